From an optimization exercise on the open Yosys and OpenROAD flow, aimed at small area, a short achievable clock period and few clock cycles per item; shortcuts taken in it are not production practice.
At most, simulation tests tie the RTL to the original design; equivalence was not proved.
The runs stand in the order in which they began. Some may have run side by side, so a run need not build on the results above it, and the first need not be the original design.
Not every run is shown, and edits may drop behaviour that the tests do not exercise.
No functional check of the RTL was part of runs 1 to 3 and 11.

$ cat flow/design.v
module aes_sbox (
    input  wire [7:0] a,
    output reg  [7:0] y
);
    always @(*) begin
        case (a)
            8'h00: y = 8'h63;
            8'h01: y = 8'h7c;
            8'h02: y = 8'h77;
            8'h03: y = 8'h7b;
            8'h04: y = 8'hf2;
            8'h05: y = 8'h6b;
            8'h06: y = 8'h6f;
            8'h07: y = 8'hc5;
            8'h08: y = 8'h30;
            8'h09: y = 8'h01;
            8'h0a: y = 8'h67;
            8'h0b: y = 8'h2b;
            8'h0c: y = 8'hfe;
            8'h0d: y = 8'hd7;
            8'h0e: y = 8'hab;
            8'h0f: y = 8'h76;
            8'h10: y = 8'hca;
            8'h11: y = 8'h82;
            8'h12: y = 8'hc9;
            8'h13: y = 8'h7d;
            8'h14: y = 8'hfa;
            8'h15: y = 8'h59;
            8'h16: y = 8'h47;
            8'h17: y = 8'hf0;
            8'h18: y = 8'had;
            8'h19: y = 8'hd4;
            8'h1a: y = 8'ha2;
            8'h1b: y = 8'haf;
            8'h1c: y = 8'h9c;
            8'h1d: y = 8'ha4;
            8'h1e: y = 8'h72;
            8'h1f: y = 8'hc0;
            8'h20: y = 8'hb7;
            8'h21: y = 8'hfd;
            8'h22: y = 8'h93;
            8'h23: y = 8'h26;
            8'h24: y = 8'h36;
            8'h25: y = 8'h3f;
            8'h26: y = 8'hf7;
            8'h27: y = 8'hcc;
            8'h28: y = 8'h34;
            8'h29: y = 8'ha5;
            8'h2a: y = 8'he5;
            8'h2b: y = 8'hf1;
            8'h2c: y = 8'h71;
            8'h2d: y = 8'hd8;
            8'h2e: y = 8'h31;
            8'h2f: y = 8'h15;
            8'h30: y = 8'h04;
            8'h31: y = 8'hc7;
            8'h32: y = 8'h23;
            8'h33: y = 8'hc3;
            8'h34: y = 8'h18;
            8'h35: y = 8'h96;
            8'h36: y = 8'h05;
            8'h37: y = 8'h9a;
            8'h38: y = 8'h07;
            8'h39: y = 8'h12;
            8'h3a: y = 8'h80;
            8'h3b: y = 8'he2;
            8'h3c: y = 8'heb;
            8'h3d: y = 8'h27;
            8'h3e: y = 8'hb2;
            8'h3f: y = 8'h75;
            8'h40: y = 8'h09;
            8'h41: y = 8'h83;
            8'h42: y = 8'h2c;
            8'h43: y = 8'h1a;
            8'h44: y = 8'h1b;
            8'h45: y = 8'h6e;
            8'h46: y = 8'h5a;
            8'h47: y = 8'ha0;
            8'h48: y = 8'h52;
            8'h49: y = 8'h3b;
            8'h4a: y = 8'hd6;
            8'h4b: y = 8'hb3;
            8'h4c: y = 8'h29;
            8'h4d: y = 8'he3;
            8'h4e: y = 8'h2f;
            8'h4f: y = 8'h84;
            8'h50: y = 8'h53;
            8'h51: y = 8'hd1;
            8'h52: y = 8'h00;
            8'h53: y = 8'hed;
            8'h54: y = 8'h20;
            8'h55: y = 8'hfc;
            8'h56: y = 8'hb1;
            8'h57: y = 8'h5b;
            8'h58: y = 8'h6a;
            8'h59: y = 8'hcb;
            8'h5a: y = 8'hbe;
            8'h5b: y = 8'h39;
            8'h5c: y = 8'h4a;
            8'h5d: y = 8'h4c;
            8'h5e: y = 8'h58;
            8'h5f: y = 8'hcf;
            8'h60: y = 8'hd0;
            8'h61: y = 8'hef;
            8'h62: y = 8'haa;
            8'h63: y = 8'hfb;
            8'h64: y = 8'h43;
            8'h65: y = 8'h4d;
            8'h66: y = 8'h33;
            8'h67: y = 8'h85;
            8'h68: y = 8'h45;
            8'h69: y = 8'hf9;
            8'h6a: y = 8'h02;
            8'h6b: y = 8'h7f;
            8'h6c: y = 8'h50;
            8'h6d: y = 8'h3c;
            8'h6e: y = 8'h9f;
            8'h6f: y = 8'ha8;
            8'h70: y = 8'h51;
            8'h71: y = 8'ha3;
            8'h72: y = 8'h40;
            8'h73: y = 8'h8f;
            8'h74: y = 8'h92;
            8'h75: y = 8'h9d;
            8'h76: y = 8'h38;
            8'h77: y = 8'hf5;
            8'h78: y = 8'hbc;
            8'h79: y = 8'hb6;
            8'h7a: y = 8'hda;
            8'h7b: y = 8'h21;
            8'h7c: y = 8'h10;
            8'h7d: y = 8'hff;
            8'h7e: y = 8'hf3;
            8'h7f: y = 8'hd2;
            8'h80: y = 8'hcd;
            8'h81: y = 8'h0c;
            8'h82: y = 8'h13;
            8'h83: y = 8'hec;
            8'h84: y = 8'h5f;
            8'h85: y = 8'h97;
            8'h86: y = 8'h44;
            8'h87: y = 8'h17;
            8'h88: y = 8'hc4;
            8'h89: y = 8'ha7;
            8'h8a: y = 8'h7e;
            8'h8b: y = 8'h3d;
            8'h8c: y = 8'h64;
            8'h8d: y = 8'h5d;
            8'h8e: y = 8'h19;
            8'h8f: y = 8'h73;
            8'h90: y = 8'h60;
            8'h91: y = 8'h81;
            8'h92: y = 8'h4f;
            8'h93: y = 8'hdc;
            8'h94: y = 8'h22;
            8'h95: y = 8'h2a;
            8'h96: y = 8'h90;
            8'h97: y = 8'h88;
            8'h98: y = 8'h46;
            8'h99: y = 8'hee;
            8'h9a: y = 8'hb8;
            8'h9b: y = 8'h14;
            8'h9c: y = 8'hde;
            8'h9d: y = 8'h5e;
            8'h9e: y = 8'h0b;
            8'h9f: y = 8'hdb;
            8'ha0: y = 8'he0;
            8'ha1: y = 8'h32;
            8'ha2: y = 8'h3a;
            8'ha3: y = 8'h0a;
            8'ha4: y = 8'h49;
            8'ha5: y = 8'h06;
            8'ha6: y = 8'h24;
            8'ha7: y = 8'h5c;
            8'ha8: y = 8'hc2;
            8'ha9: y = 8'hd3;
            8'haa: y = 8'hac;
            8'hab: y = 8'h62;
            8'hac: y = 8'h91;
            8'had: y = 8'h95;
            8'hae: y = 8'he4;
            8'haf: y = 8'h79;
            8'hb0: y = 8'he7;
            8'hb1: y = 8'hc8;
            8'hb2: y = 8'h37;
            8'hb3: y = 8'h6d;
            8'hb4: y = 8'h8d;
            8'hb5: y = 8'hd5;
            8'hb6: y = 8'h4e;
            8'hb7: y = 8'ha9;
            8'hb8: y = 8'h6c;
            8'hb9: y = 8'h56;
            8'hba: y = 8'hf4;
            8'hbb: y = 8'hea;
            8'hbc: y = 8'h65;
            8'hbd: y = 8'h7a;
            8'hbe: y = 8'hae;
            8'hbf: y = 8'h08;
            8'hc0: y = 8'hba;
            8'hc1: y = 8'h78;
            8'hc2: y = 8'h25;
            8'hc3: y = 8'h2e;
            8'hc4: y = 8'h1c;
            8'hc5: y = 8'ha6;
            8'hc6: y = 8'hb4;
            8'hc7: y = 8'hc6;
            8'hc8: y = 8'he8;
            8'hc9: y = 8'hdd;
            8'hca: y = 8'h74;
            8'hcb: y = 8'h1f;
            8'hcc: y = 8'h4b;
            8'hcd: y = 8'hbd;
            8'hce: y = 8'h8b;
            8'hcf: y = 8'h8a;
            8'hd0: y = 8'h70;
            8'hd1: y = 8'h3e;
            8'hd2: y = 8'hb5;
            8'hd3: y = 8'h66;
            8'hd4: y = 8'h48;
            8'hd5: y = 8'h03;
            8'hd6: y = 8'hf6;
            8'hd7: y = 8'h0e;
            8'hd8: y = 8'h61;
            8'hd9: y = 8'h35;
            8'hda: y = 8'h57;
            8'hdb: y = 8'hb9;
            8'hdc: y = 8'h86;
            8'hdd: y = 8'hc1;
            8'hde: y = 8'h1d;
            8'hdf: y = 8'h9e;
            8'he0: y = 8'he1;
            8'he1: y = 8'hf8;
            8'he2: y = 8'h98;
            8'he3: y = 8'h11;
            8'he4: y = 8'h69;
            8'he5: y = 8'hd9;
            8'he6: y = 8'h8e;
            8'he7: y = 8'h94;
            8'he8: y = 8'h9b;
            8'he9: y = 8'h1e;
            8'hea: y = 8'h87;
            8'heb: y = 8'he9;
            8'hec: y = 8'hce;
            8'hed: y = 8'h55;
            8'hee: y = 8'h28;
            8'hef: y = 8'hdf;
            8'hf0: y = 8'h8c;
            8'hf1: y = 8'ha1;
            8'hf2: y = 8'h89;
            8'hf3: y = 8'h0d;
            8'hf4: y = 8'hbf;
            8'hf5: y = 8'he6;
            8'hf6: y = 8'h42;
            8'hf7: y = 8'h68;
            8'hf8: y = 8'h41;
            8'hf9: y = 8'h99;
            8'hfa: y = 8'h2d;
            8'hfb: y = 8'h0f;
            8'hfc: y = 8'hb0;
            8'hfd: y = 8'h54;
            8'hfe: y = 8'hbb;
            8'hff: y = 8'h16;
            default: y = 8'h00;
        endcase
    end
endmodule
module aes_inv_sbox (
    input  wire [7:0] a,
    output reg  [7:0] y
);
    always @(*) begin
        case (a)
            8'h00: y = 8'h52;
            8'h01: y = 8'h09;
            8'h02: y = 8'h6a;
            8'h03: y = 8'hd5;
            8'h04: y = 8'h30;
            8'h05: y = 8'h36;
            8'h06: y = 8'ha5;
            8'h07: y = 8'h38;
            8'h08: y = 8'hbf;
            8'h09: y = 8'h40;
            8'h0a: y = 8'ha3;
            8'h0b: y = 8'h9e;
            8'h0c: y = 8'h81;
            8'h0d: y = 8'hf3;
            8'h0e: y = 8'hd7;
            8'h0f: y = 8'hfb;
            8'h10: y = 8'h7c;
            8'h11: y = 8'he3;
            8'h12: y = 8'h39;
            8'h13: y = 8'h82;
            8'h14: y = 8'h9b;
            8'h15: y = 8'h2f;
            8'h16: y = 8'hff;
            8'h17: y = 8'h87;
            8'h18: y = 8'h34;
            8'h19: y = 8'h8e;
            8'h1a: y = 8'h43;
            8'h1b: y = 8'h44;
            8'h1c: y = 8'hc4;
            8'h1d: y = 8'hde;
            8'h1e: y = 8'he9;
            8'h1f: y = 8'hcb;
            8'h20: y = 8'h54;
            8'h21: y = 8'h7b;
            8'h22: y = 8'h94;
            8'h23: y = 8'h32;
            8'h24: y = 8'ha6;
            8'h25: y = 8'hc2;
            8'h26: y = 8'h23;
            8'h27: y = 8'h3d;
            8'h28: y = 8'hee;
            8'h29: y = 8'h4c;
            8'h2a: y = 8'h95;
            8'h2b: y = 8'h0b;
            8'h2c: y = 8'h42;
            8'h2d: y = 8'hfa;
            8'h2e: y = 8'hc3;
            8'h2f: y = 8'h4e;
            8'h30: y = 8'h08;
            8'h31: y = 8'h2e;
            8'h32: y = 8'ha1;
            8'h33: y = 8'h66;
            8'h34: y = 8'h28;
            8'h35: y = 8'hd9;
            8'h36: y = 8'h24;
            8'h37: y = 8'hb2;
            8'h38: y = 8'h76;
            8'h39: y = 8'h5b;
            8'h3a: y = 8'ha2;
            8'h3b: y = 8'h49;
            8'h3c: y = 8'h6d;
            8'h3d: y = 8'h8b;
            8'h3e: y = 8'hd1;
            8'h3f: y = 8'h25;
            8'h40: y = 8'h72;
            8'h41: y = 8'hf8;
            8'h42: y = 8'hf6;
            8'h43: y = 8'h64;
            8'h44: y = 8'h86;
            8'h45: y = 8'h68;
            8'h46: y = 8'h98;
            8'h47: y = 8'h16;
            8'h48: y = 8'hd4;
            8'h49: y = 8'ha4;
            8'h4a: y = 8'h5c;
            8'h4b: y = 8'hcc;
            8'h4c: y = 8'h5d;
            8'h4d: y = 8'h65;
            8'h4e: y = 8'hb6;
            8'h4f: y = 8'h92;
            8'h50: y = 8'h6c;
            8'h51: y = 8'h70;
            8'h52: y = 8'h48;
            8'h53: y = 8'h50;
            8'h54: y = 8'hfd;
            8'h55: y = 8'hed;
            8'h56: y = 8'hb9;
            8'h57: y = 8'hda;
            8'h58: y = 8'h5e;
            8'h59: y = 8'h15;
            8'h5a: y = 8'h46;
            8'h5b: y = 8'h57;
            8'h5c: y = 8'ha7;
            8'h5d: y = 8'h8d;
            8'h5e: y = 8'h9d;
            8'h5f: y = 8'h84;
            8'h60: y = 8'h90;
            8'h61: y = 8'hd8;
            8'h62: y = 8'hab;
            8'h63: y = 8'h00;
            8'h64: y = 8'h8c;
            8'h65: y = 8'hbc;
            8'h66: y = 8'hd3;
            8'h67: y = 8'h0a;
            8'h68: y = 8'hf7;
            8'h69: y = 8'he4;
            8'h6a: y = 8'h58;
            8'h6b: y = 8'h05;
            8'h6c: y = 8'hb8;
            8'h6d: y = 8'hb3;
            8'h6e: y = 8'h45;
            8'h6f: y = 8'h06;
            8'h70: y = 8'hd0;
            8'h71: y = 8'h2c;
            8'h72: y = 8'h1e;
            8'h73: y = 8'h8f;
            8'h74: y = 8'hca;
            8'h75: y = 8'h3f;
            8'h76: y = 8'h0f;
            8'h77: y = 8'h02;
            8'h78: y = 8'hc1;
            8'h79: y = 8'haf;
            8'h7a: y = 8'hbd;
            8'h7b: y = 8'h03;
            8'h7c: y = 8'h01;
            8'h7d: y = 8'h13;
            8'h7e: y = 8'h8a;
            8'h7f: y = 8'h6b;
            8'h80: y = 8'h3a;
            8'h81: y = 8'h91;
            8'h82: y = 8'h11;
            8'h83: y = 8'h41;
            8'h84: y = 8'h4f;
            8'h85: y = 8'h67;
            8'h86: y = 8'hdc;
            8'h87: y = 8'hea;
            8'h88: y = 8'h97;
            8'h89: y = 8'hf2;
            8'h8a: y = 8'hcf;
            8'h8b: y = 8'hce;
            8'h8c: y = 8'hf0;
            8'h8d: y = 8'hb4;
            8'h8e: y = 8'he6;
            8'h8f: y = 8'h73;
            8'h90: y = 8'h96;
            8'h91: y = 8'hac;
            8'h92: y = 8'h74;
            8'h93: y = 8'h22;
            8'h94: y = 8'he7;
            8'h95: y = 8'had;
            8'h96: y = 8'h35;
            8'h97: y = 8'h85;
            8'h98: y = 8'he2;
            8'h99: y = 8'hf9;
            8'h9a: y = 8'h37;
            8'h9b: y = 8'he8;
            8'h9c: y = 8'h1c;
            8'h9d: y = 8'h75;
            8'h9e: y = 8'hdf;
            8'h9f: y = 8'h6e;
            8'ha0: y = 8'h47;
            8'ha1: y = 8'hf1;
            8'ha2: y = 8'h1a;
            8'ha3: y = 8'h71;
            8'ha4: y = 8'h1d;
            8'ha5: y = 8'h29;
            8'ha6: y = 8'hc5;
            8'ha7: y = 8'h89;
            8'ha8: y = 8'h6f;
            8'ha9: y = 8'hb7;
            8'haa: y = 8'h62;
            8'hab: y = 8'h0e;
            8'hac: y = 8'haa;
            8'had: y = 8'h18;
            8'hae: y = 8'hbe;
            8'haf: y = 8'h1b;
            8'hb0: y = 8'hfc;
            8'hb1: y = 8'h56;
            8'hb2: y = 8'h3e;
            8'hb3: y = 8'h4b;
            8'hb4: y = 8'hc6;
            8'hb5: y = 8'hd2;
            8'hb6: y = 8'h79;
            8'hb7: y = 8'h20;
            8'hb8: y = 8'h9a;
            8'hb9: y = 8'hdb;
            8'hba: y = 8'hc0;
            8'hbb: y = 8'hfe;
            8'hbc: y = 8'h78;
            8'hbd: y = 8'hcd;
            8'hbe: y = 8'h5a;
            8'hbf: y = 8'hf4;
            8'hc0: y = 8'h1f;
            8'hc1: y = 8'hdd;
            8'hc2: y = 8'ha8;
            8'hc3: y = 8'h33;
            8'hc4: y = 8'h88;
            8'hc5: y = 8'h07;
            8'hc6: y = 8'hc7;
            8'hc7: y = 8'h31;
            8'hc8: y = 8'hb1;
            8'hc9: y = 8'h12;
            8'hca: y = 8'h10;
            8'hcb: y = 8'h59;
            8'hcc: y = 8'h27;
            8'hcd: y = 8'h80;
            8'hce: y = 8'hec;
            8'hcf: y = 8'h5f;
            8'hd0: y = 8'h60;
            8'hd1: y = 8'h51;
            8'hd2: y = 8'h7f;
            8'hd3: y = 8'ha9;
            8'hd4: y = 8'h19;
            8'hd5: y = 8'hb5;
            8'hd6: y = 8'h4a;
            8'hd7: y = 8'h0d;
            8'hd8: y = 8'h2d;
            8'hd9: y = 8'he5;
            8'hda: y = 8'h7a;
            8'hdb: y = 8'h9f;
            8'hdc: y = 8'h93;
            8'hdd: y = 8'hc9;
            8'hde: y = 8'h9c;
            8'hdf: y = 8'hef;
            8'he0: y = 8'ha0;
            8'he1: y = 8'he0;
            8'he2: y = 8'h3b;
            8'he3: y = 8'h4d;
            8'he4: y = 8'hae;
            8'he5: y = 8'h2a;
            8'he6: y = 8'hf5;
            8'he7: y = 8'hb0;
            8'he8: y = 8'hc8;
            8'he9: y = 8'heb;
            8'hea: y = 8'hbb;
            8'heb: y = 8'h3c;
            8'hec: y = 8'h83;
            8'hed: y = 8'h53;
            8'hee: y = 8'h99;
            8'hef: y = 8'h61;
            8'hf0: y = 8'h17;
            8'hf1: y = 8'h2b;
            8'hf2: y = 8'h04;
            8'hf3: y = 8'h7e;
            8'hf4: y = 8'hba;
            8'hf5: y = 8'h77;
            8'hf6: y = 8'hd6;
            8'hf7: y = 8'h26;
            8'hf8: y = 8'he1;
            8'hf9: y = 8'h69;
            8'hfa: y = 8'h14;
            8'hfb: y = 8'h63;
            8'hfc: y = 8'h55;
            8'hfd: y = 8'h21;
            8'hfe: y = 8'h0c;
            8'hff: y = 8'h7d;
            default: y = 8'h00;
        endcase
    end
endmodule
module aes_enc_round (
    input  wire [127:0] s,
    input  wire [127:0] rk,
    input  wire         last,
    output wire [127:0] y
);
    wire [127:0] sb;
    wire [127:0] sr;
    wire [127:0] mc;
    genvar i;
    generate
        for (i = 0; i < 16; i = i + 1) begin : g_sub
            aes_sbox u_sbox (.a(s[127-8*i -: 8]), .y(sb[127-8*i -: 8]));
        end
        for (i = 0; i < 16; i = i + 1) begin : g_shift
            assign sr[127-8*i -: 8] = sb[127-8*((i%4) + 4*(((i/4) + (i%4)) % 4)) -: 8];
        end
        for (i = 0; i < 4; i = i + 1) begin : g_mix
            aes_mixcol u_mix (.a(sr[127-32*i -: 32]), .y(mc[127-32*i -: 32]));
        end
    endgenerate
    assign y = (last ? sr : mc) ^ rk;
endmodule
module aes_dec_round (
    input  wire [127:0] s,
    input  wire [127:0] rk,
    input  wire         last,
    output wire [127:0] y
);
    wire [127:0] isr;
    wire [127:0] isb;
    wire [127:0] ark;
    wire [127:0] imc;
    genvar i;
    generate
        for (i = 0; i < 16; i = i + 1) begin : g_shift
            assign isr[127-8*i -: 8] = s[127-8*((i%4) + 4*(((i/4) + 4 - (i%4)) % 4)) -: 8];
        end
        for (i = 0; i < 16; i = i + 1) begin : g_sub
            aes_inv_sbox u_isbox (.a(isr[127-8*i -: 8]), .y(isb[127-8*i -: 8]));
        end
        assign ark = isb ^ rk;
        for (i = 0; i < 4; i = i + 1) begin : g_mix
            aes_inv_mixcol u_imix (.a(ark[127-32*i -: 32]), .y(imc[127-32*i -: 32]));
        end
    endgenerate
    assign y = last ? ark : imc;
endmodule
module aes_xtime (
    input  wire [7:0] a,
    output wire [7:0] y
);
    assign y = {a[6:0], 1'b0} ^ (a[7] ? 8'h1b : 8'h00);
endmodule
module aes_mixcol (
    input  wire [31:0] a,
    output wire [31:0] y
);
    wire [7:0] a0 = a[31:24];
    wire [7:0] a1 = a[23:16];
    wire [7:0] a2 = a[15:8];
    wire [7:0] a3 = a[7:0];
    wire [7:0] x0, x1, x2, x3;
    aes_xtime u_x0 (.a(a0), .y(x0));
    aes_xtime u_x1 (.a(a1), .y(x1));
    aes_xtime u_x2 (.a(a2), .y(x2));
    aes_xtime u_x3 (.a(a3), .y(x3));
    assign y[31:24] = x0 ^ x1 ^ a1 ^ a2 ^ a3;
    assign y[23:16] = a0 ^ x1 ^ x2 ^ a2 ^ a3;
    assign y[15:8]  = a0 ^ a1 ^ x2 ^ x3 ^ a3;
    assign y[7:0]   = x0 ^ a0 ^ a1 ^ a2 ^ x3;
endmodule
module aes_inv_mixcol (
    input  wire [31:0] a,
    output wire [31:0] y
);
    wire [7:0] a0 = a[31:24];
    wire [7:0] a1 = a[23:16];
    wire [7:0] a2 = a[15:8];
    wire [7:0] a3 = a[7:0];
    wire [7:0] b0, b1, b2, b3;    
    wire [7:0] c0, c1, c2, c3;    
    wire [7:0] d0, d1, d2, d3;    
    aes_xtime u_b0 (.a(a0), .y(b0));
    aes_xtime u_b1 (.a(a1), .y(b1));
    aes_xtime u_b2 (.a(a2), .y(b2));
    aes_xtime u_b3 (.a(a3), .y(b3));
    aes_xtime u_c0 (.a(b0), .y(c0));
    aes_xtime u_c1 (.a(b1), .y(c1));
    aes_xtime u_c2 (.a(b2), .y(c2));
    aes_xtime u_c3 (.a(b3), .y(c3));
    aes_xtime u_d0 (.a(c0), .y(d0));
    aes_xtime u_d1 (.a(c1), .y(d1));
    aes_xtime u_d2 (.a(c2), .y(d2));
    aes_xtime u_d3 (.a(c3), .y(d3));
    wire [7:0] e0 = d0 ^ c0 ^ b0, e1 = d1 ^ c1 ^ b1, e2 = d2 ^ c2 ^ b2, e3 = d3 ^ c3 ^ b3;
    wire [7:0] m0 = d0 ^ b0 ^ a0, m1 = d1 ^ b1 ^ a1, m2 = d2 ^ b2 ^ a2, m3 = d3 ^ b3 ^ a3;
    wire [7:0] n0 = d0 ^ c0 ^ a0, n1 = d1 ^ c1 ^ a1, n2 = d2 ^ c2 ^ a2, n3 = d3 ^ c3 ^ a3;
    wire [7:0] p0 = d0 ^ a0,      p1 = d1 ^ a1,      p2 = d2 ^ a2,      p3 = d3 ^ a3;
    assign y[31:24] = e0 ^ m1 ^ n2 ^ p3;
    assign y[23:16] = p0 ^ e1 ^ m2 ^ n3;
    assign y[15:8]  = n0 ^ p1 ^ e2 ^ m3;
    assign y[7:0]   = m0 ^ n1 ^ p2 ^ e3;
endmodule
module aes256_key_fwd (
    input  wire [255:0] k,
    input  wire [3:0]   r,
    output wire [255:0] kn
);
    wire [31:0] w0 = k[255:224];
    wire [31:0] w1 = k[223:192];
    wire [31:0] w2 = k[191:160];
    wire [31:0] w3 = k[159:128];
    wire [31:0] w7 = k[31:0];
    wire        even = ~r[0];
    wire [31:0] sin  = even ? {w7[23:0], w7[31:24]} : w7;
    wire [31:0] sout;
    wire [7:0]  rcon = 8'h01 << r[3:1];
    aes_sbox u_s0 (.a(sin[31:24]), .y(sout[31:24]));
    aes_sbox u_s1 (.a(sin[23:16]), .y(sout[23:16]));
    aes_sbox u_s2 (.a(sin[15:8]),  .y(sout[15:8]));
    aes_sbox u_s3 (.a(sin[7:0]),   .y(sout[7:0]));
    wire [31:0] t  = sout ^ {(even ? rcon : 8'h00), 24'h0};
    wire [31:0] n0 = w0 ^ t;
    wire [31:0] n1 = w1 ^ n0;
    wire [31:0] n2 = w2 ^ n1;
    wire [31:0] n3 = w3 ^ n2;
    assign kn = {k[127:0], n0, n1, n2, n3};
endmodule
module aes256_key_inv (
    input  wire [255:0] k,
    input  wire [3:0]   r,
    output wire [255:0] kp
);
    wire [31:0] w3 = k[159:128];
    wire [31:0] w4 = k[127:96];
    wire [31:0] w5 = k[95:64];
    wire [31:0] w6 = k[63:32];
    wire [31:0] w7 = k[31:0];
    wire [3:0]  rp   = r - 4'd1;
    wire        even = ~rp[0];
    wire [31:0] sin  = even ? {w3[23:0], w3[31:24]} : w3;
    wire [31:0] sout;
    wire [7:0]  rcon = 8'h01 << rp[3:1];
    aes_sbox u_s0 (.a(sin[31:24]), .y(sout[31:24]));
    aes_sbox u_s1 (.a(sin[23:16]), .y(sout[23:16]));
    aes_sbox u_s2 (.a(sin[15:8]),  .y(sout[15:8]));
    aes_sbox u_s3 (.a(sin[7:0]),   .y(sout[7:0]));
    wire [31:0] t  = sout ^ {(even ? rcon : 8'h00), 24'h0};
    wire [31:0] p0 = w4 ^ t;
    wire [31:0] p1 = w5 ^ w4;
    wire [31:0] p2 = w6 ^ w5;
    wire [31:0] p3 = w7 ^ w6;
    assign kp = {p0, p1, p2, p3, k[255:128]};
endmodule
module xts_line_engine (
    input  wire         clk,
    input  wire         rst,
    input  wire         in_valid,
    output wire         in_ready,
    input  wire         in_decrypt,
    input  wire [255:0] in_key1,
    input  wire [255:0] in_key2,
    input  wire [39:0]  in_line,
    input  wire [47:0]  in_gen,
    input  wire [511:0] in_data,
    output wire         out_valid,
    input  wire         out_ready,
    output wire [511:0] out_data
);
    localparam [1:0] S_IDLE  = 2'd0;
    localparam [1:0] S_TWEAK = 2'd1;
    localparam [1:0] S_BLOCK = 2'd2;
    localparam [1:0] S_OUT   = 2'd3;
    reg  [1:0]   state;
    reg  [3:0]   rnd;         
    reg  [1:0]   blk;         
    reg          dec;         
    reg  [255:0] kt;          
    reg  [255:0] k1_first;    
    reg  [255:0] k1_last;     
    reg  [255:0] kw;          
    reg  [127:0] st;          
    reg  [127:0] tw;          
    reg  [511:0] buffer;      
    assign in_ready  = (state == S_IDLE);
    assign out_valid = (state == S_OUT);
    assign out_data  = buffer;
    function automatic [127:0] bswap128(input [127:0] x);
        integer b;
        begin
            for (b = 0; b < 16; b = b + 1)
                bswap128[8*b +: 8] = x[8*(15-b) +: 8];
        end
    endfunction
    function automatic [255:0] bswap256(input [255:0] x);
        integer b;
        begin
            for (b = 0; b < 32; b = b + 1)
                bswap256[8*b +: 8] = x[8*(31-b) +: 8];
        end
    endfunction
    wire         in_tweak = (state == S_TWEAK);
    wire         use_dec  = dec & ~in_tweak;
    wire [127:0] rk       = in_tweak ? kt[255:128] : kw[255:128];
    wire         last     = (rnd == 4'd14);
    reg  [127:0] blk_data;
    always @(*) begin
        case (blk)
            2'd0: blk_data = buffer[127:0];
            2'd1: blk_data = buffer[255:128];
            2'd2: blk_data = buffer[383:256];
            default: blk_data = buffer[511:384];
        endcase
    end
    wire [127:0] first_in = bswap128(in_tweak ? tw : (blk_data ^ tw));
    wire [127:0] enc_y;
    wire [127:0] dec_y;
    aes_enc_round u_enc (.s(st), .rk(rk), .last(last), .y(enc_y));
    aes_dec_round u_dec (.s(st), .rk(rk), .last(last), .y(dec_y));
    wire [127:0] round_y = (rnd == 4'd0) ? (first_in ^ rk)
                         : (use_dec ? dec_y : enc_y);
    wire [255:0] kt_next;
    wire [255:0] kw_fwd;
    wire [255:0] kw_back;
    aes256_key_fwd u_kt  (.k(kt), .r(rnd), .kn(kt_next));
    aes256_key_fwd u_kwf (.k(kw), .r(rnd), .kn(kw_fwd));
    aes256_key_inv u_kwb (.k(kw), .r(4'd14 - rnd), .kp(kw_back));
    wire [127:0] blk_out  = bswap128(round_y) ^ tw;
    wire [127:0] tw_alpha = {tw[126:0], 1'b0} ^ {120'h0, (tw[127] ? 8'h87 : 8'h00)};
    always @(posedge clk) begin
        if (rst) begin
            state <= S_IDLE;
            rnd   <= 4'd0;
            blk   <= 2'd0;
        end else begin
            case (state)
                S_IDLE: begin
                    if (in_valid) begin
                        state    <= S_TWEAK;
                        rnd      <= 4'd0;
                        blk      <= 2'd0;
                        dec      <= in_decrypt;
                        kt       <= bswap256(in_key2);
                        k1_first <= bswap256(in_key1);
                        kw       <= bswap256(in_key1);
                        tw       <= {40'h0, in_gen, in_line};
                        buffer   <= in_data;
                    end
                end
                S_TWEAK: begin
                    st  <= round_y;
                    kt  <= kt_next;
                    rnd <= rnd + 4'd1;
                    if (!last) kw <= kw_fwd;
                    if (last) begin
                        tw      <= bswap128(round_y);
                        k1_last <= kw;
                        if (!dec) kw <= k1_first;
                        rnd     <= 4'd0;
                        state   <= S_BLOCK;
                    end
                end
                S_BLOCK: begin
                    st  <= round_y;
                    rnd <= rnd + 4'd1;
                    kw  <= dec ? kw_back : kw_fwd;
                    if (last) begin
                        case (blk)
                            2'd0: buffer[127:0]   <= blk_out;
                            2'd1: buffer[255:128] <= blk_out;
                            2'd2: buffer[383:256] <= blk_out;
                            default: buffer[511:384] <= blk_out;
                        endcase
                        tw  <= tw_alpha;
                        kw  <= dec ? k1_last : k1_first;
                        rnd <= 4'd0;
                        blk <= blk + 2'd1;
                        if (blk == 2'd3) state <= S_OUT;
                    end
                end
                default: begin  
                    if (out_ready) state <= S_IDLE;
                end
            endcase
        end
    end
endmodule
$ cat flow/run.sh
#!/bin/bash
# synth_recipe.tcl (not shown) runs the flow's synth.tcl, then flattens the netlist and writes it again
# the make line also repeats each setting of config.mk as NAME=value (left out here)
make -C /OpenROAD-flow-scripts/flow DESIGN_CONFIG=/design/flow/config.mk WORK_HOME=/design/flow/orfs CLKGATE_MAP_FILE= SYNTH_SCRIPT=/design/flow/synth_recipe.tcl finish
$ cat flow/config.mk
export PLATFORM = sky130hd
export DESIGN_NAME = xts_line_engine
export DESIGN_NICKNAME = xts_line_engine
export VERILOG_FILES = /design/flow/design.v
export SDC_FILE = /design/flow/constraint.sdc
export NUM_CORES = 8
export LEC_CHECK = 0
export CAP_MARGIN = 20
export CORE_MARGIN = 2
export CORE_UTILIZATION = 18
export PLACE_DENSITY = 0.3
export SLEW_MARGIN = 20
$ cat flow/constraint.sdc
create_clock -name core_clock -period 10.0 [get_ports {clk}]
set_input_delay 2.0000 -clock core_clock [delete_from_list [all_inputs] [get_ports {clk}]]
set_output_delay 2.0000 -clock core_clock [all_outputs]
set_load 0.01 [all_outputs]
==> results of run 1 <==
==> per-layer routing <==
metal	vias up	wire (um)	track usage
li1	132000	-	-
met1	172000	1110000	0.468
met2	24200	1150000	0.537
met3	5242	298000	0.119
met4	222	281000	0.304
met5	-	1490	0
==> critical path, stage by stage, from the launching register on <==
cell      delay [ns]
dfxtp_1         0.38
inv_1           0.17
ha_4            0.62
buf_12          0.40
buf_12          0.31
mux2i_1         0.83
xor2_1          0.31
xnor2_1         0.61
xnor3_1         0.58
xnor3_1         0.44
o211a_1         0.23
or2_1           0.57
buf_4           0.43
ha_1            0.25
inv_1           0.36
nor3_1          0.12
buf_4           0.22
o21ai_0         0.70
nand2_1         0.12
o22ai_1         0.19
o21ai_0         0.11
a222oi_1        0.81
buf_4           0.22
==> area by class of cell <==
cell class                 instances  area share
antenna                          592     0.00463
tap                            18800      0.0737
multi-input combinational      27300       0.568
sequential                      2057       0.185
clock inverter                   169     0.00581
inverter                         737     0.00878
clock buffer                     424      0.0277
timing repair buffer            4593       0.127
==> sequential cells by signal, indices dropped and copies added (netlist names), 128 cells and up <==
| name | count |
|---|---|
| kw | 256 |
| k1_first | 256 |
| k1_last | 256 |
| u_dec.g_sub.u_isbox.y | 128 |
| st | 128 |
| kt | 256 |
| tw | 128 |
| buffer | 512 |
==> logic make-up (layout without fill, tap and decap cells) <==
family	count (synthesis)	in the layout
AND/OR/NAND/NOR	10100	10100
adder cells (fa/ha/maj)	525	525
XOR/XNOR	2034	2034
flip-flops	2057	2057
multiplexers	1171	1171
buffers and inverters	4350	5923
other	0	592
AO/OA/AOI/OAI	13400	13400
==> stage by stage <==
step	cell area [um^2]	instances	utilization	setup WS [ns]
after detailed placement	307000	53500	0.218	1.17
after global routing	319000	54500	0.227	0.891
after CTS	318000	54100	0.226	1.19
after global placement	307000	53500	0.218	0.0398
final	320000	54700	0.227	0.834
after floorplan	255000	33700	-	0.0441
==> path summary, 6_finish.rpt <==
check	from	end	slack, ns	cells after the start
setup / recovery	state[1]$_SDFFE_PP0P_	u_dec.g_sub[7].u_isbox.y[6]$_DFF_P_	0.83	22
hold reg to reg	kt[50]$_DFFE_PP_	kt[178]$_DFFE_PP_	0.45	1
setup reg to reg	state[1]$_SDFFE_PP0P_	u_dec.g_sub[7].u_isbox.y[6]$_DFF_P_	0.83	22
hold / removal	kt[50]$_DFFE_PP_	kt[178]$_DFFE_PP_	0.45	1
==> cell usage in the layout, fill, tap and decap left out, types with 671 or more instances in the layout <==
cell type	count
xnor2_1	1045
inv_1	671
buf_4	2799
nor3_1	988
nand2_1	3442
clkdlybuf4s50_1	1616
a31oi_1	790
nand3_1	1236
a21oi_1	2740
nor2_1	2893
o21ai_0	3296
o211ai_1	902
edfxtp_1	1793
==> flow_metrics.env, run 1 <==
export IMPL_dr_pass1_iters=8
export IMPL_yosys_area_top_type="edfxtp_1"
export IMPL_antenna_found_initial=663
export IMPL_grt_start_max_net_pins=240
export IMPL_fin_tns_setup_ns=0
export IMPL_ant_nets=0
export IMPL_coreArea_um2=1410000
export IMPL_synth_common_cells="3461 x nand2_1, 3359 x o21ai_0, 2975 x nor2_1"
export IMPL_min_path_type="flip-flop to flip-flop"
export IMPL_seq_area_um2=59100
export IMPL_via_per_inst=6.11
export IMPL_cts_buffers=332
export IMPL_muxShareOfSynthArea=0.0523
export IMPL_syn_to_final_growth_pct=25.6
export IMPL_fin_crit_sh=0.917
export IMPL_fillers=158000
export IMPL_cts_tree="built"
export IMPL_grt_pass1_wl_mm=3550
export IMPL_finalSetupViolCount=0
export IMPL_track_usage=0.378
export IMPL_synth_adder_area_share=0.0258
export IMPL_synthXorXnorAreaFrac=0.0933
export IMPL_period_needed_ns=9.17
export IMPL_endpoint_kind="flip-flop"
export IMPL_ys_seq_elements=2057
export IMPL_insertion_delay_ns=1.22
export IMPL_cts_reportedPaths_clkPinSlew_ns=0.07
export IMPL_rows=436
export IMPL_crit_fanout=31
export IMPL_wl_per_cell_um=51.9
export IMPL_synth_top_area_share=0.212
export IMPL_synth_compound_area_share=0.352
export IMPL_drive_above_1_share=0.138
export IMPL_gp_congestion=1.04
export IMPL_ioPinCount=1631
export IMPL_worstSetupStartpointType="flip-flop"
export IMPL_rsz0062_at_grt="false"
export IMPL_ys_flop_type="edfxtp_1"
export IMPL_drv_slew=0
export IMPL_die_area_um2=1420000
export IMPL_fmax_mhz=109
export IMPL_cts_sinks=2057
export IMPL_status="complete, no violations"
export IMPL_ys_warn_count=3
export IMPL_postCtsHoldBufs=0
export IMPL_hold_ws_ns=0.450
export IMPL_num_vias=334000
export IMPL_io_buffers=1630
export IMPL_layout_nets=36600
export IMPL_synth_enable_flop_cells=1793
export IMPL_synth_most_common_cell="nand2_1"
export IMPL_required_ns=11.06
export IMPL_die_height_mm=1.19
export IMPL_clock_root_buffer="clkbuf_16"
export IMPL_finalHoldViolCount=0
export IMPL_synth_area_top_cells="edfxtp_1 21%, o21ai_0 6.6%, a21oi_1 5.4%, nand2_1 5.1%, nor2_1 4.4%"
export IMPL_synth_area_um2=255000
export IMPL_drc=0
export IMPL_ys_seq_area_frac=0.232
export IMPL_drt_total_wl_mm=2840
export IMPL_cts_buffer_depth=5
export IMPL_synthCells=33700
export IMPL_syn_nets=35300
export IMPL_htree_levels=5
export IMPL_max_cap_violations=0
export IMPL_grt_overflow_total=0
export IMPL_worst_pin_slew_ns=1.45
export IMPL_crit_type="flip-flop to flip-flop"
export IMPL_cts_resized_gates=0
export IMPL_start_util=0.181
export IMPL_first_iter_violations=54000
export IMPL_synth_comb_area_leader="compound AO/OA/AOI/OAI gates"
export IMPL_crit_arrival_ns=10.22
export IMPL_async_flop_share=0
export IMPL_synth_cell_types=132
export IMPL_syn_avg_cell_area_um2=7.56
export IMPL_fin_skew_ns=0.167
export IMPL_fp_dieW_mm=1.19
export IMPL_grt_pass1_vias=306000
export IMPL_place_hpwl_mm=2230
export IMPL_multi_input_area_um2=181000
export IMPL_post_cts_buffers=0
export IMPL_synthSimpleGateAreaFrac=0.176
export IMPL_slew_headroom=0.0323
Power of run 1 is left out: the tool's default activity adds up to more than one toggle a clock period on the data nets, which glitch-free logic cannot reach.
==> inputs of run 2 (changes only) <==
==> flow/design.v (replaced) <==
module sbox_top (input wire [7:0] a, output wire [17:0] p);
    wire T1 = a[4] ^ a[7];
    wire T2 = a[2] ^ a[7];
    wire T3 = a[1] ^ a[7];
    wire T4 = a[2] ^ a[4];
    wire T6 = a[1] ^ a[3] ^ a[4] ^ a[7];
    wire T8 = a[0] ^ a[1] ^ a[3] ^ a[4] ^ a[7];
    wire T9 = a[0] ^ a[5] ^ a[6];
    wire T10 = a[1] ^ a[3] ^ a[4] ^ a[5] ^ a[6] ^ a[7];
    wire T13 = a[1] ^ a[2] ^ a[4] ^ a[7];
    wire T14 = a[1] ^ a[2] ^ a[3] ^ a[4] ^ a[6] ^ a[7];
    wire T15 = a[1] ^ a[2] ^ a[3] ^ a[6];
    wire T16 = a[1] ^ a[2] ^ a[3] ^ a[5];
    wire T17 = a[0] ^ a[1] ^ a[2] ^ a[3] ^ a[6];
    wire T19 = a[0] ^ a[4] ^ a[5] ^ a[6];
    wire T20 = a[0] ^ a[5] ^ a[6] ^ a[7];
    wire T22 = a[0] ^ a[1] ^ a[5] ^ a[6];
    wire T23 = a[0] ^ a[1] ^ a[2] ^ a[5] ^ a[6] ^ a[7];
    wire T24 = a[1] ^ a[2] ^ a[3] ^ a[4] ^ a[5] ^ a[6];
    wire T25 = a[1] ^ a[2] ^ a[3] ^ a[5] ^ a[7];
    wire T26 = a[2] ^ a[3] ^ a[5] ^ a[7];
    wire T27 = a[2] ^ a[4] ^ a[5] ^ a[7];
    wire U7 = a[0];
    wire M1 = T13 & T6;
    wire M2 = T23 & T8;
    wire M3 = T14 ^ M1;
    wire M4 = T19 & U7;
    wire M5 = M4 ^ M1;
    wire M6 = T3 & T16;
    wire M7 = T22 & T9;
    wire M8 = T26 ^ M6;
    wire M9 = T20 & T17;
    wire M10 = M9 ^ M6;
    wire M11 = T1 & T15;
    wire M12 = T4 & T27;
    wire M13 = M12 ^ M11;
    wire M14 = T2 & T10;
    wire M15 = M14 ^ M11;
    wire M16 = M3 ^ M2;
    wire M17 = M5 ^ T24;
    wire M18 = M8 ^ M7;
    wire M19 = M10 ^ M15;
    wire M20 = M16 ^ M13;
    wire M21 = M17 ^ M15;
    wire M22 = M18 ^ M13;
    wire M23 = M19 ^ T25;
    wire M24 = M22 ^ M23;
    wire M25 = M22 & M20;
    wire M26 = M21 ^ M25;
    wire M27 = M20 ^ M21;
    wire M28 = M23 ^ M25;
    wire M29 = M28 & M27;
    wire M30 = M26 & M24;
    wire M31 = M20 & M23;
    wire M32 = M27 & M31;
    wire M33 = M27 ^ M25;
    wire M34 = M21 & M22;
    wire M35 = M24 & M34;
    wire M36 = M24 ^ M25;
    wire M37 = M21 ^ M29;
    wire M38 = M32 ^ M33;
    wire M39 = M23 ^ M30;
    wire M40 = M35 ^ M36;
    wire M41 = M38 ^ M40;
    wire M42 = M37 ^ M39;
    wire M43 = M37 ^ M38;
    wire M44 = M39 ^ M40;
    wire M45 = M42 ^ M41;
    wire M46 = M44 & T6;
    wire M47 = M40 & T8;
    wire M48 = M39 & U7;
    wire M49 = M43 & T16;
    wire M50 = M38 & T9;
    wire M51 = M37 & T17;
    wire M52 = M42 & T15;
    wire M53 = M45 & T27;
    wire M54 = M41 & T10;
    wire M55 = M44 & T13;
    wire M56 = M40 & T23;
    wire M57 = M39 & T19;
    wire M58 = M43 & T3;
    wire M59 = M38 & T22;
    wire M60 = M37 & T20;
    wire M61 = M42 & T1;
    wire M62 = M45 & T4;
    wire M63 = M41 & T2;
    assign p = {M63, M62, M61, M60, M59, M58, M57, M56, M55, M54, M53, M52, M51, M50, M49, M48, M47, M46};
endmodule
module sbox_bot (input wire [17:0] p, output wire [7:0] y);
    assign y[0] = ~(p[0] ^ p[2] ^ p[3] ^ p[5] ^ p[12] ^ p[13] ^ p[15] ^ p[16]);
    assign y[1] = ~(p[4] ^ p[5] ^ p[7] ^ p[8] ^ p[12] ^ p[13] ^ p[15] ^ p[16]);
    assign y[2] = p[0] ^ p[2] ^ p[3] ^ p[4] ^ p[7] ^ p[8] ^ p[10] ^ p[11] ^ p[12] ^ p[14] ^ p[15] ^ p[16];
    assign y[3] = p[1] ^ p[2] ^ p[4] ^ p[5] ^ p[9] ^ p[10] ^ p[15] ^ p[16];
    assign y[4] = p[0] ^ p[1] ^ p[3] ^ p[4] ^ p[9] ^ p[10] ^ p[15] ^ p[16];
    assign y[5] = ~(p[0] ^ p[2] ^ p[6] ^ p[8] ^ p[12] ^ p[14] ^ p[15] ^ p[17]);
    assign y[6] = ~(p[0] ^ p[1] ^ p[6] ^ p[7] ^ p[9] ^ p[10] ^ p[15] ^ p[16]);
    assign y[7] = p[3] ^ p[4] ^ p[6] ^ p[7] ^ p[9] ^ p[10] ^ p[15] ^ p[16];
endmodule
module aes_sbox (input wire [7:0] a, output wire [7:0] y);
    wire [17:0] p;
    sbox_top u_t (.a(a), .p(p));
    sbox_bot u_b (.p(p), .y(y));
endmodule
module sbox_dual_top (input wire [7:0] a, input wire dec, output wire [17:0] p);
    wire T1 = dec ? (a[3] ^ a[4]) : (a[4] ^ a[7]);
    wire T2 = dec ? (~(a[6] ^ a[7])) : (a[2] ^ a[7]);
    wire T3 = dec ? (a[0] ^ a[1] ^ a[3] ^ a[4]) : (a[1] ^ a[7]);
    wire T4 = dec ? (~(a[3] ^ a[4] ^ a[6] ^ a[7])) : (a[2] ^ a[4]);
    wire T6 = dec ? (a[2] ^ a[4] ^ a[5] ^ a[6]) : (a[1] ^ a[3] ^ a[4] ^ a[7]);
    wire T8 = dec ? (~(a[4] ^ a[6] ^ a[7])) : (a[0] ^ a[1] ^ a[3] ^ a[4] ^ a[7]);
    wire T9 = dec ? (~(a[0] ^ a[3] ^ a[4])) : (a[0] ^ a[5] ^ a[6]);
    wire T10 = dec ? (a[0] ^ a[3] ^ a[6] ^ a[7]) : (a[1] ^ a[3] ^ a[4] ^ a[5] ^ a[6] ^ a[7]);
    wire T13 = dec ? (~(a[0] ^ a[1] ^ a[6] ^ a[7])) : (a[1] ^ a[2] ^ a[4] ^ a[7]);
    wire T14 = dec ? (~(a[0] ^ a[1] ^ a[2] ^ a[3] ^ a[6] ^ a[7])) : (a[1] ^ a[2] ^ a[3] ^ a[4] ^ a[6] ^ a[7]);
    wire T15 = dec ? (~(a[0] ^ a[1] ^ a[2] ^ a[4] ^ a[6] ^ a[7])) : (a[1] ^ a[2] ^ a[3] ^ a[6]);
    wire T16 = dec ? (~(a[1] ^ a[3] ^ a[5] ^ a[6])) : (a[1] ^ a[2] ^ a[3] ^ a[5]);
    wire T17 = dec ? (a[0] ^ a[1] ^ a[4] ^ a[5] ^ a[6]) : (a[0] ^ a[1] ^ a[2] ^ a[3] ^ a[6]);
    wire T19 = dec ? (~(a[0] ^ a[1] ^ a[4] ^ a[6])) : (a[0] ^ a[4] ^ a[5] ^ a[6]);
    wire T20 = dec ? (~(a[0] ^ a[1] ^ a[3] ^ a[6])) : (a[0] ^ a[5] ^ a[6] ^ a[7]);
    wire T22 = dec ? (~(a[4] ^ a[6])) : (a[0] ^ a[1] ^ a[5] ^ a[6]);
    wire T23 = dec ? (a[4] ^ a[7]) : (a[0] ^ a[1] ^ a[2] ^ a[5] ^ a[6] ^ a[7]);
    wire T24 = dec ? (~(a[0] ^ a[3])) : (a[1] ^ a[2] ^ a[3] ^ a[4] ^ a[5] ^ a[6]);
    wire T25 = dec ? (~(a[3] ^ a[4] ^ a[5])) : (a[1] ^ a[2] ^ a[3] ^ a[5] ^ a[7]);
    wire T26 = dec ? (~(a[0] ^ a[4] ^ a[5] ^ a[6])) : (a[2] ^ a[3] ^ a[5] ^ a[7]);
    wire T27 = dec ? (~(a[1] ^ a[2] ^ a[3] ^ a[4])) : (a[2] ^ a[4] ^ a[5] ^ a[7]);
    wire U7 = dec ? (~(a[2] ^ a[5] ^ a[7])) : (a[0]);
    wire M1 = T13 & T6;
    wire M2 = T23 & T8;
    wire M3 = T14 ^ M1;
    wire M4 = T19 & U7;
    wire M5 = M4 ^ M1;
    wire M6 = T3 & T16;
    wire M7 = T22 & T9;
    wire M8 = T26 ^ M6;
    wire M9 = T20 & T17;
    wire M10 = M9 ^ M6;
    wire M11 = T1 & T15;
    wire M12 = T4 & T27;
    wire M13 = M12 ^ M11;
    wire M14 = T2 & T10;
    wire M15 = M14 ^ M11;
    wire M16 = M3 ^ M2;
    wire M17 = M5 ^ T24;
    wire M18 = M8 ^ M7;
    wire M19 = M10 ^ M15;
    wire M20 = M16 ^ M13;
    wire M21 = M17 ^ M15;
    wire M22 = M18 ^ M13;
    wire M23 = M19 ^ T25;
    wire M24 = M22 ^ M23;
    wire M25 = M22 & M20;
    wire M26 = M21 ^ M25;
    wire M27 = M20 ^ M21;
    wire M28 = M23 ^ M25;
    wire M29 = M28 & M27;
    wire M30 = M26 & M24;
    wire M31 = M20 & M23;
    wire M32 = M27 & M31;
    wire M33 = M27 ^ M25;
    wire M34 = M21 & M22;
    wire M35 = M24 & M34;
    wire M36 = M24 ^ M25;
    wire M37 = M21 ^ M29;
    wire M38 = M32 ^ M33;
    wire M39 = M23 ^ M30;
    wire M40 = M35 ^ M36;
    wire M41 = M38 ^ M40;
    wire M42 = M37 ^ M39;
    wire M43 = M37 ^ M38;
    wire M44 = M39 ^ M40;
    wire M45 = M42 ^ M41;
    wire M46 = M44 & T6;
    wire M47 = M40 & T8;
    wire M48 = M39 & U7;
    wire M49 = M43 & T16;
    wire M50 = M38 & T9;
    wire M51 = M37 & T17;
    wire M52 = M42 & T15;
    wire M53 = M45 & T27;
    wire M54 = M41 & T10;
    wire M55 = M44 & T13;
    wire M56 = M40 & T23;
    wire M57 = M39 & T19;
    wire M58 = M43 & T3;
    wire M59 = M38 & T22;
    wire M60 = M37 & T20;
    wire M61 = M42 & T1;
    wire M62 = M45 & T4;
    wire M63 = M41 & T2;
    assign p = {M63, M62, M61, M60, M59, M58, M57, M56, M55, M54, M53, M52, M51, M50, M49, M48, M47, M46};
endmodule
module sbox_dual_bot (input wire [17:0] p, input wire dec, output wire [7:0] y);
    assign y[0] = dec ? (p[9] ^ p[11] ^ p[15] ^ p[17]) : (~(p[0] ^ p[2] ^ p[3] ^ p[5] ^ p[12] ^ p[13] ^ p[15] ^ p[16]));
    assign y[1] = dec ? (p[3] ^ p[4] ^ p[6] ^ p[7] ^ p[12] ^ p[13] ^ p[15] ^ p[16]) : (~(p[4] ^ p[5] ^ p[7] ^ p[8] ^ p[12] ^ p[13] ^ p[15] ^ p[16]));
    assign y[2] = dec ? (p[0] ^ p[1] ^ p[4] ^ p[5] ^ p[6] ^ p[8] ^ p[12] ^ p[13] ^ p[15] ^ p[16]) : (p[0] ^ p[2] ^ p[3] ^ p[4] ^ p[7] ^ p[8] ^ p[10] ^ p[11] ^ p[12] ^ p[14] ^ p[15] ^ p[16]);
    assign y[3] = dec ? (p[0] ^ p[2] ^ p[4] ^ p[5] ^ p[6] ^ p[7] ^ p[10] ^ p[11] ^ p[12] ^ p[13] ^ p[15] ^ p[17]) : (p[1] ^ p[2] ^ p[4] ^ p[5] ^ p[9] ^ p[10] ^ p[15] ^ p[16]);
    assign y[4] = dec ? (p[0] ^ p[2] ^ p[6] ^ p[8] ^ p[12] ^ p[13] ^ p[15] ^ p[16]) : (p[0] ^ p[1] ^ p[3] ^ p[4] ^ p[9] ^ p[10] ^ p[15] ^ p[16]);
    assign y[5] = dec ? (p[1] ^ p[2] ^ p[3] ^ p[4] ^ p[6] ^ p[8] ^ p[10] ^ p[11] ^ p[12] ^ p[14] ^ p[15] ^ p[16]) : (~(p[0] ^ p[2] ^ p[6] ^ p[8] ^ p[12] ^ p[14] ^ p[15] ^ p[17]));
    assign y[6] = dec ? (p[1] ^ p[2] ^ p[3] ^ p[4] ^ p[6] ^ p[8] ^ p[9] ^ p[10] ^ p[13] ^ p[14] ^ p[15] ^ p[17]) : (~(p[0] ^ p[1] ^ p[6] ^ p[7] ^ p[9] ^ p[10] ^ p[15] ^ p[16]));
    assign y[7] = dec ? (p[3] ^ p[5] ^ p[6] ^ p[8] ^ p[12] ^ p[13] ^ p[15] ^ p[16]) : (p[3] ^ p[4] ^ p[6] ^ p[7] ^ p[9] ^ p[10] ^ p[15] ^ p[16]);
endmodule
module round_s1 (
    input  wire [127:0] x,
    input  wire         dec,
    output wire [287:0] mid
);
    genvar i;
    generate
        for (i = 0; i < 16; i = i + 1) begin : g
            sbox_dual_top u (.a(x[8*i +: 8]), .dec(dec), .p(mid[18*i +: 18]));
        end
    endgenerate
endmodule
module round_s2 (
    input  wire [287:0] mid,
    input  wire         dec,
    input  wire         last,
    input  wire [127:0] k,
    output wire [127:0] y
);
    wire [127:0] sb, sr, isr, ua, mc;
    genvar i;
    generate
        for (i = 0; i < 16; i = i + 1) begin : g_sb
            sbox_dual_bot u (.p(mid[18*i +: 18]), .dec(dec), .y(sb[8*i +: 8]));
        end
        for (i = 0; i < 16; i = i + 1) begin : g_sr
            assign sr[127-8*i -: 8]  = sb[127-8*((i%4) + 4*(((i/4) + (i%4)) % 4)) -: 8];
            assign isr[127-8*i -: 8] = sb[127-8*((i%4) + 4*(((i/4) + 4 - (i%4)) % 4)) -: 8];
        end
        for (i = 0; i < 4; i = i + 1) begin : g_mc
            aes_mixcol_dual u (.a(ua[127-32*i -: 32]), .dec(dec), .y(mc[127-32*i -: 32]));
        end
    endgenerate
    assign ua = dec ? isr : sr;
    assign y = (last ? ua : mc) ^ k;
endmodule
module aes_xtime (
    input  wire [7:0] a,
    output wire [7:0] y
);
    assign y = {a[6:0], 1'b0} ^ (a[7] ? 8'h1b : 8'h00);
endmodule
module aes_mixcol_dual (
    input  wire [31:0] a,
    input  wire        dec,
    output wire [31:0] y
);
    wire [7:0] a0 = a[31:24];
    wire [7:0] a1 = a[23:16];
    wire [7:0] a2 = a[15:8];
    wire [7:0] a3 = a[7:0];
    wire [7:0] u0, u1, v0, v1;
    aes_xtime x_u0 (.a(a0 ^ a2), .y(u0));
    aes_xtime x_u1 (.a(u0), .y(u1));
    aes_xtime x_v0 (.a(a1 ^ a3), .y(v0));
    aes_xtime x_v1 (.a(v0), .y(v1));
    wire [7:0] p = dec ? u1 : 8'h00;
    wire [7:0] q = dec ? v1 : 8'h00;
    wire [7:0] b0 = a0 ^ p;
    wire [7:0] b1 = a1 ^ q;
    wire [7:0] b2 = a2 ^ p;
    wire [7:0] b3 = a3 ^ q;
    wire [7:0] x0, x1, x2, x3;
    aes_xtime u_x0 (.a(b0), .y(x0));
    aes_xtime u_x1 (.a(b1), .y(x1));
    aes_xtime u_x2 (.a(b2), .y(x2));
    aes_xtime u_x3 (.a(b3), .y(x3));
    assign y[31:24] = x0 ^ x1 ^ b1 ^ b2 ^ b3;
    assign y[23:16] = b0 ^ x1 ^ x2 ^ b2 ^ b3;
    assign y[15:8]  = b0 ^ b1 ^ x2 ^ x3 ^ b3;
    assign y[7:0]   = x0 ^ b0 ^ b1 ^ b2 ^ x3;
endmodule
module aes_mixcol (
    input  wire [31:0] a,
    output wire [31:0] y
);
    wire [7:0] a0 = a[31:24];
    wire [7:0] a1 = a[23:16];
    wire [7:0] a2 = a[15:8];
    wire [7:0] a3 = a[7:0];
    wire [7:0] x0, x1, x2, x3;
    aes_xtime u_x0 (.a(a0), .y(x0));
    aes_xtime u_x1 (.a(a1), .y(x1));
    aes_xtime u_x2 (.a(a2), .y(x2));
    aes_xtime u_x3 (.a(a3), .y(x3));
    assign y[31:24] = x0 ^ x1 ^ a1 ^ a2 ^ a3;
    assign y[23:16] = a0 ^ x1 ^ x2 ^ a2 ^ a3;
    assign y[15:8]  = a0 ^ a1 ^ x2 ^ x3 ^ a3;
    assign y[7:0]   = x0 ^ a0 ^ a1 ^ a2 ^ x3;
endmodule
module eround_s1 (
    input  wire [127:0] x,
    output wire [287:0] mid
);
    genvar i;
    generate
        for (i = 0; i < 16; i = i + 1) begin : g
            sbox_top u (.a(x[8*i +: 8]), .p(mid[18*i +: 18]));
        end
    endgenerate
endmodule
module eround_s2 (
    input  wire [287:0] mid,
    input  wire         last,
    input  wire [127:0] k,
    output wire [127:0] y
);
    wire [127:0] sb, sr, mc;
    genvar i;
    generate
        for (i = 0; i < 16; i = i + 1) begin : g_sb
            sbox_bot u (.p(mid[18*i +: 18]), .y(sb[8*i +: 8]));
        end
        for (i = 0; i < 16; i = i + 1) begin : g_sr
            assign sr[127-8*i -: 8] = sb[127-8*((i%4) + 4*(((i/4) + (i%4)) % 4)) -: 8];
        end
        for (i = 0; i < 4; i = i + 1) begin : g_mc
            aes_mixcol u (.a(sr[127-32*i -: 32]), .y(mc[127-32*i -: 32]));
        end
    endgenerate
    assign y = (last ? sr : mc) ^ k;
endmodule
module aes_inv_mixcol (
    input  wire [31:0] a,
    output wire [31:0] y
);
    wire [7:0] u0, u1, v0, v1;
    aes_xtime x_u0 (.a(a[31:24] ^ a[15:8]), .y(u0));
    aes_xtime x_u1 (.a(u0), .y(u1));
    aes_xtime x_v0 (.a(a[23:16] ^ a[7:0]), .y(v0));
    aes_xtime x_v1 (.a(v0), .y(v1));
    aes_mixcol u_m (.a(a ^ {u1, v1, u1, v1}), .y(y));
endmodule
module key_step_a (
    input  wire [255:0] k,
    input  wire         inv,
    input  wire         rot,
    output wire [71:0]  p
);
    wire [31:0] w   = inv ? k[159:128] : k[31:0];
    wire [31:0] sin = rot ? {w[23:0], w[31:24]} : w;
    sbox_top u_s0 (.a(sin[31:24]), .p(p[71:54]));
    sbox_top u_s1 (.a(sin[23:16]), .p(p[53:36]));
    sbox_top u_s2 (.a(sin[15:8]),  .p(p[35:18]));
    sbox_top u_s3 (.a(sin[7:0]),   .p(p[17:0]));
endmodule
module key_step_sub (
    input  wire [71:0] p,
    output wire [31:0] s
);
    sbox_bot u_s0 (.p(p[71:54]), .y(s[31:24]));
    sbox_bot u_s1 (.p(p[53:36]), .y(s[23:16]));
    sbox_bot u_s2 (.p(p[35:18]), .y(s[15:8]));
    sbox_bot u_s3 (.p(p[17:0]),  .y(s[7:0]));
endmodule
module key_step_next (
    input  wire [255:0] k,
    input  wire [31:0]  s,
    input  wire         inv,
    input  wire [7:0]   rcon,
    output wire [255:0] kn
);
    wire [31:0] w0 = k[255:224];
    wire [31:0] w1 = k[223:192];
    wire [31:0] w2 = k[191:160];
    wire [31:0] w3 = k[159:128];
    wire [31:0] w4 = k[127:96];
    wire [31:0] w5 = k[95:64];
    wire [31:0] w6 = k[63:32];
    wire [31:0] w7 = k[31:0];
    wire [31:0] t  = s ^ {rcon, 24'h0};
    wire [31:0] n0 = w0 ^ t;
    wire [31:0] n1 = w1 ^ n0;
    wire [31:0] n2 = w2 ^ n1;
    wire [31:0] n3 = w3 ^ n2;
    wire [31:0] p0 = w4 ^ t;
    wire [31:0] p1 = w5 ^ w4;
    wire [31:0] p2 = w6 ^ w5;
    wire [31:0] p3 = w7 ^ w6;
    assign kn = inv ? {p0, p1, p2, p3, k[255:128]} : {k[127:0], n0, n1, n2, n3};
endmodule
module xts_line_engine (
    input  wire         clk,
    input  wire         rst,
    input  wire         in_valid,
    output wire         in_ready,
    input  wire         in_decrypt,
    input  wire [255:0] in_key1,
    input  wire [255:0] in_key2,
    input  wire [39:0]  in_line,
    input  wire [47:0]  in_gen,
    input  wire [511:0] in_data,
    output wire         out_valid,
    input  wire         out_ready,
    output wire [511:0] out_data
);
    function automatic [127:0] bswap128(input [127:0] x);
        integer b;
        begin
            for (b = 0; b < 16; b = b + 1)
                bswap128[8*b +: 8] = x[8*(15-b) +: 8];
        end
    endfunction
    function automatic [255:0] bswap256(input [255:0] x);
        integer b;
        begin
            for (b = 0; b < 32; b = b + 1)
                bswap256[8*b +: 8] = x[8*(31-b) +: 8];
        end
    endfunction
    function automatic [127:0] mul_a(input [127:0] t);
        mul_a = {t[126:0], 1'b0} ^ {120'h0, (t[127] ? 8'h87 : 8'h00)};
    endfunction
    function automatic [127:0] mul_ainv(input [127:0] u);
        reg [127:0] v;
        begin
            v = u ^ {120'h0, (u[0] ? 8'h87 : 8'h00)};
            mul_ainv = {u[0], v[127:1]};
        end
    endfunction
    function automatic [7:0] rcon_of(input [3:0] i);
        rcon_of = i[0] ? 8'h00 : (8'h01 << i[3:1]);
    endfunction
    reg  [4:0]   dcnt;       
    reg  [4:0]   tcnt;       
    reg          has_n;      
    reg          t_done;     
    reg          d_valid;    
    reg          out_full;   
    reg          sw1;        
    reg          wr1;        
    reg          ld1;        
    reg          in_rdy;
    reg          n_dec;      
    reg          d_dec;      
    reg          go;         
    reg          en;         
    reg          ldsel;      
    reg          dec1;       
    reg          last2;      
    reg  [511:0] buffer;
    reg  [255:0] k1c;        
    reg  [255:0] k1n;        
    reg  [255:0] k2;         
    reg  [127:0] tc;         
    reg  [127:0] tr2;        
    reg  [287:0] tr1;        
    reg  [71:0]  ks1;        
    reg  [3:0]   ks_i;
    reg  [71:0]  kc1;        
    reg  [3:0]   kc_i;
    assign in_ready  = in_rdy;
    assign out_valid = out_full;
    assign out_data  = buffer;
    wire acc  = in_valid & in_rdy;
    wire take = out_full & out_ready;
    wire d0   = (dcnt == 5'd0);
    wire ldn  = go & has_n;
    wire wr   = go & d_valid;
    wire tact = has_n & ~t_done;
    wire [4:0] dcnt_n     = d0 ? {4'd0, go} : ((dcnt == 5'd27) ? 5'd0 : dcnt + 5'd1);
    wire       d0_n       = (dcnt_n == 5'd0);
    wire       has_n_n    = acc | (has_n & ~ldn);
    wire       t_done_n   = ~(acc | ldn) & (t_done | (tact & (tcnt == 5'd27)));
    wire       d_valid_n  = go ? has_n : d_valid;
    wire       out_full_n = wr1 | (out_full & ~take);
    wire       n_dec_n    = acc ? in_decrypt : n_dec;
    wire       d_dec_n    = ldn ? n_dec : d_dec;
    wire       go_n       = d0_n & ((has_n_n & t_done_n) | (d_valid_n & ~has_n_n & ~out_full_n));
    always @(posedge clk) begin
        if (rst) begin
            dcnt     <= 5'd0;
            tcnt     <= 5'd0;
            has_n    <= 1'b0;
            t_done   <= 1'b0;
            d_valid  <= 1'b0;
            out_full <= 1'b0;
            sw1      <= 1'b0;
            wr1      <= 1'b0;
            ld1      <= 1'b0;
            in_rdy   <= 1'b1;
            n_dec    <= 1'b0;
            d_dec    <= 1'b0;
            go       <= 1'b0;
            en       <= 1'b0;
            ldsel    <= 1'b1;
            dec1     <= 1'b0;
            last2    <= 1'b1;
        end else begin
            dcnt     <= dcnt_n;
            has_n    <= has_n_n;
            t_done   <= t_done_n;
            d_valid  <= d_valid_n;
            out_full <= out_full_n;
            sw1      <= go;
            wr1      <= wr;
            ld1      <= ldn;
            in_rdy   <= ~has_n_n & ~out_full_n & (dcnt_n != 5'd1) & ~(d0_n & d_valid_n);
            n_dec    <= n_dec_n;
            d_dec    <= d_dec_n;
            go       <= go_n;
            en       <= ~d0_n | go_n;
            ldsel    <= (dcnt_n[4:1] == 4'd0);
            dec1     <= d0_n ? n_dec_n : d_dec_n;
            last2    <= d0_n | (dcnt_n == 5'd27);
            if (acc)
                tcnt <= 5'd0;
            else if (tact)
                tcnt <= tcnt + 5'd1;
        end
    end
    wire [127:0] tweak_in = bswap128({40'h0, in_gen, in_line});
    wire [255:0] key1_in  = bswap256(in_key1);
    wire [255:0] key2_in  = bswap256(in_key2);
    wire [287:0] te_mid;
    wire [127:0] te_y;
    eround_s1 u_te1 (.x(tr2), .mid(te_mid));
    eround_s2 u_te2 (.mid(tr1), .last(tcnt == 5'd27), .k(k2[127:0]), .y(te_y));
    wire [71:0]  ks_p;
    wire [31:0]  ks_s;
    wire [255:0] k2_next, k1n_next;
    wire [3:0]   ks_idx = tcnt[4:1];
    key_step_a    u_ksa (.k(tcnt[0] ? k1n : k2), .inv(1'b0), .rot(~ks_idx[0]), .p(ks_p));
    key_step_sub  u_kss (.p(ks1), .s(ks_s));
    key_step_next u_kn2 (.k(k2),  .s(ks_s), .inv(1'b0), .rcon(rcon_of(ks_i)), .kn(k2_next));
    key_step_next u_kn1 (.k(k1n), .s(ks_s), .inv(1'b0), .rcon(rcon_of(ks_i)), .kn(k1n_next));
    wire [127:0] tn = bswap128(tr2);
    always @(posedge clk) begin
        tr1  <= te_mid;
        ks1  <= ks_p;
        ks_i <= ks_idx;
        if (acc) begin
            k2    <= key2_in;
            k1n   <= key1_in;
            tr2   <= tweak_in ^ key2_in[255:128];
        end else begin
            if (tact & tcnt[0])
                tr2 <= te_y;
            else if (go)
                tr2 <= bswap128(mul_a(tn));
            if (tact & tcnt[0] & (tcnt != 5'd27))
                k2 <= k2_next;
            if (tact & ~tcnt[0] & (tcnt != 5'd0) & n_dec)
                k1n <= k1n_next;
        end
    end
    wire [127:0] k1c_hi = k1c[255:128];
    wire [127:0] k1c_hi_imc;
    genvar c;
    generate
        for (c = 0; c < 4; c = c + 1) begin : g_kimc
            aes_inv_mixcol u (.a(k1c_hi[127-32*c -: 32]), .y(k1c_hi_imc[127-32*c -: 32]));
        end
    endgenerate
    wire [127:0] rk2 = d_dec ? (last2 ? k1c_hi : k1c_hi_imc) : k1c[127:0];
    wire [127:0] rk0 = n_dec ? k1n[127:0] : k1n[255:128];
    wire [127:0] tn2 = mul_a(mul_a(tn));
    wire [127:0] tc2 = mul_a(mul_a(tc));
    wire [127:0] r2_0, r2_1;
    wire [127:0] res0 = bswap128(r2_0) ^ tc;
    wire [127:0] res1 = bswap128(r2_1) ^ tc2;
    data_unit u_d0 (
        .clk(clk), .en(en), .ldsel(ldsel),
        .ld(bswap128(buffer[127:0]) ^ (bswap128(tn) ^ rk0)),
        .dec1(dec1), .dec2(d_dec), .last2(last2), .rk(rk2), .r2(r2_0)
    );
    data_unit u_d1 (
        .clk(clk), .en(en), .ldsel(ldsel),
        .ld(bswap128(buffer[383:256]) ^ (bswap128(tn2) ^ rk0)),
        .dec1(dec1), .dec2(d_dec), .last2(last2), .rk(rk2), .r2(r2_1)
    );
    wire [3:0]   kc_q   = dcnt[4:1];
    wire [3:0]   kc_idx = d_dec ? (4'd12 - kc_q) : kc_q;
    wire [71:0]  kc_p;
    wire [31:0]  kc_s;
    wire [255:0] k1c_next;
    key_step_a    u_kca (.k(k1c), .inv(d_dec), .rot(~kc_idx[0]), .p(kc_p));
    key_step_sub  u_kcs (.p(kc1), .s(kc_s));
    key_step_next u_kcn (.k(k1c), .s(kc_s), .inv(d_dec), .rcon(rcon_of(kc_i)), .kn(k1c_next));
    always @(posedge clk) begin
        kc1  <= kc_p;
        kc_i <= kc_idx;
        if (ldn)
            k1c <= k1n;
        else if (~dcnt[0] & ~d0)
            k1c <= k1c_next;
        if (go)
            tc <= mul_a(tc);
        else if (ld1)
            tc <= mul_ainv(tn);
    end
    always @(posedge clk) begin
        if (acc) begin
            buffer <= in_data;
        end else if (go | sw1) begin
            buffer[127:0]   <= buffer[255:128];
            buffer[255:128] <= res0;
            buffer[383:256] <= buffer[511:384];
            buffer[511:384] <= res1;
        end
    end
endmodule
module data_unit (
    input  wire         clk,
    input  wire         en,
    input  wire         ldsel,
    input  wire [127:0] ld,
    input  wire         dec1,
    input  wire         dec2,
    input  wire         last2,
    input  wire [127:0] rk,
    output reg  [127:0] r2
);
    reg  [287:0] r1;
    wire [287:0] mid;
    wire [127:0] y;
    round_s1 u_s1 (.x(ldsel ? ld : r2), .dec(dec1), .mid(mid));
    round_s2 u_s2 (.mid(r1), .dec(dec2), .last(last2), .k(rk), .y(y));
    always @(posedge clk) begin
        if (en) begin
            r1 <= mid;
            r2 <= y;
        end
    end
endmodule
--- a/flow/config.mk
+++ b/flow/config.mk
@@ -9,4 +9,4 @@
 export CORE_MARGIN = 2
-export CORE_UTILIZATION = 18
-export PLACE_DENSITY = 0.3
+export CORE_UTILIZATION = 45
+export PLACE_DENSITY = 0.6
 export SLEW_MARGIN = 20
==> flow_metrics.env, run 2 <==
export IMPL_utilization=0.523
export IMPL_dr_pass1_iters=7
export IMPL_drt_total_wl_mm=1500
export IMPL_status="complete, no violations"
export IMPL_seq_area_um2=80400
export IMPL_fp_dieW_um=755
export IMPL_hold_path_startpoint="d_valid$_SDFF_PP0_"
export IMPL_reg2reg_slack_ns=2.46
export IMPL_crit_fanout=45
export IMPL_finalSetupViolCount=0
export IMPL_regMostFlops="buffer"
export IMPL_worstSetupStartpointType="flip-flop"
export IMPL_max_cap_violations=0
export IMPL_gp_congestion=1.18
export IMPL_ant_nets=0
export IMPL_synth_most_common_cell="xnor2_1"
export IMPL_place_hpwl_mm=1260
export IMPL_grt_pass1_vias=203000
export IMPL_fin_tns_setup_ns=0
export IMPL_multi_input_area_um2=168000
export IMPL_cts_buffers=352
export IMPL_wl_per_cell_um=41.1
export IMPL_fillers=51700
export IMPL_synth_top_area_share=0.280
export IMPL_first_iter_violations=37600
export IMPL_period_needed_ns=7.54
export IMPL_dp_cells=35700
export IMPL_cts_buffer_depth=4
export IMPL_required_ns=10.75
export IMPL_io_buffers=1630
export IMPL_post_cts_buffers=0
export IMPL_die_area_um2=570000
export IMPL_drv_slew=0
export IMPL_syn_nets=28700
export IMPL_cts_sinks=2833
export IMPL_antenna_found_initial=259
export IMPL_grt_pass1_wl_mm=1930
export IMPL_cts_tree="built"
export IMPL_async_flop_share=0
export IMPL_fin_crit_sh=0.754
export IMPL_final_common_cell="xnor2_1"
export IMPL_die_height_um=755
export IMPL_grt_start_max_net_pins=213
export IMPL_yosys_area_top_type="edfxtp_1"
export IMPL_track_usage=0.507
export IMPL_hold_path_end="wr1$_SDFF_PP0_"
export IMPL_synth_area_um2=254000
export IMPL_crit_type="flip-flop to flip-flop"
export IMPL_coreArea_um2=561000
export IMPL_ioPinCount=1631
export IMPL_num_vias=225000
export IMPL_min_path_type="flip-flop to flip-flop"
export IMPL_syn_avg_cell_area_um2=9.20
export IMPL_rsz0062_at_grt="false"
export IMPL_instances_no_fill=36600
export IMPL_insertion_delay_ns=1.15
export IMPL_rows=275
export IMPL_synth_area_top_cells="edfxtp_1 28%, xnor2_1 23%, xor2_1 9.3%, nand2_1 5.4%, xnor3_1 4.8%"
export IMPL_synth_common_cells="6654 x xnor2_1, 3657 x nand2_1, 2717 x nor2_1"
export IMPL_finalHoldViolCount=0
export IMPL_ff2ff_path_depth=14
export IMPL_ys_warn_count=2
export IMPL_drive_above_1_share=0.0705
export IMPL_min_path_cells=1
export IMPL_synth_enable_flop_cells=2368
export IMPL_ys_seq_area_frac=0.317
export IMPL_largest_reg_flops=512
export IMPL_syn_to_final_growth_pct=15.7
export IMPL_htree_levels=5
export IMPL_ys_flop_type="edfxtp_1"
export IMPL_layout_nets=29700
export IMPL_drc=0
export IMPL_endpoint_kind="flip-flop"
export IMPL_worst_pin_slew_ns=1.40
export IMPL_synth_cell_types=110
export IMPL_postCtsHoldBufs=0
export IMPL_worstReg2RegStart="n_dec$_SDFF_PP0_"
export IMPL_fin_skew_ns=0.150
export IMPL_slew_headroom=0.0630
export IMPL_fmax_mhz=133
export IMPL_final_cell_mix="6563 x xnor2_1, 3652 x nand2_1, 2716 x nor2_1, 2671 x xor2_1, 2368 x edfxtp_1"
export IMPL_clock_root_buffer="clkbuf_16"
export IMPL_cts_reportedPaths_clkPinSlew_ns=0.07
export IMPL_via_per_inst=6.14
export IMPL_start_util=0.452
export IMPL_crit_arrival_ns=8.28
export IMPL_synthCells=27600
export IMPL_grt_overflow_total=0
export IMPL_ys_seq_elements=2833
export IMPL_rr_endpoint="u_d1.r1[178]$_DFFE_PP_"
export IMPL_cts_resized_gates=0
## run 2: per-layer routing
layer | global-route usage | wire, um | share of wire
met5 | 0.00311 | 841 | 0.00056
met4 | 0.450 | 165000 | 0.11
met3 | 0.244 | 235000 | 0.16
met2 | 0.663 | 564000 | 0.38
met1 | 0.610 | 537000 | 0.36
## run 2: area by class of cell
class | instances | share of cell area
clock buffer | 448 | 0.0334
timing repair buffer | 2345 | 0.0771
tap | 7479 | 0.0319
clock inverter | 200 | 0.00764
inverter | 166 | 0.00222
antenna | 208 | 0.00177
sequential | 2833 | 0.274
multi-input combinational | 22900 | 0.572
## run 2: through the flow
stage          cell area, um^2  setup slack, ns  hold slack [ns]
6_report                293000             2.46            0.527
3_5_place_dp            281000             2.96            0.491
4_1_cts                 293000             2.83            0.519
5_1_grt                 293000             2.51            0.530
2_1_floorplan           254000            0.218            0.350
3_3_place_gp            279000             1.58            0.492
## run 2: critical path, stage by stage, from the launching register on
cell and delay [ns]:
dfxtp_4 0.72, buf_12 0.60, buf_4 0.54, mux2i_4 0.90, xnor2_1 0.46, xor2_1 0.25, a21oi_1 0.71, xnor3_1 0.52
o21ai_0 0.21, xor2_1 0.41, nor2_1 0.15, xnor3_1 0.59, nor2_1 0.10, a221o_1 0.37, a211oi_1 0.45
## run 2: how the worst max path moves through the flow
stage	cells after the start	to	from
after global routing	15	u_d1.r1[170]$_DFFE_PP_	n_dec$_SDFF_PP0_
after global placement	14	u_d1.r1[178]$_DFFE_PP_	n_dec$_SDFF_PP0_
after CTS	13	u_d1.r1[178]$_DFFE_PP_	n_dec$_SDFF_PP0_
after detailed placement	13	u_d1.r1[178]$_DFFE_PP_	n_dec$_SDFF_PP0_
after floorplan	6	buffer[0]$_DFFE_PP_	in_valid
final	14	u_d1.r1[178]$_DFFE_PP_	n_dec$_SDFF_PP0_
## run 2: cells by family after synthesis
family | synth area share
simple gates | 0.117
xor+xnor | 0.383
buf+inv | 0.0289
compound gates | 0.108
flops | 0.317
fa+ha+maj | 0.00101
mux | 0.0453
Power of run 2 is left out for the same reason.
==> inputs of run 3 (changes only) <==
--- a/flow/design.v
+++ b/flow/design.v
@@ -441,3 +441,4 @@
     reg          last2;      
-    reg  [511:0] buffer;
+    reg  [511:0] buffer;     
+    reg  [511:0] obuf;       
     reg  [255:0] k1c;        
@@ -452,5 +453,6 @@
     reg  [3:0]   kc_i;
+    reg  [127:0] rk0;        
     assign in_ready  = in_rdy;
     assign out_valid = out_full;
-    assign out_data  = buffer;
+    assign out_data  = obuf;
     wire acc  = in_valid & in_rdy;
@@ -469,3 +471,4 @@
     wire       d_dec_n    = ldn ? n_dec : d_dec;
-    wire       go_n       = d0_n & ((has_n_n & t_done_n) | (d_valid_n & ~has_n_n & ~out_full_n));
+    wire       go_n       = d0_n & ~(d_valid_n & out_full_n) &
+                            ((has_n_n & t_done_n) | (d_valid_n & ~has_n_n));
     always @(posedge clk) begin
@@ -498,3 +501,3 @@
             ld1      <= ldn;
-            in_rdy   <= ~has_n_n & ~out_full_n & (dcnt_n != 5'd1) & ~(d0_n & d_valid_n);
+            in_rdy   <= ~has_n_n;
             n_dec    <= n_dec_n;
@@ -507,3 +510,3 @@
             if (acc)
-                tcnt <= 5'd0;
+                tcnt <= 5'd1;
             else if (tact)
@@ -517,3 +520,3 @@
     wire [127:0] te_y;
-    eround_s1 u_te1 (.x(tr2), .mid(te_mid));
+    eround_s1 u_te1 (.x(in_rdy ? (tweak_in ^ key2_in[255:128]) : tr2), .mid(te_mid));
     eround_s2 u_te2 (.mid(tr1), .last(tcnt == 5'd27), .k(k2[127:0]), .y(te_y));
@@ -522,4 +525,5 @@
     wire [255:0] k2_next, k1n_next;
-    wire [3:0]   ks_idx = tcnt[4:1];
-    key_step_a    u_ksa (.k(tcnt[0] ? k1n : k2), .inv(1'b0), .rot(~ks_idx[0]), .p(ks_p));
+    wire [3:0]   ks_idx = in_rdy ? 4'd0 : tcnt[4:1];
+    key_step_a    u_ksa (.k(in_rdy ? key2_in : (tcnt[0] ? k1n : k2)), .inv(1'b0),
+                         .rot(in_rdy | ~ks_idx[0]), .p(ks_p));
     key_step_sub  u_kss (.p(ks1), .s(ks_s));
@@ -535,3 +539,2 @@
             k1n   <= key1_in;
-            tr2   <= tweak_in ^ key2_in[255:128];
         end else begin
@@ -556,3 +559,4 @@
     wire [127:0] rk2 = d_dec ? (last2 ? k1c_hi : k1c_hi_imc) : k1c[127:0];
-    wire [127:0] rk0 = n_dec ? k1n[127:0] : k1n[255:128];
+    always @(posedge clk)
+        rk0 <= n_dec ? k1n[127:0] : k1n[255:128];
     wire [127:0] tn2 = mul_a(mul_a(tn));
@@ -595,7 +599,13 @@
             buffer <= in_data;
-        end else if (go | sw1) begin
+        end else if (go) begin
             buffer[127:0]   <= buffer[255:128];
-            buffer[255:128] <= res0;
             buffer[383:256] <= buffer[511:384];
-            buffer[511:384] <= res1;
+        end
+    end
+    always @(posedge clk) begin
+        if (wr | wr1) begin
+            obuf[127:0]   <= obuf[255:128];
+            obuf[255:128] <= res0;
+            obuf[383:256] <= obuf[511:384];
+            obuf[511:384] <= res1;
         end
==> flow/flow/run.sh (new file) <==
#!/bin/bash
# Layout flow: the standard flow (standard.sh), with the standard
# synthesis run first and unchanged, then the layout steps with a tighter
# setup-repair target (flow/setup_margin.txt, in ns of slack at the 10 ns
# clock) so repair_timing also works on paths shorter than the clock period.
# Each make run's output goes to its own log file here.
set -euo pipefail
MARGIN=$(cat flow/setup_margin.txt)
bash standard.sh synth > synth.log 2>&1
bash standard.sh SETUP_SLACK_MARGIN=$MARGIN finish > layout.log 2>&1
==> flow/flow/setup_margin.txt (new file) <==
6.0
==> flow/standard.sh (new file) <==
#!/bin/bash
# synth_recipe.tcl (not shown) runs the flow's synth.tcl, then flattens the netlist and writes it again
# the make line also repeats each setting of config.mk as NAME=value (left out here)
make -C /OpenROAD-flow-scripts/flow DESIGN_CONFIG=/design/flow/config.mk WORK_HOME=/design/flow/orfs CLKGATE_MAP_FILE= SYNTH_SCRIPT=/design/flow/synth_recipe.tcl "${@:-finish}"
--- a/flow/config.mk
+++ b/flow/config.mk
@@ -7,3 +7,3 @@
 export LEC_CHECK = 0
-export CAP_MARGIN = 20
+export CAP_MARGIN = 30
 export CORE_MARGIN = 2
@@ -11,2 +11,2 @@
 export PLACE_DENSITY = 0.6
-export SLEW_MARGIN = 20
+export SLEW_MARGIN = 30
removed: flow/run.sh
==> flow_metrics.env, run 3 <==
export IMPL_antenna_found_initial=225
export IMPL_worstSetupStartpointType="flip-flop"
export IMPL_worst_pin_slew_ns=1.33
export IMPL_finalSetupViolCount=0
export IMPL_rows=283
export IMPL_insertion_delay_ns=1.13
export IMPL_first_iter_violations=32100
export IMPL_syn_to_final_growth_pct=49.1
export IMPL_period_needed_ns=4.52
export IMPL_synthCells=26100
export IMPL_synth_enable_flop_cells=2880
export IMPL_drv_slew=0
export IMPL_max_cap_violations=0
export IMPL_worstReg2RegStart="u_d1.r1[186]$_DFFE_PP_"
export IMPL_grt_overflow_total=0
export IMPL_crit_fanout=3
export IMPL_crit_start="u_d1.r1[186]$_DFFE_PP_"
export IMPL_grt_pass1_vias=216000
export IMPL_crit_type="flip-flop to flip-flop"
export IMPL_grt_start_max_net_pins=226
export IMPL_synth_most_common_cell="xnor2_1"
export IMPL_slew_headroom=0.111
export IMPL_yosys_area_top_type="edfxtp_1"
export IMPL_async_flop_share=0
export IMPL_ff2ff_path_depth=16
export IMPL_cts_reportedPaths_clkPinSlew_ns=0.07
export IMPL_status="complete, no violations"
export IMPL_drt_total_wl_mm=1430
export IMPL_seq_area_um2=98400
export IMPL_drive_above_1_share=0.368
export IMPL_ys_warn_count=2
export IMPL_final_cell_mix="4260 x xnor2_1, 3803 x buf_4, 3370 x nand2_1, 2880 x edfxtp_1, 2036 x xor2_1"
export IMPL_endpoint_kind="flip-flop"
export IMPL_setup_ws_ns=5.48
export IMPL_layout_nets=33300
export IMPL_cts_sinks=3472
export IMPL_final_common_cell="xnor2_1"
export IMPL_cts_tree="built"
export IMPL_via_per_inst=5.80
export IMPL_fin_tns_setup_ns=0
export IMPL_ant_nets=0
export IMPL_grt_pass1_wl_mm=1810
export IMPL_utilization=0.673
export IMPL_die_area_um2=602000
export IMPL_synth_top_area_share=0.323
export IMPL_fp_dieW_um=776
export IMPL_top_regs="buffer: 512 flops, obuf: 512 flops"
export IMPL_syn_avg_cell_area_um2=10.2
export IMPL_met2_usage=0.623
export IMPL_synth_area_um2=268000
export IMPL_min_path_type="flip-flop to flip-flop"
export IMPL_track_usage=0.438
export IMPL_use_met1=0.551
export IMPL_wl_per_cell_um=34.8
export IMPL_hold_path_startpoint="obuf[195]$_DFFE_PP_"
export IMPL_ys_seq_area_frac=0.367
export IMPL_synth_area_top_cells="edfxtp_1 32%, xnor2_1 20%, xor2_1 8.9%, nand2_1 5.0%, dfxtp_1 4.4%"
export IMPL_cts_buffers=408
export IMPL_hold_path_end="obuf[67]$_DFFE_PP_"
export IMPL_rsz0062_at_grt="true"
export IMPL_synth_common_cells="5996 x xnor2_1, 3540 x nand2_1, 2880 x edfxtp_1"
export IMPL_top_usage_layer="met2"
export IMPL_gr_usage_met3=0.124
export IMPL_ioPinCount=1631
export IMPL_drc=0
export IMPL_place_hpwl_mm=1030
export IMPL_fillers=43600
export IMPL_gp_congestion=1.04
export IMPL_min_path_cells=0
export IMPL_synth_cell_types=131
export IMPL_dp_slack_ns=2.84
export IMPL_ys_flop_type="edfxtp_1"
export IMPL_ys_seq_elements=3472
export IMPL_htree_levels=5
export IMPL_dr_pass1_iters=7
export IMPL_num_vias=239000
export IMPL_finalHoldViolCount=0
export IMPL_rr_endpoint="u_d1.r2[57]$_DFFE_PP_"
export IMPL_reg2reg_slack_ns=5.48
export IMPL_crit_arrival_ns=5.34
export IMPL_fin_crit_sh=0.452
export IMPL_die_height_um=776
export IMPL_clock_root_buffer="clkbuf_16"
export IMPL_start_util=0.451
export IMPL_multi_input_area_um2=208000
export IMPL_coreArea_um2=593000
export IMPL_syn_nets=27300
export IMPL_postCtsHoldBufs=0
export IMPL_fmax_mhz=221
export IMPL_required_ns=10.82
export IMPL_cts_buffer_depth=4
export IMPL_io_buffers=1630
export IMPL_fin_skew_ns=0.132
[run 3: cell count changes in the layout (fill, tap and decap cells not counted), moves of 417 or more]
cell / change
buf_4: +3173
xnor2_1: -2303
xnor2_2: +1027
nor2_1: -927
buf_6: +774
xnor2_4: +738
a21oi_1: -665
xor2_1: -635
o21ai_0: -603
diode_2: +602
clkdlybuf4s50_1: -589
edfxtp_1: +512
buf_12: +417
[run 3: cell type report]
type	instances	share of cell area
antenna	810	0.00508
clock buffer	516	0.0276
clock inverter	242	0.00607
inverter	149	0.00189
multi-input combinational	21300	0.522
sequential	3472	0.246
tap	7837	0.0246
timing repair buffer	6869	0.167
timing repair inverter	7	0.000204
[run 3: worst max-delay path, cell delays in order, from the launching register on]
cell      delay [ns]
edfxtp_1        0.50
xnor2_4         0.23
xnor3_1         0.45
xnor3_2         0.37
mux2_4          0.35
xnor2_4         0.14
buf_12          0.14
xnor2_4         0.17
buf_6           0.15
nor2_4          0.10
mux2i_2         0.29
buf_4           0.20
buf_4           0.11
xor2_1          0.16
xnor2_1         0.10
o21ai_1         0.31
xor2_2          0.47
[run 3: kinds of logic (layout without fill, tap and decap cells)]
group,count (synthesis),in the layout,share of synthesized area
compound gates,3356,3357,0.0745
simple gates,6846,6848,0.106
xor+xnor,9732,9758,0.368
fa+ha+maj,23,23,0.000915
buf+inv,1382,7783,0.0230
mux,1328,1328,0.0597
other cells,0,810,0
flops,3472,3472,0.367
[run 3: repair_timing]
action	4_1_cts	5_1_grt
pin swaps	1598	2156
setup buffers	2829	1781
endpoints found under the hold margin	0	0
gates resized for setup	5494	3887
cloned	83	30
setup endpoints to repair	2594	1506
[run 3: worst max-delay path by stage]
stage / to / cells after the start
finish: u_d1.r2[57]$_DFFE_PP_ / 16
global route: u_d1.r1[33]$_DFFE_PP_ / 18
CTS: u_d1.r2[36]$_DFFE_PP_ / 14
detailed placement: tr1[168]$_DFF_P_ / 13
global placement: tr1[177]$_DFF_P_ / 13
floorplan: u_d0.r1[0]$_DFFE_PP_ / 0
[run 3: layer usage]
layer  part of all wire  vias up
met3               0.12     3509
met2               0.41    15500
met4               0.11       64
met1               0.36   119000
met5            0.00029        -
li1                   -   101000
[run 3: per-stage QoR]
step / hold slack (ns) / std cells / area [um^2]
6_report: 0.445 / 41200 / 399000
5_1_grt: 0.456 / 41100 / 399000
4_1_cts: 0.450 / 38600 / 363000
3_5_place_dp: 0.441 / 34900 / 295000
3_3_place_gp: 0.438 / 34900 / 294000
2_1_floorplan: 0.368 / 26100 / 268000
Power of run 3 is left out for the same reason.
==> inputs of run 4 (changes only) <==
--- a/flow/design.v
+++ b/flow/design.v
@@ -103,25 +103,25 @@
 endmodule
-module sbox_dual_top (input wire [7:0] a, input wire dec, output wire [17:0] p);
-    wire T1 = dec ? (a[3] ^ a[4]) : (a[4] ^ a[7]);
-    wire T2 = dec ? (~(a[6] ^ a[7])) : (a[2] ^ a[7]);
-    wire T3 = dec ? (a[0] ^ a[1] ^ a[3] ^ a[4]) : (a[1] ^ a[7]);
-    wire T4 = dec ? (~(a[3] ^ a[4] ^ a[6] ^ a[7])) : (a[2] ^ a[4]);
-    wire T6 = dec ? (a[2] ^ a[4] ^ a[5] ^ a[6]) : (a[1] ^ a[3] ^ a[4] ^ a[7]);
-    wire T8 = dec ? (~(a[4] ^ a[6] ^ a[7])) : (a[0] ^ a[1] ^ a[3] ^ a[4] ^ a[7]);
-    wire T9 = dec ? (~(a[0] ^ a[3] ^ a[4])) : (a[0] ^ a[5] ^ a[6]);
-    wire T10 = dec ? (a[0] ^ a[3] ^ a[6] ^ a[7]) : (a[1] ^ a[3] ^ a[4] ^ a[5] ^ a[6] ^ a[7]);
-    wire T13 = dec ? (~(a[0] ^ a[1] ^ a[6] ^ a[7])) : (a[1] ^ a[2] ^ a[4] ^ a[7]);
-    wire T14 = dec ? (~(a[0] ^ a[1] ^ a[2] ^ a[3] ^ a[6] ^ a[7])) : (a[1] ^ a[2] ^ a[3] ^ a[4] ^ a[6] ^ a[7]);
-    wire T15 = dec ? (~(a[0] ^ a[1] ^ a[2] ^ a[4] ^ a[6] ^ a[7])) : (a[1] ^ a[2] ^ a[3] ^ a[6]);
-    wire T16 = dec ? (~(a[1] ^ a[3] ^ a[5] ^ a[6])) : (a[1] ^ a[2] ^ a[3] ^ a[5]);
-    wire T17 = dec ? (a[0] ^ a[1] ^ a[4] ^ a[5] ^ a[6]) : (a[0] ^ a[1] ^ a[2] ^ a[3] ^ a[6]);
-    wire T19 = dec ? (~(a[0] ^ a[1] ^ a[4] ^ a[6])) : (a[0] ^ a[4] ^ a[5] ^ a[6]);
-    wire T20 = dec ? (~(a[0] ^ a[1] ^ a[3] ^ a[6])) : (a[0] ^ a[5] ^ a[6] ^ a[7]);
-    wire T22 = dec ? (~(a[4] ^ a[6])) : (a[0] ^ a[1] ^ a[5] ^ a[6]);
-    wire T23 = dec ? (a[4] ^ a[7]) : (a[0] ^ a[1] ^ a[2] ^ a[5] ^ a[6] ^ a[7]);
-    wire T24 = dec ? (~(a[0] ^ a[3])) : (a[1] ^ a[2] ^ a[3] ^ a[4] ^ a[5] ^ a[6]);
-    wire T25 = dec ? (~(a[3] ^ a[4] ^ a[5])) : (a[1] ^ a[2] ^ a[3] ^ a[5] ^ a[7]);
-    wire T26 = dec ? (~(a[0] ^ a[4] ^ a[5] ^ a[6])) : (a[2] ^ a[3] ^ a[5] ^ a[7]);
-    wire T27 = dec ? (~(a[1] ^ a[2] ^ a[3] ^ a[4])) : (a[2] ^ a[4] ^ a[5] ^ a[7]);
-    wire U7 = dec ? (~(a[2] ^ a[5] ^ a[7])) : (a[0]);
+module sbox_dual_top (input wire [7:0] a, input wire [7:0] b, input wire dec, output wire [17:0] p);
+    wire T1 = dec ? (b[3] ^ b[4]) : (a[4] ^ a[7]);
+    wire T2 = dec ? (~(b[6] ^ b[7])) : (a[2] ^ a[7]);
+    wire T3 = dec ? (b[0] ^ b[1] ^ b[3] ^ b[4]) : (a[1] ^ a[7]);
+    wire T4 = dec ? (~(b[3] ^ b[4] ^ b[6] ^ b[7])) : (a[2] ^ a[4]);
+    wire T6 = dec ? (b[2] ^ b[4] ^ b[5] ^ b[6]) : (a[1] ^ a[3] ^ a[4] ^ a[7]);
+    wire T8 = dec ? (~(b[4] ^ b[6] ^ b[7])) : (a[0] ^ a[1] ^ a[3] ^ a[4] ^ a[7]);
+    wire T9 = dec ? (~(b[0] ^ b[3] ^ b[4])) : (a[0] ^ a[5] ^ a[6]);
+    wire T10 = dec ? (b[0] ^ b[3] ^ b[6] ^ b[7]) : (a[1] ^ a[3] ^ a[4] ^ a[5] ^ a[6] ^ a[7]);
+    wire T13 = dec ? (~(b[0] ^ b[1] ^ b[6] ^ b[7])) : (a[1] ^ a[2] ^ a[4] ^ a[7]);
+    wire T14 = dec ? (~(b[0] ^ b[1] ^ b[2] ^ b[3] ^ b[6] ^ b[7])) : (a[1] ^ a[2] ^ a[3] ^ a[4] ^ a[6] ^ a[7]);
+    wire T15 = dec ? (~(b[0] ^ b[1] ^ b[2] ^ b[4] ^ b[6] ^ b[7])) : (a[1] ^ a[2] ^ a[3] ^ a[6]);
+    wire T16 = dec ? (~(b[1] ^ b[3] ^ b[5] ^ b[6])) : (a[1] ^ a[2] ^ a[3] ^ a[5]);
+    wire T17 = dec ? (b[0] ^ b[1] ^ b[4] ^ b[5] ^ b[6]) : (a[0] ^ a[1] ^ a[2] ^ a[3] ^ a[6]);
+    wire T19 = dec ? (~(b[0] ^ b[1] ^ b[4] ^ b[6])) : (a[0] ^ a[4] ^ a[5] ^ a[6]);
+    wire T20 = dec ? (~(b[0] ^ b[1] ^ b[3] ^ b[6])) : (a[0] ^ a[5] ^ a[6] ^ a[7]);
+    wire T22 = dec ? (~(b[4] ^ b[6])) : (a[0] ^ a[1] ^ a[5] ^ a[6]);
+    wire T23 = dec ? (b[4] ^ b[7]) : (a[0] ^ a[1] ^ a[2] ^ a[5] ^ a[6] ^ a[7]);
+    wire T24 = dec ? (~(b[0] ^ b[3])) : (a[1] ^ a[2] ^ a[3] ^ a[4] ^ a[5] ^ a[6]);
+    wire T25 = dec ? (~(b[3] ^ b[4] ^ b[5])) : (a[1] ^ a[2] ^ a[3] ^ a[5] ^ a[7]);
+    wire T26 = dec ? (~(b[0] ^ b[4] ^ b[5] ^ b[6])) : (a[2] ^ a[3] ^ a[5] ^ a[7]);
+    wire T27 = dec ? (~(b[1] ^ b[2] ^ b[3] ^ b[4])) : (a[2] ^ a[4] ^ a[5] ^ a[7]);
+    wire U7 = dec ? (~(b[2] ^ b[5] ^ b[7])) : (a[0]);
     wire M1 = T13 & T6;
@@ -206,6 +206,11 @@
 );
+    wire [127:0] sr, isr;
     genvar i;
     generate
+        for (i = 0; i < 16; i = i + 1) begin : g_sr
+            assign sr[127-8*i -: 8]  = x[127-8*((i%4) + 4*(((i/4) + (i%4)) % 4)) -: 8];
+            assign isr[127-8*i -: 8] = x[127-8*((i%4) + 4*(((i/4) + 4 - (i%4)) % 4)) -: 8];
+        end
         for (i = 0; i < 16; i = i + 1) begin : g
-            sbox_dual_top u (.a(x[8*i +: 8]), .dec(dec), .p(mid[18*i +: 18]));
+            sbox_dual_top u (.a(sr[8*i +: 8]), .b(isr[8*i +: 8]), .dec(dec), .p(mid[18*i +: 18]));
         end
@@ -220,3 +225,3 @@
 );
-    wire [127:0] sb, sr, isr, ua, mc;
+    wire [127:0] ua, mc;
     genvar i;
@@ -224,7 +229,3 @@
         for (i = 0; i < 16; i = i + 1) begin : g_sb
-            sbox_dual_bot u (.p(mid[18*i +: 18]), .dec(dec), .y(sb[8*i +: 8]));
-        end
-        for (i = 0; i < 16; i = i + 1) begin : g_sr
-            assign sr[127-8*i -: 8]  = sb[127-8*((i%4) + 4*(((i/4) + (i%4)) % 4)) -: 8];
-            assign isr[127-8*i -: 8] = sb[127-8*((i%4) + 4*(((i/4) + 4 - (i%4)) % 4)) -: 8];
+            sbox_dual_bot u (.p(mid[18*i +: 18]), .dec(dec), .y(ua[8*i +: 8]));
         end
@@ -234,3 +235,2 @@
     endgenerate
-    assign ua = dec ? isr : sr;
     assign y = (last ? ua : mc) ^ k;
@@ -372,6 +372,9 @@
     wire [31:0] t  = s ^ {rcon, 24'h0};
+    wire [31:0] c1 = w0 ^ w1;
+    wire [31:0] c2 = c1 ^ w2;
+    wire [31:0] c3 = c2 ^ w3;
     wire [31:0] n0 = w0 ^ t;
-    wire [31:0] n1 = w1 ^ n0;
-    wire [31:0] n2 = w2 ^ n1;
-    wire [31:0] n3 = w3 ^ n2;
+    wire [31:0] n1 = c1 ^ t;
+    wire [31:0] n2 = c2 ^ t;
+    wire [31:0] n3 = c3 ^ t;
     wire [31:0] p0 = w4 ^ t;
--- a/flow/config.mk
+++ b/flow/config.mk
@@ -12 +12,2 @@
 export SLEW_MARGIN = 30
+export TNS_END_PERCENT = 0
==> flow_metrics.env, run 4 <==
export IMPL_synth_area_um2=268000
export IMPL_ys_seq_elements=3472
export IMPL_syn_nets=27100
export IMPL_drv_slew=0
export IMPL_synth_area_top_cells="edfxtp_1 32%, xnor2_1 19%, xor2_1 8.9%, nand2_1 4.8%, dfxtp_1 4.4%"
export IMPL_synth_enable_flop_cells=2880
export IMPL_worstSetupStartpointType="input port"
export IMPL_die_area_um2=601000
export IMPL_fin_tns_setup_ns=0
export IMPL_synth_cell_types=123
export IMPL_finalSetupViolCount=0
export IMPL_yosys_area_top_type="edfxtp_1"
export IMPL_wl_per_cell_um=34.8
export IMPL_clock_root_buffer="clkbuf_16"
export IMPL_coreArea_um2=593000
export IMPL_start_util=0.451
export IMPL_drt_total_wl_mm=1310
export IMPL_max_cap_violations=0
export IMPL_grt_start_max_net_pins=194
export IMPL_syn_avg_cell_area_um2=10.3
export IMPL_first_iter_violations=29000
export IMPL_final_common_cell="xnor2_1"
export IMPL_synthCells=25900
export IMPL_layout_nets=30100
export IMPL_rsz0062_at_grt="true"
export IMPL_fin_skew_ns=0.121
export IMPL_antenna_found_initial=258
export IMPL_cts_buffers=410
export IMPL_grt_overflow_total=0
export IMPL_place_hpwl_mm=1030
export IMPL_fmax_mhz=216
export IMPL_multi_input_area_um2=182000
export IMPL_instances_no_fill=37800
export IMPL_seq_area_um2=98400
export IMPL_io_buffers=1630
export IMPL_ioPinCount=1631
export IMPL_worst_pin_slew_ns=1.22
export IMPL_fp_dieW_um=776
export IMPL_cts_reportedPaths_clkPinSlew_ns=0.06
export IMPL_grt_pass1_vias=202000
export IMPL_die_height_um=776
export IMPL_synthXorXnorAreaFrac=0.371
export IMPL_async_flop_share=0
export IMPL_slew_headroom=0.184
export IMPL_track_usage=0.419
export IMPL_drive_above_1_share=0.198
export IMPL_hold_ws_ns=0.449
export IMPL_cts_buffer_depth=4
export IMPL_fillers=50900
export IMPL_insertion_delay_ns=1.11
export IMPL_ant_nets=0
export IMPL_period_needed_ns=4.63
export IMPL_finalHoldViolCount=0
export IMPL_required_ns=10.93
export IMPL_ys_warn_count=2
export IMPL_synth_most_common_cell="xnor2_1"
export IMPL_num_vias=217000
export IMPL_status="complete, no violations"
export IMPL_crit_path_top_delay_cell="dlygate4sd2_1"
export IMPL_cts_sinks=3472
export IMPL_synth_compound_area_share=0.0760
export IMPL_synth_comb_area_leader="XOR/XNOR gates"
export IMPL_fin_crit_sh=0.463
export IMPL_ys_seq_area_frac=0.367
export IMPL_postCtsHoldBufs=0
export IMPL_dp_cells=34800
export IMPL_synthSimpleGateAreaFrac=0.101
export IMPL_drc=0
export IMPL_ys_flop_type="edfxtp_1"
export IMPL_crit_type="input port to flip-flop"
export IMPL_crit_arrival_ns=5.56
export IMPL_synth_top_area_share=0.323
export IMPL_gp_congestion=1.04
export IMPL_worstPathCellList="dlygate4sd2_1, xor2_2, mux2i_4, buf_12, xnor2_2, xnor2_1, and2_1, xnor2_1, xnor2_2, xnor2_4, a21o_1, a221oi_4, xnor2_2, xnor2_1, nor2_1"
export IMPL_endpoint_kind="flip-flop"
export IMPL_crit_fanout=10
export IMPL_top_regs="buffer: 512 flops, obuf: 512 flops"
export IMPL_muxShareOfSynthArea=0.0604
export IMPL_via_per_inst=5.73
export IMPL_synth_common_cells="5947 x xnor2_1, 3432 x nand2_1, 2880 x edfxtp_1"
export IMPL_synth_adder_area_share=0.00133
export IMPL_rows=283
export IMPL_grt_pass1_wl_mm=1730
export IMPL_cts_tree="built"
export IMPL_slowest_delay_ns=0.71
export IMPL_htree_levels=5
export IMPL_dr_pass1_iters=8
export IMPL_syn_to_final_growth_pct=28.7
export IMPL_final_cell_mix="5097 x xnor2_1, 3417 x nand2_1, 2880 x edfxtp_1, 2367 x xor2_1, 2048 x nor2_1"
export IMPL_min_path_type="flip-flop to flip-flop"
run 4: final cells by class:
type                    instances  share of cell area
repair inverters                2            0.000174
inverters                     156             0.00188
clock buffers                 528              0.0327
well taps                    7837              0.0284
multi-input cells           21100               0.528
diodes                        655             0.00475
repair buffers               3826               0.110
clock inverters               244             0.00792
flip-flops and latches       3472               0.285
run 4: what timing repair did:
item / CTS / global route
endpoints found under the setup margin: 2916 / 2736
gates resized for setup: 2172 / 640
gates cloned: 38 / 16
setup buffers: 1180 / 408
pin swaps: 388 / 247
run 4: worst paths after layout:
check	startpoint	to	slack, ns	depth (start not counted)
setup / recovery	in_key2[69]	tr1[133]$_DFF_P_	5.37	15
hold / removal	obuf[440]$_DFFE_PP_	obuf[312]$_DFFE_PP_	0.45	0
setup reg to reg	tr2[37]$_DFFE_PP_	u_d1.r1[10]$_DFFE_PP_	5.49	15
hold reg to reg	obuf[440]$_DFFE_PP_	obuf[312]$_DFFE_PP_	0.45	0
run 4: critical path: cells and delay by family:
kind	cells	cell delay, ns
simple gates	2	0.26
compound gates	2	0.57
buf+inv	2	0.88
mux	1	0.13
xor+xnor	8	1.70
run 4: cells by family (layout without fill, tap and decap cells):
family                   count (synthesis)  after routing
AO/OA/AOI/OAI                         3390           3391
adder cells (fa/ha/maj)                 34             34
flip-flops                            3472           3472
buffers and inverters                 1369           4756
XOR/XNOR                              9764           9778
other                                    0            655
multiplexers                          1333           1333
AND/OR/NAND/NOR                       6571           6571
run 4: metal layers:
| metal | GRT usage | part of all wire | wire length, um | up-vias |
|---|---|---|---|---|
| li1 | - | - | - | 94500 |
| met1 | 0.529 | 0.37 | 490000 | 108000 |
| met2 | 0.598 | 0.41 | 543000 | 12200 |
| met3 | 0.111 | 0.11 | 144000 | 2414 |
| met4 | 0.351 | 0.10 | 137000 | 102 |
| met5 | 0 | 0.0013 | 1660 | - |
run 4: metrics by stage:
| step | utilization | instance area [um^2] | setup slack, ns |
|---|---|---|---|
| 4_1_cts | 0.565 | 335000 | 5.65 |
| 2_1_floorplan | - | 268000 | 3.59 |
| 5_1_grt | 0.580 | 344000 | 5.27 |
| 3_3_place_gp | 0.496 | 294000 | 2.71 |
| 6_report | 0.581 | 345000 | 5.37 |
| 3_5_place_dp | 0.498 | 295000 | 3.04 |
Testbench counts for the RTL of run 4, summed over its fixed seeds: cycles 7,664, lines 256.
Power of run 4 is left out for the same reason.
==> inputs of run 5 (changes only) <==
==> flow/flow/setup_margin.txt (replaced) <==
5.0
--- a/flow/config.mk
+++ b/flow/config.mk
@@ -12,2 +12 @@
 export SLEW_MARGIN = 30
-export TNS_END_PERCENT = 0
==> flow_metrics.env, run 5 <==
export IMPL_final_cell_mix="5544 x xnor2_1, 3427 x nand2_1, 2880 x edfxtp_1, 2567 x xor2_1, 2071 x nor2_1"
export IMPL_endpoint_kind="flip-flop"
export IMPL_ys_warn_count=2
export IMPL_grt_overflow_total=0
export IMPL_fin_skew_ns=0.101
export IMPL_track_usage=0.401
export IMPL_rsz0062_at_grt="true"
export IMPL_synth_area_um2=268000
export IMPL_grt_pass1_wl_mm=1660
export IMPL_dp_slack_ns=2.96
export IMPL_die_area_um2=601000
export IMPL_crit_type="flip-flop to flip-flop"
export IMPL_cts_buffer_depth=4
export IMPL_ys_seq_area_frac=0.367
export IMPL_gp_congestion=1.06
export IMPL_drc=0
export IMPL_worstSetupStartpointType="flip-flop"
export IMPL_top_regs="buffer: 512 flops, obuf: 512 flops"
export IMPL_clock_root_buffer="clkbuf_16"
export IMPL_htree_levels=5
export IMPL_status="complete, no violations"
export IMPL_first_iter_violations=27800
export IMPL_cp_common_cell="xnor2_1"
export IMPL_drt_total_wl_mm=1260
export IMPL_fin_tns_setup_ns=0
export IMPL_cts_tree="built"
export IMPL_num_vias=210000
export IMPL_hold_ws_ns=0.397
export IMPL_cts_buffers=404
export IMPL_io_buffers=1630
export IMPL_place_hpwl_mm=1020
export IMPL_syn_nets=27100
export IMPL_ys_flop_type="edfxtp_1"
export IMPL_finalHoldViolCount=0
export IMPL_min_path_type="flip-flop to flip-flop"
export IMPL_wl_per_cell_um=34.5
export IMPL_period_needed_ns=5.14
export IMPL_syn_avg_cell_area_um2=10.3
export IMPL_start_util=0.451
export IMPL_dr_pass1_iters=6
export IMPL_synth_area_top_cells="edfxtp_1 32%, xnor2_1 19%, xor2_1 8.9%, nand2_1 4.8%, dfxtp_1 4.4%"
export IMPL_fmax_mhz=195
export IMPL_ioPinCount=1631
export IMPL_fp_dieW_um=776
export IMPL_insertion_delay_ns=1.09
export IMPL_slew_headroom=0.187
export IMPL_synth_most_common_cell="xnor2_1"
export IMPL_final_common_cell="xnor2_1"
export IMPL_async_flop_share=0
export IMPL_cts_reportedPaths_clkPinSlew_ns=0.06
export IMPL_crit_arrival_ns=5.89
export IMPL_syn_to_final_growth_pct=20.4
export IMPL_final_area_um2=323000
export IMPL_finalSetupViolCount=0
export IMPL_rows=283
export IMPL_crit_path_top_delay_cell="o21ai_0"
export IMPL_fin_crit_sh=0.514
export IMPL_postCtsHoldBufs=0
export IMPL_max_cap_violations=0
export IMPL_synthCells=25900
export IMPL_synth_top_area_share=0.323
export IMPL_layout_nets=29000
export IMPL_synth_cell_types=123
export IMPL_die_height_um=776
export IMPL_synth_common_cells="5947 x xnor2_1, 3432 x nand2_1, 2880 x edfxtp_1"
export IMPL_yosys_area_top_type="edfxtp_1"
export IMPL_drive_above_1_share=0.128
export IMPL_worst_pin_slew_ns=1.21
export IMPL_ant_nets=0
export IMPL_crit_fanout=62
export IMPL_ys_seq_elements=3472
export IMPL_synth_enable_flop_cells=2880
export IMPL_dpl_cell_area_um2=295000
export IMPL_via_per_inst=5.74
export IMPL_drv_slew=0
export IMPL_slowest_delay_ns=0.66
export IMPL_grt_start_max_net_pins=192
export IMPL_grt_pass1_vias=193000
export IMPL_setup_ws_ns=4.86
export IMPL_cts_sinks=3472
export IMPL_coreArea_um2=593000
export IMPL_required_ns=10.76
export IMPL_antenna_found_initial=230
export IMPL_worstPathCellList="buf_12, clkinv_16, clkbuf_8, mux2i_1, xnor2_1, xnor2_2, xnor3_1, xnor2_1, a21oi_1, xnor2_1, xnor2_1, o21ai_0, xnor2_1"
[run 5: cell counts after synthesis]
Identical to the previous run, type by type.
[run 5: worst max-delay path: cells and delay by family, from the launching register on]
family                 cells  cell delay [ns]
AO/OA/AOI/OAI              2             1.10
XOR/XNOR                   7             1.96
buffers and inverters      3             0.87
multiplexers               1             0.22
flip-flops                 1             0.40
[run 5: path summary, 6_finish.rpt]
| kind | startpoint | to | slack, ns | cells past startpoint |
|---|---|---|---|---|
| hold reg to reg | obuf[203]$_DFFE_PP_ | obuf[75]$_DFFE_PP_ | 0.40 | 0 |
| setup / recovery | d_dec$_SDFF_PP0_ | u_d0.r2[122]$_DFFE_PP_ | 4.86 | 13 |
| hold / removal | obuf[203]$_DFFE_PP_ | obuf[75]$_DFFE_PP_ | 0.40 | 0 |
| setup reg to reg | d_dec$_SDFF_PP0_ | u_d0.r2[122]$_DFFE_PP_ | 4.86 | 13 |
[run 5: timing repair]
| action | in CTS | in global routing |
|---|---|---|
| pin swaps | 18 | 57 |
| endpoints found under the setup margin | 1145 | 810 |
| gates cloned | 3 | 10 |
| gates resized for setup | 366 | 503 |
| setup buffers | 279 | 270 |
| hold endpoints to repair | 0 | 0 |
[run 5: layout make-up]
class | count | area (um^2)
Fill cell | 52700 | 271000
Multi-Input combinational cell | 21100 | 171000
Sequential cell | 3472 | 98400
Timing Repair Buffer | 2744 | 27300
Clock buffer | 525 | 11100
Tap cell | 7837 | 9810
Clock inverter | 231 | 2720
Antenna cell | 598 | 1500
Inverter | 156 | 651
[run 5: metrics by stage]
step           utilization  cells
6_report             0.544  36700
5_1_grt              0.543  36600
4_1_cts              0.530  35800
3_5_place_dp         0.497  34700
3_3_place_gp         0.495  34700
2_1_floorplan            -  25900
[run 5: cells by family (layout without fill, tap and decap cells)]
| group | Yosys count | after routing | synth area share |
|---|---|---|---|
| other cells | 0 | 598 | 0 |
| compound gates | 3390 | 3390 | 0.0760 |
| simple gates | 6571 | 6571 | 0.101 |
| fa+ha+maj | 34 | 34 | 0.00133 |
| xor+xnor | 9764 | 9768 | 0.371 |
| mux | 1333 | 1333 | 0.0604 |
| buf+inv | 1369 | 3656 | 0.0228 |
| flops | 3472 | 3472 | 0.367 |
[run 5: layer usage]
| layer | part of all wire | track usage | vias to the layer above | wire [um] |
|---|---|---|---|---|
| met5 | 0.00084 | 0 | - | 1070 |
| met4 | 0.10 | 0.327 | 72 | 127000 |
| met3 | 0.11 | 0.108 | 2282 | 145000 |
| met2 | 0.41 | 0.570 | 11900 | 520000 |
| met1 | 0.37 | 0.512 | 104000 | 471000 |
| li1 | - | - | 92300 | - |
Power of run 5 is left out for the same reason.
==> inputs of run 6 (changes only) <==
==> flow/flow/setup_margin.txt (replaced) <==
6.0
--- a/flow/config.mk
+++ b/flow/config.mk
@@ -7,2 +7,3 @@
 export LEC_CHECK = 0
+export ABC_AREA = 1
 export CAP_MARGIN = 30
@@ -12 +13,2 @@
 export SLEW_MARGIN = 30
+export TNS_END_PERCENT = 0
==> flow_metrics.env, run 6 <==
export IMPL_dr_pass1_iters=14
export IMPL_yosys_area_top_type="edfxtp_1"
export IMPL_via_per_inst=5.91
export IMPL_async_flop_share=0
export IMPL_synthCells=43600
export IMPL_num_vias=329000
export IMPL_crit_start="k1c[158]$_DFFE_PP_"
export IMPL_cts_buffer_depth=4
export IMPL_max_cap_violations=0
export IMPL_drv_slew=0
export IMPL_fmax_mhz=214
export IMPL_crit_fanout=5
export IMPL_ys_seq_elements=3472
export IMPL_first_iter_violations=52500
export IMPL_hold_path_startpoint="obuf[388]$_DFFE_PP_"
export IMPL_worst_pin_slew_ns=1.32
export IMPL_clock_root_buffer="clkbuf_16"
export IMPL_cts_reportedPaths_clkPinSlew_ns=0.07
export IMPL_worstSetupStartpointType="flip-flop"
export IMPL_grt_overflow_total=0
export IMPL_synth_most_common_cell="nand2_1"
export IMPL_synthXorXnorAreaFrac=0.208
export IMPL_drc=0
export IMPL_ant_nets=0
export IMPL_ys_warn_count=2
export IMPL_muxShareOfSynthArea=0.000786
export IMPL_synth_adder_area_share=0.000251
export IMPL_coreArea_um2=663000
export IMPL_ioPinCount=1631
export IMPL_fillers=63100
export IMPL_synth_enable_flop_cells=2880
export IMPL_grt_start_max_net_pins=206
export IMPL_rsz0062_at_grt="true"
export IMPL_grt_pass1_vias=283000
export IMPL_place_hpwl_mm=1500
export IMPL_required_ns=10.87
export IMPL_cts_buffers=414
export IMPL_rows=299
export IMPL_top_regs="buffer: 512 flops, obuf: 512 flops"
export IMPL_min_path_type="flip-flop to flip-flop"
export IMPL_final_cell_mix="18000 x nand2_1, 3993 x nand3_1, 3607 x xor2_1, 3263 x inv_1, 2880 x edfxtp_1"
export IMPL_period_needed_ns=4.66
export IMPL_synth_area_um2=299000
export IMPL_hold_ws_ns=0.457
export IMPL_slew_headroom=0.122
export IMPL_synth_top_area_share=0.289
export IMPL_die_height_um=819
export IMPL_fp_dieW_um=819
export IMPL_gp_congestion=1.17
export IMPL_ys_flop_type="edfxtp_1"
export IMPL_antenna_found_initial=339
export IMPL_grt_pass1_wl_mm=2390
export IMPL_synth_common_cells="18600 x nand2_1, 4110 x nand3_1, 3834 x xor2_1"
export IMPL_syn_to_final_growth_pct=20.9
export IMPL_final_common_cell="nand2_1"
export IMPL_drt_total_wl_mm=1850
export IMPL_reg2reg_slack_ns=5.34
export IMPL_drive_above_1_share=0.0966
export IMPL_synth_cell_types=78
export IMPL_endpoint_kind="flip-flop"
export IMPL_syn_avg_cell_area_um2=6.87
export IMPL_synthSimpleGateAreaFrac=0.347
export IMPL_cts_sinks=3472
export IMPL_start_util=0.451
export IMPL_crit_type="flip-flop to flip-flop"
export IMPL_fin_crit_sh=0.466
export IMPL_fin_tns_setup_ns=0
export IMPL_syn_nets=44700
export IMPL_insertion_delay_ns=1.18
export IMPL_htree_levels=5
export IMPL_synth_area_top_cells="edfxtp_1 29%, nand2_1 23%, xor2_1 11%, xnor2_1 8.8%, nand3_1 6.9%"
export IMPL_cts_tree="built"
export IMPL_wl_per_cell_um=33.3
export IMPL_synth_compound_area_share=0.0533
export IMPL_layout_nets=46700
export IMPL_track_usage=0.519
export IMPL_finalSetupViolCount=0
export IMPL_io_buffers=1630
export IMPL_worstReg2RegStart="k1c[158]$_DFFE_PP_"
export IMPL_crit_arrival_ns=5.54
export IMPL_synth_comb_area_leader="simple AND/OR/NAND/NOR gates"
export IMPL_die_area_um2=672000
export IMPL_finalHoldViolCount=0
export IMPL_fin_skew_ns=0.128
export IMPL_ys_seq_area_frac=0.329
export IMPL_status="complete, no violations"
==> run 6: cell count changes in the layout (fill, tap and decap cells not counted), moves of 316 or more <==
cell      delta
a21oi_1    -400
inv_1     +3117
mux2_2     -340
mux2i_1    -588
nand2_1  +14500
nand2_2    +545
nand3_1   +3838
or2_2      +338
xnor2_1   -2774
xnor3_1    -465
xor2_1    +1040
xor3_1     -316
==> run 6: layout make-up <==
cell class / instances / area [um^2] / area share
flip-flops and latches: 3472 / 98400 / 0.272
multi-input cells: 35400 / 193000 / 0.534
diodes: 769 / 1920 / 0.00532
well taps: 8879 / 11100 / 0.0307
repair buffers: 2816 / 30000 / 0.0828
repair inverters: 7 / 100 / 0.000277
clock inverters: 245 / 2650 / 0.00731
clock buffers: 536 / 11300 / 0.0313
inverters: 3419 / 13100 / 0.0363
==> run 6: through the flow <==
step	utilization	cell area, um^2	instances	setup slack, ns
3_5_place_dp	0.493	327000	53300	3.68
6_report	0.546	362000	55600	5.34
5_1_grt	0.545	361000	55400	5.31
4_1_cts	0.527	350000	54400	5.56
2_1_floorplan	-	299000	43600	1.19
3_3_place_gp	0.492	326000	53300	3.57
==> run 6: per-layer routing <==
layer  routed length (um)  vias to the layer above  track usage  part of all wire
li1                     -                   143000            -                 -
met1               631000                   155000        0.610              0.34
met5                 2190                        -       0.0129            0.0012
met2               694000                    25000        0.683              0.38
met3               289000                     5424        0.226              0.16
met4               235000                      112        0.521              0.13
==> run 6: timing repair <==
| item | 4_1_cts | 5_1_grt |
|---|---|---|
| gates cloned | 35 | 23 |
| resized for setup | 1026 | 1426 |
| setup buffers | 278 | 348 |
| setup endpoints to repair | 2611 | 2428 |
| pin swaps | 34 | 173 |
| hold buffers | 0 | 0 |
==> run 6: path summary, 6_finish.rpt <==
path / to / cells past startpoint
max reg2reg: u_d0.r2[13]$_DFFE_PP_ / 11
min reg2reg: obuf[260]$_DFFE_PP_ / 0
max: u_d0.r2[13]$_DFFE_PP_ / 11
min: obuf[260]$_DFFE_PP_ / 0
==> run 6: logic make-up (layout without fill, tap and decap cells) <==
kind of cell	Yosys count	after routing
xor gates and xnor gates	6982	6982
DFF	3472	3472
adders and majority gates	6	6
and+or+nand+nor	25600	25600
muxes	23	23
buffers and inverters	4661	7023
other	0	769
AOI/OAI and AO/OA	2830	2830
==> run 6: critical path, cell delays in order (launching register included) <==
cell and delay, ns:
edfxtp_1 0.55, xnor2_1 0.78, xnor2_1 0.35, xor2_1 0.42
xor2_1 0.50, xor2_1 0.22, a21oi_1 0.18, o21ai_0 0.12
a21oi_2 0.82, inv_1 0.18, nand3_1 0.14, nand2_1 0.12
Power of run 6 is left out for the same reason.
==> inputs of run 7 (changes only) <==
==> flow/flow/run.sh (replaced) <==
#!/bin/bash
# Layout flow: the standard flow (standard.sh), with the standard
# synthesis run first and unchanged, then the layout steps with:
#  - the port buffers (every input and output still gets one) made from
#    sky130_fd_sc_hd__buf_2 instead of the default choice.
# Each make run's output goes to its own log file here.
set -euo pipefail
MARGIN=$(cat flow/setup_margin.txt)
bash standard.sh synth > synth.log 2>&1
bash standard.sh SETUP_SLACK_MARGIN=$MARGIN "BUFFER_PORTS_ARGS=-buffer_cell sky130_fd_sc_hd__buf_2" finish > layout.log 2>&1
--- a/flow/config.mk
+++ b/flow/config.mk
@@ -7,3 +7,2 @@
 export LEC_CHECK = 0
-export ABC_AREA = 1
 export CAP_MARGIN = 30
==> flow_metrics.env, run 7 <==
export IMPL_drt_total_wl_mm=1310
export IMPL_synth_common_cells="5947 x xnor2_1, 3432 x nand2_1, 2880 x edfxtp_1"
export IMPL_endpoint_kind="flip-flop"
export IMPL_track_usage=0.413
export IMPL_fp_dieW_um=776
export IMPL_crit_path_top_delay_cell="xnor2_1"
export IMPL_finalSetupViolCount=0
export IMPL_ys_seq_elements=3472
export IMPL_num_vias=214000
export IMPL_fin_skew_ns=0.110
export IMPL_drc=0
export IMPL_rows=283
export IMPL_insertion_delay_ns=1.10
export IMPL_final_common_cell="xnor2_1"
export IMPL_period_needed_ns=4.66
export IMPL_grt_start_max_net_pins=243
export IMPL_slowest_delay_ns=0.91
export IMPL_drive_above_1_share=0.224
export IMPL_worstSetupStartpointType="flip-flop"
export IMPL_cts_buffer_depth=4
export IMPL_yosys_area_top_type="edfxtp_1"
export IMPL_min_path_cells=0
export IMPL_cts_reportedPaths_clkPinSlew_ns=0.06
export IMPL_fin_crit_sh=0.466
export IMPL_hold_path_startpoint="obuf[409]$_DFFE_PP_"
export IMPL_crit_fanout=3
export IMPL_first_iter_violations=28800
export IMPL_postCtsHoldBufs=0
export IMPL_layout_nets=29600
export IMPL_dr_pass1_iters=6
export IMPL_synth_most_common_cell="xnor2_1"
export IMPL_max_cap_violations=0
export IMPL_hold_path_end="obuf[281]$_DFFE_PP_"
export IMPL_cp_common_cell="xor2_1"
export IMPL_ioPinCount=1631
export IMPL_fmax_mhz=215
export IMPL_synth_area_top_cells="edfxtp_1 32%, xnor2_1 19%, xor2_1 8.9%, nand2_1 4.8%, dfxtp_1 4.4%"
export IMPL_place_hpwl_mm=1040
export IMPL_crit_type="flip-flop to flip-flop"
export IMPL_coreArea_um2=593000
export IMPL_htree_levels=5
export IMPL_die_area_um2=601000
export IMPL_ys_warn_count=2
export IMPL_cts_sinks=3472
export IMPL_worstReg2RegStart="ks1[33]$_DFF_P_"
export IMPL_syn_avg_cell_area_um2=10.3
export IMPL_crit_arrival_ns=5.46
export IMPL_synth_area_um2=268000
export IMPL_syn_to_final_growth_pct=22.0
export IMPL_cts_tree="built"
export IMPL_synthCells=25900
export IMPL_start_util=0.451
export IMPL_rsz0062_at_grt="true"
export IMPL_reg2reg_slack_ns=5.34
export IMPL_grt_pass1_vias=196000
export IMPL_status="complete, no violations"
export IMPL_via_per_inst=5.75
export IMPL_finalHoldViolCount=0
export IMPL_drv_slew=0
export IMPL_cts_buffers=407
export IMPL_required_ns=10.80
export IMPL_grt_pass1_wl_mm=1700
export IMPL_ff2ff_path_depth=10
export IMPL_antenna_found_initial=232
export IMPL_ant_nets=0
export IMPL_rr_endpoint="k1n[10]$_DFFE_PP_"
export IMPL_clock_root_buffer="clkbuf_16"
export IMPL_top_regs="buffer: 512 flops, obuf: 512 flops"
export IMPL_fin_tns_setup_ns=0
export IMPL_ys_flop_type="edfxtp_1"
export IMPL_die_height_um=776
export IMPL_slew_headroom=0.193
export IMPL_worst_pin_slew_ns=1.21
export IMPL_ys_seq_area_frac=0.367
export IMPL_synth_enable_flop_cells=2880
export IMPL_grt_overflow_total=0
export IMPL_worstPathCellList="xor2_1, xnor2_1, xor2_1, xor2_4, xnor2_4, xnor2_1, xnor2_1, xor2_1, xor2_1, o21ai_0"
export IMPL_min_path_type="flip-flop to flip-flop"
export IMPL_final_cell_mix="5277 x xnor2_1, 3422 x nand2_1, 2880 x edfxtp_1, 2458 x xor2_1, 2062 x nor2_1"
export IMPL_io_buffers=1630
export IMPL_async_flop_share=0
export IMPL_gp_congestion=1.05
export IMPL_synth_cell_types=123
export IMPL_fillers=52400
export IMPL_wl_per_cell_um=35.1
export IMPL_synth_top_area_share=0.323
export IMPL_syn_nets=27100
run 7: cell types whose count changed in the layout (fill, tap and decap cells not counted), sizes merged, moves of 1115 or more:
cell,previous run,this run
nand2,18724,3435
nand3,4119,156
inv,3420,186
xnor2,3082,6178
buf,1146,3317
clkdlybuf4s50,1531,0
xor2,3896,2781
run 7: worst max-delay path by stage:
stage / cells after the start / slack, ns / startpoint / endpoint
floorplan: 0 / 3.59 / en$_SDFF_PP0_ / u_d0.r1[0]$_DFFE_PP_
global placement: 13 / 3.62 / in_key2[19] / tr1[249]$_DFF_P_
detailed placement: 14 / 3.64 / in_gen[17] / tr1[159]$_DFF_P_
CTS: 14 / 5.39 / u_d1.r1[24]$_DFFE_PP_ / u_d1.r2[9]$_DFFE_PP_
global route: 16 / 5.28 / tr2[81]$_DFFE_PP_ / u_d1.r1[260]$_DFFE_PP_
finish: 10 / 5.34 / ks1[33]$_DFF_P_ / k1n[10]$_DFFE_PP_
run 7: layout make-up:
| class | count | area (um^2) | area share |
|---|---|---|---|
| inverter | 156 | 647 | 0.00198 |
| antenna | 621 | 1550 | 0.00476 |
| clock inverter | 218 | 2510 | 0.00767 |
| tap | 7837 | 9810 | 0.0300 |
| sequential | 3472 | 98400 | 0.301 |
| multi-input combinational | 21100 | 177000 | 0.543 |
| timing repair buffer | 3337 | 25100 | 0.0769 |
| clock buffer | 548 | 11400 | 0.0349 |
run 7: repair_timing:
item / in CTS / in global routing
setup buffers: 546 / 560
setup endpoints to repair: 1697 / 1690
pin swaps: 82 / 183
gates cloned: 19 / 20
resized for setup: 940 / 929
run 7: cells by family after synthesis:
group,count (synthesis),share of synthesized area
simple gates,6571,0.101
flops,3472,0.367
mux,1333,0.0604
xor+xnor,9764,0.371
compound gates,3390,0.0760
fa+ha+maj,34,0.00133
buf+inv,1369,0.0228
run 7: worst max-delay path: cells and delay by family (launching register included):
family / cells / cell delay, ns
flops: 1 / 0.35
compound gates: 1 / 0.09
xor+xnor: 9 / 3.94
run 7: routing by layer:
metal  up-vias  wire [um]  part of all wire  track usage
met4        64     134000              0.10        0.339
met3      2352     146000              0.11        0.106
met2     12200     537000              0.41        0.587
met5         -        438           0.00033            0
li1      93500          -                 -            -
met1    106000     491000              0.38        0.530
run 7: stage by stage:
stage	util	setup slack (ns)	hold slack (ns)	area (um^2)	instances
CTS	0.528	5.39	0.447	314000	36100
detailed placement	0.483	3.64	0.435	287000	34800
floorplan	-	3.59	0.372	268000	25900
global placement	0.482	3.62	0.431	286000	34800
global route	0.550	5.28	0.461	327000	37200
finish	0.551	5.34	0.448	327000	37300
Power of run 7 is left out for the same reason.
==> inputs of run 8 (changes only) <==
--- a/flow/design.v
+++ b/flow/design.v
@@ -444,2 +444,3 @@
     reg          last2;      
+    reg          en_b, ldsel_b, dec1_b, last2_b, dec2_b;
     reg  [511:0] buffer;     
@@ -472,3 +473,3 @@
     wire       out_full_n = wr1 | (out_full & ~take);
-    wire       n_dec_n    = acc ? in_decrypt : n_dec;
+    wire       n_dec_n    = in_rdy ? in_decrypt : n_dec;
     wire       d_dec_n    = ldn ? n_dec : d_dec;
@@ -477,2 +478,9 @@
     always @(posedge clk) begin
+        en_b    <= ~d0_n | go_n;
+        ldsel_b <= (dcnt_n[4:1] == 4'd0);
+        dec1_b  <= d0_n ? n_dec_n : d_dec_n;
+        last2_b <= d0_n | (dcnt_n == 5'd27);
+        dec2_b  <= d_dec_n;
+    end
+    always @(posedge clk) begin
         if (rst) begin
@@ -539,10 +547,10 @@
         ks_i <= ks_idx;
-        if (acc) begin
-            k2    <= key2_in;
-            k1n   <= key1_in;
+        if (tact & tcnt[0])
+            tr2 <= te_y;
+        else if (go)
+            tr2 <= bswap128(mul_a(tn));
+        if (in_rdy) begin
+            k2  <= key2_in;
+            k1n <= key1_in;
         end else begin
-            if (tact & tcnt[0])
-                tr2 <= te_y;
-            else if (go)
-                tr2 <= bswap128(mul_a(tn));
             if (tact & tcnt[0] & (tcnt != 5'd27))
@@ -575,5 +583,5 @@
     data_unit u_d1 (
-        .clk(clk), .en(en), .ldsel(ldsel),
+        .clk(clk), .en(en_b), .ldsel(ldsel_b),
         .ld(bswap128(buffer[383:256]) ^ (bswap128(tn2) ^ rk0)),
-        .dec1(dec1), .dec2(d_dec), .last2(last2), .rk(rk2), .r2(r2_1)
+        .dec1(dec1_b), .dec2(dec2_b), .last2(last2_b), .rk(rk2), .r2(r2_1)
     );
@@ -600,3 +608,3 @@
     always @(posedge clk) begin
-        if (acc) begin
+        if (in_rdy) begin
             buffer <= in_data;
--- a/flow/config.mk
+++ b/flow/config.mk
@@ -10,2 +10,4 @@
 export CORE_UTILIZATION = 45
+export CTS_BUF_LIST = sky130_fd_sc_hd__clkbuf_8 sky130_fd_sc_hd__clkbuf_16
+export CTS_CLUSTER_SIZE = 25
 export PLACE_DENSITY = 0.6
==> flow_metrics.env, run 8 <==
export IMPL_coreArea_um2=595000
export IMPL_crit_fanout=11
export IMPL_drt_total_wl_mm=1320
export IMPL_crit_start="buffer[305]$_DFFE_PP_"
export IMPL_ant_nets=0
export IMPL_grt_pass1_wl_mm=1710
export IMPL_worstSetupStartpointType="flip-flop"
export IMPL_drive_above_1_share=0.250
export IMPL_fin_crit_sh=0.474
export IMPL_ioPinCount=1631
export IMPL_synth_cell_types=124
export IMPL_start_util=0.452
export IMPL_worstReg2RegStart="buffer[305]$_DFFE_PP_"
export IMPL_antenna_found_initial=311
export IMPL_ys_warn_count=2
export IMPL_max_cap_violations=0
export IMPL_async_flop_share=0
export IMPL_synth_area_top_cells="edfxtp_1 32%, xnor2_1 19%, xor2_1 8.9%, dfxtp_1 4.4%, xnor3_1 4.2%"
export IMPL_fp_dieW_um=777
export IMPL_postCtsHoldBufs=0
export IMPL_die_height_um=777
export IMPL_slew_headroom=0.138
export IMPL_dp_cells=33600
export IMPL_via_per_inst=5.83
export IMPL_layout_nets=28400
export IMPL_insertion_delay_ns=1.11
export IMPL_cts_tree="built"
export IMPL_dr_pass1_iters=7
export IMPL_grt_start_max_net_pins=180
export IMPL_finalHoldViolCount=0
export IMPL_io_buffers=1630
export IMPL_ys_seq_area_frac=0.366
export IMPL_rsz0062_at_grt="true"
export IMPL_ys_seq_elements=3477
export IMPL_fin_skew_ns=0.128
export IMPL_first_iter_violations=29400
export IMPL_yosys_area_top_type="edfxtp_1"
export IMPL_crit_arrival_ns=5.64
export IMPL_top_regs="buffer: 512 flops, obuf: 512 flops"
export IMPL_synthCells=24700
export IMPL_syn_nets=25800
export IMPL_worst_pin_slew_ns=1.29
export IMPL_cts_buffer_depth=4
export IMPL_drv_slew=0
export IMPL_htree_levels=5
export IMPL_track_usage=0.418
export IMPL_fin_tns_setup_ns=0
export IMPL_required_ns=10.90
export IMPL_wl_per_cell_um=36.7
export IMPL_place_hpwl_mm=1060
export IMPL_final_cell_mix="5186 x xnor2_1, 2880 x edfxtp_1, 2491 x xor2_1, 1961 x nor2_1, 1801 x nand2_1"
export IMPL_fmax_mhz=211
export IMPL_grt_overflow_total=0
export IMPL_finalSetupViolCount=0
export IMPL_period_needed_ns=4.74
export IMPL_die_area_um2=603000
export IMPL_ys_flop_type="edfxtp_1"
export IMPL_cts_buffers=410
export IMPL_synth_top_area_share=0.322
export IMPL_num_vias=210000
export IMPL_synth_common_cells="5746 x xnor2_1, 2880 x edfxtp_1, 2740 x xor2_1"
export IMPL_rows=283
export IMPL_instances_no_fill=36100
export IMPL_grt_pass1_vias=192000
export IMPL_cts_reportedPaths_clkPinSlew_ns=0.06
export IMPL_endpoint_kind="flip-flop"
export IMPL_cts_sinks=3477
export IMPL_crit_type="flip-flop to flip-flop"
export IMPL_synth_enable_flop_cells=2880
export IMPL_syn_avg_cell_area_um2=10.9
export IMPL_synth_area_um2=269000
export IMPL_final_common_cell="xnor2_1"
export IMPL_drc=0
export IMPL_min_path_type="flip-flop to flip-flop"
export IMPL_fillers=52400
export IMPL_gp_congestion=1.06
export IMPL_hold_path_startpoint="obuf[142]$_DFFE_PP_"
export IMPL_clock_root_buffer="clkbuf_16"
export IMPL_synth_most_common_cell="xnor2_1"
export IMPL_syn_to_final_growth_pct=21.3
export IMPL_status="complete, no violations"
## run 8: cell count changes after synthesis, sizes merged, moves of 18 or more
| cell | delta |
|---|---|
| nand2 | -1614 |
| mux2 | +583 |
| xnor2 | -143 |
| nor2 | -101 |
| clkbuf | -83 |
| o21ai | -57 |
| a21boi | +34 |
| nand3 | -28 |
| nor3 | +28 |
| xor2 | +26 |
| xor3 | +18 |
## run 8: layer usage
layer / vias up / routed length [um] / part of all wire / track usage
li1: 90600 / - / - / -
met1: 105000 / 485000 / 0.37 / 0.520
met4: 86 / 139000 / 0.10 / 0.362
met2: 12500 / 546000 / 0.41 / 0.595
met3: 2699 / 154000 / 0.12 / 0.120
met5: - / 548 / 0.00041 / 0
## run 8: cell type report
class,instances,area (um^2),share of cell area
well taps,7837,9810,0.0301
repair inverters,1,8.76,0.0000269
flip-flops and latches,3477,98500,0.302
diodes,662,1660,0.00508
clock buffers,454,11000,0.0338
inverters,169,704,0.00216
repair buffers,3264,24500,0.0751
clock inverters,318,3250,0.00998
multi-input cells,19900,177000,0.542
## run 8: metrics by stage
step	worst slack, ns	hold WS, ns	instance area (um^2)	utilization
finish	5.26	0.432	326000	0.548
global route	5.30	0.448	326000	0.548
CTS	5.39	0.419	314000	0.528
detailed placement	3.37	0.429	288000	0.484
global placement	3.39	0.436	287000	0.483
floorplan	4.00	0.379	269000	-
## run 8: what timing repair did
item | CTS | global route
gates resized for setup | 807 | 821
setup buffers | 550 | 491
pin swaps | 74 | 170
gates cloned | 13 | 16
setup endpoints to repair | 1451 | 1427
## run 8: critical path, cell delays in order, from the launching register on
cell	delay (ns)
edfxtp_1	0.70
xor3_2	0.58
buf_12	0.17
mux2_2	0.29
xnor3_1	0.40
mux2i_1	0.27
xnor2_2	0.19
mux2i_1	0.32
xor2_1	0.28
xnor3_2	0.40
and2_1	0.24
nand2b_1	0.17
a31oi_1	0.19
o21ai_1	0.16
a21oi_1	0.19
## run 8: final timing paths
kind                           endpoint  slack [ns]  cells after the start
setup / recovery  u_d1.r1[33]$_DFFE_PP_        5.26                     14
hold / removal       obuf[14]$_DFFE_PP_        0.43                      0
setup reg to reg  u_d1.r1[33]$_DFFE_PP_        5.26                     14
hold reg to reg      obuf[14]$_DFFE_PP_        0.43                      0
## run 8: cells by family (layout without fill, tap and decap cells)
family,after synthesis,after routing,share of synthesized area
AO/OA/AOI/OAI,3367,3367,0.0759
XOR/XNOR,9675,9686,0.370
adder cells (fa/ha/maj),43,43,0.00167
buffers and inverters,1304,4206,0.0218
flip-flops,3477,3477,0.366
multiplexers,1912,1912,0.0858
other,0,662,0
AND/OR/NAND/NOR,4908,4908,0.0783
Testbench counts for the RTL of run 8, summed over its fixed seeds: cycles 7,664, lines 256.
Power of run 8 is left out for the same reason.
==> inputs of run 9 (changes only) <==
--- a/flow/config.mk
+++ b/flow/config.mk
@@ -10,5 +10,3 @@
 export CORE_UTILIZATION = 45
-export CTS_BUF_LIST = sky130_fd_sc_hd__clkbuf_8 sky130_fd_sc_hd__clkbuf_16
-export CTS_CLUSTER_SIZE = 25
-export PLACE_DENSITY = 0.6
+export PLACE_DENSITY = 0.7
 export SLEW_MARGIN = 30
==> flow_metrics.env, run 9 <==
export IMPL_grt_overflow_total=0
export IMPL_start_util=0.452
export IMPL_ioPinCount=1631
export IMPL_fmax_mhz=212
export IMPL_period_needed_ns=4.73
export IMPL_worstSetupStartpointType="flip-flop"
export IMPL_synth_top_area_share=0.322
export IMPL_met1_length_mm=475
export IMPL_fin_skew_ns=0.132
export IMPL_synth_cell_types=124
export IMPL_yosys_area_top_type="edfxtp_1"
export IMPL_required_ns=10.81
export IMPL_routed_top_layer="met5"
export IMPL_coreArea_um2=595000
export IMPL_die_height_um=777
export IMPL_grt_pass1_wl_mm=1730
export IMPL_ys_warn_count=2
export IMPL_crit_type="flip-flop to flip-flop"
export IMPL_rr_endpoint="k2[28]$_DFFE_PP_"
export IMPL_drive_above_1_share=0.278
export IMPL_ys_seq_elements=3477
export IMPL_cts_buffer_depth=4
export IMPL_fp_dieW_um=777
export IMPL_cts_reportedPaths_clkPinSlew_ns=0.06
export IMPL_setup_ws_ns=5.27
export IMPL_synth_common_cells="5746 x xnor2_1, 2880 x edfxtp_1, 2740 x xor2_1"
export IMPL_ff2ff_path_depth=9
export IMPL_gp_congestion=1.08
export IMPL_rsz0062_at_grt="true"
export IMPL_cts_sinks=3477
export IMPL_via_per_inst=5.93
export IMPL_drc=0
export IMPL_grt_start_max_net_pins=195
export IMPL_hold_path_startpoint="obuf[488]$_DFFE_PP_"
export IMPL_fin_tns_setup_ns=0
export IMPL_die_area_um2=603000
export IMPL_syn_avg_cell_area_um2=10.9
export IMPL_synthCells=24700
export IMPL_cts_buffers=409
export IMPL_ant_nets=0
export IMPL_finalHoldViolCount=0
export IMPL_ys_seq_area_frac=0.366
export IMPL_postCtsHoldBufs=0
export IMPL_multi_input_area_um2=181000
export IMPL_num_vias=217000
export IMPL_htree_levels=5
export IMPL_synth_most_common_cell="xnor2_1"
export IMPL_reg2reg_slack_ns=5.27
export IMPL_min_path_type="flip-flop to flip-flop"
export IMPL_io_buffers=1630
export IMPL_synth_area_top_cells="edfxtp_1 32%, xnor2_1 19%, xor2_1 8.9%, dfxtp_1 4.4%, xnor3_1 4.2%"
export IMPL_final_cell_mix="5001 x xnor2_1, 2880 x edfxtp_1, 2424 x xor2_1, 1951 x nor2_1, 1791 x nand2_1"
export IMPL_slew_headroom=-0.0752
export IMPL_instances_no_fill=36600
export IMPL_track_usage=0.423
export IMPL_crit_arrival_ns=5.54
export IMPL_hold_ws_ns=0.412
export IMPL_wl_met3_mm=175
export IMPL_cts_tree="built"
export IMPL_dp_slack_ns=3.84
export IMPL_min_path_cells=0
export IMPL_rows=283
export IMPL_synth_enable_flop_cells=2880
export IMPL_async_flop_share=0
export IMPL_wl_met2_mm=549
export IMPL_crit_fanout=3
export IMPL_max_cap_violations=1
export IMPL_seq_area_um2=98500
export IMPL_endpoint_kind="flip-flop"
export IMPL_layout_nets=28800
export IMPL_insertion_delay_ns=1.13
export IMPL_first_iter_violations=31500
export IMPL_drv_slew=3
export IMPL_failed_layout_checks="capacitance limit, slew limit"
export IMPL_drt_total_wl_mm=1350
export IMPL_grt_pass1_vias=196000
export IMPL_place_hpwl_mm=1070
export IMPL_wl_per_cell_um=37.0
export IMPL_fin_crit_sh=0.473
export IMPL_worst_pin_slew_ns=1.61
export IMPL_antenna_found_initial=307
export IMPL_synth_area_um2=269000
export IMPL_status="finished with violations"
export IMPL_final_common_cell="xnor2_1"
export IMPL_hold_path_end="obuf[360]$_DFFE_PP_"
export IMPL_dr_pass1_iters=7
export IMPL_finalSetupViolCount=0
export IMPL_worstReg2RegStart="ks1[69]$_DFF_P_"
export IMPL_fillers=50500
export IMPL_top_regs="buffer: 512 flops, obuf: 512 flops"
export IMPL_dp_cells=33600
export IMPL_ys_flop_type="edfxtp_1"
export IMPL_syn_to_final_growth_pct=24.5
export IMPL_syn_nets=25800
export IMPL_clock_root_buffer="clkbuf_16"
[run 9: worst max-delay path, stage by stage, from the launching register on]
cell and delay [ns]:
dfxtp_1 0.35, xor2_1 0.35, xnor2_1 0.24, xor2_1 0.38
xor2_1 0.74, xor2_2 0.91, xor2_1 0.27, xnor2_2 0.92
xnor2_1 0.20, a21boi_0 0.10
[run 9: area by class of cell]
class,instances,share of cell area
Sequential cell,3477,0.294
Timing Repair inverter,1,0.0000337
Antenna cell,688,0.00515
Clock inverter,230,0.00785
Inverter,169,0.00219
Tap cell,7837,0.0293
Clock buffer,542,0.0345
Timing Repair Buffer,3695,0.0853
Multi-Input combinational cell,19900,0.541
[run 9: how the worst max path moves through the flow]
stage                             from                     end  slack [ns]  depth (start not counted)
detailed placement         in_key2[76]        tr1[121]$_DFF_P_        3.84                         14
CTS                 tr2[121]$_DFFE_PP_  u_d0.r1[276]$_DFFE_PP_        5.47                         14
global route        tr2[119]$_DFFE_PP_   u_d0.r1[51]$_DFFE_PP_        5.43                         15
finish                 ks1[69]$_DFF_P_        k2[28]$_DFFE_PP_        5.27                          9
global placement           in_key2[76]        tr1[121]$_DFF_P_        3.47                         14
floorplan           dcnt[1]$_SDFF_PP0_        k1c[0]$_DFFE_PP_        4.00                          9
[run 9: routing by layer]
layer	track usage	vias to the layer above
met4	0.387	112
met5	0	-
met1	0.516	107000
met3	0.140	3259
met2	0.589	14700
li1	-	91500
[run 9: timing repair]
item                                     CTS  global route
pin swaps                                117           369
cloned                                    16            41
endpoints found under the setup margin  1890          1600
setup buffers                            633           826
gates resized for setup                 1047          1341
[run 9: cells by family after synthesis]
group                    Yosys count  share of synthesized area
multiplexers                    1912                     0.0858
AO/OA/AOI/OAI                   3367                     0.0759
buffers and inverters           1304                     0.0218
flip-flops                      3477                      0.366
XOR/XNOR                        9675                      0.370
AND/OR/NAND/NOR                 4908                     0.0783
adder cells (fa/ha/maj)           43                    0.00167
[run 9: per-stage QoR]
step           area (um^2)  utilization
2_1_floorplan       269000            -
3_3_place_gp        287000        0.483
3_5_place_dp        288000        0.484
4_1_cts             316000        0.532
5_1_grt             334000        0.562
6_report            335000        0.563
Power of run 9 is left out for the same reason.
==> inputs of run 10 (changes only) <==
--- a/flow/config.mk
+++ b/flow/config.mk
@@ -10,3 +10,3 @@
 export CORE_UTILIZATION = 45
-export PLACE_DENSITY = 0.7
+export PLACE_DENSITY = 0.6
 export SLEW_MARGIN = 30
==> flow_metrics.env, run 10 <==
export IMPL_status="complete, no violations"
export IMPL_cts_buffers=410
export IMPL_clock_root_buffer="clkbuf_16"
export IMPL_ant_nets=0
export IMPL_gp_congestion=1.06
export IMPL_cp_common_cell="xnor2_1"
export IMPL_synth_common_cells="5746 x xnor2_1, 2880 x edfxtp_1, 2740 x xor2_1"
export IMPL_async_flop_share=0
export IMPL_max_cap_violations=0
export IMPL_crit_buf_inv=0
export IMPL_dpl_cell_area_um2=288000
export IMPL_rr_endpoint="u_d1.r2[65]$_DFFE_PP_"
export IMPL_min_path_cells=0
export IMPL_crit_arrival_ns=5.51
export IMPL_die_area_um2=603000
export IMPL_htree_levels=5
export IMPL_ys_seq_area_frac=0.366
export IMPL_crit_path_top_delay_cell="xnor2_2"
export IMPL_finalHoldViolCount=0
export IMPL_synth_top_area_share=0.322
export IMPL_hold_path_startpoint="obuf[142]$_DFFE_PP_"
export IMPL_grt_overflow_total=0
export IMPL_antenna_found_initial=320
export IMPL_drive_above_1_share=0.247
export IMPL_fillers=52500
export IMPL_cts_buffer_depth=4
export IMPL_drc=0
export IMPL_syn_to_final_growth_pct=21.0
export IMPL_drv_slew=0
export IMPL_grt_pass1_vias=193000
export IMPL_crit_family="XOR/XNOR gates"
export IMPL_multi_input_area_um2=176000
export IMPL_slew_headroom=0.184
export IMPL_hold_path_end="obuf[14]$_DFFE_PP_"
export IMPL_synth_most_common_cell="xnor2_1"
export IMPL_place_hpwl_mm=1060
export IMPL_die_height_um=777
export IMPL_worstReg2RegStart="u_d1.r1[159]$_DFFE_PP_"
export IMPL_worstPathCellList="xnor2_2, xnor2_1, xnor2_1, a21oi_1, xnor2_2, xnor2_1, nand2_1, xnor2_1, xnor3_1, xnor2_1, xnor2_1, mux2i_2, xnor2_1"
export IMPL_num_vias=211000
export IMPL_fin_skew_ns=0.130
export IMPL_fin_tns_setup_ns=0
export IMPL_crit_type="flip-flop to flip-flop"
export IMPL_required_ns=10.80
export IMPL_fp_dieW_um=777
export IMPL_insertion_delay_ns=1.12
export IMPL_ys_flop_type="edfxtp_1"
export IMPL_final_cell_mix="5200 x xnor2_1, 2880 x edfxtp_1, 2501 x xor2_1, 1960 x nor2_1, 1802 x nand2_1"
export IMPL_endpoint_kind="flip-flop"
export IMPL_yosys_area_top_type="edfxtp_1"
export IMPL_period_needed_ns=4.72
export IMPL_fin_crit_sh=0.472
export IMPL_coreArea_um2=595000
export IMPL_wl_per_cell_um=36.7
export IMPL_top_regs="buffer: 512 flops, obuf: 512 flops"
export IMPL_crit_fanout=7
export IMPL_cts_sinks=3477
export IMPL_final_common_cell="xnor2_1"
export IMPL_synth_enable_flop_cells=2880
export IMPL_reg2reg_slack_ns=5.28
export IMPL_drt_total_wl_mm=1320
export IMPL_fmax_mhz=212
export IMPL_first_iter_violations=29600
export IMPL_synth_area_um2=269000
export IMPL_final_area_um2=325000
export IMPL_rows=283
export IMPL_finalSetupViolCount=0
export IMPL_cts_reportedPaths_clkPinSlew_ns=0.06
export IMPL_min_path_type="flip-flop to flip-flop"
export IMPL_ff2ff_path_depth=13
export IMPL_slowest_delay_ns=0.60
export IMPL_syn_nets=25800
export IMPL_rsz0062_at_grt="true"
export IMPL_start_util=0.452
export IMPL_via_per_inst=5.83
export IMPL_synth_cell_types=124
export IMPL_worst_pin_slew_ns=1.22
export IMPL_synthCells=24700
export IMPL_hold_ws_ns=0.435
export IMPL_grt_start_max_net_pins=180
export IMPL_ioPinCount=1631
export IMPL_grt_pass1_wl_mm=1710
export IMPL_dp_slack_ns=3.37
export IMPL_io_buffers=1630
export IMPL_ys_warn_count=2
export IMPL_layout_nets=28300
export IMPL_synth_area_top_cells="edfxtp_1 32%, xnor2_1 19%, xor2_1 8.9%, dfxtp_1 4.4%, xnor3_1 4.2%"
export IMPL_ys_seq_elements=3477
export IMPL_dr_pass1_iters=9
export IMPL_cts_tree="built"
export IMPL_setup_ws_ns=5.28
export IMPL_track_usage=0.418
export IMPL_seq_area_um2=98500
export IMPL_worstSetupStartpointType="flip-flop"
export IMPL_syn_avg_cell_area_um2=10.9
==> run 10: routing by layer <==
metal,vias up,track usage,part of all wire
li1,90600,-,-
met1,105000,0.520,0.37
met2,12700,0.595,0.41
met3,2745,0.118,0.12
met4,88,0.360,0.10
met5,-,0,0.00065
==> run 10: kinds of logic (layout without fill, tap and decap cells) <==
kind of cell	after synthesis	count (layout)	share of synthesized area
AOI/OAI and AO/OA	3367	3367	0.0759
xor gates and xnor gates	9675	9687	0.370
buffers and inverters	1304	4179	0.0218
and+or+nand+nor	4908	4908	0.0783
adders and majority gates	43	43	0.00167
other	0	700	0
DFF	3477	3477	0.366
muxes	1912	1912	0.0858
==> run 10: repair_timing <==
item | 4_1_cts | 5_1_grt
setup buffers | 551 | 462
hold buffers | 0 | 0
gates cloned | 13 | 17
setup endpoints to repair | 1451 | 1428
gates resized for setup | 806 | 749
endpoints found under the hold margin | 0 | 0
pin swaps | 74 | 161
==> run 10: how the worst max path moves through the flow <==
stage	cells after the start	slack [ns]	start	endpoint
CTS	17	5.39	tr2[50]$_DFFE_PP_	u_d1.r1[53]$_DFFE_PP_
floorplan	9	4.00	dcnt[1]$_SDFF_PP0_	k1c[0]$_DFFE_PP_
finish	13	5.28	u_d1.r1[159]$_DFFE_PP_	u_d1.r2[65]$_DFFE_PP_
global placement	12	3.39	in_gen[33]	tr1[121]$_DFF_P_
detailed placement	12	3.37	in_gen[33]	tr1[121]$_DFF_P_
global route	15	5.30	buffer[300]$_DFFE_PP_	u_d1.r1[116]$_DFFE_PP_
==> run 10: cell type report <==
class                      instances  area share
antenna                          700     0.00538
clock buffer                     533      0.0348
clock inverter                   239     0.00909
inverter                         169     0.00217
multi-input combinational      19900       0.541
sequential                      3477       0.303
tap                             7837      0.0301
timing repair buffer            3237      0.0744
timing repair inverter             1   0.0000269
==> run 10: per-stage QoR <==
stage,util,instances
3_5_place_dp,0.484,33600
2_1_floorplan,-,24700
5_1_grt,0.547,36000
3_3_place_gp,0.483,33600
6_report,0.547,36100
4_1_cts,0.528,34900
==> run 10: worst reg2reg max path, cell delays in order, from the launching register on <==
cell and delay (ns):
edfxtp_1 0.54, xnor2_2 0.61, xnor2_1 0.21, xnor2_1 0.14, a21oi_1 0.11, xnor2_2 0.39, xnor2_1 0.24, nand2_1 0.22
xnor2_1 0.47, xnor3_1 0.54, xnor2_1 0.22, xnor2_1 0.11, mux2i_2 0.55, xnor2_1 0.13
Power of run 10 is left out for the same reason.
==> inputs of run 11 (changes only) <==
--- a/flow/design.v
+++ b/flow/design.v
@@ -306,5 +306,6 @@
     input  wire [127:0] k,
+    output wire [127:0] sb,
     output wire [127:0] y
 );
-    wire [127:0] sb, sr, mc;
+    wire [127:0] sr, mc;
     genvar i;
@@ -453,4 +454,3 @@
     reg  [287:0] tr1;        
-    reg  [71:0]  ks1;        
-    reg  [3:0]   ks_i;
+    reg  [3:0]   ks_i;       
     reg  [71:0]  kc1;        
@@ -529,15 +529,15 @@
     wire [255:0] key2_in  = bswap256(in_key2);
+    wire [3:0]   ks_idx = tcnt[4:1];
+    wire         ks_rot = ~ks_idx[0];
+    wire [31:0]  k2_w   = ks_rot ? {k2[23:0], k2[31:24]} : k2[31:0];
+    wire [31:0]  k1n_w  = ks_rot ? {k1n[23:0], k1n[31:24]} : k1n[31:0];
+    wire [127:0] te_x   = in_rdy  ? (tweak_in ^ key2_in[255:128]) :
+                          tcnt[0] ? {tr2[127:64], k1n_w, k2_w} : tr2;
     wire [287:0] te_mid;
-    wire [127:0] te_y;
-    eround_s1 u_te1 (.x(in_rdy ? (tweak_in ^ key2_in[255:128]) : tr2), .mid(te_mid));
-    eround_s2 u_te2 (.mid(tr1), .last(tcnt == 5'd27), .k(k2[127:0]), .y(te_y));
-    wire [71:0]  ks_p;
-    wire [31:0]  ks_s;
+    wire [127:0] te_sb, te_y;
+    eround_s1 u_te1 (.x(te_x), .mid(te_mid));
+    eround_s2 u_te2 (.mid(tr1), .last(tcnt == 5'd27), .k(k2[127:0]), .sb(te_sb), .y(te_y));
     wire [255:0] k2_next, k1n_next;
-    wire [3:0]   ks_idx = in_rdy ? 4'd0 : tcnt[4:1];
-    key_step_a    u_ksa (.k(in_rdy ? key2_in : (tcnt[0] ? k1n : k2)), .inv(1'b0),
-                         .rot(in_rdy | ~ks_idx[0]), .p(ks_p));
-    key_step_sub  u_kss (.p(ks1), .s(ks_s));
-    key_step_next u_kn2 (.k(k2),  .s(ks_s), .inv(1'b0), .rcon(rcon_of(ks_i)), .kn(k2_next));
-    key_step_next u_kn1 (.k(k1n), .s(ks_s), .inv(1'b0), .rcon(rcon_of(ks_i)), .kn(k1n_next));
+    key_step_next u_kn2 (.k(k2),  .s(te_sb[31:0]),  .inv(1'b0), .rcon(rcon_of(ks_i)), .kn(k2_next));
+    key_step_next u_kn1 (.k(k1n), .s(te_sb[63:32]), .inv(1'b0), .rcon(rcon_of(ks_i)), .kn(k1n_next));
     wire [127:0] tn = bswap128(tr2);
@@ -545,3 +545,2 @@
         tr1  <= te_mid;
-        ks1  <= ks_p;
         ks_i <= ks_idx;
@@ -555,5 +554,5 @@
         end else begin
-            if (tact & tcnt[0] & (tcnt != 5'd27))
+            if (tact & ~tcnt[0])
                 k2 <= k2_next;
-            if (tact & ~tcnt[0] & (tcnt != 5'd0) & n_dec)
+            if (tact & ~tcnt[0] & n_dec)
                 k1n <= k1n_next;
==> flow_metrics.env, run 11 <==
export IMPL_start_util=0.451
export IMPL_required_ns=10.90
export IMPL_place_hpwl_mm=1050
export IMPL_syn_avg_cell_area_um2=10.8
export IMPL_via_per_inst=5.92
export IMPL_crit_fanout=6
export IMPL_ioPinCount=1631
export IMPL_final_common_cell="xnor2_1"
export IMPL_period_needed_ns=4.56
export IMPL_worst_pin_slew_ns=1.19
export IMPL_grt_pass1_vias=190000
export IMPL_ys_seq_area_frac=0.370
export IMPL_drv_slew=0
export IMPL_gp_congestion=1.12
export IMPL_cts_sinks=3405
export IMPL_fin_crit_sh=0.456
export IMPL_grt_start_max_net_pins=215
export IMPL_dr_pass1_iters=7
export IMPL_crit_buf_inv=2
export IMPL_ys_flop_type="edfxtp_1"
export IMPL_slew_headroom=0.207
export IMPL_track_usage=0.424
export IMPL_synth_cell_types=122
export IMPL_final_area_um2=329000
export IMPL_synth_top_area_share=0.330
export IMPL_rsz0062_at_grt="true"
export IMPL_slowest_delay_ns=0.61
export IMPL_cts_buffer_depth=4
export IMPL_insertion_delay_ns=1.11
export IMPL_coreArea_um2=581000
export IMPL_multi_input_area_um2=177000
export IMPL_final_cell_mix="4856 x xnor2_1, 2880 x edfxtp_1, 2349 x xor2_1, 1888 x nand2_1, 1783 x nor2_1"
export IMPL_max_cap_violations=0
export IMPL_top_usage_layer="met2"
export IMPL_yosys_area_top_type="edfxtp_1"
export IMPL_status="complete, no violations"
export IMPL_clock_root_buffer="clkbuf_16"
export IMPL_async_flop_share=0
export IMPL_fmax_mhz=219
export IMPL_synthCells=24400
export IMPL_dpl_cell_area_um2=282000
export IMPL_synth_area_um2=262000
export IMPL_crit_type="flip-flop to flip-flop"
export IMPL_cts_buffers=400
export IMPL_drt_total_wl_mm=1320
export IMPL_met2_usage=0.581
export IMPL_postCtsHoldBufs=0
export IMPL_synth_area_top_cells="edfxtp_1 33%, xnor2_1 19%, xor2_1 9.0%, mux2_2 4.0%, dfxtp_1 4.0%"
export IMPL_worstSetupStartpointType="flip-flop"
export IMPL_hold_ws_ns=0.411
export IMPL_dp_slack_ns=3.46
export IMPL_ant_nets=0
export IMPL_crit_family="XOR/XNOR gates"
export IMPL_cp_common_cell="mux2i_2"
export IMPL_fillers=49800
export IMPL_htree_levels=5
export IMPL_min_path_type="flip-flop to flip-flop"
export IMPL_synth_most_common_cell="xnor2_1"
export IMPL_cts_reportedPaths_clkPinSlew_ns=0.06
export IMPL_gr_usage_met3=0.121
export IMPL_cp_depth=15
export IMPL_fin_tns_setup_ns=0
export IMPL_ys_warn_count=2
export IMPL_drive_above_1_share=0.282
export IMPL_antenna_found_initial=259
export IMPL_synth_common_cells="5688 x xnor2_1, 2880 x edfxtp_1, 2687 x xor2_1"
export IMPL_worstPathCellList="xor3_1, mux2i_2, buf_6, xnor3_2, buf_4, xnor2_1, mux2i_2, nor2_2, xnor2_2, xor3_2, and2_1, mux2_2, a21oi_1, o21ai_1, a211oi_2"
export IMPL_synth_enable_flop_cells=2880
export IMPL_ys_seq_elements=3405
export IMPL_top_regs="buffer: 512 flops, obuf: 512 flops"
export IMPL_finalHoldViolCount=0
export IMPL_rows=280
export IMPL_layout_nets=28500
export IMPL_die_area_um2=589000
export IMPL_die_height_um=768
export IMPL_grt_overflow_total=0
export IMPL_fp_dieW_um=768
export IMPL_drc=0
export IMPL_fin_skew_ns=0.125
export IMPL_crit_path_top_delay_cell="edfxtp_1"
export IMPL_finalSetupViolCount=0
export IMPL_ff2ff_path_depth=15
export IMPL_endpoint_kind="flip-flop"
export IMPL_min_path_cells=0
export IMPL_io_buffers=1630
export IMPL_first_iter_violations=30900
export IMPL_num_vias=214000
export IMPL_syn_to_final_growth_pct=25.4
export IMPL_use_met1=0.551
export IMPL_wl_per_cell_um=36.7
export IMPL_syn_nets=25500
export IMPL_seq_area_um2=97100
export IMPL_grt_pass1_wl_mm=1700
export IMPL_setup_ws_ns=5.44
export IMPL_cts_tree="built"
export IMPL_crit_arrival_ns=5.46
run 11: per-stage QoR:
stage / util / cells
2_1_floorplan: - / 24400
3_3_place_gp: 0.483 / 33200
3_5_place_dp: 0.485 / 33200
4_1_cts: 0.536 / 34600
5_1_grt: 0.565 / 35900
6_report: 0.566 / 36100
run 11: cells by family (layout without fill, tap and decap cells):
| kind of cell | Yosys count | in the layout | share of synthesized area |
|---|---|---|---|
| multiplexers | 1836 | 1837 | 0.0818 |
| buffers and inverters | 1348 | 4648 | 0.0224 |
| XOR/XNOR | 9410 | 9422 | 0.365 |
| other | 0 | 605 | 0 |
| AND/OR/NAND/NOR | 4810 | 4810 | 0.0788 |
| adder cells (fa/ha/maj) | 21 | 21 | 0.000849 |
| AO/OA/AOI/OAI | 3571 | 3571 | 0.0817 |
| flip-flops | 3405 | 3405 | 0.370 |
run 11: final cells by class:
class | instances | share of cell area
clock inverter | 258 | 0.0104
inverter | 185 | 0.00238
timing repair inverter | 1 | 0.0000342
antenna | 605 | 0.00460
clock buffer | 491 | 0.0324
tap | 7755 | 0.0295
timing repair buffer | 3713 | 0.0864
multi-input combinational | 19700 | 0.539
sequential | 3405 | 0.295
run 11: final timing paths:
path	slack, ns	startpoint	to
max	5.44	buffer[88]$_DFFE_PP_	u_d0.r1[150]$_DFFE_PP_
max reg2reg	5.44	buffer[88]$_DFFE_PP_	u_d0.r1[150]$_DFFE_PP_
min reg2reg	0.41	obuf[194]$_DFFE_PP_	obuf[66]$_DFFE_PP_
min	0.41	obuf[194]$_DFFE_PP_	obuf[66]$_DFFE_PP_
run 11: layer usage:
layer | vias to the layer above | part of all wire
li1 | 90400 | -
met2 | 14000 | 0.40
met1 | 106000 | 0.37
met3 | 2988 | 0.13
met5 | - | 0.00063
met4 | 96 | 0.10
run 11: repair_timing:
item,4_1_cts,5_1_grt
setup buffers,655,791
endpoints found under the setup margin,1940,1443
resized for setup,1259,1370
gates cloned,12,30
pin swaps,148,386
run 11: worst register-to-register path: cells and delay by family, from the launching register on:
family	cells	cell delay [ns]
AO/OA/AOI/OAI	3	0.45
XOR/XNOR	5	1.82
buffers and inverters	2	0.40
flip-flops	1	0.61
multiplexers	3	0.82
AND/OR/NAND/NOR	2	0.33
Power of run 11 is left out for the same reason.
==> inputs of run 12 (changes only) <==
--- a/flow/design.v
+++ b/flow/design.v
@@ -434,3 +434,2 @@
     reg          out_full;   
-    reg          sw1;        
     reg          wr1;        
@@ -475,3 +474,3 @@
     wire       d_dec_n    = ldn ? n_dec : d_dec;
-    wire       go_n       = d0_n & ~(d_valid_n & out_full_n) &
+    wire       go_n       = d0_n & ~out_full_n &
                             ((has_n_n & t_done_n) | (d_valid_n & ~has_n_n));
@@ -492,3 +491,2 @@
             out_full <= 1'b0;
-            sw1      <= 1'b0;
             wr1      <= 1'b0;
@@ -509,6 +507,5 @@
             out_full <= out_full_n;
-            sw1      <= go;
             wr1      <= wr;
             ld1      <= ldn;
-            in_rdy   <= ~has_n_n;
+            in_rdy   <= ~has_n_n | go_n;
             n_dec    <= n_dec_n;
@@ -578,3 +575,3 @@
         .clk(clk), .en(en), .ldsel(ldsel),
-        .ld(bswap128(buffer[127:0]) ^ (bswap128(tn) ^ rk0)),
+        .ld(bswap128(obuf[255:128]) ^ (bswap128(tn) ^ rk0)),
         .dec1(dec1), .dec2(d_dec), .last2(last2), .rk(rk2), .r2(r2_0)
@@ -583,3 +580,3 @@
         .clk(clk), .en(en_b), .ldsel(ldsel_b),
-        .ld(bswap128(buffer[383:256]) ^ (bswap128(tn2) ^ rk0)),
+        .ld(bswap128(obuf[511:384]) ^ (bswap128(tn2) ^ rk0)),
         .dec1(dec1_b), .dec2(dec2_b), .last2(last2_b), .rk(rk2), .r2(r2_1)
@@ -606,15 +603,19 @@
     end
-    always @(posedge clk) begin
-        if (in_rdy) begin
+    always @(posedge clk)
+        if (in_rdy)
             buffer <= in_data;
-        end else if (go) begin
-            buffer[127:0]   <= buffer[255:128];
-            buffer[383:256] <= buffer[511:384];
-        end
-    end
+    wire pre_ld = go_n & has_n_n;    
     always @(posedge clk) begin
-        if (wr | wr1) begin
-            obuf[127:0]   <= obuf[255:128];
+        if (wr) begin
+            obuf[127:0]   <= res0;
+            obuf[383:256] <= res1;
+        end
+        if (pre_ld) begin
+            obuf[255:128] <= buffer[127:0];
+            obuf[511:384] <= buffer[383:256];
+        end else if (ldn) begin
+            obuf[255:128] <= buffer[255:128];
+            obuf[511:384] <= buffer[511:384];
+        end else if (wr1) begin
             obuf[255:128] <= res0;
-            obuf[383:256] <= obuf[511:384];
             obuf[511:384] <= res1;
==> flow_metrics.env, run 12 <==
export IMPL_finalSetupViolCount=0
export IMPL_final_common_cell="xnor2_1"
export IMPL_dp_cells=33700
export IMPL_fillers=51400
export IMPL_async_flop_share=0
export IMPL_max_cap_violations=0
export IMPL_cts_tree="built"
export IMPL_fin_crit_sh=0.469
export IMPL_coreArea_um2=586000
export IMPL_ys_seq_elements=3405
export IMPL_worst_pin_slew_ns=1.28
export IMPL_antenna_found_initial=331
export IMPL_ys_warn_count=2
export IMPL_grt_overflow_total=0
export IMPL_gp_congestion=1.11
export IMPL_cts_buffers=402
export IMPL_synthCells=24800
export IMPL_grt_pass1_vias=195000
export IMPL_synth_area_top_cells="edfxtp_1 33%, xnor2_1 19%, xor2_1 8.6%, xnor3_1 4.5%, dfxtp_1 4.0%"
export IMPL_fp_dieW_um=771
export IMPL_final_area_um2=322000
export IMPL_grt_start_max_net_pins=219
export IMPL_fin_tns_setup_ns=0
export IMPL_synth_compound_area_share=0.0818
export IMPL_wl_met3_mm=165
export IMPL_ys_seq_area_frac=0.366
export IMPL_track_usage=0.441
export IMPL_worstPathCellList="buf_6, xor3_1, mux2i_1, buf_4, xnor2_2, xnor2_2, xnor2_1, o32ai_4, xnor2_2, xnor3_2, and2b_1, mux2i_1, o22a_1, a211oi_1"
export IMPL_slowest_delay_ns=0.53
export IMPL_met1_length_mm=490
export IMPL_drt_total_wl_mm=1360
export IMPL_die_area_um2=595000
export IMPL_routed_top_layer="met5"
export IMPL_ys_flop_type="edfxtp_1"
export IMPL_final_cell_mix="5187 x xnor2_1, 2880 x edfxtp_1, 2274 x xor2_1, 2019 x nor2_1, 1886 x nand2_1"
export IMPL_dpl_cell_area_um2=285000
export IMPL_wl_per_cell_um=37.8
export IMPL_synth_cell_types=112
export IMPL_slew_headroom=0.139
export IMPL_synth_adder_area_share=0.000879
export IMPL_grt_pass1_wl_mm=1760
export IMPL_syn_to_final_growth_pct=21.7
export IMPL_cp_common_cell="xnor2_2"
export IMPL_place_hpwl_mm=1080
export IMPL_via_per_inst=5.92
export IMPL_synth_enable_flop_cells=2880
export IMPL_num_vias=213000
export IMPL_syn_nets=26000
export IMPL_yosys_area_top_type="edfxtp_1"
export IMPL_crit_type="flip-flop to flip-flop"
export IMPL_drc=0
export IMPL_fmax_mhz=213
export IMPL_synth_most_common_cell="xnor2_1"
export IMPL_min_path_type="flip-flop to flip-flop"
export IMPL_layout_nets=28400
export IMPL_worstSetupStartpointType="flip-flop"
export IMPL_top_regs="buffer: 512 flops, obuf: 512 flops"
export IMPL_synth_comb_area_leader="XOR/XNOR gates"
export IMPL_cts_reportedPaths_clkPinSlew_ns=0.07
export IMPL_die_height_um=771
export IMPL_synth_common_cells="5768 x xnor2_1, 2880 x edfxtp_1, 2602 x xor2_1"
export IMPL_synth_top_area_share=0.327
export IMPL_ioPinCount=1631
export IMPL_htree_levels=5
export IMPL_crit_fanout=11
export IMPL_start_util=0.452
export IMPL_io_buffers=1630
export IMPL_crit_path_top_delay_cell="xnor3_2"
export IMPL_syn_avg_cell_area_um2=10.7
export IMPL_muxShareOfSynthArea=0.0803
export IMPL_first_iter_violations=30100
export IMPL_insertion_delay_ns=1.15
export IMPL_ant_nets=0
export IMPL_synthSimpleGateAreaFrac=0.0808
export IMPL_drive_above_1_share=0.236
export IMPL_synthXorXnorAreaFrac=0.368
export IMPL_reg2reg_slack_ns=5.31
export IMPL_instances_no_fill=36100
export IMPL_rows=281
export IMPL_crit_arrival_ns=5.51
export IMPL_synth_area_um2=265000
export IMPL_cts_buffer_depth=4
export IMPL_postCtsHoldBufs=0
export IMPL_period_needed_ns=4.69
export IMPL_endpoint_kind="flip-flop"
export IMPL_clock_root_buffer="clkbuf_16"
export IMPL_wl_met2_mm=541
export IMPL_fin_skew_ns=0.129
export IMPL_status="complete, no violations"
export IMPL_cts_sinks=3405
export IMPL_required_ns=10.82
export IMPL_finalHoldViolCount=0
export IMPL_rsz0062_at_grt="true"
export IMPL_dr_pass1_iters=8
export IMPL_drv_slew=0
-- run 12: area by class of cell --
cell class,count,area [um^2],area share
well taps,7782,9740,0.0302
clock buffers,503,10900,0.0338
diodes,656,1640,0.00509
clock inverters,253,3080,0.00957
multi-input cells,20100,175000,0.542
flip-flops and latches,3405,97100,0.301
repair inverters,1,8.76,0.0000272
inverters,183,732,0.00227
repair buffers,3226,24500,0.0760
-- run 12: critical path: cells and delay by family (launching register included) --
kind	cells	cell delay, ns
mux	2	0.31
simple gates	1	0.28
flops	1	0.34
compound gates	3	0.80
xor+xnor	6	1.97
buf+inv	2	0.61
-- run 12: cells by family after synthesis --
family          Yosys count
xor+xnor               9478
simple gates           5023
compound gates         3667
flops                  3405
mux                    1851
buf+inv                1385
fa+ha+maj                22
-- run 12: what timing repair did --
| item | 4_1_cts | 5_1_grt |
|---|---|---|
| setup buffers | 789 | 163 |
| gates cloned | 29 | 7 |
| pin swaps | 172 | 72 |
| endpoints found under the setup margin | 2237 | 2040 |
| gates resized for setup | 1316 | 308 |
-- run 12: per-stage QoR --
step	hold slack [ns]	setup WS, ns	util
after detailed placement	0.391	3.18	0.486
after global routing	0.421	5.30	0.549
after global placement	0.385	3.09	0.484
after CTS	0.400	5.53	0.540
after floorplan	0.371	2.18	-
final	0.406	5.31	0.550
-- run 12: per-layer routing --
metal,global-route usage,up-vias
met5,0.000644,-
met4,0.443,112
met3,0.142,3133
met2,0.599,13400
met1,0.537,106000
li1,-,90800
-- run 12: path summary, 6_finish.rpt --
| path | startpoint | endpoint | cells past startpoint |
|---|---|---|---|
| hold reg to reg | tcnt[4]$_SDFFE_PP0P_ | ks_i[3]$_DFF_P_ | 0 |
| setup / recovery | tr2[49]$_DFFE_PP_ | u_d0.r1[40]$_DFFE_PP_ | 14 |
| hold / removal | tcnt[4]$_SDFFE_PP0P_ | ks_i[3]$_DFF_P_ | 0 |
| setup reg to reg | tr2[49]$_DFFE_PP_ | u_d0.r1[40]$_DFFE_PP_ | 14 |
Testbench counts for the RTL of run 12, summed over its fixed seeds: cycles 7,416, lines 256.
Power of run 12 is left out for the same reason.
==> inputs of run 13 (changes only) <==
--- a/flow/config.mk
+++ b/flow/config.mk
@@ -9,3 +9,3 @@
 export CORE_MARGIN = 2
-export CORE_UTILIZATION = 45
+export CORE_UTILIZATION = 42
 export PLACE_DENSITY = 0.6
==> flow_metrics.env, run 13 <==
export IMPL_fmax_mhz=220
export IMPL_top_regs="buffer: 512 flops, obuf: 512 flops"
export IMPL_hold_path_startpoint="tcnt[3]$_SDFFE_PP0P_"
export IMPL_clock_root_buffer="clkbuf_16"
export IMPL_ys_seq_elements=3405
export IMPL_ff2ff_path_depth=13
export IMPL_crit_fanout=10
export IMPL_dr_pass1_iters=8
export IMPL_period_needed_ns=4.55
export IMPL_syn_to_final_growth_pct=26.2
export IMPL_min_path_type="flip-flop to flip-flop"
export IMPL_fin_crit_sh=0.455
export IMPL_final_area_um2=334000
export IMPL_coreArea_um2=628000
export IMPL_first_iter_violations=30700
export IMPL_grt_overflow_total=0
export IMPL_cts_reportedPaths_clkPinSlew_ns=0.06
export IMPL_setup_ws_ns=5.45
export IMPL_fin_skew_ns=0.152
export IMPL_syn_avg_cell_area_um2=10.7
export IMPL_crit_type="flip-flop to flip-flop"
export IMPL_finalHoldViolCount=0
export IMPL_rsz0062_at_grt="true"
export IMPL_rr_endpoint="tr1[90]$_DFF_P_"
export IMPL_via_per_inst=5.83
export IMPL_htree_levels=5
export IMPL_synth_enable_flop_cells=2880
export IMPL_track_usage=0.413
export IMPL_fp_dieW_um=798
export IMPL_synth_area_top_cells="edfxtp_1 33%, xnor2_1 19%, xor2_1 8.6%, xnor3_1 4.5%, dfxtp_1 4.0%"
export IMPL_synth_cell_types=112
export IMPL_fillers=55400
export IMPL_synthCells=24800
export IMPL_insertion_delay_ns=1.20
export IMPL_cts_buffers=404
export IMPL_dpl_cell_area_um2=286000
export IMPL_ioPinCount=1631
export IMPL_grt_pass1_wl_mm=1770
export IMPL_syn_nets=26000
export IMPL_hold_path_end="ks_i[2]$_DFF_P_"
export IMPL_finalSetupViolCount=0
export IMPL_dp_slack_ns=3.38
export IMPL_grt_pass1_vias=194000
export IMPL_postCtsHoldBufs=0
export IMPL_final_common_cell="xnor2_1"
export IMPL_reg2reg_slack_ns=5.45
export IMPL_wl_per_cell_um=37.4
export IMPL_num_vias=217000
export IMPL_async_flop_share=0
export IMPL_drive_above_1_share=0.273
export IMPL_synth_common_cells="5768 x xnor2_1, 2880 x edfxtp_1, 2602 x xor2_1"
export IMPL_crit_arrival_ns=5.58
export IMPL_die_height_um=798
export IMPL_start_util=0.422
export IMPL_final_cell_mix="4964 x xnor2_1, 2880 x edfxtp_1, 2185 x xor2_1, 2008 x nor2_1, 1876 x nand2_1"
export IMPL_max_cap_violations=0
export IMPL_die_area_um2=637000
export IMPL_worstReg2RegStart="k1n[4]$_DFFE_PP_"
export IMPL_worstSetupStartpointType="flip-flop"
export IMPL_ys_warn_count=2
export IMPL_drt_total_wl_mm=1390
export IMPL_rows=291
export IMPL_antenna_found_initial=329
export IMPL_status="complete, no violations"
export IMPL_cts_buffer_depth=4
export IMPL_synth_top_area_share=0.327
export IMPL_io_buffers=1630
export IMPL_cts_tree="built"
export IMPL_seq_area_um2=97100
export IMPL_synth_area_um2=265000
export IMPL_fin_tns_setup_ns=0
export IMPL_multi_input_area_um2=180000
export IMPL_ys_seq_area_frac=0.366
export IMPL_gp_congestion=1.07
export IMPL_drc=0
export IMPL_cts_sinks=3405
export IMPL_yosys_area_top_type="edfxtp_1"
export IMPL_grt_start_max_net_pins=199
export IMPL_min_path_cells=0
export IMPL_synth_most_common_cell="xnor2_1"
export IMPL_endpoint_kind="flip-flop"
export IMPL_worst_pin_slew_ns=1.14
export IMPL_place_hpwl_mm=1100
export IMPL_ant_nets=0
export IMPL_ys_flop_type="edfxtp_1"
export IMPL_drv_slew=0
export IMPL_layout_nets=29000
export IMPL_required_ns=11.03
export IMPL_slew_headroom=0.217
[run 13: area by class of cell]
| cell class | count | area share |
|---|---|---|
| Multi-Input combinational cell | 20100 | 0.538 |
| Sequential cell | 3405 | 0.290 |
| Timing Repair Buffer | 3859 | 0.0911 |
| Clock buffer | 514 | 0.0337 |
| Tap cell | 8350 | 0.0312 |
| Clock inverter | 248 | 0.00858 |
| Antenna cell | 600 | 0.00449 |
| Inverter | 183 | 0.00229 |
| Timing Repair inverter | 1 | 0.0000337 |
[run 13: worst max path at each step]
stage | from | endpoint | cells past startpoint
finish | k1n[4]$_DFFE_PP_ | tr1[90]$_DFF_P_ | 13
global route | u_d1.r1[4]$_DFFE_PP_ | u_d1.r2[23]$_DFFE_PP_ | 14
CTS | tr2[77]$_DFFE_PP_ | u_d1.r1[24]$_DFFE_PP_ | 15
detailed placement | in_line[3] | tr1[278]$_DFF_P_ | 14
global placement | in_key2[5] | tr1[278]$_DFF_P_ | 14
floorplan | in_rdy$_SDFF_PP1_ | k2[0]$_DFFE_PP_ | 12
[run 13: kinds of logic after synthesis]
family	count (synthesis)	synth area share
fa+ha+maj	22	0.000879
buf+inv	1385	0.0225
simple gates	5023	0.0808
flops	3405	0.366
compound gates	3667	0.0818
mux	1851	0.0803
xor+xnor	9478	0.368
[run 13: per-stage QoR]
step | std cells | hold slack, ns | utilization
finish | 37200 | 0.308 | 0.532
global route | 37000 | 0.327 | 0.532
CTS | 35700 | 0.308 | 0.501
detailed placement | 34200 | 0.381 | 0.455
global placement | 34200 | 0.383 | 0.453
floorplan | 24800 | 0.371 | -
[run 13: worst max-delay path, stage by stage, from the launching register on]
cell and delay (ns):
edfxtp_1 0.98, mux2i_1 0.35, a211oi_1 0.33, a21o_1 0.42, xor2_2 0.23, a211oi_1 0.34, a21oi_1 0.09, xnor2_1 0.19
xnor2_1 0.49, xnor2_2 0.13, buf_4 0.19, or2_2 0.30, o22ai_1 0.28, nor2_1 0.09
[run 13: routing by layer]
layer / global-route usage / routed length (um)
met5: 0 / 605
met4: 0.406 / 174000
met3: 0.118 / 163000
met2: 0.587 / 569000
met1: 0.494 / 485000
[run 13: what timing repair did]
action                      CTS  global route
pin swaps                   118           381
setup buffers               623           926
resized for setup          1056          1444
setup endpoints to repair  2307          1888
gates cloned                 28            33
Power of run 13 is left out for the same reason.
==> inputs of run 14 (changes only) <==
--- a/flow/config.mk
+++ b/flow/config.mk
@@ -9,4 +9,4 @@
 export CORE_MARGIN = 2
-export CORE_UTILIZATION = 42
-export PLACE_DENSITY = 0.6
+export CORE_UTILIZATION = 45
+export PLACE_DENSITY = 0.55
 export SLEW_MARGIN = 30
==> flow_metrics.env, run 14 <==
export IMPL_slew_headroom=0.144
export IMPL_cts_sinks=3405
export IMPL_synthSimpleGateAreaFrac=0.0808
export IMPL_muxShareOfSynthArea=0.0803
export IMPL_max_cap_violations=0
export IMPL_layout_nets=28800
export IMPL_coreArea_um2=586000
export IMPL_crit_arrival_ns=5.39
export IMPL_clock_root_buffer="clkbuf_16"
export IMPL_synth_area_top_cells="edfxtp_1 33%, xnor2_1 19%, xor2_1 8.6%, xnor3_1 4.5%, dfxtp_1 4.0%"
export IMPL_drc=0
export IMPL_synth_common_cells="5768 x xnor2_1, 2880 x edfxtp_1, 2602 x xor2_1"
export IMPL_endpoint_kind="flip-flop"
export IMPL_fp_dieW_um=771
export IMPL_syn_nets=26000
export IMPL_io_buffers=1630
export IMPL_rows=281
export IMPL_dr_pass1_iters=10
export IMPL_wl_per_cell_um=37.4
export IMPL_synth_comb_area_leader="XOR/XNOR gates"
export IMPL_synth_top_area_share=0.327
export IMPL_required_ns=10.86
export IMPL_cts_buffer_depth=4
export IMPL_fmax_mhz=221
export IMPL_place_hpwl_mm=1090
export IMPL_period_needed_ns=4.53
export IMPL_syn_to_final_growth_pct=24.6
export IMPL_grt_pass1_vias=195000
export IMPL_track_usage=0.441
export IMPL_fillers=51200
export IMPL_ys_flop_type="edfxtp_1"
export IMPL_die_area_um2=595000
export IMPL_top_regs="buffer: 512 flops, obuf: 512 flops"
export IMPL_cts_tree="built"
export IMPL_worst_pin_slew_ns=1.28
export IMPL_ys_seq_area_frac=0.366
export IMPL_crit_buf_inv=3
export IMPL_yosys_area_top_type="edfxtp_1"
export IMPL_syn_avg_cell_area_um2=10.7
export IMPL_crit_path_top_delay_cell="edfxtp_1"
export IMPL_ys_warn_count=2
export IMPL_antenna_found_initial=292
export IMPL_worstPathCellList="xor3_1, mux2i_4, buf_12, buf_4, xnor3_1, xor2_1, o21ai_1, xnor2_1, xnor2_2, buf_4, xor2_4, o22a_1, nor2_1, or4_1, a211oi_1"
export IMPL_htree_levels=5
export IMPL_synth_cell_types=112
export IMPL_finalHoldViolCount=0
export IMPL_min_path_type="flip-flop to flip-flop"
export IMPL_drive_above_1_share=0.260
export IMPL_grt_pass1_wl_mm=1760
export IMPL_num_vias=213000
export IMPL_via_per_inst=5.83
export IMPL_die_height_um=771
export IMPL_postCtsHoldBufs=0
export IMPL_drv_slew=0
export IMPL_grt_start_max_net_pins=182
export IMPL_drt_total_wl_mm=1370
export IMPL_fin_tns_setup_ns=0
export IMPL_synth_adder_area_share=0.000879
export IMPL_fin_skew_ns=0.109
export IMPL_synthCells=24800
export IMPL_gp_congestion=1.07
export IMPL_start_util=0.452
export IMPL_final_cell_mix="5002 x xnor2_1, 2880 x edfxtp_1, 2217 x xor2_1, 2002 x nor2_1, 1879 x nand2_1"
export IMPL_synth_area_um2=265000
export IMPL_synth_compound_area_share=0.0818
export IMPL_rsz0062_at_grt="true"
export IMPL_ant_nets=0
export IMPL_cts_reportedPaths_clkPinSlew_ns=0.06
export IMPL_finalSetupViolCount=0
export IMPL_cp_common_cell="buf_4"
export IMPL_crit_type="flip-flop to flip-flop"
export IMPL_synthXorXnorAreaFrac=0.368
export IMPL_worstSetupStartpointType="flip-flop"
export IMPL_slowest_delay_ns=0.57
export IMPL_async_flop_share=0
export IMPL_crit_fanout=8
export IMPL_fin_crit_sh=0.453
export IMPL_final_common_cell="xnor2_1"
export IMPL_ioPinCount=1631
export IMPL_cts_buffers=408
export IMPL_synth_most_common_cell="xnor2_1"
export IMPL_insertion_delay_ns=1.13
export IMPL_ys_seq_elements=3405
export IMPL_status="complete, no violations"
export IMPL_first_iter_violations=28400
export IMPL_synth_enable_flop_cells=2880
export IMPL_crit_family="XOR/XNOR gates"
export IMPL_grt_overflow_total=0
[run 14: kinds of logic (layout without fill, tap and decap cells)]
kind of cell,after synthesis,in the layout
adder cells (fa/ha/maj),22,22
AND/OR/NAND/NOR,5023,5024
flip-flops,3405,3405
AO/OA/AOI/OAI,3667,3667
multiplexers,1851,1851
buffers and inverters,1385,4592
XOR/XNOR,9478,9488
other,0,719
[run 14: final timing paths]
kind                   startpoint                     to  slack, ns  depth (start not counted)
max            tr2[114]$_DFFE_PP_  u_d1.r1[42]$_DFFE_PP_       5.47                         15
min          tcnt[3]$_SDFFE_PP0P_        ks_i[2]$_DFF_P_       0.42                          0
max reg2reg    tr2[114]$_DFFE_PP_  u_d1.r1[42]$_DFFE_PP_       5.47                         15
min reg2reg  tcnt[3]$_SDFFE_PP0P_        ks_i[2]$_DFF_P_       0.42                          0
[run 14: timing repair]
action | in CTS | in global routing
setup buffers | 796 | 547
hold endpoints to repair | 0 | 0
pin swaps | 168 | 235
gates cloned | 21 | 18
setup endpoints to repair | 2335 | 2072
resized for setup | 1329 | 954
[run 14: cell type report]
class	count	area, um^2	share of cell area
Antenna cell	719	1800	0.00545
Clock buffer	529	11200	0.0339
Clock inverter	238	2840	0.00862
Inverter	183	749	0.00227
Multi-Input combinational cell	20100	178000	0.541
Sequential cell	3405	97100	0.294
Tap cell	7782	9740	0.0295
Timing Repair Buffer	3642	28200	0.0854
[run 14: through the flow]
stage | hold slack [ns] | cells | setup WS (ns) | area (um^2) | utilization
after floorplan | 0.371 | 24800 | 2.18 | 265000 | -
after global placement | 0.392 | 33700 | 3.32 | 284000 | 0.485
after detailed placement | 0.405 | 33700 | 3.33 | 285000 | 0.486
after CTS | 0.413 | 35300 | 5.57 | 317000 | 0.541
after global routing | 0.431 | 36400 | 5.48 | 330000 | 0.562
final | 0.418 | 36600 | 5.47 | 330000 | 0.563
[run 14: per-layer routing]
| metal | vias up | wire [um] | track usage |
|---|---|---|---|
| met3 | 2897 | 150000 | 0.123 |
| met4 | 96 | 156000 | 0.415 |
| met1 | 106000 | 498000 | 0.543 |
| met5 | - | 1030 | 0 |
| met2 | 12400 | 561000 | 0.620 |
| li1 | 91600 | - | - |
Power of run 14 is left out for the same reason.
==> inputs of run 15 (changes only) <==
--- a/flow/config.mk
+++ b/flow/config.mk
@@ -10,3 +10,3 @@
 export CORE_UTILIZATION = 45
-export PLACE_DENSITY = 0.55
+export PLACE_DENSITY = 0.5
 export SLEW_MARGIN = 30
==> flow_metrics.env, run 15 <==
export IMPL_crit_path_top_delay_cell="dfxtp_4"
export IMPL_slowest_delay_ns=0.56
export IMPL_grt_pass1_vias=197000
export IMPL_num_vias=214000
export IMPL_rows=281
export IMPL_htree_levels=5
export IMPL_drc=0
export IMPL_antenna_found_initial=313
export IMPL_dp_cells=33700
export IMPL_rsz0062_at_grt="true"
export IMPL_gp_congestion=1.11
export IMPL_grt_overflow_total=0
export IMPL_place_hpwl_mm=1100
export IMPL_cp_depth=12
export IMPL_track_usage=0.449
export IMPL_slew_headroom=0.163
export IMPL_yosys_area_top_type="edfxtp_1"
export IMPL_fillers=51600
export IMPL_max_cap_violations=0
export IMPL_cp_common_cell="buf_12"
export IMPL_fmax_mhz=212
export IMPL_synth_cell_types=112
export IMPL_synthXorXnorAreaFrac=0.368
export IMPL_synth_comb_area_leader="XOR/XNOR gates"
export IMPL_die_height_um=771
export IMPL_clock_root_buffer="clkbuf_16"
export IMPL_worstReg2RegStart="dcnt[1]$_SDFF_PP0_"
export IMPL_via_per_inst=5.85
export IMPL_finalHoldViolCount=0
export IMPL_endpoint_kind="flip-flop"
export IMPL_drive_above_1_share=0.256
export IMPL_crit_family="simple AND/OR/NAND/NOR gates"
export IMPL_synth_top_area_share=0.327
export IMPL_worst_pin_slew_ns=1.25
export IMPL_grt_pass1_wl_mm=1790
export IMPL_status="complete, no violations"
export IMPL_crit_buf_inv=4
export IMPL_synth_area_um2=265000
export IMPL_io_buffers=1630
export IMPL_worstSetupStartpointType="flip-flop"
export IMPL_min_path_cells=0
export IMPL_cts_buffers=409
export IMPL_ant_nets=0
export IMPL_ys_flop_type="edfxtp_1"
export IMPL_ys_seq_elements=3405
export IMPL_fin_tns_setup_ns=0
export IMPL_die_area_um2=595000
export IMPL_cts_sinks=3405
export IMPL_final_cell_mix="5050 x xnor2_1, 2880 x edfxtp_1, 2228 x xor2_1, 2015 x nor2_1, 1880 x nand2_1"
export IMPL_worstPathCellList="buf_4, inv_1, ha_1, nor4_1, o21ai_0, a21oi_2, nand3_2, or2_4, buf_12, buf_12, nor2_1, a21oi_1"
export IMPL_min_path_type="flip-flop to flip-flop"
export IMPL_async_flop_share=0
export IMPL_synth_common_cells="5768 x xnor2_1, 2880 x edfxtp_1, 2602 x xor2_1"
export IMPL_cts_reportedPaths_clkPinSlew_ns=0.07
export IMPL_synth_enable_flop_cells=2880
export IMPL_synthCells=24800
export IMPL_final_common_cell="xnor2_1"
export IMPL_grt_start_max_net_pins=223
export IMPL_synth_compound_area_share=0.0818
export IMPL_layout_nets=28700
export IMPL_synthSimpleGateAreaFrac=0.0808
export IMPL_syn_avg_cell_area_um2=10.7
export IMPL_first_iter_violations=29300
export IMPL_rr_endpoint="obuf[449]$_DFFE_PP_"
export IMPL_period_needed_ns=4.71
export IMPL_dr_pass1_iters=6
export IMPL_reg2reg_slack_ns=5.29
export IMPL_required_ns=10.77
export IMPL_muxShareOfSynthArea=0.0803
export IMPL_finalSetupViolCount=0
export IMPL_hold_path_end="ks_i[3]$_DFF_P_"
export IMPL_crit_arrival_ns=5.49
export IMPL_syn_to_final_growth_pct=24.1
export IMPL_synth_most_common_cell="xnor2_1"
export IMPL_ff2ff_path_depth=12
export IMPL_wl_per_cell_um=37.9
export IMPL_dp_slack_ns=3.49
export IMPL_cts_tree="built"
export IMPL_instances_no_fill=36500
export IMPL_start_util=0.452
export IMPL_fp_dieW_um=771
export IMPL_ys_warn_count=2
export IMPL_fin_skew_ns=0.132
export IMPL_ioPinCount=1631
export IMPL_crit_type="flip-flop to flip-flop"
export IMPL_setup_ws_ns=5.29
export IMPL_synth_adder_area_share=0.000879
export IMPL_syn_nets=26000
export IMPL_cts_buffer_depth=4
export IMPL_drt_total_wl_mm=1380
export IMPL_ys_seq_area_frac=0.366
export IMPL_top_regs="buffer: 512 flops, obuf: 512 flops"
export IMPL_synth_area_top_cells="edfxtp_1 33%, xnor2_1 19%, xor2_1 8.6%, xnor3_1 4.5%, dfxtp_1 4.0%"
export IMPL_drv_slew=0
export IMPL_insertion_delay_ns=1.13
export IMPL_crit_fanout=134
export IMPL_fin_crit_sh=0.471
export IMPL_coreArea_um2=586000
export IMPL_hold_path_startpoint="tcnt[4]$_SDFFE_PP0P_"
[run 15: cell types whose count changed in the layout (fill, tap and decap cells not counted), sizes merged, moves of 2 or more]
cell and change:
diode +34, buf -72, xor2 -2, clkinv +32, inv -2, clkinvlp -18, clkbuf -11, bufbuf +8
[run 15: cell families (layout without fill, tap and decap cells)]
group | after synthesis | after routing
AOI/OAI and AO/OA | 3667 | 3667
xor gates and xnor gates | 9478 | 9486
adders and majority gates | 22 | 22
buffers and inverters | 1385 | 4529
DFF | 3405 | 3405
muxes | 1851 | 1852
other | 0 | 753
and+or+nand+nor | 5023 | 5025
[run 15: repair_timing]
item / 4_1_cts / 5_1_grt
resized for setup: 2008 / 163
setup endpoints to repair: 2296 / 1936
setup buffers: 1188 / 81
gates cloned: 37 / 3
hold buffers: 0 / 0
pin swaps: 357 / 43
[run 15: worst max path at each step]
stage,endpoint,start
2_1_floorplan,k2[0]$_DFFE_PP_,in_rdy$_SDFF_PP1_
3_3_place_gp,tr1[256]$_DFF_P_,in_key2[8]
3_5_place_dp,tr1[278]$_DFF_P_,in_key2[6]
4_1_cts,u_d0.r1[223]$_DFFE_PP_,tr2[1]$_DFFE_PP_
5_1_grt,u_d0.r1[287]$_DFFE_PP_,tr2[121]$_DFFE_PP_
6_report,obuf[449]$_DFFE_PP_,dcnt[1]$_SDFF_PP0_
[run 15: cell type report]
cell class / instances / area, um^2 / area share
inverters: 183 / 734 / 0.00223
flip-flops and latches: 3405 / 97100 / 0.295
clock inverters: 249 / 2860 / 0.00870
multi-input cells: 20100 / 177000 / 0.540
diodes: 753 / 1880 / 0.00573
clock buffers: 527 / 11100 / 0.0338
repair inverters: 1 / 8.76 / 0.0000266
well taps: 7782 / 9740 / 0.0296
repair buffers: 3569 / 27900 / 0.0850
[run 15: metal layers]
layer,GRT usage,up-vias,share of wire
met1,0.558,107000,0.37
met5,0.00113,-,0.00061
met4,0.401,106,0.11
met3,0.126,2689,0.11
met2,0.636,12600,0.41
li1,-,91500,-
[run 15: per-stage QoR]
step            util  hold WS (ns)  instance area [um^2]
2_1_floorplan      -         0.371                265000
3_3_place_gp   0.485         0.384                284000
3_5_place_dp   0.487         0.395                285000
4_1_cts        0.554         0.443                325000
5_1_grt        0.560         0.450                328000
6_report       0.561         0.459                329000
Power of run 15 is left out for the same reason.
==> inputs of run 16 (changes only) <==
==> flow/flow/run.sh (replaced) <==
#!/bin/bash
# Layout flow: the standard flow (standard.sh), with:
#  - the standard synthesis script, with the 3-input XOR/XNOR cells added to
#    the platform's don't-use list (flow/dont_use.txt holds the platform's
#    list plus those); registers map exactly as in the standard synthesis;
#  - the port buffers (every input and output still gets one) made from
#    sky130_fd_sc_hd__buf_2 instead of the default choice.
# Each make run's output goes to its own log file here.
set -euo pipefail
MARGIN=$(cat flow/setup_margin.txt)
DONT_USE=$(cat flow/dont_use.txt)
bash standard.sh "DONT_USE_CELLS=$DONT_USE" synth > synth.log 2>&1
bash standard.sh "DONT_USE_CELLS=$DONT_USE" SETUP_SLACK_MARGIN=$MARGIN "BUFFER_PORTS_ARGS=-buffer_cell sky130_fd_sc_hd__buf_2" finish > layout.log 2>&1
==> flow/flow/dont_use.txt (new file) <==
sky130_fd_sc_hd__probe_p_8 sky130_fd_sc_hd__probec_p_8 sky130_fd_sc_hd__lpflow_bleeder_1 sky130_fd_sc_hd__lpflow_clkbufkapwr_1 sky130_fd_sc_hd__lpflow_clkbufkapwr_16 sky130_fd_sc_hd__lpflow_clkbufkapwr_2 sky130_fd_sc_hd__lpflow_clkbufkapwr_4 sky130_fd_sc_hd__lpflow_clkbufkapwr_8 sky130_fd_sc_hd__lpflow_clkinvkapwr_1 sky130_fd_sc_hd__lpflow_clkinvkapwr_16 sky130_fd_sc_hd__lpflow_clkinvkapwr_2 sky130_fd_sc_hd__lpflow_clkinvkapwr_4 sky130_fd_sc_hd__lpflow_clkinvkapwr_8 sky130_fd_sc_hd__lpflow_decapkapwr_12 sky130_fd_sc_hd__lpflow_decapkapwr_3 sky130_fd_sc_hd__lpflow_decapkapwr_4 sky130_fd_sc_hd__lpflow_decapkapwr_6 sky130_fd_sc_hd__lpflow_decapkapwr_8 sky130_fd_sc_hd__lpflow_inputiso0n_1 sky130_fd_sc_hd__lpflow_inputiso0p_1 sky130_fd_sc_hd__lpflow_inputiso1n_1 sky130_fd_sc_hd__lpflow_inputiso1p_1 sky130_fd_sc_hd__lpflow_inputisolatch_1 sky130_fd_sc_hd__lpflow_isobufsrc_1 sky130_fd_sc_hd__lpflow_isobufsrc_16 sky130_fd_sc_hd__lpflow_isobufsrc_2 sky130_fd_sc_hd__lpflow_isobufsrc_4 sky130_fd_sc_hd__lpflow_isobufsrc_8 sky130_fd_sc_hd__lpflow_isobufsrckapwr_16 sky130_fd_sc_hd__lpflow_lsbuf_lh_hl_isowell_tap_1 sky130_fd_sc_hd__lpflow_lsbuf_lh_hl_isowell_tap_2 sky130_fd_sc_hd__lpflow_lsbuf_lh_hl_isowell_tap_4 sky130_fd_sc_hd__lpflow_lsbuf_lh_isowell_4 sky130_fd_sc_hd__lpflow_lsbuf_lh_isowell_tap_1 sky130_fd_sc_hd__lpflow_lsbuf_lh_isowell_tap_2 sky130_fd_sc_hd__lpflow_lsbuf_lh_isowell_tap_4 sky130_fd_sc_hd__xor3_1 sky130_fd_sc_hd__xor3_2 sky130_fd_sc_hd__xor3_4 sky130_fd_sc_hd__xnor3_1 sky130_fd_sc_hd__xnor3_2 sky130_fd_sc_hd__xnor3_4
--- a/flow/config.mk
+++ b/flow/config.mk
@@ -10,3 +10,3 @@
 export CORE_UTILIZATION = 45
-export PLACE_DENSITY = 0.5
+export PLACE_DENSITY = 0.55
 export SLEW_MARGIN = 30
==> flow_metrics.env, run 16 <==
export IMPL_status="complete, no violations"
export IMPL_syn_avg_cell_area_um2=9.94
export IMPL_finalSetupViolCount=0
export IMPL_crit_type="flip-flop to flip-flop"
export IMPL_crit_family="XOR/XNOR gates"
export IMPL_worstPathCellList="buf_4, xnor2_1, mux2i_2, buf_4, xnor2_2, xnor2_2, xor2_1, o32ai_2, xnor2_1, xnor2_2, buf_4, nor2_1, nor2_1, o32ai_1, a211oi_1"
export IMPL_utilization=0.543
export IMPL_ys_warn_count=2
export IMPL_worst_pin_slew_ns=1.23
export IMPL_die_height_um=757
export IMPL_ys_flop_type="edfxtp_1"
export IMPL_endpoint_kind="flip-flop"
export IMPL_cts_tree="built"
export IMPL_antenna_found_initial=381
export IMPL_synth_area_top_cells="edfxtp_1 34%, xnor2_1 25%, xor2_1 8.5%, dfxtp_1 4.1%, nor2_1 3.3%"
export IMPL_fmax_mhz=209
export IMPL_start_util=0.452
export IMPL_max_cap_violations=0
export IMPL_synth_area_um2=255000
export IMPL_syn_nets=26800
export IMPL_final_area_um2=307000
export IMPL_grt_pass1_vias=195000
export IMPL_finalHoldViolCount=0
export IMPL_gp_congestion=1.09
export IMPL_first_iter_violations=32200
export IMPL_slew_headroom=0.155
export IMPL_crit_arrival_ns=5.53
export IMPL_cts_buffer_depth=4
export IMPL_period_needed_ns=4.79
export IMPL_layout_nets=29000
export IMPL_synth_common_cells="7320 x xnor2_1, 2880 x edfxtp_1, 2485 x xor2_1"
export IMPL_fillers=51200
export IMPL_die_area_um2=574000
export IMPL_cts_reportedPaths_clkPinSlew_ns=0.06
export IMPL_wl_per_cell_um=38.5
export IMPL_via_per_inst=5.95
export IMPL_num_vias=215000
export IMPL_drv_slew=0
export IMPL_grt_start_max_net_pins=206
export IMPL_ioPinCount=1631
export IMPL_seq_area_um2=97100
export IMPL_grt_pass1_wl_mm=1790
export IMPL_io_buffers=1630
export IMPL_track_usage=0.467
export IMPL_synth_top_area_share=0.339
export IMPL_worstSetupStartpointType="flip-flop"
export IMPL_fin_skew_ns=0.109
export IMPL_final_common_cell="xnor2_1"
export IMPL_top_regs="buffer: 512 flops, obuf: 512 flops"
export IMPL_rows=276
export IMPL_multi_input_area_um2=163000
export IMPL_fin_crit_sh=0.479
export IMPL_grt_overflow_total=0
export IMPL_final_cell_mix="6668 x xnor2_1, 2880 x edfxtp_1, 2295 x xor2_1, 2220 x nor2_1, 2060 x nand2_1"
export IMPL_clock_root_buffer="clkbuf_16"
export IMPL_drc=0
export IMPL_coreArea_um2=565000
export IMPL_yosys_area_top_type="edfxtp_1"
export IMPL_synthCells=25700
export IMPL_rsz0062_at_grt="true"
export IMPL_crit_buf_inv=3
export IMPL_dpl_cell_area_um2=275000
export IMPL_cts_buffers=399
export IMPL_insertion_delay_ns=1.10
export IMPL_synth_enable_flop_cells=2880
export IMPL_instances_no_fill=36100
export IMPL_ys_seq_elements=3405
export IMPL_async_flop_share=0
export IMPL_required_ns=10.74
export IMPL_dr_pass1_iters=7
export IMPL_crit_path_top_delay_cell="xnor2_1"
export IMPL_min_path_type="flip-flop to flip-flop"
export IMPL_drt_total_wl_mm=1390
export IMPL_synth_most_common_cell="xnor2_1"
export IMPL_syn_to_final_growth_pct=20.1
export IMPL_ant_nets=0
export IMPL_slowest_delay_ns=0.60
export IMPL_ys_seq_area_frac=0.380
export IMPL_fin_tns_setup_ns=0
export IMPL_synth_cell_types=106
export IMPL_place_hpwl_mm=1130
export IMPL_fp_dieW_um=757
export IMPL_drive_above_1_share=0.207
export IMPL_dp_cells=34300
export IMPL_htree_levels=5
export IMPL_crit_fanout=7
export IMPL_cts_sinks=3405
-- run 16: worst register-to-register path: stages (launching register included) --
cell and delay, ns:
edfxtp_1 0.59, buf_4 0.42, xnor2_1 0.21, mux2i_2 0.16, buf_4 0.30, xnor2_2 0.21, xnor2_2 0.39, xor2_1 0.26
o32ai_2 0.15, xnor2_1 0.60, xnor2_2 0.23, buf_4 0.21, nor2_1 0.05, nor2_1 0.11, o32ai_1 0.12, a211oi_1 0.44
-- run 16: layout make-up --
class / instances / area share
Clock buffer: 514 / 0.0363
Timing Repair Buffer: 2933 / 0.0693
Multi-Input combinational cell: 20900 / 0.533
Clock inverter: 234 / 0.00860
Sequential cell: 3405 / 0.316
Antenna cell: 414 / 0.00338
Inverter: 213 / 0.00274
Tap cell: 7506 / 0.0306
-- run 16: metrics by stage --
| stage | setup WS, ns | hold WS, ns |
|---|---|---|
| floorplan | 1.93 | 0.361 |
| global placement | 2.65 | 0.388 |
| detailed placement | 2.80 | 0.401 |
| CTS | 5.49 | 0.411 |
| global route | 5.17 | 0.427 |
| finish | 5.21 | 0.424 |
-- run 16: routing by layer --
metal,up-vias,share of wire,track usage
met5,-,0.00096,0
met4,118,0.12,0.445
met3,3137,0.11,0.125
met2,13700,0.41,0.659
met1,106000,0.37,0.573
li1,91800,-,-
-- run 16: logic make-up after synthesis --
| kind of cell | share of synthesized area |
|---|---|
| AOI/OAI and AO/OA | 0.0889 |
| xor gates and xnor gates | 0.347 |
| buffers and inverters | 0.0229 |
| and+or+nand+nor | 0.0896 |
| DFF | 0.380 |
| adders and majority gates | 0.00103 |
| muxes | 0.0707 |
-- run 16: what timing repair did --
item,CTS,global route
cloned,28,1
endpoints found under the setup margin,1915,1757
gates resized for setup,1161,170
pin swaps,125,27
hold buffers,0,0
setup buffers,519,72
-- run 16: worst paths after layout --
path | start | endpoint | slack, ns | depth (start not counted)
worst max-delay path | tr2[78]$_DFFE_PP_ | u_d1.r1[229]$_DFFE_PP_ | 5.21 | 15
worst min register to register | tcnt[4]$_SDFFE_PP0P_ | ks_i[3]$_DFF_P_ | 0.42 | 0
worst min-delay path | tcnt[4]$_SDFFE_PP0P_ | ks_i[3]$_DFF_P_ | 0.42 | 0
worst max register to register | tr2[78]$_DFFE_PP_ | u_d1.r1[229]$_DFFE_PP_ | 5.21 | 15
Power of run 16 is left out for the same reason.
==> inputs of run 17 (changes only) <==
==> flow/flow/run.sh (replaced) <==
#!/bin/bash
# Layout flow: the standard flow (standard.sh), with the standard
# synthesis run first and unchanged, then the layout steps with:
#  - the port buffers (every input and output still gets one) made from
#    sky130_fd_sc_hd__buf_2 instead of the default choice.
# Each make run's output goes to its own log file here.
set -euo pipefail
MARGIN=$(cat flow/setup_margin.txt)
bash standard.sh synth > synth.log 2>&1
bash standard.sh SETUP_SLACK_MARGIN=$MARGIN "BUFFER_PORTS_ARGS=-buffer_cell sky130_fd_sc_hd__buf_2" finish > layout.log 2>&1
--- a/flow/config.mk
+++ b/flow/config.mk
@@ -9,4 +9,4 @@
 export CORE_MARGIN = 2
-export CORE_UTILIZATION = 45
-export PLACE_DENSITY = 0.55
+export CORE_UTILIZATION = 48
+export PLACE_DENSITY = 0.58
 export SLEW_MARGIN = 30
removed: flow/flow/dont_use.txt
==> flow_metrics.env, run 17 <==
export IMPL_cts_tree="built"
export IMPL_ys_seq_elements=3405
export IMPL_grt_start_max_net_pins=169
export IMPL_die_height_um=747
export IMPL_drc=0
export IMPL_finalSetupViolCount=0
export IMPL_period_needed_ns=4.61
export IMPL_ant_nets=0
export IMPL_io_buffers=1630
export IMPL_yosys_area_top_type="edfxtp_1"
export IMPL_cts_sinks=3405
export IMPL_num_vias=215000
export IMPL_fmax_mhz=217
export IMPL_utilization=0.603
export IMPL_cts_buffers=397
export IMPL_fin_skew_ns=0.0983
export IMPL_final_common_cell="xnor2_1"
export IMPL_wl_per_cell_um=37.4
export IMPL_clock_root_buffer="clkbuf_16"
export IMPL_status="complete, no violations"
export IMPL_syn_nets=26000
export IMPL_synth_common_cells="5768 x xnor2_1, 2880 x edfxtp_1, 2602 x xor2_1"
export IMPL_antenna_found_initial=287
export IMPL_place_hpwl_mm=1070
export IMPL_crit_fanout=168
export IMPL_start_util=0.482
export IMPL_finalHoldViolCount=0
export IMPL_synth_area_um2=265000
export IMPL_slew_headroom=0.144
export IMPL_synthCells=24800
export IMPL_crit_type="flip-flop to flip-flop"
export IMPL_crit_arrival_ns=5.37
export IMPL_rsz0062_at_grt="true"
export IMPL_ys_seq_area_frac=0.366
export IMPL_ys_flop_type="edfxtp_1"
export IMPL_cts_buffer_depth=4
export IMPL_grt_overflow_total=0
export IMPL_worst_pin_slew_ns=1.28
export IMPL_ys_warn_count=2
export IMPL_fillers=46200
export IMPL_synth_area_top_cells="edfxtp_1 33%, xnor2_1 19%, xor2_1 8.6%, xnor3_1 4.5%, dfxtp_1 4.0%"
export IMPL_insertion_delay_ns=1.12
export IMPL_layout_nets=28900
export IMPL_synth_top_area_share=0.327
export IMPL_synth_enable_flop_cells=2880
export IMPL_htree_levels=5
export IMPL_max_cap_violations=0
export IMPL_postCtsHoldBufs=0
export IMPL_syn_to_final_growth_pct=25.1
export IMPL_required_ns=10.76
export IMPL_fin_crit_sh=0.461
export IMPL_grt_pass1_vias=198000
export IMPL_drive_above_1_share=0.269
export IMPL_min_path_type="flip-flop to flip-flop"
export IMPL_dr_pass1_iters=7
export IMPL_async_flop_share=0
export IMPL_rows=272
export IMPL_final_cell_mix="4957 x xnor2_1, 2880 x edfxtp_1, 2225 x xor2_1, 2005 x nor2_1, 1877 x nand2_1"
export IMPL_fin_tns_setup_ns=0
export IMPL_gp_congestion=1.06
export IMPL_grt_pass1_wl_mm=1760
export IMPL_syn_avg_cell_area_um2=10.7
export IMPL_drt_total_wl_mm=1350
export IMPL_endpoint_kind="flip-flop"
export IMPL_track_usage=0.466
export IMPL_die_area_um2=558000
export IMPL_fp_dieW_um=747
export IMPL_synth_most_common_cell="xnor2_1"
export IMPL_drv_slew=0
export IMPL_via_per_inst=5.97
export IMPL_worstSetupStartpointType="flip-flop"
export IMPL_cts_reportedPaths_clkPinSlew_ns=0.07
export IMPL_ioPinCount=1631
export IMPL_synth_cell_types=112
export IMPL_top_regs="buffer: 512 flops, obuf: 512 flops"
export IMPL_coreArea_um2=549000
export IMPL_first_iter_violations=30300
==> run 17: final cells by class <==
cell class / instances / area [um^2] / share of cell area
timing repair buffer: 3757 / 29800 / 0.0899
inverter: 183 / 741 / 0.00224
timing repair inverter: 1 / 8.76 / 0.0000264
tap: 7261 / 9080 / 0.0274
multi-input combinational: 20000 / 180000 / 0.542
clock buffer: 505 / 10700 / 0.0323
sequential: 3405 / 97100 / 0.293
clock inverter: 240 / 2580 / 0.00780
antenna: 668 / 1670 / 0.00505
==> run 17: per-stage QoR <==
stage	cell area (um^2)	setup WS [ns]	cells	hold slack [ns]
4_1_cts	323000	5.72	35000	0.404
3_3_place_gp	283000	3.29	33100	0.388
2_1_floorplan	265000	2.18	24800	0.371
5_1_grt	331000	5.48	35900	0.416
3_5_place_dp	284000	3.40	33100	0.392
6_report	331000	5.39	36100	0.411
==> run 17: kinds of logic (layout without fill, tap and decap cells) <==
kind of cell | Yosys count | count (layout) | share of synthesized area
AOI/OAI and AO/OA | 3667 | 3667 | 0.0818
xor gates and xnor gates | 9478 | 9484 | 0.368
adders and majority gates | 22 | 22 | 0.000879
buffers and inverters | 1385 | 4686 | 0.0225
DFF | 3405 | 3405 | 0.366
muxes | 1851 | 1851 | 0.0803
other | 0 | 668 | 0
and+or+nand+nor | 5023 | 5023 | 0.0808
==> run 17: final timing paths <==
| kind | from | end | slack (ns) | depth (start not counted) |
|---|---|---|---|---|
| max | dcnt[1]$_SDFF_PP0_ | obuf[191]$_DFFE_PP_ | 5.39 | 12 |
| min | tcnt[4]$_SDFFE_PP0P_ | ks_i[3]$_DFF_P_ | 0.41 | 0 |
| min reg2reg | tcnt[4]$_SDFFE_PP0P_ | ks_i[3]$_DFF_P_ | 0.41 | 0 |
| max reg2reg | dcnt[1]$_SDFF_PP0_ | obuf[191]$_DFFE_PP_ | 5.39 | 12 |
==> run 17: critical path: stages (launching register included) <==
cell     delay, ns
dfxtp_4       0.53
buf_4         0.18
ha_1          0.33
a31oi_1       0.12
nor2_1        0.23
nor2_1        0.13
a21oi_2       0.41
nand3_1       0.21
or2_4         0.35
buf_12        0.19
buf_12        0.42
nor2_2        0.43
a21oi_1       0.07
==> run 17: layer usage <==
metal	vias up	wire length, um	track usage
li1	91800	-	-
met1	107000	482000	0.570
met5	-	1240	0.00120
met2	13600	552000	0.654
met4	112	153000	0.430
met3	3086	161000	0.142
==> run 17: timing repair <==
item / in CTS / in global routing
setup buffers: 1103 / 376
endpoints found under the setup margin: 1816 / 1670
pin swaps: 320 / 210
resized for setup: 2073 / 530
cloned: 43 / 4
Power of run 17 is left out for the same reason.
==> inputs of run 18 (changes only) <==
--- a/flow/config.mk
+++ b/flow/config.mk
@@ -9,4 +9,5 @@
 export CORE_MARGIN = 2
-export CORE_UTILIZATION = 48
-export PLACE_DENSITY = 0.58
+export CORE_UTILIZATION = 45
+export GPL_ROUTABILITY_DRIVEN = 0
+export PLACE_DENSITY = 0.55
 export SLEW_MARGIN = 30
==> flow_metrics.env, run 18 <==
export IMPL_num_vias=216000
export IMPL_multi_input_area_um2=181000
export IMPL_ys_flop_type="edfxtp_1"
export IMPL_antenna_found_initial=315
export IMPL_coreArea_um2=586000
export IMPL_reg2reg_slack_ns=5.52
export IMPL_grt_overflow_total=0
export IMPL_crit_arrival_ns=5.31
export IMPL_hold_path_end="ks_i[3]$_DFF_P_"
export IMPL_period_needed_ns=4.48
export IMPL_synth_area_top_cells="edfxtp_1 33%, xnor2_1 19%, xor2_1 8.6%, xnor3_1 4.5%, dfxtp_1 4.0%"
export IMPL_htree_levels=5
export IMPL_crit_fanout=17
export IMPL_drive_above_1_share=0.274
export IMPL_clock_root_buffer="clkbuf_16"
export IMPL_fp_dieW_um=771
export IMPL_utilization=0.571
export IMPL_hold_path_startpoint="tcnt[4]$_SDFFE_PP0P_"
export IMPL_dp_slack_ns=3.41
export IMPL_yosys_area_top_type="edfxtp_1"
export IMPL_drv_slew=0
export IMPL_insertion_delay_ns=1.14
export IMPL_crit_family="XOR/XNOR gates"
export IMPL_ff2ff_path_depth=16
export IMPL_slew_headroom=0.146
export IMPL_worstSetupStartpointType="flip-flop"
export IMPL_synth_common_cells="5768 x xnor2_1, 2880 x edfxtp_1, 2602 x xor2_1"
export IMPL_drt_total_wl_mm=1330
export IMPL_wl_met3_mm=165
export IMPL_ys_seq_elements=3405
export IMPL_top_regs="buffer: 512 flops, obuf: 512 flops"
export IMPL_wl_met2_mm=535
export IMPL_drc=0
export IMPL_layout_nets=29100
export IMPL_start_util=0.452
export IMPL_track_usage=0.426
export IMPL_crit_type="flip-flop to flip-flop"
export IMPL_seq_area_um2=97100
export IMPL_cts_buffers=402
export IMPL_syn_nets=26000
export IMPL_rsz0062_at_grt="true"
export IMPL_syn_to_final_growth_pct=26.4
export IMPL_fmax_mhz=223
export IMPL_ioPinCount=1631
export IMPL_fillers=49700
export IMPL_first_iter_violations=30400
export IMPL_crit_path_top_delay_cell="or3b_2"
export IMPL_fin_crit_sh=0.448
export IMPL_max_cap_violations=0
export IMPL_rows=281
export IMPL_grt_start_max_net_pins=211
export IMPL_crit_buf_inv=4
export IMPL_met1_length_mm=465
export IMPL_final_cell_mix="4905 x xnor2_1, 2880 x edfxtp_1, 2199 x xor2_1, 2000 x nor2_1, 1876 x nand2_1"
export IMPL_dr_pass1_iters=9
export IMPL_syn_avg_cell_area_um2=10.7
export IMPL_cts_reportedPaths_clkPinSlew_ns=0.07
export IMPL_cts_tree="built"
export IMPL_die_height_um=771
export IMPL_synth_cell_types=112
export IMPL_required_ns=10.83
export IMPL_synth_area_um2=265000
export IMPL_ys_seq_area_frac=0.366
export IMPL_die_area_um2=595000
export IMPL_fin_tns_setup_ns=0
export IMPL_synthCells=24800
export IMPL_postCtsHoldBufs=0
export IMPL_synth_top_area_share=0.327
export IMPL_io_buffers=1630
export IMPL_async_flop_share=0
export IMPL_rr_endpoint="u_d0.r2[36]$_DFFE_PP_"
export IMPL_worstPathCellList="buf_12, inv_16, buf_16, or3b_2, a21o_1, o2111a_2, xnor2_4, xnor2_1, nor2_2, buf_4, xnor2_2, xnor2_2, xnor3_1, xnor2_1, mux2i_1, xor2_1"
export IMPL_routed_top_layer="met5"
export IMPL_endpoint_kind="flip-flop"
export IMPL_synth_most_common_cell="xnor2_1"
export IMPL_cts_buffer_depth=4
export IMPL_synth_enable_flop_cells=2880
export IMPL_grt_pass1_wl_mm=1720
export IMPL_wl_per_cell_um=36.1
export IMPL_setup_ws_ns=5.52
export IMPL_ys_warn_count=2
export IMPL_place_hpwl_mm=1040
export IMPL_finalHoldViolCount=0
export IMPL_grt_pass1_vias=196000
export IMPL_status="complete, no violations"
export IMPL_ant_nets=0
export IMPL_worst_pin_slew_ns=1.27
export IMPL_via_per_inst=5.87
export IMPL_min_path_type="flip-flop to flip-flop"
export IMPL_finalSetupViolCount=0
export IMPL_min_path_cells=0
export IMPL_slowest_delay_ns=0.46
export IMPL_worstReg2RegStart="d_dec$_SDFF_PP0_"
export IMPL_final_common_cell="xnor2_1"
export IMPL_fin_skew_ns=0.120
export IMPL_cts_sinks=3405
[run 18: cell families after synthesis]
family | after synthesis | synth area share
fa+ha+maj | 22 | 0.000879
flops | 3405 | 0.366
compound gates | 3667 | 0.0818
xor+xnor | 9478 | 0.368
mux | 1851 | 0.0803
simple gates | 5023 | 0.0808
buf+inv | 1385 | 0.0225
[run 18: worst register-to-register path, delay by kind of cell, from the launching register on]
kind	cells	cell delay, ns
simple gates	2	0.55
compound gates	2	0.50
buf+inv	4	0.76
xor+xnor	7	1.77
mux	1	0.21
flops	1	0.36
[run 18: repair_timing]
action                      CTS  global route
setup buffers              1095           538
gates resized for setup    1739           926
setup endpoints to repair  2235          1887
gates cloned                 32            21
pin swaps                   303           322
[run 18: area by class of cell]
class	count	area share
Inverter	183	0.00223
Clock inverter	222	0.00783
Tap cell	7782	0.0291
Multi-Input combinational cell	20100	0.540
Timing Repair Buffer	3912	0.0926
Timing Repair inverter	1	0.0000262
Antenna cell	743	0.00555
Sequential cell	3405	0.290
Clock buffer	530	0.0333
[run 18: worst max-delay path by stage]
stage / endpoint / from / cells past startpoint / slack (ns)
3_5_place_dp: tr1[166]$_DFF_P_ / in_key2[49] / 14 / 3.41
2_1_floorplan: k2[0]$_DFFE_PP_ / in_rdy$_SDFF_PP1_ / 12 / 2.18
3_3_place_gp: tr1[169]$_DFF_P_ / in_key2[49] / 14 / 3.36
6_report: u_d0.r2[36]$_DFFE_PP_ / d_dec$_SDFF_PP0_ / 16 / 5.52
5_1_grt: u_d1.r1[224]$_DFFE_PP_ / tr2[68]$_DFFE_PP_ / 15 / 5.40
4_1_cts: u_d0.r1[57]$_DFFE_PP_ / tr2[31]$_DFFE_PP_ / 13 / 5.71
[run 18: metrics by stage]
| step | instances | area (um^2) | hold WS (ns) |
|---|---|---|---|
| final | 36800 | 335000 | 0.415 |
| after global routing | 36700 | 334000 | 0.422 |
| after CTS | 35500 | 322000 | 0.405 |
| after detailed placement | 33700 | 284000 | 0.397 |
| after global placement | 33600 | 283000 | 0.385 |
| after floorplan | 24800 | 265000 | 0.371 |
[run 18: per-layer routing]
metal  vias up  global-route usage
li1      92300                   -
met2     13900               0.588
met4       114               0.431
met3      3415               0.138
met5         -                   0
met1    107000               0.511
Power of run 18 is left out for the same reason.
==> inputs of run 19 (changes only) <==
--- a/flow/config.mk
+++ b/flow/config.mk
@@ -10,3 +10,3 @@
 export CORE_UTILIZATION = 45
-export GPL_ROUTABILITY_DRIVEN = 0
+export CTS_BUF_LIST = sky130_fd_sc_hd__clkbuf_8
 export PLACE_DENSITY = 0.55
==> flow_metrics.env, run 19 <==
export IMPL_grt_pass1_vias=199000
export IMPL_crit_type="flip-flop to flip-flop"
export IMPL_first_iter_violations=28400
export IMPL_top_usage_layer="met2"
export IMPL_ys_seq_area_frac=0.366
export IMPL_endpoint_kind="flip-flop"
export IMPL_fmax_mhz=219
export IMPL_ys_warn_count=2
export IMPL_synth_most_common_cell="xnor2_1"
export IMPL_syn_avg_cell_area_um2=10.7
export IMPL_cts_tree="built"
export IMPL_use_met1=0.546
export IMPL_rsz0062_at_grt="true"
export IMPL_crit_buf_inv=5
export IMPL_layout_nets=29300
export IMPL_ys_flop_type="edfxtp_1"
export IMPL_synth_area_um2=265000
export IMPL_place_hpwl_mm=1090
export IMPL_status="complete, no violations"
export IMPL_worstPathCellList="buf_4, buf_16, buf_12, nand2_1, o211ai_1, a31oi_1, nand3_1, or2_4, buf_8, buf_16, a21oi_1"
export IMPL_final_common_cell="xnor2_1"
export IMPL_ioPinCount=1631
export IMPL_required_ns=11.00
export IMPL_gp_congestion=1.07
export IMPL_fillers=51300
export IMPL_cts_buffer_depth=4
export IMPL_ys_seq_elements=3405
export IMPL_synth_top_area_share=0.327
export IMPL_coreArea_um2=586000
export IMPL_grt_pass1_wl_mm=1780
export IMPL_synth_enable_flop_cells=2880
export IMPL_die_height_um=771
export IMPL_wl_per_cell_um=37.0
export IMPL_track_usage=0.444
export IMPL_dr_pass1_iters=9
export IMPL_period_needed_ns=4.56
export IMPL_multi_input_area_um2=179000
export IMPL_synth_area_top_cells="edfxtp_1 33%, xnor2_1 19%, xor2_1 8.6%, xnor3_1 4.5%, dfxtp_1 4.0%"
export IMPL_fin_crit_sh=0.456
export IMPL_grt_overflow_total=0
export IMPL_met2_usage=0.625
export IMPL_insertion_delay_ns=1.43
export IMPL_finalSetupViolCount=0
export IMPL_top_regs="buffer: 512 flops, obuf: 512 flops"
export IMPL_min_path_cells=0
export IMPL_rows=281
export IMPL_crit_family="buffers and inverters"
export IMPL_fin_skew_ns=0.162
export IMPL_async_flop_share=0
export IMPL_crit_path_top_delay_cell="or2_4"
export IMPL_crit_arrival_ns=5.57
export IMPL_worstSetupStartpointType="flip-flop"
export IMPL_fp_dieW_um=771
export IMPL_seq_area_um2=97100
export IMPL_synthCells=24800
export IMPL_cts_sinks=3405
export IMPL_clock_root_buffer="clkbuf_8"
export IMPL_final_cell_mix="4968 x xnor2_1, 2880 x edfxtp_1, 2228 x xor2_1, 2008 x nor2_1, 1871 x nand2_1"
export IMPL_syn_nets=26000
export IMPL_yosys_area_top_type="edfxtp_1"
export IMPL_die_area_um2=595000
export IMPL_syn_to_final_growth_pct=25.4
export IMPL_cts_buffers=639
export IMPL_cp_depth=11
export IMPL_htree_levels=6
export IMPL_via_per_inst=5.81
export IMPL_drc=0
export IMPL_ant_nets=0
export IMPL_finalHoldViolCount=0
export IMPL_cp_common_cell="buf_16"
export IMPL_synth_common_cells="5768 x xnor2_1, 2880 x edfxtp_1, 2602 x xor2_1"
export IMPL_ff2ff_path_depth=11
export IMPL_grt_start_max_net_pins=182
export IMPL_drv_slew=0
export IMPL_gr_usage_met3=0.129
export IMPL_slowest_delay_ns=0.46
export IMPL_antenna_found_initial=302
export IMPL_postCtsHoldBufs=0
export IMPL_max_cap_violations=0
export IMPL_slew_headroom=0.158
export IMPL_worst_pin_slew_ns=1.26
export IMPL_num_vias=216000
export IMPL_start_util=0.452
export IMPL_io_buffers=1630
export IMPL_fin_tns_setup_ns=0
export IMPL_min_path_type="flip-flop to flip-flop"
export IMPL_drt_total_wl_mm=1380
export IMPL_drive_above_1_share=0.273
export IMPL_cts_reportedPaths_clkPinSlew_ns=0.07
export IMPL_synth_cell_types=112
export IMPL_crit_fanout=181
run 19: cell count changes in the layout (fill, tap and decap cells not counted), sizes merged, moves of 7 or more:
| cell | before | now |
|---|---|---|
| inv | 200 | 410 |
| clkbuf | 541 | 696 |
| diode | 743 | 715 |
| xnor2 | 5964 | 5957 |
| clkinv | 152 | 206 |
| buf | 3882 | 3859 |
run 19: worst reg2reg max path, stage by stage (launching register included):
cell and delay, ns:
dfxtp_4 0.38, buf_4 0.28, buf_16 0.25, buf_12 0.42, nand2_1 0.28, o211ai_1 0.15, a31oi_1 0.11, nand3_1 0.21
or2_4 0.46, buf_8 0.47, buf_16 0.45, a21oi_1 0.74
run 19: area by class of cell:
class                      count  area share
antenna                      715     0.00539
clock buffer                 686      0.0284
clock inverter               487      0.0109
inverter                     183     0.00223
multi-input combinational  20100       0.539
sequential                  3405       0.292
tap                         7782      0.0293
timing repair buffer        3882      0.0929
run 19: path summary, 6_finish.rpt:
check / startpoint / endpoint / slack (ns)
worst min-delay path: tcnt[3]$_SDFFE_PP0P_ / ks_i[2]$_DFF_P_ / 0.40
worst min register to register: tcnt[3]$_SDFFE_PP0P_ / ks_i[2]$_DFF_P_ / 0.40
worst max-delay path: in_rdy$_SDFF_PP1_ / obuf[436]$_DFFE_PP_ / 5.44
worst max register to register: in_rdy$_SDFF_PP1_ / obuf[436]$_DFFE_PP_ / 5.44
run 19: metal layers:
| metal | vias up | share of wire |
|---|---|---|
| li1 | 92700 | - |
| met1 | 107000 | 0.36 |
| met2 | 12700 | 0.41 |
| met3 | 2939 | 0.11 |
| met4 | 92 | 0.11 |
| met5 | - | 0.00043 |
run 19: logic make-up after synthesis:
| kind of cell | after synthesis | synth area share |
|---|---|---|
| compound gates | 3667 | 0.0818 |
| xor+xnor | 9478 | 0.368 |
| fa+ha+maj | 22 | 0.000879 |
| buf+inv | 1385 | 0.0225 |
| flops | 3405 | 0.366 |
| mux | 1851 | 0.0803 |
| simple gates | 5023 | 0.0808 |
run 19: per-stage QoR:
stage | cells | util | cell area (um^2) | setup WS (ns) | hold slack [ns]
floorplan | 24800 | - | 265000 | 2.18 | 0.371
global placement | 33700 | 0.485 | 284000 | 3.32 | 0.392
detailed placement | 33700 | 0.486 | 285000 | 3.33 | 0.405
CTS | 36000 | 0.548 | 321000 | 5.68 | 0.390
global route | 37100 | 0.566 | 332000 | 5.51 | 0.418
finish | 37200 | 0.567 | 332000 | 5.44 | 0.397
run 19: timing repair:
action	4_1_cts	5_1_grt
setup endpoints to repair	2589	2045
hold endpoints to repair	0	0
resized for setup	1713	753
pin swaps	267	247
cloned	25	14
setup buffers	1130	454
Power of run 19 is left out for the same reason.
==> inputs of run 20 (changes only) <==
--- a/flow/config.mk
+++ b/flow/config.mk
@@ -10,3 +10,3 @@
 export CORE_UTILIZATION = 45
-export CTS_BUF_LIST = sky130_fd_sc_hd__clkbuf_8
+export CTS_BUF_LIST = sky130_fd_sc_hd__clkbuf_4 sky130_fd_sc_hd__clkbuf_8
 export PLACE_DENSITY = 0.55
==> flow_metrics.env, run 20 <==
export IMPL_htree_levels=6
export IMPL_status="complete, no violations"
export IMPL_min_path_type="flip-flop to flip-flop"
export IMPL_top_regs="buffer: 512 flops, obuf: 512 flops"
export IMPL_crit_type="flip-flop to flip-flop"
export IMPL_finalHoldViolCount=0
export IMPL_max_cap_violations=0
export IMPL_ys_flop_type="edfxtp_1"
export IMPL_place_hpwl_mm=1090
export IMPL_met2_usage=0.623
export IMPL_top_usage_layer="met2"
export IMPL_fin_skew_ns=0.153
export IMPL_worstSetupStartpointType="flip-flop"
export IMPL_hold_path_end="ks_i[2]$_DFF_P_"
export IMPL_grt_pass1_vias=199000
export IMPL_crit_arrival_ns=5.84
export IMPL_cts_sinks=3405
export IMPL_fin_tns_setup_ns=0
export IMPL_cts_tree="built"
export IMPL_fmax_mhz=220
export IMPL_grt_start_max_net_pins=182
export IMPL_rows=281
export IMPL_synth_enable_flop_cells=2880
export IMPL_die_area_um2=595000
export IMPL_hold_path_startpoint="tcnt[3]$_SDFFE_PP0P_"
export IMPL_slew_headroom=0.184
export IMPL_final_cell_mix="4956 x xnor2_1, 2880 x edfxtp_1, 2230 x xor2_1, 2002 x nor2_1, 1869 x nand2_1"
export IMPL_use_met1=0.546
export IMPL_grt_pass1_wl_mm=1780
export IMPL_yosys_area_top_type="edfxtp_1"
export IMPL_crit_fanout=7
export IMPL_die_height_um=771
export IMPL_worst_pin_slew_ns=1.22
export IMPL_drive_above_1_share=0.281
export IMPL_gp_congestion=1.07
export IMPL_drc=0
export IMPL_ioPinCount=1631
export IMPL_synth_cell_types=112
export IMPL_synthCells=24800
export IMPL_syn_nets=26000
export IMPL_coreArea_um2=586000
export IMPL_layout_nets=29300
export IMPL_num_vias=217000
export IMPL_start_util=0.452
export IMPL_cts_buffers=639
export IMPL_grt_overflow_total=0
export IMPL_gr_usage_met3=0.128
export IMPL_rsz0062_at_grt="true"
export IMPL_min_path_cells=0
export IMPL_ys_warn_count=2
export IMPL_insertion_delay_ns=1.42
export IMPL_cts_reportedPaths_clkPinSlew_ns=0.07
export IMPL_ff2ff_path_depth=14
export IMPL_antenna_found_initial=321
export IMPL_track_usage=0.445
export IMPL_cts_buffer_depth=4
export IMPL_first_iter_violations=29100
export IMPL_synth_common_cells="5768 x xnor2_1, 2880 x edfxtp_1, 2602 x xor2_1"
export IMPL_clock_root_buffer="clkbuf_8"
export IMPL_rr_endpoint="tr1[89]$_DFF_P_"
export IMPL_ant_nets=0
export IMPL_async_flop_share=0
export IMPL_fp_dieW_um=771
export IMPL_syn_to_final_growth_pct=25.8
export IMPL_worstReg2RegStart="k1n[27]$_DFFE_PP_"
export IMPL_wl_per_cell_um=37.0
export IMPL_io_buffers=1630
export IMPL_final_common_cell="xnor2_1"
export IMPL_required_ns=11.30
export IMPL_fin_crit_sh=0.454
export IMPL_reg2reg_slack_ns=5.46
export IMPL_synth_top_area_share=0.327
export IMPL_endpoint_kind="flip-flop"
export IMPL_drt_total_wl_mm=1380
export IMPL_synth_most_common_cell="xnor2_1"
export IMPL_ys_seq_elements=3405
export IMPL_period_needed_ns=4.54
export IMPL_finalSetupViolCount=0
export IMPL_via_per_inst=5.82
export IMPL_syn_avg_cell_area_um2=10.7
export IMPL_synth_area_top_cells="edfxtp_1 33%, xnor2_1 19%, xor2_1 8.6%, xnor3_1 4.5%, dfxtp_1 4.0%"
export IMPL_ys_seq_area_frac=0.366
export IMPL_synth_area_um2=265000
export IMPL_dr_pass1_iters=6
export IMPL_drv_slew=0
## run 20: cell counts after synthesis
Identical to the previous run, type by type.
## run 20: logic make-up (layout without fill, tap and decap cells)
logic type | count (synthesis) | after routing | synth area share
XOR/XNOR | 9478 | 9487 | 0.368
AO/OA/AOI/OAI | 3667 | 3667 | 0.0818
buffers and inverters | 1385 | 5261 | 0.0225
flip-flops | 3405 | 3405 | 0.366
AND/OR/NAND/NOR | 5023 | 5024 | 0.0808
multiplexers | 1851 | 1851 | 0.0803
other | 0 | 739 | 0
adder cells (fa/ha/maj) | 22 | 22 | 0.000879
## run 20: repair_timing
action | CTS | global route
setup endpoints to repair | 2589 | 2166
hold buffers | 0 | 0
gates cloned | 27 | 13
setup buffers | 1131 | 473
pin swaps | 272 | 244
gates resized for setup | 1720 | 776
## run 20: final cells by class
cell class | count | area [um^2]
fillers | 51100 | 253000
multi-input cells | 20100 | 179000
flip-flops and latches | 3405 | 97100
repair buffers | 3905 | 31000
clock buffers | 869 | 10800
well taps | 7782 | 9740
clock inverters | 304 | 2940
diodes | 739 | 1850
inverters | 183 | 741
## run 20: worst max-delay path, stage by stage (launching register included)
cell and delay, ns:
edfxtp_1 0.81, mux2_2 0.57, mux2i_1 0.39, xnor2_1 0.22
o21ai_4 0.10, buf_12 0.15, xnor2_2 0.24, xor2_1 0.15
nor4b_1 0.45, a211oi_2 0.12, xnor2_2 0.34, nor2_1 0.14
nand2b_1 0.17, a221oi_1 0.39, a21boi_0 0.22
## run 20: worst max path at each step
stage | start | end | slack (ns) | cells past startpoint
after floorplan | in_rdy$_SDFF_PP1_ | k2[0]$_DFFE_PP_ | 2.18 | 12
after global placement | in_line[6] | tr1[278]$_DFF_P_ | 3.32 | 14
after detailed placement | in_gen[9] | tr1[178]$_DFF_P_ | 3.33 | 15
after CTS | obuf[428]$_DFFE_PP_ | out_data[428] | 5.68 | 3
after global routing | k1n[27]$_DFFE_PP_ | tr1[89]$_DFF_P_ | 5.49 | 14
final | k1n[27]$_DFFE_PP_ | tr1[89]$_DFF_P_ | 5.46 | 14
## run 20: per-stage QoR
stage / instances / hold slack (ns) / util / setup slack (ns) / cell area (um^2)
after floorplan: 24800 / 0.371 / - / 2.18 / 265000
after global placement: 33700 / 0.392 / 0.485 / 3.32 / 284000
after detailed placement: 33700 / 0.405 / 0.486 / 3.33 / 285000
after CTS: 36000 / 0.381 / 0.550 / 5.68 / 322000
after global routing: 37100 / 0.414 / 0.568 / 5.49 / 333000
final: 37200 / 0.401 / 0.569 / 5.46 / 333000
## run 20: per-layer routing
metal  vias up  share of wire  routed length (um)
li1      92800              -                   -
met1    108000           0.36              502000
met2     13100           0.41              562000
met3      3032           0.11              154000
met4       108           0.12              159000
met5         -        0.00070                 970
Power of run 20 is left out for the same reason.

static timing again, ports no longer ideal:
In the flow no input, the clock included, has a driving cell. The finished layouts below were timed again as built, in two steps. Step 1 assumes that a clkbuf_16 drives the clock port and a buf_2 every other input. Step 2 adds t to the input delays and takes it off the output delays; t is the mean of the earliest and latest rising clock arrival at the registers after step 1. Input paths then give back, and output paths get back, about the clock's delay inside the block. Slacks: no drivers / after step 1 / after step 2; pairs: no drivers / after step 1.
| run | t (ns) | setup slack, ns | worst setup path at the end | worst data-port slew with drivers (ns) |
|---|---|---|---|---|
| run 1 | 1.320 | 0.834 / 0.834 / 0.630 | input to register | 0.75 |
| run 2 | 1.224 | 2.463 / 2.463 / 2.463 | register to register | 0.38 |
| run 3 | 1.212 | 5.480 / 5.480 / 4.685 | input to register | 0.31 |
| run 4 | 1.197 | 5.367 / 5.451 / 4.290 | input to register | 0.33 |
| run 5 | 1.179 | 4.865 / 4.865 / 3.872 | input to register | 0.31 |
| run 6 | 1.269 | 5.336 / 5.335 / 4.262 | input to register | 0.34 |
| run 7 | 1.200 | 5.339 / 5.339 / 4.384 | input to register | 0.29 |
| run 8 | 1.204 | 5.265 / 5.147 / 4.179 | input to register | 0.33 |
| run 9 | 1.222 | 5.274 / 5.246 / 4.313 | input to register | 0.44 |
| run 10 | 1.204 | 5.284 / 5.203 / 4.159 | input to register | 0.30 |
| run 11 | 1.188 | 5.441 / 5.396 / 4.516 | input to register | 0.36 |
| run 12 | 1.251 | 5.307 / 5.307 / 4.219 | input to register | 0.35 |
| run 13 | 1.266 | 5.447 / 5.392 / 4.412 | input to register | 0.38 |
| run 14 | 1.223 | 5.474 / 5.402 / 4.180 | input to register | 0.40 |
| run 15 | 1.201 | 5.287 / 5.287 / 4.284 | input to register | 0.37 |
| run 16 | 1.198 | 5.215 / 5.215 / 4.227 | input to register | 0.59 |
| run 17 | 1.220 | 5.393 / 5.393 / 4.405 | input to register | 0.41 |
| run 18 | 1.221 | 5.518 / 5.496 / 4.274 | input to register | 0.40 |
| run 19 | 1.503 | 5.439 / 5.439 / 4.160 | input to register | 0.42 |
| run 20 | 1.506 | 5.460 / 5.460 / 4.158 | input to register | 0.46 |
The setup slack of run 20, which loses most, moves by 0.000 ns with the drivers and by -1.302 ns with both steps.
